Source: an optimization exercise on an open RTL-to-GDS flow (aim: small area). Production flows keep margins and buffers that such runs may drop.
At most, simulation tests tie the RTL to the original design; equivalence was not proved.
Runs are listed by start time; runs that overlapped did not see each other's results, and the first one shown may already differ from the original design.
Some runs may be left out. An edit can pass the tests and still lose a function that they never use.
Only the layout flow was run in runs 4 to 6; the RTL was not checked for function there.
Power is estimated from default activity; no workload was simulated.

File: design/flow/config.mk
export PLATFORM = sky130hd
export DESIGN_NAME = sinc4_decim
export DESIGN_NICKNAME = sinc4_decim
export VERILOG_FILES = /design/flow/design.v
export SDC_FILE = /design/flow/constraint.sdc
export NUM_CORES = 4
export LEC_CHECK = 0
export CAP_MARGIN = 20
export CORE_MARGIN = 2
export CORE_UTILIZATION = 40
export SLEW_MARGIN = 20
File: design/flow/constraint.sdc
create_clock -name core_clock -period 20.0 [get_ports {clk}]
set_input_delay 4.0000 -clock core_clock [delete_from_list [all_inputs] [get_ports {clk}]]
set_output_delay 4.0000 -clock core_clock [all_outputs]
set_load 0.01 [all_outputs]
File: design/flow/design.v
module sinc4_decim (
    input  wire        clk,
    input  wire        rst,         
    input  wire        in_valid,
    input  wire [8:0]  in_bits,
    output reg         out_valid,
    output reg  [3:0]  out_lane,
    output reg  [18:0] out_data
);
    localparam LANES = 9;
    localparam W     = 19;          
    reg [W-1:0] int1 [0:LANES-1];
    reg [W-1:0] int2 [0:LANES-1];
    reg [W-1:0] int3 [0:LANES-1];
    reg [W-1:0] int4 [0:LANES-1];
    reg [W-1:0] dly1 [0:LANES-1];
    reg [W-1:0] dly2 [0:LANES-1];
    reg [W-1:0] dly3 [0:LANES-1];
    reg [W-1:0] dly4 [0:LANES-1];
    reg [W-1:0] result [0:LANES-1];
    reg [4:0]   phase;              
    reg         sending;
    reg [3:0]   send_lane;
    wire        decimate = in_valid && (phase == 5'd24);
    reg [W-1:0] s1 [0:LANES-1];
    reg [W-1:0] s2 [0:LANES-1];
    reg [W-1:0] s3 [0:LANES-1];
    reg [W-1:0] s4 [0:LANES-1];
    reg [W-1:0] c1 [0:LANES-1];
    reg [W-1:0] c2 [0:LANES-1];
    reg [W-1:0] c3 [0:LANES-1];
    reg [W-1:0] c4 [0:LANES-1];
    integer k;
    always @(*) begin
        for (k = 0; k < LANES; k = k + 1) begin
            s1[k] = int1[k] + {{(W-1){1'b0}}, in_bits[k]};
            s2[k] = int2[k] + s1[k];
            s3[k] = int3[k] + s2[k];
            s4[k] = int4[k] + s3[k];
            c1[k] = s4[k] - dly1[k];
            c2[k] = c1[k] - dly2[k];
            c3[k] = c2[k] - dly3[k];
            c4[k] = c3[k] - dly4[k];
        end
    end
    always @(posedge clk) begin
        if (rst) begin
            phase     <= 5'd0;
            sending   <= 1'b0;
            send_lane <= 4'd0;
            out_valid <= 1'b0;
            out_lane  <= 4'd0;
            out_data  <= {W{1'b0}};
            for (k = 0; k < LANES; k = k + 1) begin
                int1[k] <= {W{1'b0}};
                int2[k] <= {W{1'b0}};
                int3[k] <= {W{1'b0}};
                int4[k] <= {W{1'b0}};
                dly1[k] <= {W{1'b0}};
                dly2[k] <= {W{1'b0}};
                dly3[k] <= {W{1'b0}};
                dly4[k] <= {W{1'b0}};
            end
        end else begin
            if (in_valid) begin
                for (k = 0; k < LANES; k = k + 1) begin
                    int1[k] <= s1[k];
                    int2[k] <= s2[k];
                    int3[k] <= s3[k];
                    int4[k] <= s4[k];
                end
                phase <= (phase == 5'd24) ? 5'd0 : phase + 5'd1;
            end
            if (decimate) begin
                for (k = 0; k < LANES; k = k + 1) begin
                    dly1[k]   <= s4[k];
                    dly2[k]   <= c1[k];
                    dly3[k]   <= c2[k];
                    dly4[k]   <= c3[k];
                    result[k] <= c4[k];
                end
                sending   <= 1'b1;
                send_lane <= 4'd0;
            end else if (sending) begin
                send_lane <= send_lane + 4'd1;
                if (send_lane == LANES - 1)
                    sending <= 1'b0;
            end
            out_valid <= sending && !decimate;
            out_lane  <= send_lane;
            out_data  <= result[send_lane];
        end
    end
endmodule
File: design/flow/run.sh
#!/bin/bash
# synth_recipe.tcl (not shown) runs the flow's synth.tcl, then flattens the netlist and writes it again
# the make line also repeats each setting of config.mk as NAME=value (left out here)
make -C /OpenROAD-flow-scripts/flow DESIGN_CONFIG=/design/flow/config.mk WORK_HOME=/design/flow/orfs CLKGATE_MAP_FILE= SYNTH_SCRIPT=/design/flow/synth_recipe.tcl finish
==> reports/qor.yml, run 1 <==
status:
  status: "finished clean"
global_routing:
  globalRouteOverflowTotal: 0
  grt_max_degree: 185
  antenna_found_initial: 9
  first_global_vias: 80120
  grt_pass1_wl_mm: 405.6
  grtUsageTotal: 0.1756
clocking:
  cts_buffers: 192
  cts.sinks: 1573
  clk_pin_slew_ns: 0.06
  cts_resized: 0
  htreeDepth: 4
  cts_tree: "built"
  cts_root_buffer: "clkbuf_16"
  clock_path_buffers: 4
  postCtsSetupRepairBufs: 0
  cts_hold_buf: 0
  worstSkewPairLatency_ns: 0.87
setup_path:
  path_max_fanout: 7
  r2r-start: "int1[1][0]$_SDFFE_PP0P_"
  reg2reg_depth: 43
  r2r_setup_slack_ns: 10.25
  slowest_delay_ns: 0.63
  worstPathArrival_ns: 13.85
  critPathMostFrequentCell: "ha_1"
  rr_endpoint: "result[1][18]$_DFFE_PP_"
  start_kind: "primary input"
  crit_required_ns: 20.60
  crit_family: "compound AO/OA/AOI/OAI gates"
  critPathLaunch: "in_bits[8]"
  worstSetupPathType: "in2reg"
  worst-path-buf-inv: 1
  crit_path_top_delay_cell: "clkdlybuf4s50_1"
  cp-end-kind: "flip-flop"
yosys:
  async_reset_ff_frac: 0
  synth_area_per_cell_um2: 8.220
  synth_top_area_frac: 0.2609
  yosysWarnings: 18
  synth_area_leaders: "dfxtp_1, ha_1, xnor2_1"
  synthFlopType: "dfxtp_1"
  synthTopCellsByCount: "nand2_1, nor2_1, dfxtp_1"
  yosysMostFrequentCell: "nand2_1"
  synth_top_cell_by_area: "dfxtp_1"
  synth-seq-cells: 1573
  synth-edff-count: 171
  synth_area_mm2: 0.1076
  netlist_instances: 13090
  synth_sequential_area_ratio: 0.3086
  ys_types: 105
min_path:
  whs_path_depth: 2
  hp-start: "dly2[6][14]$_SDFFE_PP0P_"
  hold_path.class: "reg2reg"
  min_to: "dly2[6][14]$_SDFFE_PP0P_"
sta:
  period_share: 0.6623
  finClkSkew_ns: 0.06852
  hold_viol: 0
  setup-tns-final_ns: 0
  tightest_slew_ns: 1.083
  rsz0062_at_grt: "no"
  worst_slack_ns: 6.753
  max_freq_mhz: 75.49
  fin_crit_ns: 13.25
  final_max_slew_viol_count: 0
  setup_violations: 0
  slew_headroom: 0.2780
die:
  coreArea_mm2: 0.2677
  die_h_um: 522.6
  pin_count: 36
  die_w_um: 522.6
  initial_core_util: 0.4019
  rows: 190
  die_area_mm2: 0.2731
placed_design:
  place.gp.congestion: 0.8228
  dp_slack_ns: 6.016
  dp_hpwl_mm: 173.4
  portBuffers: 35
drt:
  first_pass_iters: 5
  via_count: 84430
  vias_per_cell: 5.068
  wl_per_cell_um: 14.64
  drtAntennaViolNets: 0
  drc: 0
  routed_wl_mm: 243.8
  detail_route.iter0.violations: 4290
cells_and_area:
  drive_above_1_share: 0.03747
  final_nets: 14230
  area_delta_synth_final_pct: 9.553
job:
  cap_violations: 0
==> layer usage <==
| metal | part of all wire | up-vias | GRT usage |
|---|---|---|---|
| met5 | 0 | - | 0 |
| met4 | 0.027 | 0 | 0.05126 |
| met3 | 0.039 | 332 | 0.02509 |
| met2 | 0.44 | 962 | 0.2889 |
| met1 | 0.50 | 38350 | 0.2375 |
| li1 | - | 44790 | - |
==> cells in the final DEF (no fill, tap or decap), types with 37 or more instances in the layout <==
cell type / instances
nand2_1: 1529
nor2_1: 1416
dfxtp_1: 1402
ha_1: 1194
a21oi_1: 1059
inv_1: 1045
xnor2_1: 774
o21ai_0: 512
xor2_1: 477
mux2i_1: 463
a21o_1: 231
nor3_1: 222
clkbuf_16: 194
nand3_1: 181
a211oi_1: 179
edfxtp_1: 171
nor2b_1: 168
and3_1: 167
o21a_1: 131
o21bai_1: 106
or3_1: 91
a31oi_1: 86
a22o_1: 85
a21boi_0: 83
nand2b_1: 80
and2_1: 64
fa_1: 63
nand4_1: 62
buf_4: 53
o31ai_1: 47
or2_2: 43
a221oi_1: 43
clkinv_2: 40
o21ai_1: 37
==> kinds of logic (layout without fill, tap and decap cells) <==
logic type,Yosys count,count (layout),synth area share
compound gates,2914,2914,0.1706
fa+ha+maj,1257,1257,0.1506
mux,465,465,0.04329
simple gates,4140,4140,0.1695
buf+inv,1466,1481,0.05119
xor+xnor,1274,1274,0.1063
other cells,0,3,0
flops,1573,1573,0.3086
==> worst min-delay path: cells and delay by family, from the launching register on <==
kind	cells	cell delay, ns
flops	1	0.30
simple gates	1	0.05
compound gates	1	0.05
==> per-stage QoR <==
step                      instance area, µm²  std cells  utilization  hold slack (ns)
final                                 117900      16660       0.4403           0.4501
after global routing                  117900      16660       0.4403           0.4654
after CTS                             117900      16660       0.4403           0.4543
after detailed placement              111300      16320       0.4160           0.4463
after global placement                111300      16320       0.4160           0.4418
after floorplan                       107600      13090            -           0.4300
==> cell type report <==
class / instances / area (µm²)
clock inverter: 93 / 1155
timing repair buffer: 93 / 858.3
inverter: 1048 / 3944
sequential: 1573 / 33200
fill: 26770 / 149800
multi-input combinational: 10050 / 68900
tap: 3552 / 4444
clock buffer: 247 / 5354
antenna: 3 / 7.507
==> flip-flops by register name (all words and copies together) (netlist names), 5 cells and up <==
register / cells
dly1: 171
dly2: 171
dly3: 171
dly4: 171
int1: 171
int2: 171
int3: 171
int4: 171
out_data: 19
phase: 5
result: 171
==> how the worst max path moves through the flow <==
stage,to,cells past startpoint
floorplan,result[1][18]$_DFFE_PP_,43
global placement,result[8][18]$_DFFE_PP_,43
detailed placement,result[8][18]$_DFFE_PP_,42
CTS,result[8][18]$_DFFE_PP_,42
global route,result[8][18]$_DFFE_PP_,41
finish,result[8][18]$_DFFE_PP_,42
Power of run 1 is not shown: default switching activity piles up to over one toggle a cycle in this logic, so the estimate is an artifact.
==> run 2: changes to the inputs <==
==> design/flow/design.v (replaced) <==
module sinc4_decim (
    input  wire        clk,
    input  wire        rst,         
    input  wire        in_valid,
    input  wire [8:0]  in_bits,
    output wire        out_valid,
    output wire [3:0]  out_lane,
    output wire [18:0] out_data
);
    reg  [69:0] ring [0:8];
    reg  [8:0]  lb;      
    reg  [3:0]  age;     
    reg  [4:0]  ql;      
    reg         dbl;     
    reg         xo;      
    reg  [3:0]  lane;    
    reg         clr;     
    wire        stb   = in_valid & ~rst;
    wire        pl    = ~age[3] | (age == 4'd8);
    wire        dact  = dbl & (age == 4'd0);
    wire        xn    = pl & lb[lane];
    wire        xold  = dact & xo;
    wire        q25   = dact & (ql == 5'd0);
    wire        shift = pl & ((ql == 5'd24) | q25);
    wire [3:0]  lnext = (lane == 4'd8) ? 4'd0 : lane + 4'd1;
    reg  [56:0] k;
    always @(*) begin
        case ({(q25 ? 5'd25 : ql), xold, xn})
            7'd0: k = {14'd0, 15'd0, 15'd0, 13'd0};
            7'd1: k = {14'd0, 15'd2300, 15'd10400, 13'd2925};
            7'd2: k = {14'd0, 15'd2024, 15'd10328, 13'd3272};
            7'd3: k = {14'd0, 15'd4324, 15'd20728, 13'd6197};
            7'd4: k = {14'd0, 15'd0, 15'd0, 13'd0};
            7'd5: k = {14'd0, 15'd2600, 15'd10425, 13'd2600};
            7'd6: k = {14'd0, 15'd2300, 15'd10400, 13'd2925};
            7'd7: k = {14'd0, 15'd4900, 15'd20825, 13'd5525};
            7'd8: k = {14'd0, 15'd0, 15'd0, 13'd0};
            7'd9: k = {14'd0, 15'd2925, 15'd10400, 13'd2300};
            7'd10: k = {14'd0, 15'd2600, 15'd10425, 13'd2600};
            7'd11: k = {14'd0, 15'd5525, 15'd20825, 13'd4900};
            7'd12: k = {14'd0, 15'd0, 15'd0, 13'd0};
            7'd13: k = {14'd1, 15'd3272, 15'd10328, 13'd2024};
            7'd14: k = {14'd0, 15'd2925, 15'd10400, 13'd2300};
            7'd15: k = {14'd1, 15'd6197, 15'd20728, 13'd4324};
            7'd16: k = {14'd0, 15'd0, 15'd0, 13'd0};
            7'd17: k = {14'd4, 15'd3638, 15'd10212, 13'd1771};
            7'd18: k = {14'd1, 15'd3272, 15'd10328, 13'd2024};
            7'd19: k = {14'd5, 15'd6910, 15'd20540, 13'd3795};
            7'd20: k = {14'd0, 15'd0, 15'd0, 13'd0};
            7'd21: k = {14'd10, 15'd4020, 15'd10055, 13'd1540};
            7'd22: k = {14'd4, 15'd3638, 15'd10212, 13'd1771};
            7'd23: k = {14'd14, 15'd7658, 15'd20267, 13'd3311};
            7'd24: k = {14'd0, 15'd0, 15'd0, 13'd0};
            7'd25: k = {14'd20, 15'd4415, 15'd9860, 13'd1330};
            7'd26: k = {14'd10, 15'd4020, 15'd10055, 13'd1540};
            7'd27: k = {14'd30, 15'd8435, 15'd19915, 13'd2870};
            7'd28: k = {14'd0, 15'd0, 15'd0, 13'd0};
            7'd29: k = {14'd35, 15'd4820, 15'd9630, 13'd1140};
            7'd30: k = {14'd20, 15'd4415, 15'd9860, 13'd1330};
            7'd31: k = {14'd55, 15'd9235, 15'd19490, 13'd2470};
            7'd32: k = {14'd0, 15'd0, 15'd0, 13'd0};
            7'd33: k = {14'd56, 15'd5232, 15'd9368, 13'd969};
            7'd34: k = {14'd35, 15'd4820, 15'd9630, 13'd1140};
            7'd35: k = {14'd91, 15'd10052, 15'd18998, 13'd2109};
            7'd36: k = {14'd0, 15'd0, 15'd0, 13'd0};
            7'd37: k = {14'd84, 15'd5648, 15'd9077, 13'd816};
            7'd38: k = {14'd56, 15'd5232, 15'd9368, 13'd969};
            7'd39: k = {14'd140, 15'd10880, 15'd18445, 13'd1785};
            7'd40: k = {14'd0, 15'd0, 15'd0, 13'd0};
            7'd41: k = {14'd120, 15'd6065, 15'd8760, 13'd680};
            7'd42: k = {14'd84, 15'd5648, 15'd9077, 13'd816};
            7'd43: k = {14'd204, 15'd11713, 15'd17837, 13'd1496};
            7'd44: k = {14'd0, 15'd0, 15'd0, 13'd0};
            7'd45: k = {14'd165, 15'd6480, 15'd8420, 13'd560};
            7'd46: k = {14'd120, 15'd6065, 15'd8760, 13'd680};
            7'd47: k = {14'd285, 15'd12545, 15'd17180, 13'd1240};
            7'd48: k = {14'd0, 15'd0, 15'd0, 13'd0};
            7'd49: k = {14'd220, 15'd6890, 15'd8060, 13'd455};
            7'd50: k = {14'd165, 15'd6480, 15'd8420, 13'd560};
            7'd51: k = {14'd385, 15'd13370, 15'd16480, 13'd1015};
            7'd52: k = {14'd0, 15'd0, 15'd0, 13'd0};
            7'd53: k = {14'd286, 15'd7292, 15'd7683, 13'd364};
            7'd54: k = {14'd220, 15'd6890, 15'd8060, 13'd455};
            7'd55: k = {14'd506, 15'd14182, 15'd15743, 13'd819};
            7'd56: k = {14'd0, 15'd0, 15'd0, 13'd0};
            7'd57: k = {14'd364, 15'd7683, 15'd7292, 13'd286};
            7'd58: k = {14'd286, 15'd7292, 15'd7683, 13'd364};
            7'd59: k = {14'd650, 15'd14975, 15'd14975, 13'd650};
            7'd60: k = {14'd0, 15'd0, 15'd0, 13'd0};
            7'd61: k = {14'd455, 15'd8060, 15'd6890, 13'd220};
            7'd62: k = {14'd364, 15'd7683, 15'd7292, 13'd286};
            7'd63: k = {14'd819, 15'd15743, 15'd14182, 13'd506};
            7'd64: k = {14'd0, 15'd0, 15'd0, 13'd0};
            7'd65: k = {14'd560, 15'd8420, 15'd6480, 13'd165};
            7'd66: k = {14'd455, 15'd8060, 15'd6890, 13'd220};
            7'd67: k = {14'd1015, 15'd16480, 15'd13370, 13'd385};
            7'd68: k = {14'd0, 15'd0, 15'd0, 13'd0};
            7'd69: k = {14'd680, 15'd8760, 15'd6065, 13'd120};
            7'd70: k = {14'd560, 15'd8420, 15'd6480, 13'd165};
            7'd71: k = {14'd1240, 15'd17180, 15'd12545, 13'd285};
            7'd72: k = {14'd0, 15'd0, 15'd0, 13'd0};
            7'd73: k = {14'd816, 15'd9077, 15'd5648, 13'd84};
            7'd74: k = {14'd680, 15'd8760, 15'd6065, 13'd120};
            7'd75: k = {14'd1496, 15'd17837, 15'd11713, 13'd204};
            7'd76: k = {14'd0, 15'd0, 15'd0, 13'd0};
            7'd77: k = {14'd969, 15'd9368, 15'd5232, 13'd56};
            7'd78: k = {14'd816, 15'd9077, 15'd5648, 13'd84};
            7'd79: k = {14'd1785, 15'd18445, 15'd10880, 13'd140};
            7'd80: k = {14'd0, 15'd0, 15'd0, 13'd0};
            7'd81: k = {14'd1140, 15'd9630, 15'd4820, 13'd35};
            7'd82: k = {14'd969, 15'd9368, 15'd5232, 13'd56};
            7'd83: k = {14'd2109, 15'd18998, 15'd10052, 13'd91};
            7'd84: k = {14'd0, 15'd0, 15'd0, 13'd0};
            7'd85: k = {14'd1330, 15'd9860, 15'd4415, 13'd20};
            7'd86: k = {14'd1140, 15'd9630, 15'd4820, 13'd35};
            7'd87: k = {14'd2470, 15'd19490, 15'd9235, 13'd55};
            7'd88: k = {14'd0, 15'd0, 15'd0, 13'd0};
            7'd89: k = {14'd1540, 15'd10055, 15'd4020, 13'd10};
            7'd90: k = {14'd1330, 15'd9860, 15'd4415, 13'd20};
            7'd91: k = {14'd2870, 15'd19915, 15'd8435, 13'd30};
            7'd92: k = {14'd0, 15'd0, 15'd0, 13'd0};
            7'd93: k = {14'd1771, 15'd10212, 15'd3638, 13'd4};
            7'd94: k = {14'd1540, 15'd10055, 15'd4020, 13'd10};
            7'd95: k = {14'd3311, 15'd20267, 15'd7658, 13'd14};
            7'd96: k = {14'd0, 15'd0, 15'd0, 13'd0};
            7'd97: k = {14'd2024, 15'd10328, 15'd3272, 13'd1};
            7'd98: k = {14'd1771, 15'd10212, 15'd3638, 13'd4};
            7'd99: k = {14'd3795, 15'd20540, 15'd6910, 13'd5};
            7'd100: k = {14'd0, 15'd0, 15'd0, 13'd0};
            7'd101: k = {14'd2300, 15'd10400, 15'd2925, 13'd0};
            7'd102: k = {14'd2024, 15'd10328, 15'd3272, 13'd1};
            7'd103: k = {14'd4324, 15'd20728, 15'd6197, 13'd1};
            default: k = 57'd0;
        endcase
    end
    wire [69:0] head = clr ? 70'd0 : ring[8];
    wire [18:0] r0 = head[18:0]  + {6'd0, k[12:0]};
    wire [18:0] r1 = head[37:19] + {4'd0, k[27:13]};
    wire [17:0] r2 = head[55:38] + {3'd0, k[42:28]};
    wire [14:0] r3 = {1'b0, head[69:56]} + {1'b0, k[56:43]};
    wire [69:0] upd = shift ? {14'd0, 3'd0, r3, 1'b0, r2, r1} : {r3[13:0], r2, r1, r0};
    integer i;
    always @(posedge clk) begin
        ring[0] <= upd;
        for (i = 1; i < 9; i = i + 1)
            ring[i] <= ring[i-1];
    end
    always @(posedge clk) begin
        if (rst) begin
            age  <= 4'd15;
            ql   <= 5'd24;
            dbl  <= 1'b0;
            lane <= 4'd0;
            clr  <= 1'b1;
        end else begin
            lane <= lnext;
            if (lane == 4'd8)
                clr <= 1'b0;
            if (stb) begin
                age <= 4'd0;
                ql  <= (ql == 5'd24) ? 5'd0 : ql + 5'd1;
                dbl <= (age == 4'd7);
            end else if (age != 4'd15) begin
                age <= age + 4'd1;
            end
        end
        if (stb) begin
            lb <= in_bits;
            xo <= lb[lnext];
        end
    end
    assign out_valid = shift;
    assign out_lane  = lane;
    assign out_data  = r0;
endmodule
--- a/design/flow/config.mk
+++ b/design/flow/config.mk
@@ -5,6 +5,7 @@
 export SDC_FILE = /design/flow/constraint.sdc
 export NUM_CORES = 4
 export LEC_CHECK = 0
+export ABC_AREA = 1
 export CAP_MARGIN = 20
 export CORE_MARGIN = 2
 export CORE_UTILIZATION = 40
==> reports/qor.yml, run 2 <==
status:
  stop_error: "ERROR: TCL interpreter returned an error: Source files actually used in the design:"
  haltStage: "1_2_yosys"
  status: "did not finish"
yosys:
  yosysWarnings: 2
==> run 3: changes to the inputs <==
--- a/design/flow/config.mk
+++ b/design/flow/config.mk
@@ -10,3 +10,4 @@
 export CORE_MARGIN = 2
 export CORE_UTILIZATION = 40
 export SLEW_MARGIN = 20
+export SYNTH_MEMORY_MAX_BITS = 16384
==> reports/qor.yml, run 3 <==
status:
  status: "finished clean"
setup_path:
  start_kind: "flip-flop"
  worstSetupPathType: "reg2out"
  r2r-start: "ql[2]$_SDFFE_PP0P_"
  path_cells: "buf_4 > nor2_4 > nand3_4 > nor2_8 > nor2_4 > inv_2 > nor2_1 > inv_1 > o21ai_0 > nand3_1 > nand2_1 > a21oi_1 > ha_1 > a21oi_1 > nand2_1 > a21oi_1 > o21ai_0 > a21boi_0 > o21ai_0 > xor2_1 > clkdlybuf4s50_1"
  r2r_setup_slack_ns: 13.61
  cp-end-kind: "output port"
  worstPathArrival_ns: 6.69
  path_max_fanout: 54
  crit_path_top_delay_cell: "nor2_1"
  crit_required_ns: 16.00
  rr_endpoint: "ring[0][28]$_DFF_P_"
  reg2reg_depth: 17
  slowest_delay_ns: 0.72
drt:
  vias_per_cell: 4.947
  dr_wl_met3_mm: 3.174
  wl_per_cell_um: 20.60
  detail_route.iter0.violations: 1038
  drc: 0
  drt-met1-wl_mm: 27.26
  first_pass_iters: 5
  maxUsedRoutingLayer: "met5"
  via_count: 14270
  drtAntennaViolNets: 0
  routed_wl_mm: 59.43
  wl_met2_mm: 26.18
sta:
  setup_violations: 0
  rsz0062_at_grt: "no"
  final_max_slew_viol_count: 0
  max_freq_mhz: 93.56
  fin_crit_ns: 10.69
  tightest_slew_ns: 0.9895
  slew_headroom: 0.3403
  hold_viol: 0
  finClkSkew_ns: 0.02713
  worst_slack_ns: 9.312
  setup-tns-final_ns: 0
  period_share: 0.5344
  holdWs_ns: 0.3167
global_routing:
  grt_pass1_wl_mm: 88.58
  first_global_vias: 14060
  grtUsageTotal: 0.2236
  globalRouteOverflowTotal: 0
  antenna_found_initial: 1
  grt_max_degree: 70
yosys:
  synth-edff-count: 10
  synth_top_cell_by_area: "dfxtp_1"
  synth_sequential_area_ratio: 0.6385
  synth_area_mm2: 0.02069
  yosysMostFrequentCell: "dfxtp_1"
  synthFlopType: "dfxtp_1"
  synth-seq-cells: 655
  ys_types: 56
  synthTopCellsByCount: "dfxtp_1, nand2_1, inv_1"
  yosysWarnings: 2
  async_reset_ff_frac: 0
  synth_top_area_frac: 0.6240
  netlist_instances: 2100
  synth_area_per_cell_um2: 9.854
  synth_area_leaders: "dfxtp_1, nand2_1, ha_1"
cells_and_area:
  stdcell_count: 2885
  layout_commonest_cell: "dfxtp_1"
  area_delta_synth_final_pct: 15.10
  n_fill_cell: 4852
  top_regs: "ring (630), lb (9), ql (5)"
  final_cell_mix: "dfxtp_1, nand2_1, inv_1"
  drive_above_1_share: 0.07800
  num_antenna_cells: 0
  largest_reg_flops: 630
  regMostFlops: "ring"
  final_nets: 2237
placed_design:
  dp_hpwl_mm: 43.25
  dp_slack_ns: 10.05
  portBuffers: 35
  place.gp.congestion: 0.9903
  dpl.cell_count: 2772
pwr:
  intPower_w: 0.002370
  irDropWorstVdd_mv: 0.08470
  pwr-share-clk: 0.366
  power_switching_w: 0.0008078
  p_sw_frac: 0.2542
  p_comb_frac: 0.115
  seqPwrFrac: 0.520
  p_per_area_mw_per_mm2: 133.4
  p_leak_nw: 10.53
die:
  initial_core_util: 0.4042
  rows: 83
  pin_count: 36
  coreArea_mm2: 0.05120
  die_area_mm2: 0.05357
  die_w_um: 231.5
  die_h_um: 231.5
clocking:
  cts_hold_buf: 0
  clk_pin_slew_ns: 0.07
  cts_tree: "built"
  cts_resized: 0
  htreeDepth: 2
  worstSkewPairLatency_ns: 0.64
  cts_root_buffer: "clkbuf_16"
  cts.sinks: 655
  clock_path_buffers: 3
  cts_buffers: 61
  postCtsSetupRepairBufs: 0
min_path:
  hold_path.class: "reg2reg"
  whs_path_depth: 0
  hp-start: "ring[3][0]$_DFF_P_"
  min_to: "ring[4][0]$_DFF_P_"
job:
  cap_violations: 0
-- run 3: power groups by stage --
stage	registers, W	clock network, W	logic, W
final	0.00165	0.00116	0.000364
after detailed placement	0.00168	0	0.000361
after CTS	0.00166	0.00120	0.000364
after global routing	0.00168	0.00125	0.000395
after floorplan	0.00165	0	0.000223
after global placement	0.00167	0	0.000363
-- run 3: worst max-delay path by stage --
stage / start / to / slack (ns) / cells after the start
after floorplan: lane[0]$_SDFF_PP0_ / out_data[11] / 12.28 / 28
after global placement: ql[2]$_SDFFE_PP0P_ / out_data[11] / 10.10 / 21
after detailed placement: ql[2]$_SDFFE_PP0P_ / out_data[11] / 10.05 / 21
after CTS: ql[2]$_SDFFE_PP0P_ / out_data[11] / 9.36 / 21
after global routing: ql[2]$_SDFFE_PP0P_ / out_data[11] / 8.79 / 21
final: ql[2]$_SDFFE_PP0P_ / out_data[11] / 9.31 / 21
-- run 3: cells by family after synthesis --
kind of cell	after synthesis	share of synthesized area
buffers and inverters	242	0.04716
AND/OR/NAND/NOR	769	0.1623
AO/OA/AOI/OAI	296	0.07878
multiplexers	11	0.005321
flip-flops	655	0.6385
adder cells (fa/ha/maj)	70	0.04378
XOR/XNOR	57	0.02412
-- run 3: layout make-up --
class	count	area [µm²]	share of cell area
Inverter	186	699.4	0.02937
Timing Repair Buffer	48	447.9	0.01881
Clock buffer	84	1744	0.07323
Clock inverter	29	354.1	0.01487
Tap cell	680	850.8	0.03572
Multi-Input combinational cell	1203	6507	0.2732
Sequential cell	655	13210	0.5548
-- run 3: layer usage --
layer,up-vias,track usage
met5,-,0
li1,6891,-
met4,2,0.1077
met1,6847,0.2974
met2,393,0.3509
met3,139,0.04085
-- run 3: worst max-delay path, delay by kind of cell, from the launching register on --
kind	cells	cell delay [ns]
compound gates	7	1.45
flops	1	0.31
buf+inv	4	1.93
xor+xnor	1	0.22
fa+ha+maj	1	0.37
simple gates	8	1.74
-- run 3: stage by stage --
stage          power, W    util  instance area [µm²]
2_1_floorplan  0.001877       -                20690
3_3_place_gp   0.002034  0.4242                21720
3_5_place_dp   0.002043  0.4242                21720
4_1_cts        0.003216  0.4652                23820
5_1_grt        0.003321  0.4652                23820
6_report       0.003178  0.4652                23820
==> run 4: changes to the inputs <==
--- a/design/flow/design.v
+++ b/design/flow/design.v
@@ -134,10 +134,13 @@
         endcase
     end
     wire [69:0] head = clr ? 70'd0 : ring[8];
-    wire [18:0] r0 = head[18:0]  + {6'd0, k[12:0]};
-    wire [18:0] r1 = head[37:19] + {4'd0, k[27:13]};
-    wire [17:0] r2 = head[55:38] + {3'd0, k[42:28]};
-    wire [14:0] r3 = {1'b0, head[69:56]} + {1'b0, k[56:43]};
+    wire [18:0] r0, r1;
+    wire [17:0] r2;
+    wire [14:0] r3;
+    rca #(19, 13) a0 (.a(head[18:0]),  .b(k[12:0]),  .s(r0));
+    rca #(19, 15) a1 (.a(head[37:19]), .b(k[27:13]), .s(r1));
+    rca #(18, 15) a2 (.a(head[55:38]), .b(k[42:28]), .s(r2));
+    rca #(15, 14) a3 (.a({1'b0, head[69:56]}), .b(k[56:43]), .s(r3));
     wire [69:0] upd = shift ? {14'd0, 3'd0, r3, 1'b0, r2, r1} : {r3[13:0], r2, r1, r0};
     integer i;
     always @(posedge clk) begin
@@ -173,3 +176,23 @@
     assign out_lane  = lane;
     assign out_data  = r0;
 endmodule
+module rca #(parameter W = 8, parameter WB = 8) (
+    input  wire [W-1:0]  a,
+    input  wire [WB-1:0] b,
+    output wire [W-1:0]  s
+);
+    wire [W:0] c;
+    assign c[0] = 1'b0;
+    genvar i;
+    generate
+        for (i = 0; i < W; i = i + 1) begin : g
+            if (i < WB) begin : f
+                assign s[i]   = a[i] ^ b[i] ^ c[i];
+                assign c[i+1] = (a[i] & b[i]) | (c[i] & (a[i] ^ b[i]));
+            end else begin : h
+                assign s[i]   = a[i] ^ c[i];
+                assign c[i+1] = a[i] & c[i];
+            end
+        end
+    endgenerate
+endmodule
==> reports/qor.yml, run 4 <==
sta:
  rsz0062_at_grt: "no"
  period_share: 0.6684
  fin_crit_ns: 13.37
  tightest_slew_ns: 0.6805
  hold_viol: 0
  max_freq_mhz: 74.81
  final_max_slew_viol_count: 0
  setup_violations: 0
  slew_headroom: 0.5415
  setup-tns-final_ns: 0
  finClkSkew_ns: 0.03502
setup_path:
  slowest_delay_ns: 0.57
  worstPathArrival_ns: 9.37
  worstSetupPathType: "reg2out"
  critPathMostFrequentCell: "fa_1"
  crit_required_ns: 16.00
  start_kind: "flip-flop"
  reg2reg_depth: 34
  crit_path_top_delay_cell: "clkdlybuf4s50_1"
  path_max_fanout: 13
  crit_end: "out_data[18]"
  r2r-start: "ql[1]$_SDFFE_PP0P_"
  cp-end-kind: "output port"
  critPathLaunch: "lane[0]$_SDFF_PP0_"
  r2r_setup_slack_ns: 9.62
  rr_endpoint: "ring[0][36]$_DFF_P_"
clocking:
  clock_path_buffers: 3
  cts_resized: 0
  cts.sinks: 655
  cts_tree: "built"
  worstSkewPairLatency_ns: 0.64
  htreeDepth: 2
  postCtsSetupRepairBufs: 0
  cts_hold_buf: 0
  clk_pin_slew_ns: 0.06
  cts_root_buffer: "clkbuf_16"
  cts_buffers: 60
cells_and_area:
  area_delta_synth_final_pct: 15.96
  regMostFlops: "ring"
  final_cell_mix: "dfxtp_1, nand2_1, inv_1"
  layout_commonest_cell: "dfxtp_1"
  final_nets: 1912
  num_antenna_cells: 0
  largest_reg_flops: 630
  finish.utilization: 0.4686
  drive_above_1_share: 0.09023
  top_regs: "ring (630), lb (9), ql (5)"
pwr:
  p_per_area_mw_per_mm2: 142.4
  irDropWorstVdd_mv: 0.06589
  p_leak_nw: 9.363
yosys:
  synth_top_area_frac: 0.6707
  synth_sequential_area_ratio: 0.6863
  synthFlopType: "dfxtp_1"
  synth_area_leaders: "dfxtp_1, nand2_1, fa_1"
  yosysWarnings: 2
  synth-edff-count: 10
  synth-seq-cells: 655
  synth_area_mm2: 0.01925
  yosysMostFrequentCell: "dfxtp_1"
  synthTopCellsByCount: "dfxtp_1, nand2_1, inv_1"
  synth_top_cell_by_area: "dfxtp_1"
  async_reset_ff_frac: 0
  netlist_instances: 1768
  synth_area_per_cell_um2: 10.89
  ys_types: 42
drt:
  drtAntennaViolNets: 0
  first_pass_iters: 5
  vias_per_cell: 4.818
  via_count: 11990
  wl_per_cell_um: 20.11
  drc: 0
  routed_wl_mm: 50.04
  detail_route.iter0.violations: 883
die:
  rows: 80
  die_area_mm2: 0.04990
  die_w_um: 223.4
  coreArea_mm2: 0.04765
  pin_count: 36
  initial_core_util: 0.4041
  die_h_um: 223.4
placed_design:
  place.gp.congestion: 0.9385
  portBuffers: 35
  dp_hpwl_mm: 35.61
status:
  status: "finished clean"
min_path:
  whs_path_depth: 0
  hold_path.class: "reg2reg"
global_routing:
  grtUsageTotal: 0.2040
  grt_pass1_wl_mm: 75.00
  antenna_found_initial: 0
  first_global_vias: 11830
  grt_max_degree: 48
  globalRouteOverflowTotal: 0
job:
  cap_violations: 0
run 4: routing by layer:
layer  vias up  share of wire  GRT usage
met2       346           0.44     0.3076
met4         0          0.034    0.07677
met3        98          0.052    0.03806
met1      5822           0.48     0.2918
li1       5721              -          -
met5         -              0          0
run 4: logic make-up after synthesis:
group                    Yosys count  share of synthesized area
buffers and inverters            208                    0.04289
adder cells (fa/ha/maj)           77                    0.07032
multiplexers                      18                   0.009358
XOR/XNOR                           6                   0.002730
AND/OR/NAND/NOR                  603                     0.1311
flip-flops                       655                     0.6863
AO/OA/AOI/OAI                    201                    0.05726
run 4: stage by stage:
stage / hold slack [ns] / instance area (µm²) / setup slack, ns / instances / power (W)
after floorplan: 0.3096 / 19250 / 8.911 / 1768 / 0.001895
after global placement: 0.3097 / 20250 / 7.309 / 2376 / 0.002056
after detailed placement: 0.3121 / 20250 / 7.252 / 2376 / 0.002063
after CTS: 0.3110 / 22330 / 6.543 / 2488 / 0.003214
after global routing: 0.3169 / 22330 / 6.084 / 2488 / 0.003327
final: 0.3063 / 22330 / 6.633 / 2488 / 0.003180
run 4: worst min-delay path by stage:
stage                        startpoint                  end  slack, ns
floorplan            ring[0][0]$_DFF_P_   ring[1][0]$_DFF_P_       0.31
global placement    ring[0][12]$_DFF_P_  ring[1][12]$_DFF_P_       0.31
detailed placement  ring[7][39]$_DFF_P_  ring[8][39]$_DFF_P_       0.31
CTS                  ring[4][8]$_DFF_P_   ring[5][8]$_DFF_P_       0.31
global route         ring[7][8]$_DFF_P_   ring[8][8]$_DFF_P_       0.32
finish              ring[7][21]$_DFF_P_  ring[8][21]$_DFF_P_       0.31
run 4: report_power, final:
group	internal (W)	leakage, nW	switching [W]
Clock	0.000665	1.02	0.000478
Combinational	0.000100	2.94	0.000245
Sequential	0.00162	5.40	0.0000688
Total	0.00239	9.36	0.000792
run 4: area by class of cell:
type                       instances  area [µm²]
timing repair buffer              54       493.0
inverter                         147       554.3
clock buffer                      85        1787
clock inverter                    27       289.0
fill                            4388       25320
multi-input combinational        905        5219
sequential                       655       13210
tap                              615       769.5
run 4: critical path, delay by kind of cell, from the launching register on:
family,cells,cell delay (ns)
and+or+nand+nor,12,1.52
AOI/OAI and AO/OA,1,0.16
xor gates and xnor gates,1,0.14
adders and majority gates,17,5.44
DFF,1,0.49
buffers and inverters,5,1.01
==> run 5: changes to the inputs <==
--- a/design/flow/config.mk
+++ b/design/flow/config.mk
@@ -9,5 +9,8 @@
 export CAP_MARGIN = 20
 export CORE_MARGIN = 2
 export CORE_UTILIZATION = 40
+export CTS_BUF_LIST = sky130_fd_sc_hd__clkbuf_8
+export CTS_CLUSTER_DIAMETER = 60
+export CTS_CLUSTER_SIZE = 20
 export SLEW_MARGIN = 20
 export SYNTH_MEMORY_MAX_BITS = 16384
==> reports/qor.yml, run 5 <==
setup_path:
  crit_family: "adder cells"
  path_max_fanout: 13
  start_kind: "flip-flop"
  worstPathArrival_ns: 9.38
  cp-end-kind: "output port"
  slowest_delay_ns: 0.57
  crit_required_ns: 16.00
  critPathMostFrequentCell: "fa_1"
  crit_path_top_delay_cell: "clkdlybuf4s50_1"
  worstSetupPathType: "reg2out"
  worst-path-buf-inv: 5
yosys:
  yosysWarnings: 2
  muxShareOfSynthArea: 0.009359
  synth_sequential_area_ratio: 0.6863
  synthTopCellsByCount: "dfxtp_1, nand2_1, inv_1"
  synth_fa_ha_area_frac: 0.07032
  yosysMostFrequentCell: "dfxtp_1"
  async_reset_ff_frac: 0
  synth-xor-area-share: 0.002730
  netlist_instances: 1768
  synth_compound_area_frac: 0.05726
  synthFlopType: "dfxtp_1"
  synth_top_cell_by_area: "dfxtp_1"
  synth-seq-cells: 655
  yosys.area_share.simple: 0.1311
  synth_top_area_frac: 0.6707
  synth-edff-count: 10
  synth_area_mm2: 0.01925
  synth_comb_area_leader: "simple AND/OR/NAND/NOR gates"
  ys_types: 42
  synth_area_per_cell_um2: 10.89
  synth_area_leaders: "dfxtp_1, nand2_1, fa_1"
clocking:
  cts.sinks: 655
  cts_resized: 0
  cts_buffers: 43
  postCtsSetupRepairBufs: 0
  worstSkewPairLatency_ns: 0.65
  cts_hold_buf: 0
  cts_tree: "built"
  htreeDepth: 2
  clock_path_buffers: 3
  cts_root_buffer: "clkbuf_8"
  clk_pin_slew_ns: 0.11
drt:
  wl_per_cell_um: 20.23
  via_count: 11800
  first_pass_iters: 5
  detail_route.iter0.violations: 900
  drtAntennaViolNets: 0
  vias_per_cell: 4.842
  routed_wl_mm: 49.29
  drc: 0
placed_design:
  dp_hpwl_mm: 35.61
  place.gp.congestion: 0.9385
  portBuffers: 35
cells_and_area:
  multi_input_area_mm2: 0.005219
  final_nets: 1895
  regMostFlops: "ring"
  final_cell_mix: "dfxtp_1, nand2_1, inv_1"
  area_delta_synth_final_pct: 9.365
  largest_reg_flops: 630
  regArea_mm2: 0.01321
  n_fill_cell: 4493
  drive_above_1_share: 0.06648
  top_regs: "ring (630), lb (9), ql (5)"
  layout_commonest_cell: "dfxtp_1"
job:
  cap_violations: 0
sta:
  rsz0062_at_grt: "no"
  slew_headroom: 0.5156
  holdWs_ns: 0.3025
  period_share: 0.6688
  max_freq_mhz: 74.76
  setup_violations: 0
  tightest_slew_ns: 0.7239
  fin_crit_ns: 13.38
  setup-tns-final_ns: 0
  finClkSkew_ns: 0.03541
  hold_viol: 0
  final_max_slew_viol_count: 0
die:
  rows: 80
  die_h_um: 223.4
  pin_count: 36
  die_area_mm2: 0.04990
  die_w_um: 223.4
  coreArea_mm2: 0.04765
  initial_core_util: 0.4041
status:
  status: "finished clean"
global_routing:
  grt_pass1_wl_mm: 73.77
  grtUsageTotal: 0.2009
  grt_max_degree: 48
  antenna_found_initial: 2
  first_global_vias: 11530
  globalRouteOverflowTotal: 0
pwr:
  p_per_area_mw_per_mm2: 126.8
  p_leak_nw: 8.759
  irDropWorstVdd_mv: 0.05584
min_path:
  hold_path.class: "reg2reg"
[run 5: cell types whose count changed in the layout (fill, tap and decap cells not counted), moves of 3 or more]
cell,previous run,this run
clkbuf_16,61,0
clkbuf_8,17,44
clkinv_2,12,0
clkbuf_1,7,0
clkinvlp_4,5,1
inv_12,0,3
[run 5: worst paths after layout]
path	from	to	slack [ns]	cells past startpoint
min	ring[3][0]$_DFF_P_	ring[4][0]$_DFF_P_	0.30	0
max reg2reg	ql[1]$_SDFFE_PP0P_	ring[0][36]$_DFF_P_	9.59	34
max	lane[0]$_SDFF_PP0_	out_data[18]	6.62	36
min reg2reg	ring[3][0]$_DFF_P_	ring[4][0]$_DFF_P_	0.30	0
[run 5: power by group]
part	internal [W]	total (W)	switching [W]	leakage [nW]
clock network	0.000241	0.000637	0.000396	0.413
registers	0.00162	0.00169	0.0000673	5.40
logic	0.000100	0.000345	0.000245	2.94
total	0.00196	0.00267	0.000708	8.76
[run 5: cell families after synthesis]
kind of cell    after synthesis
compound gates              201
mux                          18
xor+xnor                      6
buf+inv                     208
simple gates                603
flops                       655
fa+ha+maj                    77
[run 5: per-layer routing]
layer,global-route usage,vias up,wire length [µm],share of wire
li1,-,5653,-,-
met1,0.2909,5690,23520,0.48
met2,0.2997,352,21150,0.43
met3,0.03398,100,2843,0.058
met4,0.07892,0,1773,0.036
met5,0,-,0,0
[run 5: cell type report]
type                       instances  share of cell area
tap                              615             0.03655
clock inverter                    15            0.009389
clock buffer                      44             0.02876
inverter                         147             0.02633
multi-input combinational        905              0.2479
timing repair buffer              54             0.02341
antenna                            1           0.0001188
sequential                       655              0.6276
[run 5: per-stage QoR]
step | std cells | area, µm² | total power [W] | worst slack (ns) | util
final | 2436 | 21060 | 0.002669 | 6.625 | 0.4419
after global routing | 2436 | 21060 | 0.002809 | 6.064 | 0.4419
after CTS | 2435 | 21050 | 0.002702 | 6.514 | 0.4419
after detailed placement | 2376 | 20250 | 0.002063 | 7.252 | 0.4250
after global placement | 2376 | 20250 | 0.002056 | 7.309 | 0.4250
after floorplan | 1768 | 19250 | 0.001895 | 8.911 | -
==> run 6: changes to the inputs <==
--- a/design/flow/config.mk
+++ b/design/flow/config.mk
@@ -9,8 +9,8 @@
 export CAP_MARGIN = 20
 export CORE_MARGIN = 2
 export CORE_UTILIZATION = 40
-export CTS_BUF_LIST = sky130_fd_sc_hd__clkbuf_8
+export CTS_BUF_LIST = sky130_fd_sc_hd__clkbuf_16
 export CTS_CLUSTER_DIAMETER = 60
-export CTS_CLUSTER_SIZE = 20
+export CTS_CLUSTER_SIZE = 35
 export SLEW_MARGIN = 20
 export SYNTH_MEMORY_MAX_BITS = 16384
==> reports/qor.yml, run 6 <==
status:
  status: "finished clean"
setup_path:
  worst-path-buf-inv: 5
  start_kind: "flip-flop"
  path_max_fanout: 13
  cp-end-kind: "output port"
  worstPathArrival_ns: 9.30
  critPathMostFrequentCell: "fa_1"
  crit_family: "adder cells"
  slowest_delay_ns: 0.57
  crit_required_ns: 16.00
  crit_path_top_delay_cell: "clkdlybuf4s50_1"
  worstSetupPathType: "reg2out"
sta:
  holdWs_ns: 0.3108
  setup-tns-final_ns: 0
  setup_violations: 0
  finClkSkew_ns: 0.02327
  slew_headroom: 0.5011
  max_freq_mhz: 75.19
  final_max_slew_viol_count: 0
  hold_viol: 0
  period_share: 0.6650
  tightest_slew_ns: 0.7405
  fin_crit_ns: 13.30
  worst_slack_ns: 6.701
  rsz0062_at_grt: "no"
yosys:
  synth-edff-count: 10
  synth_top_area_frac: 0.6707
  synth_area_mm2: 0.01925
  yosysMostFrequentCell: "dfxtp_1"
  synth_area_per_cell_um2: 10.89
  synth_top_cell_by_area: "dfxtp_1"
  synth_area_leaders: "dfxtp_1, nand2_1, fa_1"
  synth_sequential_area_ratio: 0.6863
  ys_types: 42
  synth-seq-cells: 655
  synthFlopType: "dfxtp_1"
  netlist_instances: 1768
  synthTopCellsByCount: "dfxtp_1, nand2_1, inv_1"
  yosysWarnings: 2
  async_reset_ff_frac: 0
global_routing:
  antenna_found_initial: 0
  first_global_vias: 11500
  grtUsageTotal: 0.1997
  globalRouteOverflowTotal: 0
  grt_max_degree: 48
  grt_pass1_wl_mm: 73.59
pwr:
  p_per_area_mw_per_mm2: 133.9
  pwr-share-clk: 0.297
  p_comb_frac: 0.119
  p_leak_nw: 8.992
  p_sw_frac: 0.2687
  seqPwrFrac: 0.583
  irDropWorstVdd_mv: 0.06282
  power_switching_w: 0.0007770
  intPower_w: 0.002115
cells_and_area:
  drive_above_1_share: 0.06798
  stdcell_count: 2439
  final_nets: 1888
  largest_reg_flops: 630
  final_cell_mix: "dfxtp_1, nand2_1, inv_1"
  top_regs: "ring (630), lb (9), ql (5)"
  area_delta_synth_final_pct: 12.18
  regMostFlops: "ring"
  layout_commonest_cell: "dfxtp_1"
  num_antenna_cells: 0
drt:
  drc: 0
  wl_per_cell_um: 20.04
  detail_route.iter0.violations: 994
  vias_per_cell: 4.796
  drtAntennaViolNets: 0
  via_count: 11700
  routed_wl_mm: 48.89
  first_pass_iters: 5
placed_design:
  dp_slack_ns: 7.252
  place.gp.congestion: 0.9385
  dpl.cell_count: 2376
  portBuffers: 35
  dp_hpwl_mm: 35.61
min_path:
  hold_path.class: "reg2reg"
clocking:
  cts_hold_buf: 0
  htreeDepth: 2
  cts_resized: 0
  cts_root_buffer: "clkbuf_16"
  cts_buffers: 36
  postCtsSetupRepairBufs: 0
  cts.sinks: 655
  worstSkewPairLatency_ns: 0.58
  cts_tree: "built"
  clock_path_buffers: 3
  clk_pin_slew_ns: 0.10
die:
  coreArea_mm2: 0.04765
  initial_core_util: 0.4041
  die_h_um: 223.4
  die_w_um: 223.4
  pin_count: 36
  rows: 80
  die_area_mm2: 0.04990
job:
  cap_violations: 0
==> run 6: changes by cell type in the layout (fill, tap and decap cells not counted), sizes merged <==
cell      delta
clkinv       +7
clkbuf       -8
diode        -1
clkinvlp     -1
inv          +6
==> run 6: area by class of cell <==
class	count	area, µm²
well taps	615	769.5
flip-flops and latches	655	13210
multi-input cells	905	5219
fillers	4457	26050
clock buffers	36	900.9
inverters	147	554.3
clock inverters	27	446.7
repair buffers	54	493.0
==> run 6: worst paths after layout <==
path / slack, ns / cells after the start / end / from
max: 6.70 / 36 / out_data[18] / lane[0]$_SDFF_PP0_
min: 0.31 / 0 / ring[3][24]$_DFF_P_ / ring[2][24]$_DFF_P_
max reg2reg: 9.62 / 35 / ring[0][18]$_DFF_P_ / ql[1]$_SDFFE_PP0P_
min reg2reg: 0.31 / 0 / ring[3][24]$_DFF_P_ / ring[2][24]$_DFF_P_
==> run 6: metal layers <==
metal | GRT usage | part of all wire
met1 | 0.2891 | 0.49
met2 | 0.2994 | 0.43
met3 | 0.03451 | 0.048
met4 | 0.07462 | 0.037
met5 | 0 | 0
==> run 6: logic make-up after synthesis <==
| kind of cell | after synthesis | synth area share |
|---|---|---|
| AO/OA/AOI/OAI | 201 | 0.05726 |
| flip-flops | 655 | 0.6863 |
| buffers and inverters | 208 | 0.04289 |
| multiplexers | 18 | 0.009358 |
| AND/OR/NAND/NOR | 603 | 0.1311 |
| adder cells (fa/ha/maj) | 77 | 0.07032 |
| XOR/XNOR | 6 | 0.002730 |
==> run 6: per-stage QoR <==
| step | util | cell area (µm²) | power [W] |
|---|---|---|---|
| floorplan | - | 19250 | 0.001895 |
| global placement | 0.4250 | 20250 | 0.002056 |
| detailed placement | 0.4250 | 20250 | 0.002063 |
| CTS | 0.4533 | 21600 | 0.002924 |
| global route | 0.4533 | 21600 | 0.003034 |
| finish | 0.4533 | 21600 | 0.002892 |
==> run 6: power by group through the flow <==
stage / combinational (W) / clock (W) / sequential (W)
6_report: 0.000345 / 0.000860 / 0.00169
3_5_place_dp: 0.000341 / 0 / 0.00172
2_1_floorplan: 0.000202 / 0 / 0.00169
3_3_place_gp: 0.000348 / 0 / 0.00171
4_1_cts: 0.000344 / 0.000887 / 0.00169
5_1_grt: 0.000376 / 0.000939 / 0.00172
==> run 7: changes to the inputs <==
==> design/flow/design.v (replaced) <==
module sinc4_decim (
    input  wire        clk,
    input  wire        rst,         
    input  wire        in_valid,
    input  wire [8:0]  in_bits,
    output wire        out_valid,
    output wire [3:0]  out_lane,
    output wire [18:0] out_data
);
    reg  [69:0] ring [0:8];
    reg  [8:0]  lb;      
    reg  [3:0]  age;     
    reg  [4:0]  ql;      
    reg         dbl;     
    reg         xo;      
    reg  [3:0]  lane;    
    reg         clr;     
    wire        stb   = in_valid & ~rst;
    wire        pl    = ~age[3] | (age == 4'd8);
    wire        dact  = dbl & (age == 4'd0);
    wire        xn    = pl & lb[lane];
    wire        xold  = dact & xo;
    wire        q25   = dact & (ql == 5'd0);
    wire        shift = pl & ((ql == 5'd24) | q25);
    wire [3:0]  lnext = (lane == 4'd8) ? 4'd0 : lane + 4'd1;
    wire [56:0] k;
    coef_rom rom (.sel({(q25 ? 5'd25 : ql), xold, xn}), .k(k));
    wire [69:0] head = ring[8];
    wire [18:0] r0, r1;
    wire [17:0] r2;
    wire [14:0] r3;
    rca #(19, 13) a0 (.a(head[18:0]),  .b(k[12:0]),  .s(r0));
    rca #(19, 15) a1 (.a(head[37:19]), .b(k[27:13]), .s(r1));
    rca #(18, 15) a2 (.a(head[55:38]), .b(k[42:28]), .s(r2));
    rca #(15, 14) a3 (.a({1'b0, head[69:56]}), .b(k[56:43]), .s(r3));
    localparam [69:0] T0 = {14'd0, 18'd2300, 19'd10400, 19'd2925};
    wire [69:0] upd = clr ? (T0 & {70{xn}}) :
                      shift ? {14'd0, 3'd0, r3, 1'b0, r2, r1} : {r3[13:0], r2, r1, r0};
    integer i;
    always @(posedge clk) begin
        ring[0] <= upd;
        for (i = 1; i < 9; i = i + 1)
            ring[i] <= ring[i-1];
    end
    always @(posedge clk) begin
        if (rst) begin
            age  <= 4'd15;
            ql   <= 5'd24;
            dbl  <= 1'b0;
            lane <= 4'd0;
            clr  <= 1'b1;
        end else begin
            lane <= lnext;
            if (lane == 4'd8)
                clr <= 1'b0;
            if (stb) begin
                age <= 4'd0;
                ql  <= (ql == 5'd24) ? 5'd0 : ql + 5'd1;
                dbl <= (age == 4'd7);
            end else if (age != 4'd15) begin
                age <= age + 4'd1;
            end
        end
        if (stb) begin
            lb <= in_bits;
            xo <= lb[lnext];
        end
    end
    assign out_valid = shift;
    assign out_lane  = lane;
    assign out_data  = r0;
endmodule
module rca #(parameter W = 8, parameter WB = 8) (
    input  wire [W-1:0]  a,
    input  wire [WB-1:0] b,
    output wire [W-1:0]  s
);
    wire [W:0] c;
    assign c[0] = 1'b0;
    genvar i;
    generate
        for (i = 0; i < W; i = i + 1) begin : g
            if (i < WB) begin : f
                assign s[i]   = a[i] ^ b[i] ^ c[i];
                assign c[i+1] = (a[i] & b[i]) | (c[i] & (a[i] ^ b[i]));
            end else begin : h
                assign s[i]   = a[i] ^ c[i];
                assign c[i+1] = a[i] & c[i];
            end
        end
    endgenerate
endmodule
module coef_rom (
    input  wire [6:0]  sel,
    output wire [56:0] k
);
    wire new_n66, new_n67, new_n68, new_n69, new_n70, new_n71, new_n72, new_n74;
    wire new_n76, new_n77, new_n78, new_n79, new_n80, new_n81, new_n82, new_n83;
    wire new_n84, new_n85, new_n87, new_n88, new_n90, new_n91, new_n93, new_n94;
    wire new_n95, new_n96, new_n97, new_n98, new_n99, new_n100, new_n101, new_n102;
    wire new_n103, new_n104, new_n105, new_n106, new_n107, new_n108, new_n109, new_n110;
    wire new_n111, new_n112, new_n113, new_n114, new_n115, new_n116, new_n117, new_n118;
    wire new_n119, new_n120, new_n121, new_n122, new_n123, new_n124, new_n125, new_n126;
    wire new_n127, new_n128, new_n129, new_n130, new_n131, new_n132, new_n133, new_n134;
    wire new_n135, new_n136, new_n137, new_n138, new_n139, new_n140, new_n141, new_n142;
    wire new_n144, new_n145, new_n146, new_n147, new_n148, new_n149, new_n150, new_n151;
    wire new_n152, new_n153, new_n154, new_n155, new_n156, new_n157, new_n158, new_n159;
    wire new_n160, new_n161, new_n162, new_n163, new_n164, new_n165, new_n166, new_n167;
    wire new_n168, new_n169, new_n170, new_n171, new_n172, new_n173, new_n174, new_n175;
    wire new_n176, new_n177, new_n178, new_n179, new_n180, new_n181, new_n182, new_n183;
    wire new_n184, new_n185, new_n186, new_n187, new_n188, new_n189, new_n190, new_n191;
    wire new_n192, new_n193, new_n194, new_n195, new_n196, new_n197, new_n198, new_n199;
    wire new_n200, new_n201, new_n202, new_n203, new_n204, new_n205, new_n206, new_n207;
    wire new_n208, new_n209, new_n210, new_n211, new_n212, new_n213, new_n214, new_n215;
    wire new_n216, new_n217, new_n218, new_n219, new_n220, new_n221, new_n222, new_n223;
    wire new_n224, new_n225, new_n226, new_n227, new_n228, new_n229, new_n230, new_n231;
    wire new_n233, new_n234, new_n235, new_n236, new_n237, new_n238, new_n240, new_n241;
    wire new_n242, new_n243, new_n244, new_n245, new_n246, new_n247, new_n248, new_n249;
    wire new_n250, new_n251, new_n252, new_n253, new_n254, new_n255, new_n256, new_n257;
    wire new_n258, new_n259, new_n260, new_n261, new_n262, new_n263, new_n264, new_n265;
    wire new_n266, new_n267, new_n268, new_n269, new_n270, new_n271, new_n272, new_n273;
    wire new_n274, new_n275, new_n276, new_n277, new_n278, new_n279, new_n280, new_n281;
    wire new_n282, new_n284, new_n285, new_n286, new_n287, new_n288, new_n289, new_n290;
    wire new_n291, new_n292, new_n293, new_n294, new_n295, new_n296, new_n297, new_n298;
    wire new_n299, new_n300, new_n301, new_n302, new_n303, new_n304, new_n305, new_n306;
    wire new_n307, new_n308, new_n309, new_n310, new_n311, new_n312, new_n313, new_n314;
    wire new_n315, new_n316, new_n317, new_n319, new_n320, new_n321, new_n322, new_n323;
    wire new_n324, new_n325, new_n326, new_n327, new_n328, new_n329, new_n330, new_n331;
    wire new_n332, new_n334, new_n335, new_n336, new_n338, new_n339, new_n340, new_n341;
    wire new_n342, new_n343, new_n345, new_n346, new_n347, new_n348, new_n349, new_n351;
    wire new_n352, new_n353, new_n354, new_n355, new_n357, new_n358, new_n359, new_n360;
    wire new_n361, new_n362, new_n363, new_n364, new_n365, new_n366, new_n367, new_n368;
    wire new_n369, new_n370, new_n371, new_n372, new_n374, new_n375, new_n376, new_n377;
    wire new_n378, new_n379, new_n380, new_n381, new_n382, new_n383, new_n384, new_n385;
    wire new_n386, new_n387, new_n388, new_n389, new_n390, new_n391, new_n392, new_n393;
    wire new_n394, new_n395, new_n396, new_n397, new_n398, new_n399, new_n400, new_n402;
    wire new_n403, new_n404, new_n405, new_n406, new_n407, new_n408, new_n409, new_n410;
    wire new_n411, new_n413, new_n414, new_n415, new_n416, new_n417, new_n418, new_n419;
    wire new_n420, new_n421, new_n422, new_n424, new_n425, new_n426, new_n427, new_n428;
    wire new_n429, new_n430, new_n431, new_n432, new_n433, new_n435, new_n436, new_n437;
    wire new_n438, new_n439, new_n440, new_n441, new_n442, new_n443, new_n444, new_n445;
    wire new_n446, new_n447, new_n448, new_n449, new_n450, new_n451, new_n452, new_n454;
    wire new_n456, new_n457, new_n458, new_n459, new_n460, new_n464, new_n465, new_n466;
    wire new_n467, new_n468, new_n470, new_n471, new_n472, new_n473, new_n474, new_n475;
    wire new_n476, new_n477, new_n478, new_n480, new_n481, new_n482, new_n483, new_n485;
    wire new_n486, new_n487, new_n489, new_n490, new_n491, new_n493, new_n494, new_n495;
    wire new_n496, new_n497, new_n498, new_n499, new_n500, new_n501, new_n502, new_n503;
    wire new_n504, new_n505, new_n506, new_n507, new_n508, new_n509, new_n510, new_n512;
    wire new_n513, new_n515, new_n516, new_n517, new_n519, new_n520, new_n521, new_n522;
    wire new_n524, new_n526, new_n528, new_n529, new_n530, new_n531, new_n532, new_n534;
    wire new_n535, new_n536, new_n537, new_n538, new_n540, new_n541, new_n542, new_n543;
    wire new_n544, new_n545, new_n546, new_n548, new_n549, new_n550, new_n552, new_n553;
    wire new_n555, new_n556, new_n557, new_n558, new_n559, new_n560, new_n561, new_n562;
    wire new_n563, new_n564, new_n566, new_n567, new_n569, new_n570, new_n572, new_n573;
    wire new_n574, new_n576, new_n577, new_n579, new_n580, new_n581, new_n582, new_n584;
    wire new_n585, new_n586, new_n587, new_n588, new_n589, new_n591, new_n592, new_n593;
    wire new_n594, new_n595, new_n596, new_n597, new_n599, new_n600, new_n601, new_n602;
    wire new_n603, new_n604, new_n606, new_n607, new_n609, new_n611;
  assign new_n66 = ~sel[1] & sel[2];
  assign new_n67 = ~sel[0] & ~sel[2];
  assign new_n68 = ~new_n66 & ~new_n67;
  assign new_n69 = ~sel[3] & new_n68;
  assign new_n70 = ~sel[3] & ~sel[4];
  assign new_n71 = sel[5] & sel[6];
  assign new_n72 = ~new_n70 & new_n71;
  assign k[0] = new_n69 & ~new_n72;
  assign new_n74 = sel[4] & ~new_n71;
  assign k[1] = new_n68 & new_n74;
  assign new_n76 = ~sel[5] & new_n68;
  assign new_n77 = sel[0] & sel[2];
  assign new_n78 = sel[1] & ~sel[2];
  assign new_n79 = ~new_n77 & ~new_n78;
  assign new_n80 = ~sel[2] & ~sel[3];
  assign new_n81 = new_n74 & ~new_n80;
  assign new_n82 = ~sel[5] & ~sel[6];
  assign new_n83 = new_n70 & new_n78;
  assign new_n84 = ~new_n82 & new_n83;
  assign new_n85 = ~new_n81 & ~new_n84;
  assign k[14] = ~new_n79 & ~new_n85;
  assign new_n87 = new_n76 & ~k[14];
  assign new_n88 = ~new_n76 & k[14];
  assign k[30] = new_n87 | new_n88;
  assign new_n90 = k[1] & ~k[30];
  assign new_n91 = ~k[1] & k[30];
  assign k[2] = new_n90 | new_n91;
  assign new_n93 = sel[4] & ~sel[5];
  assign new_n94 = sel[3] & sel[4];
  assign new_n95 = sel[0] & sel[1];
  assign new_n96 = ~new_n94 & ~new_n95;
  assign new_n97 = ~sel[0] & ~sel[1];
  assign new_n98 = sel[2] & sel[3];
  assign new_n99 = ~new_n80 & ~new_n98;
  assign new_n100 = new_n95 & new_n99;
  assign new_n101 = ~sel[3] & ~new_n79;
  assign new_n102 = sel[3] & new_n95;
  assign new_n103 = ~sel[2] & new_n95;
  assign new_n104 = ~sel[3] & new_n78;
  assign new_n105 = ~new_n69 & ~new_n104;
  assign new_n106 = ~new_n103 & ~new_n105;
  assign new_n107 = ~new_n102 & ~new_n106;
  assign new_n108 = ~new_n101 & ~new_n107;
  assign new_n109 = sel[3] & new_n77;
  assign new_n110 = ~new_n104 & ~new_n109;
  assign new_n111 = ~new_n97 & new_n110;
  assign new_n112 = ~new_n108 & new_n111;
  assign new_n113 = ~new_n68 & ~new_n112;
  assign new_n114 = ~new_n100 & ~new_n113;
  assign new_n115 = ~new_n97 & ~new_n114;
  assign new_n116 = ~new_n96 & new_n115;
  assign new_n117 = new_n78 & ~new_n94;
  assign new_n118 = ~sel[1] & new_n109;
  assign new_n119 = ~new_n117 & ~new_n118;
  assign new_n120 = ~sel[5] & ~new_n119;
  assign new_n121 = sel[5] & ~new_n97;
  assign new_n122 = new_n79 & new_n121;
  assign new_n123 = ~sel[4] & ~sel[5];
  assign new_n124 = new_n77 & new_n123;
  assign new_n125 = ~new_n122 & ~new_n124;
  assign new_n126 = ~new_n120 & new_n125;
  assign new_n127 = ~sel[6] & new_n126;
  assign new_n128 = ~sel[4] & new_n102;
  assign new_n129 = ~sel[0] & new_n83;
  assign new_n130 = ~new_n128 & ~new_n129;
  assign new_n131 = new_n127 & new_n130;
  assign new_n132 = ~new_n116 & new_n131;
  assign new_n133 = ~sel[6] & ~new_n132;
  assign new_n134 = sel[3] & new_n103;
  assign new_n135 = ~new_n133 & ~new_n134;
  assign new_n136 = new_n93 & ~new_n135;
  assign new_n137 = ~sel[6] & new_n95;
  assign new_n138 = sel[4] & ~new_n104;
  assign new_n139 = sel[5] & ~sel[6];
  assign new_n140 = ~sel[5] & sel[6];
  assign new_n141 = ~new_n139 & ~new_n140;
  assign new_n142 = new_n138 & ~new_n141;
  assign k[27] = new_n137 & ~new_n142;
  assign new_n144 = ~new_n69 & new_n79;
  assign new_n145 = new_n139 & ~new_n144;
  assign new_n146 = ~k[27] & new_n145;
  assign new_n147 = sel[4] & new_n146;
  assign new_n148 = ~sel[3] & ~new_n95;
  assign new_n149 = ~new_n123 & ~new_n148;
  assign new_n150 = ~new_n97 & ~new_n149;
  assign new_n151 = ~sel[3] & ~new_n77;
  assign new_n152 = ~new_n66 & ~new_n78;
  assign new_n153 = ~new_n151 & ~new_n152;
  assign new_n154 = ~sel[4] & ~new_n77;
  assign new_n155 = ~new_n153 & new_n154;
  assign new_n156 = new_n150 & new_n155;
  assign new_n157 = ~new_n147 & ~new_n156;
  assign new_n158 = ~new_n136 & new_n157;
  assign new_n159 = ~new_n79 & new_n140;
  assign new_n160 = new_n158 & new_n159;
  assign new_n161 = ~sel[1] & new_n94;
  assign new_n162 = ~sel[6] & ~new_n161;
  assign new_n163 = ~new_n128 & new_n162;
  assign new_n164 = sel[5] & new_n70;
  assign new_n165 = new_n114 & new_n149;
  assign new_n166 = ~new_n79 & new_n99;
  assign new_n167 = ~sel[5] & new_n70;
  assign new_n168 = ~new_n166 & ~new_n167;
  assign new_n169 = new_n110 & new_n150;
  assign new_n170 = ~new_n168 & new_n169;
  assign new_n171 = ~new_n165 & ~new_n170;
  assign new_n172 = new_n164 & ~new_n171;
  assign new_n173 = sel[6] & new_n83;
  assign new_n174 = ~sel[4] & sel[5];
  assign new_n175 = ~sel[6] & new_n174;
  assign new_n176 = sel[3] & ~new_n97;
  assign new_n177 = ~new_n77 & new_n176;
  assign new_n178 = new_n175 & new_n177;
  assign new_n179 = ~new_n173 & ~new_n178;
  assign new_n180 = ~new_n172 & new_n179;
  assign new_n181 = sel[6] & ~new_n70;
  assign new_n182 = new_n121 & ~new_n181;
  assign new_n183 = ~new_n79 & new_n182;
  assign new_n184 = sel[4] & new_n78;
  assign new_n185 = ~new_n183 & ~new_n184;
  assign new_n186 = new_n180 & new_n185;
  assign new_n187 = new_n163 & ~new_n186;
  assign new_n188 = ~new_n99 & new_n187;
  assign new_n189 = ~sel[6] & ~new_n97;
  assign new_n190 = ~new_n95 & new_n189;
  assign new_n191 = new_n123 & new_n190;
  assign new_n192 = new_n93 & ~new_n137;
  assign new_n193 = sel[4] & new_n189;
  assign new_n194 = ~new_n192 & new_n193;
  assign new_n195 = ~new_n191 & ~new_n194;
  assign new_n196 = ~new_n188 & ~new_n195;
  assign new_n197 = new_n82 & new_n114;
  assign new_n198 = new_n70 & new_n71;
  assign new_n199 = ~new_n79 & new_n198;
  assign new_n200 = new_n68 & ~new_n94;
  assign new_n201 = ~new_n166 & ~new_n184;
  assign new_n202 = new_n200 & ~new_n201;
  assign new_n203 = ~new_n140 & ~new_n142;
  assign new_n204 = sel[0] & ~sel[5];
  assign new_n205 = sel[1] & ~sel[5];
  assign new_n206 = ~new_n83 & new_n205;
  assign new_n207 = ~new_n204 & ~new_n206;
  assign new_n208 = ~new_n95 & new_n207;
  assign new_n209 = ~new_n203 & ~new_n208;
  assign new_n210 = ~new_n202 & new_n209;
  assign new_n211 = ~new_n200 & new_n210;
  assign new_n212 = ~new_n199 & ~new_n211;
  assign new_n213 = ~new_n197 & new_n212;
  assign new_n214 = new_n67 & new_n205;
  assign new_n215 = new_n213 & new_n214;
  assign new_n216 = ~new_n196 & ~new_n215;
  assign new_n217 = ~new_n160 & new_n216;
  assign new_n218 = ~sel[4] & ~new_n217;
  assign new_n219 = sel[4] & new_n166;
  assign new_n220 = ~new_n122 & ~new_n219;
  assign new_n221 = new_n160 & new_n220;
  assign new_n222 = new_n150 & new_n198;
  assign new_n223 = ~sel[1] & new_n77;
  assign new_n224 = ~new_n70 & new_n140;
  assign new_n225 = new_n223 & new_n224;
  assign new_n226 = ~new_n222 & ~new_n225;
  assign new_n227 = ~sel[4] & ~new_n226;
  assign new_n228 = new_n68 & new_n175;
  assign new_n229 = ~new_n227 & ~new_n228;
  assign new_n230 = ~sel[6] & ~new_n220;
  assign new_n231 = new_n229 & ~new_n230;
  assign k[46] = new_n221 | ~new_n231;
  assign new_n233 = ~new_n192 & ~k[46];
  assign new_n234 = ~new_n77 & new_n114;
  assign new_n235 = ~new_n223 & ~new_n234;
  assign new_n236 = new_n74 & ~new_n235;
  assign new_n237 = new_n183 & ~new_n236;
  assign new_n238 = ~new_n183 & new_n236;
  assign k[15] = new_n237 | new_n238;
  assign new_n240 = ~new_n95 & k[15];
  assign new_n241 = k[46] & new_n240;
  assign new_n242 = ~new_n233 & ~new_n241;
  assign new_n243 = sel[4] & sel[5];
  assign new_n244 = ~new_n123 & ~new_n243;
  assign new_n245 = ~new_n78 & ~new_n95;
  assign new_n246 = ~sel[3] & ~new_n245;
  assign new_n247 = ~new_n244 & new_n246;
  assign new_n248 = sel[5] & new_n109;
  assign new_n249 = new_n103 & ~new_n243;
  assign new_n250 = new_n176 & new_n245;
  assign new_n251 = ~new_n249 & ~new_n250;
  assign new_n252 = ~new_n248 & new_n251;
  assign new_n253 = ~new_n247 & new_n252;
  assign new_n254 = new_n93 & ~new_n97;
  assign new_n255 = new_n253 & new_n254;
  assign new_n256 = ~new_n114 & new_n123;
  assign new_n257 = new_n229 & ~new_n256;
  assign new_n258 = ~new_n104 & ~new_n134;
  assign new_n259 = ~new_n250 & new_n258;
  assign new_n260 = ~new_n257 & ~new_n259;
  assign new_n261 = ~new_n255 & ~new_n260;
  assign new_n262 = ~sel[5] & ~new_n138;
  assign new_n263 = ~new_n261 & new_n262;
  assign new_n264 = new_n94 & new_n245;
  assign new_n265 = ~new_n79 & new_n204;
  assign new_n266 = new_n70 & ~new_n265;
  assign new_n267 = ~new_n264 & ~new_n266;
  assign new_n268 = ~new_n140 & ~new_n198;
  assign new_n269 = ~new_n97 & ~new_n268;
  assign new_n270 = ~new_n95 & ~new_n269;
  assign new_n271 = ~new_n267 & ~new_n270;
  assign new_n272 = ~new_n142 & ~new_n271;
  assign new_n273 = new_n108 & ~new_n272;
  assign new_n274 = sel[6] & new_n172;
  assign new_n275 = ~new_n273 & ~new_n274;
  assign new_n276 = ~new_n263 & new_n275;
  assign new_n277 = new_n95 & new_n160;
  assign new_n278 = ~new_n115 & ~k[15];
  assign new_n279 = new_n82 & ~new_n102;
  assign new_n280 = ~new_n107 & new_n174;
  assign new_n281 = ~sel[6] & new_n280;
  assign new_n282 = ~new_n279 & ~new_n281;
  assign k[10] = ~new_n278 & ~new_n282;
  assign new_n284 = new_n151 & new_n152;
  assign new_n285 = ~new_n153 & ~new_n284;
  assign new_n286 = k[10] & new_n285;
  assign new_n287 = new_n276 & ~new_n286;
  assign new_n288 = new_n255 & new_n287;
  assign new_n289 = new_n277 & ~new_n288;
  assign new_n290 = ~new_n139 & new_n207;
  assign new_n291 = ~new_n127 & ~new_n290;
  assign new_n292 = ~new_n289 & new_n291;
  assign new_n293 = ~new_n66 & ~new_n292;
  assign new_n294 = ~new_n276 & ~new_n293;
  assign new_n295 = ~sel[3] & sel[4];
  assign new_n296 = ~new_n184 & ~new_n295;
  assign new_n297 = new_n140 & ~new_n296;
  assign new_n298 = ~new_n175 & ~new_n297;
  assign new_n299 = ~new_n79 & ~new_n298;
  assign new_n300 = ~new_n148 & new_n254;
  assign new_n301 = ~new_n177 & new_n300;
  assign new_n302 = ~new_n95 & new_n243;
  assign new_n303 = new_n189 & ~new_n302;
  assign new_n304 = ~new_n301 & new_n303;
  assign new_n305 = ~new_n299 & new_n304;
  assign new_n306 = ~new_n294 & new_n305;
  assign new_n307 = k[30] & new_n306;
  assign new_n308 = sel[4] & ~sel[6];
  assign new_n309 = ~new_n307 & ~new_n308;
  assign new_n310 = ~new_n253 & ~new_n309;
  assign new_n311 = sel[3] & new_n310;
  assign new_n312 = ~new_n242 & ~new_n311;
  assign new_n313 = new_n242 & new_n310;
  assign new_n314 = ~new_n109 & ~new_n189;
  assign new_n315 = new_n259 & new_n314;
  assign new_n316 = ~new_n313 & ~new_n315;
  assign new_n317 = ~new_n312 & new_n316;
  assign k[3] = new_n218 | new_n317;
  assign new_n319 = sel[6] & new_n123;
  assign new_n320 = ~new_n112 & ~new_n301;
  assign new_n321 = ~sel[4] & ~sel[6];
  assign new_n322 = ~new_n140 & ~new_n321;
  assign new_n323 = new_n112 & new_n322;
  assign new_n324 = ~new_n320 & ~new_n323;
  assign new_n325 = ~new_n288 & new_n324;
  assign new_n326 = new_n68 & new_n324;
  assign new_n327 = new_n288 & ~new_n326;
  assign new_n328 = ~new_n325 & ~new_n327;
  assign new_n329 = new_n95 & ~new_n127;
  assign new_n330 = new_n83 & ~new_n329;
  assign new_n331 = new_n133 & new_n243;
  assign new_n332 = ~new_n330 & ~new_n331;
  assign k[37] = ~new_n328 | ~new_n332;
  assign new_n334 = new_n226 & ~k[37];
  assign new_n335 = new_n319 & ~new_n334;
  assign new_n336 = ~new_n299 & ~new_n335;
  assign k[4] = new_n310 | ~new_n336;
  assign new_n338 = new_n171 & new_n189;
  assign new_n339 = ~new_n218 & ~new_n338;
  assign new_n340 = ~sel[3] & k[10];
  assign new_n341 = ~new_n100 & ~new_n340;
  assign new_n342 = sel[3] & new_n277;
  assign new_n343 = new_n216 & ~new_n271;
  assign k[24] = new_n342 | ~new_n343;
  assign new_n345 = ~new_n341 & k[24];
  assign new_n346 = ~new_n277 & ~new_n345;
  assign new_n347 = ~new_n339 & new_n346;
  assign new_n348 = ~new_n294 & new_n347;
  assign new_n349 = ~new_n328 & ~new_n348;
  assign k[42] = new_n95 & ~new_n268;
  assign new_n351 = ~new_n324 & k[42];
  assign new_n352 = ~new_n207 & ~new_n351;
  assign new_n353 = ~new_n349 & new_n352;
  assign new_n354 = ~new_n134 & new_n187;
  assign new_n355 = new_n207 & new_n354;
  assign k[5] = new_n353 | new_n355;
  assign new_n357 = ~k[27] & k[4];
  assign new_n358 = ~new_n93 & new_n95;
  assign new_n359 = ~sel[3] & new_n204;
  assign new_n360 = ~new_n358 & new_n359;
  assign new_n361 = ~sel[0] & new_n243;
  assign new_n362 = ~new_n204 & ~new_n295;
  assign new_n363 = ~new_n361 & new_n362;
  assign new_n364 = ~new_n97 & ~new_n363;
  assign new_n365 = ~new_n360 & new_n364;
  assign new_n366 = ~new_n357 & ~new_n365;
  assign new_n367 = new_n171 & ~new_n366;
  assign new_n368 = new_n126 & new_n366;
  assign new_n369 = ~new_n367 & ~new_n368;
  assign new_n370 = new_n139 & new_n369;
  assign new_n371 = new_n142 & ~new_n253;
  assign new_n372 = new_n261 & ~new_n371;
  assign k[38] = new_n370 | ~new_n372;
  assign new_n374 = ~sel[5] & new_n138;
  assign new_n375 = ~new_n198 & ~new_n374;
  assign new_n376 = ~new_n288 & ~new_n375;
  assign new_n377 = k[38] & new_n376;
  assign new_n378 = ~new_n114 & ~new_n377;
  assign new_n379 = ~new_n298 & ~new_n378;
  assign new_n380 = ~sel[6] & ~new_n123;
  assign new_n381 = ~new_n319 & ~new_n380;
  assign new_n382 = new_n68 & ~new_n381;
  assign new_n383 = ~sel[5] & ~new_n295;
  assign new_n384 = new_n382 & new_n383;
  assign new_n385 = ~new_n379 & ~new_n384;
  assign new_n386 = new_n114 & new_n164;
  assign new_n387 = ~sel[5] & new_n83;
  assign new_n388 = ~new_n386 & ~new_n387;
  assign new_n389 = ~new_n189 & new_n388;
  assign new_n390 = new_n104 & new_n321;
  assign new_n391 = ~new_n389 & ~new_n390;
  assign new_n392 = ~new_n313 & new_n391;
  assign new_n393 = new_n385 & new_n392;
  assign new_n394 = ~k[42] & ~new_n393;
  assign new_n395 = new_n166 & ~new_n394;
  assign new_n396 = new_n269 & ~new_n375;
  assign new_n397 = ~new_n395 & new_n396;
  assign new_n398 = ~new_n190 & new_n203;
  assign new_n399 = ~new_n95 & ~new_n203;
  assign new_n400 = ~new_n398 & ~new_n399;
  assign k[26] = ~new_n397 & new_n400;
  assign new_n402 = new_n229 & ~new_n313;
  assign new_n403 = new_n183 & ~new_n402;
  assign new_n404 = sel[6] & new_n151;
  assign new_n405 = new_n254 & new_n404;
  assign new_n406 = ~new_n183 & ~new_n405;
  assign new_n407 = new_n229 & new_n406;
  assign new_n408 = ~new_n403 & ~new_n407;
  assign new_n409 = ~k[26] & new_n408;
  assign new_n410 = sel[4] & ~new_n287;
  assign new_n411 = ~new_n218 & ~new_n410;
  assign k[31] = new_n409 | ~new_n411;
  assign new_n413 = ~sel[6] & k[31];
  assign new_n414 = ~new_n108 & ~k[15];
  assign new_n415 = new_n82 & ~new_n414;
  assign new_n416 = ~new_n123 & ~new_n415;
  assign new_n417 = ~new_n181 & ~new_n348;
  assign new_n418 = ~new_n366 & new_n417;
  assign new_n419 = ~new_n83 & ~new_n157;
  assign new_n420 = ~new_n175 & ~new_n419;
  assign new_n421 = ~new_n417 & ~new_n420;
  assign new_n422 = new_n366 & new_n421;
  assign k[8] = new_n418 | new_n422;
  assign new_n424 = ~new_n416 & ~k[8];
  assign new_n425 = ~new_n405 & ~new_n424;
  assign new_n426 = ~new_n413 & new_n425;
  assign new_n427 = ~sel[6] & new_n166;
  assign new_n428 = k[37] & new_n427;
  assign new_n429 = ~sel[6] & ~new_n394;
  assign new_n430 = ~k[37] & ~new_n395;
  assign new_n431 = ~new_n429 & new_n430;
  assign new_n432 = ~new_n428 & ~new_n431;
  assign new_n433 = ~new_n426 & new_n432;
  assign k[6] = new_n281 | new_n433;
  assign new_n435 = new_n138 & ~new_n324;
  assign new_n436 = ~new_n426 & new_n435;
  assign new_n437 = ~new_n83 & new_n354;
  assign new_n438 = ~new_n436 & new_n437;
  assign new_n439 = new_n132 & new_n438;
  assign new_n440 = ~new_n331 & ~new_n439;
  assign new_n441 = new_n276 & new_n440;
  assign new_n442 = ~new_n95 & ~new_n441;
  assign new_n443 = ~new_n137 & ~new_n442;
  assign new_n444 = k[6] & ~new_n443;
  assign new_n445 = new_n99 & ~new_n365;
  assign new_n446 = ~new_n99 & new_n365;
  assign new_n447 = new_n123 & ~new_n446;
  assign new_n448 = ~new_n445 & new_n447;
  assign new_n449 = ~new_n382 & new_n448;
  assign new_n450 = k[4] & new_n449;
  assign new_n451 = ~k[4] & new_n382;
  assign new_n452 = ~new_n450 & ~new_n451;
  assign k[7] = new_n444 | ~new_n452;
  assign new_n454 = ~new_n285 & new_n305;
  assign k[9] = new_n438 | new_n454;
  assign new_n456 = ~sel[4] & ~new_n151;
  assign new_n457 = new_n137 & ~new_n243;
  assign new_n458 = ~new_n456 & new_n457;
  assign new_n459 = new_n123 & ~new_n137;
  assign new_n460 = new_n306 & new_n459;
  assign k[11] = new_n458 | new_n460;
  assign k[12] = new_n123 & new_n137;
  assign k[13] = ~new_n72 & new_n166;
  assign new_n464 = k[30] & new_n168;
  assign new_n465 = ~new_n348 & ~new_n464;
  assign new_n466 = new_n397 & new_n465;
  assign new_n467 = sel[6] & ~new_n466;
  assign new_n468 = new_n388 & new_n467;
  assign k[16] = ~new_n132 & ~new_n468;
  assign new_n470 = new_n180 & new_n213;
  assign new_n471 = new_n440 & new_n470;
  assign new_n472 = ~sel[5] & ~new_n471;
  assign new_n473 = new_n83 & ~new_n472;
  assign new_n474 = new_n345 & ~new_n471;
  assign new_n475 = new_n114 & new_n321;
  assign new_n476 = new_n465 & new_n475;
  assign new_n477 = ~new_n292 & ~new_n476;
  assign new_n478 = ~new_n474 & new_n477;
  assign k[17] = new_n473 | ~new_n478;
  assign new_n480 = new_n82 & ~new_n456;
  assign new_n481 = new_n112 & new_n480;
  assign new_n482 = ~new_n471 & new_n481;
  assign new_n483 = new_n471 & ~new_n481;
  assign k[18] = ~new_n482 & ~new_n483;
  assign new_n485 = ~new_n296 & new_n305;
  assign new_n486 = ~new_n405 & ~k[12];
  assign new_n487 = ~new_n485 & new_n486;
  assign k[19] = ~new_n441 | ~new_n487;
  assign new_n489 = new_n68 & ~new_n77;
  assign new_n490 = ~new_n375 & new_n489;
  assign new_n491 = ~new_n342 & ~new_n490;
  assign k[20] = new_n348 | ~new_n491;
  assign new_n493 = ~k[2] & new_n183;
  assign new_n494 = new_n114 & ~new_n140;
  assign new_n495 = ~new_n493 & new_n494;
  assign new_n496 = ~new_n171 & ~new_n495;
  assign new_n497 = new_n157 & new_n207;
  assign new_n498 = ~new_n432 & new_n497;
  assign new_n499 = sel[6] & ~new_n271;
  assign new_n500 = ~new_n280 & ~new_n499;
  assign new_n501 = sel[2] & new_n95;
  assign new_n502 = ~new_n500 & ~new_n501;
  assign new_n503 = ~new_n138 & ~new_n502;
  assign new_n504 = ~new_n114 & ~new_n374;
  assign new_n505 = ~new_n271 & ~new_n504;
  assign new_n506 = k[3] & ~new_n505;
  assign new_n507 = ~sel[6] & new_n506;
  assign new_n508 = ~new_n502 & ~new_n507;
  assign new_n509 = new_n138 & ~new_n508;
  assign new_n510 = ~new_n503 & ~new_n509;
  assign k[23] = ~new_n498 & new_n510;
  assign new_n512 = ~sel[6] & ~new_n369;
  assign new_n513 = k[23] & new_n512;
  assign k[21] = new_n496 | new_n513;
  assign new_n515 = sel[6] & ~new_n465;
  assign new_n516 = ~new_n172 & ~new_n476;
  assign new_n517 = ~new_n515 & new_n516;
  assign k[22] = new_n436 | ~new_n517;
  assign new_n519 = ~new_n97 & ~new_n203;
  assign new_n520 = ~new_n329 & ~new_n519;
  assign new_n521 = ~new_n70 & ~new_n96;
  assign new_n522 = new_n467 & new_n521;
  assign k[25] = ~new_n520 & ~new_n522;
  assign new_n524 = sel[3] & ~new_n71;
  assign k[28] = new_n68 & new_n524;
  assign new_n526 = ~new_n335 & ~new_n415;
  assign k[32] = new_n408 | ~new_n526;
  assign new_n528 = ~new_n270 & new_n433;
  assign new_n529 = new_n157 & ~new_n301;
  assign new_n530 = ~new_n203 & ~new_n529;
  assign new_n531 = ~new_n199 & ~new_n530;
  assign new_n532 = ~new_n306 & new_n531;
  assign k[33] = new_n528 | ~new_n532;
  assign new_n534 = new_n107 & ~k[4];
  assign new_n535 = ~new_n174 & ~new_n534;
  assign new_n536 = new_n174 & new_n534;
  assign new_n537 = ~new_n535 & ~new_n536;
  assign new_n538 = new_n432 & new_n537;
  assign k[34] = ~new_n158 | new_n538;
  assign new_n540 = ~new_n152 & new_n254;
  assign new_n541 = ~new_n260 & ~new_n540;
  assign new_n542 = ~new_n151 & ~new_n541;
  assign new_n543 = ~new_n280 & ~new_n480;
  assign new_n544 = ~new_n101 & ~new_n218;
  assign new_n545 = ~new_n543 & ~new_n544;
  assign new_n546 = ~new_n542 & ~new_n545;
  assign k[35] = new_n294 | ~new_n546;
  assign new_n548 = new_n420 & ~new_n448;
  assign new_n549 = ~new_n253 & ~new_n548;
  assign new_n550 = ~new_n481 & ~new_n549;
  assign k[36] = new_n377 | ~new_n550;
  assign new_n552 = ~new_n98 & new_n358;
  assign new_n553 = new_n420 & new_n552;
  assign k[39] = ~new_n394 & ~new_n553;
  assign new_n555 = new_n190 & ~new_n387;
  assign new_n556 = new_n137 & new_n387;
  assign new_n557 = ~new_n555 & ~new_n556;
  assign new_n558 = ~new_n182 & new_n557;
  assign new_n559 = new_n393 & new_n558;
  assign new_n560 = ~new_n393 & ~new_n557;
  assign new_n561 = ~new_n98 & new_n321;
  assign new_n562 = new_n182 & ~new_n561;
  assign new_n563 = new_n226 & new_n562;
  assign new_n564 = ~new_n560 & ~new_n563;
  assign k[40] = new_n559 | ~new_n564;
  assign new_n566 = ~sel[5] & ~new_n394;
  assign new_n567 = ~new_n270 & ~new_n329;
  assign k[41] = ~new_n566 & new_n567;
  assign new_n569 = ~sel[6] & new_n167;
  assign new_n570 = ~new_n72 & ~new_n110;
  assign k[43] = ~new_n569 & new_n570;
  assign new_n572 = ~k[1] & ~new_n84;
  assign new_n573 = new_n183 & ~new_n572;
  assign new_n574 = ~new_n183 & new_n572;
  assign k[45] = ~new_n573 & ~new_n574;
  assign new_n576 = new_n146 & new_n259;
  assign new_n577 = ~new_n172 & ~new_n576;
  assign k[47] = ~new_n385 | ~new_n577;
  assign new_n579 = ~new_n98 & new_n413;
  assign new_n580 = new_n82 & ~new_n301;
  assign new_n581 = ~new_n506 & ~new_n580;
  assign new_n582 = ~new_n498 & new_n581;
  assign k[48] = ~new_n579 & new_n582;
  assign new_n584 = sel[6] & new_n409;
  assign new_n585 = ~new_n78 & new_n331;
  assign new_n586 = ~new_n109 & ~new_n358;
  assign new_n587 = new_n140 & ~new_n586;
  assign new_n588 = new_n180 & ~new_n587;
  assign new_n589 = ~new_n585 & new_n588;
  assign k[49] = new_n584 | ~new_n589;
  assign new_n591 = sel[4] & ~new_n385;
  assign new_n592 = new_n159 & ~new_n591;
  assign new_n593 = ~new_n66 & new_n295;
  assign new_n594 = ~sel[6] & ~new_n593;
  assign new_n595 = ~new_n118 & new_n594;
  assign new_n596 = ~new_n100 & new_n595;
  assign new_n597 = new_n182 & ~new_n596;
  assign k[50] = new_n592 | new_n597;
  assign new_n599 = new_n243 & k[38];
  assign new_n600 = ~new_n259 & new_n319;
  assign new_n601 = ~new_n299 & ~new_n490;
  assign new_n602 = ~new_n163 & ~new_n601;
  assign new_n603 = new_n465 & new_n602;
  assign new_n604 = ~new_n600 & ~new_n603;
  assign k[51] = new_n599 | ~new_n604;
  assign new_n606 = ~new_n267 & new_n397;
  assign new_n607 = new_n210 & ~new_n397;
  assign k[52] = new_n606 | new_n607;
  assign new_n609 = ~sel[4] & new_n277;
  assign k[53] = new_n397 | new_n609;
  assign new_n611 = new_n95 & new_n192;
  assign k[54] = new_n274 | new_n611;
  assign k[55] = new_n198 & new_n501;
  assign k[56] = 1'b0;
  assign k[29] = k[1];
  assign k[44] = k[14];
endmodule
--- a/design/flow/config.mk
+++ b/design/flow/config.mk
@@ -8,9 +8,9 @@
 export ABC_AREA = 1
 export CAP_MARGIN = 20
 export CORE_MARGIN = 2
-export CORE_UTILIZATION = 40
-export CTS_BUF_LIST = sky130_fd_sc_hd__clkbuf_16
+export CORE_UTILIZATION = 65
+export CTS_BUF_LIST = sky130_fd_sc_hd__clkbuf_8
 export CTS_CLUSTER_DIAMETER = 60
-export CTS_CLUSTER_SIZE = 35
+export CTS_CLUSTER_SIZE = 20
 export SLEW_MARGIN = 20
 export SYNTH_MEMORY_MAX_BITS = 16384
==> reports/qor.yml, run 7 <==
status:
  status: "finished clean"
setup_path:
  crit_end: "out_data[18]"
  critPathMostFrequentCell: "nand2_2"
  slowest_delay_ns: 0.82
  crit_path_top_delay_cell: "dfxtp_1"
  rr_endpoint: "ring[0][36]$_SDFF_PP0_"
  r2r-start: "ql[2]$_SDFFE_PP0P_"
  start_kind: "flip-flop"
  worstSetupPathType: "reg2out"
  worstPathArrival_ns: 11.43
  r2r_setup_slack_ns: 7.55
  reg2reg_depth: 66
  crit_required_ns: 16.00
  cp-end-kind: "output port"
  path_max_fanout: 17
  critPathLaunch: "ql[2]$_SDFFE_PP0P_"
global_routing:
  grt_max_degree: 68
  globalRouteOverflowTotal: 0
  antenna_found_initial: 0
  grt_pass1_wl_mm: 72.39
  grtUsageTotal: 0.3270
  first_global_vias: 11770
drt:
  via_count: 11190
  wl_per_cell_um: 24.10
  routed_wl_mm: 49.23
  vias_per_cell: 5.478
  drc: 0
  first_pass_iters: 8
  detail_route.iter0.violations: 1167
  drtAntennaViolNets: 0
cells_and_area:
  area_delta_synth_final_pct: 7.321
  top_regs: "ring (630), lb (9), ql (5)"
  num_antenna_cells: 0
  final_cell_mix: "dfxtp_1, inv_1, nand2_1"
  n_fill_cell: 1928
  largest_reg_flops: 630
  layout_commonest_cell: "dfxtp_1"
  final_area_mm2: 0.02025
  regMostFlops: "ring"
  final_nets: 1741
  drive_above_1_share: 0.09162
clocking:
  cts_root_buffer: "clkbuf_8"
  worstSkewPairLatency_ns: 0.61
  clock_path_buffers: 3
  postCtsSetupRepairBufs: 0
  cts_buffers: 39
  cts.sinks: 655
  clk_pin_slew_ns: 0.12
  cts_tree: "built"
  htreeDepth: 2
  cts_resized: 0
  cts_hold_buf: 0
sta:
  setup-tns-final_ns: 0
  period_share: 0.7714
  finClkSkew_ns: 0.02895
  tightest_slew_ns: 1.011
  fin_crit_ns: 15.43
  slew_headroom: 0.3244
  hold_viol: 0
  final_max_slew_viol_count: 0
  setup_violations: 0
  worst_slack_ns: 4.571
  max_freq_mhz: 64.81
  holdWs_ns: 0.3260
  rsz0062_at_grt: "no"
pwr:
  p_sw_frac: 0.2672
  seqPwrFrac: 0.624
  power_switching_w: 0.0005971
  intPower_w: 0.001637
  p_comb_frac: 0.126
  p_leak_nw: 8.453
  irDropWorstVdd_mv: 0.1030
  p_per_area_mw_per_mm2: 110.3
  pwr-share-clk: 0.250
yosys:
  synthTopCellsByCount: "dfxtp_1, inv_1, nand2_1"
  synth_area_per_cell_um2: 11.83
  synth_top_cell_by_area: "dfxtp_1"
  synth_area_leaders: "dfxtp_1, fa_1, inv_1"
  synth_sequential_area_ratio: 0.7003
  synth_area_mm2: 0.01887
  yosysWarnings: 2
  synth_top_area_frac: 0.6844
  synthFlopType: "dfxtp_1"
  yosysMostFrequentCell: "dfxtp_1"
  async_reset_ff_frac: 0
  netlist_instances: 1595
  synth-seq-cells: 655
  ys_types: 58
  synth-edff-count: 10
placed_design:
  dp_slack_ns: 5.439
  dp_hpwl_mm: 36.73
  portBuffers: 35
  place.gp.congestion: 1.074
  placed_area_mm2: 0.01964
die:
  die_w_um: 174.4
  die_area_mm2: 0.03041
  die_h_um: 174.4
  rows: 62
  coreArea_mm2: 0.02863
  pin_count: 36
  initial_core_util: 0.6591
job:
  cap_violations: 0
min_path:
  hold_path.class: "reg2reg"
[run 7: cell type report]
| class | instances | area (µm²) | area share |
|---|---|---|---|
| well taps | 384 | 480.5 | 0.02373 |
| repair buffers | 40 | 387.9 | 0.01915 |
| inverters | 221 | 832.0 | 0.04109 |
| flip-flops and latches | 655 | 13210 | 0.6525 |
| clock inverters | 8 | 58.81 | 0.002904 |
| clock buffers | 40 | 550.5 | 0.02719 |
| multi-input cells | 695 | 4727 | 0.2334 |
[run 7: through the flow]
step,power (W),cells,util
finish,0.002234,2043,0.7074
global route,0.002307,2043,0.7074
CTS,0.002231,2043,0.7073
detailed placement,0.001694,1995,0.6860
global placement,0.001685,1995,0.6860
floorplan,0.001575,1595,-
[run 7: cell families (layout without fill, tap and decap cells)]
group	after synthesis	count (layout)	synth area share
AND/OR/NAND/NOR	388	388	0.1061
flip-flops	655	655	0.7003
AO/OA/AOI/OAI	219	219	0.06738
adder cells (fa/ha/maj)	77	77	0.07175
buffers and inverters	245	309	0.04940
XOR/XNOR	11	11	0.005106
[run 7: how the worst min path moves through the flow]
stage	from	cells after the start	to	slack [ns]
after floorplan	ring[0][0]$_DFF_P_	0	ring[1][0]$_DFF_P_	0.31
after global placement	ring[0][11]$_DFF_P_	0	ring[1][11]$_DFF_P_	0.31
after detailed placement	ring[0][55]$_SDFF_PP0_	0	ring[1][55]$_DFF_P_	0.31
after CTS	ring[4][63]$_DFF_P_	0	ring[5][63]$_DFF_P_	0.33
after global routing	ring[4][63]$_DFF_P_	0	ring[5][63]$_DFF_P_	0.32
final	ring[7][67]$_DFF_P_	0	ring[8][67]$_DFF_P_	0.33
[run 7: per-layer routing]
| metal | track usage | wire, µm | up-vias |
|---|---|---|---|
| met2 | 0.5450 | 23250 | 518 |
| li1 | - | - | 5073 |
| met3 | 0.05468 | 3249 | 161 |
| met4 | 0.1569 | 2719 | 0 |
| met1 | 0.4178 | 20010 | 5439 |
| met5 | 0 | 0 | - |
[run 7: worst max-delay path, delay by kind of cell (launching register included)]
kind / cells / cell delay (ns)
buffers and inverters: 9 / 1.88
adder cells (fa/ha/maj): 12 / 3.32
AND/OR/NAND/NOR: 37 / 4.16
XOR/XNOR: 1 / 0.20
AO/OA/AOI/OAI: 1 / 0.42
flip-flops: 1 / 0.82
[run 7: power by group through the flow]
| stage | Combinational (W) | Sequential, W | Clock (W) |
|---|---|---|---|
| floorplan | 0.000162 | 0.00141 | 0 |
| finish | 0.000282 | 0.00139 | 0.000559 |
| detailed placement | 0.000272 | 0.00142 | 0 |
| global route | 0.000299 | 0.00140 | 0.000609 |
| CTS | 0.000275 | 0.00139 | 0.000562 |
| global placement | 0.000269 | 0.00142 | 0 |
==> run 8: changes to the inputs <==
--- a/design/flow/config.mk
+++ b/design/flow/config.mk
@@ -8,7 +8,7 @@
 export ABC_AREA = 1
 export CAP_MARGIN = 20
 export CORE_MARGIN = 2
-export CORE_UTILIZATION = 65
+export CORE_UTILIZATION = 40
 export CTS_BUF_LIST = sky130_fd_sc_hd__clkbuf_8
 export CTS_CLUSTER_DIAMETER = 60
 export CTS_CLUSTER_SIZE = 20
==> reports/qor.yml, run 8 <==
status:
  status: "finished clean"
cells_and_area:
  area_delta_synth_final_pct: 9.794
  layout_commonest_cell: "dfxtp_1"
  finish.utilization: 0.4450
  largest_reg_flops: 630
  multi_input_area_mm2: 0.004727
  top_regs: "ring (630), lb (9), ql (5)"
  regMostFlops: "ring"
  final_nets: 1749
  drive_above_1_share: 0.1008
  n_fill_cell: 4399
  final_cell_mix: "dfxtp_1, inv_1, nand2_1"
  regArea_mm2: 0.01321
  num_antenna_cells: 0
  stdcell_count: 2284
setup_path:
  path_max_fanout: 17
  cp-end-kind: "output port"
  rr_endpoint: "ring[0][17]$_SDFF_PP0_"
  worstSetupPathType: "reg2out"
  r2r_setup_slack_ns: 7.18
  slowest_delay_ns: 0.85
  r2r-start: "ql[2]$_SDFFE_PP0P_"
  reg2reg_depth: 68
  crit_required_ns: 16.00
  start_kind: "flip-flop"
  crit_path_top_delay_cell: "dfxtp_1"
  critPathMostFrequentCell: "nand2_2"
  worstPathArrival_ns: 11.61
placed_design:
  dpl.cell_count: 2222
  dp_hpwl_mm: 35.71
  place.gp.congestion: 1.011
  portBuffers: 35
global_routing:
  first_global_vias: 10710
  antenna_found_initial: 1
  globalRouteOverflowTotal: 0
  grtUsageTotal: 0.1952
  grt_pass1_wl_mm: 70.03
  grt_max_degree: 68
die:
  die_h_um: 221.2
  die_w_um: 221.2
  initial_core_util: 0.4053
  pin_count: 36
  rows: 79
  die_area_mm2: 0.04892
  coreArea_mm2: 0.04656
clocking:
  cts_tree: "built"
  cts.sinks: 655
  cts_buffers: 43
  cts_resized: 0
  cts_root_buffer: "clkbuf_8"
  postCtsSetupRepairBufs: 0
  worstSkewPairLatency_ns: 0.64
  htreeDepth: 2
  cts_hold_buf: 0
  clk_pin_slew_ns: 0.11
  clock_path_buffers: 3
yosys:
  synth_area_mm2: 0.01887
  synth-edff-count: 10
  yosysMostFrequentCell: "dfxtp_1"
  synth_top_area_frac: 0.6844
  synth_area_leaders: "dfxtp_1, fa_1, inv_1"
  synthTopCellsByCount: "dfxtp_1, inv_1, nand2_1"
  synth_area_per_cell_um2: 11.83
  netlist_instances: 1595
  synth_sequential_area_ratio: 0.7003
  ys_types: 58
  synthFlopType: "dfxtp_1"
  synth-seq-cells: 655
  yosysWarnings: 2
  synth_top_cell_by_area: "dfxtp_1"
  async_reset_ff_frac: 0
job:
  cap_violations: 0
sta:
  fin_crit_ns: 15.61
  hold_viol: 0
  max_freq_mhz: 64.04
  holdWs_ns: 0.3194
  tightest_slew_ns: 1.162
  slew_headroom: 0.2236
  final_max_slew_viol_count: 0
  period_share: 0.7807
  rsz0062_at_grt: "no"
  setup-tns-final_ns: 0
  finClkSkew_ns: 0.02400
  setup_violations: 0
pwr:
  irDropWorstVdd_mv: 0.07502
  p_total_w: 0.002282
  p_leak_nw: 8.550
  p_per_area_mw_per_mm2: 110.2
drt:
  drc: 0
  via_count: 10630
  routed_wl_mm: 47.16
  detail_route.iter0.violations: 654
  drtAntennaViolNets: 0
  first_pass_iters: 5
  wl_per_cell_um: 20.65
  vias_per_cell: 4.655
min_path:
  hp-start: "ring[1][9]$_DFF_P_"
  hold_path.class: "reg2reg"
  whs_path_depth: 0
  min_to: "ring[2][9]$_DFF_P_"
run 8: kinds of logic after synthesis:
kind of cell / share of synthesized area
DFF: 0.7003
and+or+nand+nor: 0.1061
buffers and inverters: 0.04940
AOI/OAI and AO/OA: 0.06738
adders and majority gates: 0.07175
xor gates and xnor gates: 0.005106
run 8: metal layers:
metal	track usage	wire [µm]	up-vias	part of all wire
met5	0	18	-	0.00038
met4	0.07491	1553	2	0.033
met2	0.3030	21030	263	0.45
li1	-	-	5104	-
met3	0.03200	2265	78	0.048
met1	0.2740	22300	5186	0.47
run 8: worst max path at each step:
stage | from | end
after floorplan | ql[1]$_SDFFE_PP0P_ | out_data[18]
after global placement | ql[2]$_SDFFE_PP0P_ | out_data[18]
after detailed placement | ql[2]$_SDFFE_PP0P_ | out_data[18]
after CTS | ql[2]$_SDFFE_PP0P_ | out_data[18]
after global routing | ql[2]$_SDFFE_PP0P_ | out_data[18]
final | ql[2]$_SDFFE_PP0P_ | out_data[18]
run 8: area by class of cell:
| cell class | count | share of cell area |
|---|---|---|
| Clock buffer | 44 | 0.02923 |
| Clock inverter | 18 | 0.007791 |
| Inverter | 221 | 0.04016 |
| Multi-Input combinational cell | 695 | 0.2282 |
| Sequential cell | 655 | 0.6378 |
| Tap cell | 607 | 0.03666 |
| Timing Repair Buffer | 44 | 0.02017 |
run 8: metrics by stage:
step                      instance area (µm²)  worst slack (ns)
after floorplan                         18870             7.800
after global placement                  19950             4.794
after detailed placement                19950             5.133
after CTS                               20710             4.404
after global routing                    20720             3.756
final                                   20720             4.386
run 8: power by group:
group          internal [W]  switching, W
logic             0.0000793      0.000203
clock network      0.000217      0.000395
registers           0.00137     0.0000183
total               0.00167      0.000616
run 8: worst max-delay path: cells and delay by family (launching register included):
family / cells / cell delay (ns)
simple gates: 38 / 4.53
compound gates: 2 / 0.44
flops: 1 / 0.85
xor+xnor: 1 / 0.19
fa+ha+maj: 12 / 3.24
buf+inv: 9 / 1.69
==> run 9: changes to the inputs <==
==> design/flow/design.v (replaced) <==
module sinc4_decim (
    input  wire        clk,
    input  wire        rst,         
    input  wire        in_valid,
    input  wire [8:0]  in_bits,
    output wire        out_valid,
    output wire [3:0]  out_lane,
    output wire [18:0] out_data
);
    reg  [69:0] ring [0:8];
    reg  [8:0]  lb;      
    reg  [3:0]  age;     
    reg  [4:0]  ql;      
    reg         dbl;     
    reg         xo;      
    reg  [3:0]  lane;    
    reg         clr;     
    wire        stb   = in_valid & ~rst;
    wire        pl    = ~age[3] | (age == 4'd8);
    wire        dact  = dbl & (age == 4'd0);
    wire        xn    = pl & lb[lane];
    wire        xold  = dact & xo;
    wire        q25   = dact & (ql == 5'd0);
    wire        shift = pl & ((ql == 5'd24) | q25);
    wire [3:0]  lnext = (lane == 4'd8) ? 4'd0 : lane + 4'd1;
    wire [56:0] k;
    wire [6:0] rsel = {(q25 ? 5'd25 : ql), xold, xn};
    wire rn66, rn67, rn68, rn69, rn70, rn71, rn72, rn74;
    wire rn76, rn77, rn78, rn79, rn80, rn81, rn82, rn83;
    wire rn84, rn85, rn87, rn88, rn90, rn91, rn93, rn94;
    wire rn95, rn96, rn97, rn98, rn99, rn100, rn101, rn102;
    wire rn103, rn104, rn105, rn106, rn107, rn108, rn109, rn110;
    wire rn111, rn112, rn113, rn114, rn115, rn116, rn117, rn118;
    wire rn119, rn120, rn121, rn122, rn123, rn124, rn125, rn126;
    wire rn127, rn128, rn129, rn130, rn131, rn132, rn133, rn134;
    wire rn135, rn136, rn137, rn138, rn139, rn140, rn141, rn142;
    wire rn144, rn145, rn146, rn147, rn148, rn149, rn150, rn151;
    wire rn152, rn153, rn154, rn155, rn156, rn157, rn158, rn159;
    wire rn160, rn161, rn162, rn163, rn164, rn165, rn166, rn167;
    wire rn168, rn169, rn170, rn171, rn172, rn173, rn174, rn175;
    wire rn176, rn177, rn178, rn179, rn180, rn181, rn182, rn183;
    wire rn184, rn185, rn186, rn187, rn188, rn189, rn190, rn191;
    wire rn192, rn193, rn194, rn195, rn196, rn197, rn198, rn199;
    wire rn200, rn201, rn202, rn203, rn204, rn205, rn206, rn207;
    wire rn208, rn209, rn210, rn211, rn212, rn213, rn214, rn215;
    wire rn216, rn217, rn218, rn219, rn220, rn221, rn222, rn223;
    wire rn224, rn225, rn226, rn227, rn228, rn229, rn230, rn231;
    wire rn233, rn234, rn235, rn236, rn237, rn238, rn240, rn241;
    wire rn242, rn243, rn244, rn245, rn246, rn247, rn248, rn249;
    wire rn250, rn251, rn252, rn253, rn254, rn255, rn256, rn257;
    wire rn258, rn259, rn260, rn261, rn262, rn263, rn264, rn265;
    wire rn266, rn267, rn268, rn269, rn270, rn271, rn272, rn273;
    wire rn274, rn275, rn276, rn277, rn278, rn279, rn280, rn281;
    wire rn282, rn284, rn285, rn286, rn287, rn288, rn289, rn290;
    wire rn291, rn292, rn293, rn294, rn295, rn296, rn297, rn298;
    wire rn299, rn300, rn301, rn302, rn303, rn304, rn305, rn306;
    wire rn307, rn308, rn309, rn310, rn311, rn312, rn313, rn314;
    wire rn315, rn316, rn317, rn319, rn320, rn321, rn322, rn323;
    wire rn324, rn325, rn326, rn327, rn328, rn329, rn330, rn331;
    wire rn332, rn334, rn335, rn336, rn338, rn339, rn340, rn341;
    wire rn342, rn343, rn345, rn346, rn347, rn348, rn349, rn351;
    wire rn352, rn353, rn354, rn355, rn357, rn358, rn359, rn360;
    wire rn361, rn362, rn363, rn364, rn365, rn366, rn367, rn368;
    wire rn369, rn370, rn371, rn372, rn374, rn375, rn376, rn377;
    wire rn378, rn379, rn380, rn381, rn382, rn383, rn384, rn385;
    wire rn386, rn387, rn388, rn389, rn390, rn391, rn392, rn393;
    wire rn394, rn395, rn396, rn397, rn398, rn399, rn400, rn402;
    wire rn403, rn404, rn405, rn406, rn407, rn408, rn409, rn410;
    wire rn411, rn413, rn414, rn415, rn416, rn417, rn418, rn419;
    wire rn420, rn421, rn422, rn424, rn425, rn426, rn427, rn428;
    wire rn429, rn430, rn431, rn432, rn433, rn435, rn436, rn437;
    wire rn438, rn439, rn440, rn441, rn442, rn443, rn444, rn445;
    wire rn446, rn447, rn448, rn449, rn450, rn451, rn452, rn454;
    wire rn456, rn457, rn458, rn459, rn460, rn464, rn465, rn466;
    wire rn467, rn468, rn470, rn471, rn472, rn473, rn474, rn475;
    wire rn476, rn477, rn478, rn480, rn481, rn482, rn483, rn485;
    wire rn486, rn487, rn489, rn490, rn491, rn493, rn494, rn495;
    wire rn496, rn497, rn498, rn499, rn500, rn501, rn502, rn503;
    wire rn504, rn505, rn506, rn507, rn508, rn509, rn510, rn512;
    wire rn513, rn515, rn516, rn517, rn519, rn520, rn521, rn522;
    wire rn524, rn526, rn528, rn529, rn530, rn531, rn532, rn534;
    wire rn535, rn536, rn537, rn538, rn540, rn541, rn542, rn543;
    wire rn544, rn545, rn546, rn548, rn549, rn550, rn552, rn553;
    wire rn555, rn556, rn557, rn558, rn559, rn560, rn561, rn562;
    wire rn563, rn564, rn566, rn567, rn569, rn570, rn572, rn573;
    wire rn574, rn576, rn577, rn579, rn580, rn581, rn582, rn584;
    wire rn585, rn586, rn587, rn588, rn589, rn591, rn592, rn593;
    wire rn594, rn595, rn596, rn597, rn599, rn600, rn601, rn602;
    wire rn603, rn604, rn606, rn607, rn609, rn611;
  assign rn66 = ~rsel[1] & rsel[2];
  assign rn67 = ~rsel[0] & ~rsel[2];
  assign rn68 = ~rn66 & ~rn67;
  assign rn69 = ~rsel[3] & rn68;
  assign rn70 = ~rsel[3] & ~rsel[4];
  assign rn71 = rsel[5] & rsel[6];
  assign rn72 = ~rn70 & rn71;
  assign k[0] = rn69 & ~rn72;
  assign rn74 = rsel[4] & ~rn71;
  assign k[1] = rn68 & rn74;
  assign rn76 = ~rsel[5] & rn68;
  assign rn77 = rsel[0] & rsel[2];
  assign rn78 = rsel[1] & ~rsel[2];
  assign rn79 = ~rn77 & ~rn78;
  assign rn80 = ~rsel[2] & ~rsel[3];
  assign rn81 = rn74 & ~rn80;
  assign rn82 = ~rsel[5] & ~rsel[6];
  assign rn83 = rn70 & rn78;
  assign rn84 = ~rn82 & rn83;
  assign rn85 = ~rn81 & ~rn84;
  assign k[14] = ~rn79 & ~rn85;
  assign rn87 = rn76 & ~k[14];
  assign rn88 = ~rn76 & k[14];
  assign k[30] = rn87 | rn88;
  assign rn90 = k[1] & ~k[30];
  assign rn91 = ~k[1] & k[30];
  assign k[2] = rn90 | rn91;
  assign rn93 = rsel[4] & ~rsel[5];
  assign rn94 = rsel[3] & rsel[4];
  assign rn95 = rsel[0] & rsel[1];
  assign rn96 = ~rn94 & ~rn95;
  assign rn97 = ~rsel[0] & ~rsel[1];
  assign rn98 = rsel[2] & rsel[3];
  assign rn99 = ~rn80 & ~rn98;
  assign rn100 = rn95 & rn99;
  assign rn101 = ~rsel[3] & ~rn79;
  assign rn102 = rsel[3] & rn95;
  assign rn103 = ~rsel[2] & rn95;
  assign rn104 = ~rsel[3] & rn78;
  assign rn105 = ~rn69 & ~rn104;
  assign rn106 = ~rn103 & ~rn105;
  assign rn107 = ~rn102 & ~rn106;
  assign rn108 = ~rn101 & ~rn107;
  assign rn109 = rsel[3] & rn77;
  assign rn110 = ~rn104 & ~rn109;
  assign rn111 = ~rn97 & rn110;
  assign rn112 = ~rn108 & rn111;
  assign rn113 = ~rn68 & ~rn112;
  assign rn114 = ~rn100 & ~rn113;
  assign rn115 = ~rn97 & ~rn114;
  assign rn116 = ~rn96 & rn115;
  assign rn117 = rn78 & ~rn94;
  assign rn118 = ~rsel[1] & rn109;
  assign rn119 = ~rn117 & ~rn118;
  assign rn120 = ~rsel[5] & ~rn119;
  assign rn121 = rsel[5] & ~rn97;
  assign rn122 = rn79 & rn121;
  assign rn123 = ~rsel[4] & ~rsel[5];
  assign rn124 = rn77 & rn123;
  assign rn125 = ~rn122 & ~rn124;
  assign rn126 = ~rn120 & rn125;
  assign rn127 = ~rsel[6] & rn126;
  assign rn128 = ~rsel[4] & rn102;
  assign rn129 = ~rsel[0] & rn83;
  assign rn130 = ~rn128 & ~rn129;
  assign rn131 = rn127 & rn130;
  assign rn132 = ~rn116 & rn131;
  assign rn133 = ~rsel[6] & ~rn132;
  assign rn134 = rsel[3] & rn103;
  assign rn135 = ~rn133 & ~rn134;
  assign rn136 = rn93 & ~rn135;
  assign rn137 = ~rsel[6] & rn95;
  assign rn138 = rsel[4] & ~rn104;
  assign rn139 = rsel[5] & ~rsel[6];
  assign rn140 = ~rsel[5] & rsel[6];
  assign rn141 = ~rn139 & ~rn140;
  assign rn142 = rn138 & ~rn141;
  assign k[27] = rn137 & ~rn142;
  assign rn144 = ~rn69 & rn79;
  assign rn145 = rn139 & ~rn144;
  assign rn146 = ~k[27] & rn145;
  assign rn147 = rsel[4] & rn146;
  assign rn148 = ~rsel[3] & ~rn95;
  assign rn149 = ~rn123 & ~rn148;
  assign rn150 = ~rn97 & ~rn149;
  assign rn151 = ~rsel[3] & ~rn77;
  assign rn152 = ~rn66 & ~rn78;
  assign rn153 = ~rn151 & ~rn152;
  assign rn154 = ~rsel[4] & ~rn77;
  assign rn155 = ~rn153 & rn154;
  assign rn156 = rn150 & rn155;
  assign rn157 = ~rn147 & ~rn156;
  assign rn158 = ~rn136 & rn157;
  assign rn159 = ~rn79 & rn140;
  assign rn160 = rn158 & rn159;
  assign rn161 = ~rsel[1] & rn94;
  assign rn162 = ~rsel[6] & ~rn161;
  assign rn163 = ~rn128 & rn162;
  assign rn164 = rsel[5] & rn70;
  assign rn165 = rn114 & rn149;
  assign rn166 = ~rn79 & rn99;
  assign rn167 = ~rsel[5] & rn70;
  assign rn168 = ~rn166 & ~rn167;
  assign rn169 = rn110 & rn150;
  assign rn170 = ~rn168 & rn169;
  assign rn171 = ~rn165 & ~rn170;
  assign rn172 = rn164 & ~rn171;
  assign rn173 = rsel[6] & rn83;
  assign rn174 = ~rsel[4] & rsel[5];
  assign rn175 = ~rsel[6] & rn174;
  assign rn176 = rsel[3] & ~rn97;
  assign rn177 = ~rn77 & rn176;
  assign rn178 = rn175 & rn177;
  assign rn179 = ~rn173 & ~rn178;
  assign rn180 = ~rn172 & rn179;
  assign rn181 = rsel[6] & ~rn70;
  assign rn182 = rn121 & ~rn181;
  assign rn183 = ~rn79 & rn182;
  assign rn184 = rsel[4] & rn78;
  assign rn185 = ~rn183 & ~rn184;
  assign rn186 = rn180 & rn185;
  assign rn187 = rn163 & ~rn186;
  assign rn188 = ~rn99 & rn187;
  assign rn189 = ~rsel[6] & ~rn97;
  assign rn190 = ~rn95 & rn189;
  assign rn191 = rn123 & rn190;
  assign rn192 = rn93 & ~rn137;
  assign rn193 = rsel[4] & rn189;
  assign rn194 = ~rn192 & rn193;
  assign rn195 = ~rn191 & ~rn194;
  assign rn196 = ~rn188 & ~rn195;
  assign rn197 = rn82 & rn114;
  assign rn198 = rn70 & rn71;
  assign rn199 = ~rn79 & rn198;
  assign rn200 = rn68 & ~rn94;
  assign rn201 = ~rn166 & ~rn184;
  assign rn202 = rn200 & ~rn201;
  assign rn203 = ~rn140 & ~rn142;
  assign rn204 = rsel[0] & ~rsel[5];
  assign rn205 = rsel[1] & ~rsel[5];
  assign rn206 = ~rn83 & rn205;
  assign rn207 = ~rn204 & ~rn206;
  assign rn208 = ~rn95 & rn207;
  assign rn209 = ~rn203 & ~rn208;
  assign rn210 = ~rn202 & rn209;
  assign rn211 = ~rn200 & rn210;
  assign rn212 = ~rn199 & ~rn211;
  assign rn213 = ~rn197 & rn212;
  assign rn214 = rn67 & rn205;
  assign rn215 = rn213 & rn214;
  assign rn216 = ~rn196 & ~rn215;
  assign rn217 = ~rn160 & rn216;
  assign rn218 = ~rsel[4] & ~rn217;
  assign rn219 = rsel[4] & rn166;
  assign rn220 = ~rn122 & ~rn219;
  assign rn221 = rn160 & rn220;
  assign rn222 = rn150 & rn198;
  assign rn223 = ~rsel[1] & rn77;
  assign rn224 = ~rn70 & rn140;
  assign rn225 = rn223 & rn224;
  assign rn226 = ~rn222 & ~rn225;
  assign rn227 = ~rsel[4] & ~rn226;
  assign rn228 = rn68 & rn175;
  assign rn229 = ~rn227 & ~rn228;
  assign rn230 = ~rsel[6] & ~rn220;
  assign rn231 = rn229 & ~rn230;
  assign k[46] = rn221 | ~rn231;
  assign rn233 = ~rn192 & ~k[46];
  assign rn234 = ~rn77 & rn114;
  assign rn235 = ~rn223 & ~rn234;
  assign rn236 = rn74 & ~rn235;
  assign rn237 = rn183 & ~rn236;
  assign rn238 = ~rn183 & rn236;
  assign k[15] = rn237 | rn238;
  assign rn240 = ~rn95 & k[15];
  assign rn241 = k[46] & rn240;
  assign rn242 = ~rn233 & ~rn241;
  assign rn243 = rsel[4] & rsel[5];
  assign rn244 = ~rn123 & ~rn243;
  assign rn245 = ~rn78 & ~rn95;
  assign rn246 = ~rsel[3] & ~rn245;
  assign rn247 = ~rn244 & rn246;
  assign rn248 = rsel[5] & rn109;
  assign rn249 = rn103 & ~rn243;
  assign rn250 = rn176 & rn245;
  assign rn251 = ~rn249 & ~rn250;
  assign rn252 = ~rn248 & rn251;
  assign rn253 = ~rn247 & rn252;
  assign rn254 = rn93 & ~rn97;
  assign rn255 = rn253 & rn254;
  assign rn256 = ~rn114 & rn123;
  assign rn257 = rn229 & ~rn256;
  assign rn258 = ~rn104 & ~rn134;
  assign rn259 = ~rn250 & rn258;
  assign rn260 = ~rn257 & ~rn259;
  assign rn261 = ~rn255 & ~rn260;
  assign rn262 = ~rsel[5] & ~rn138;
  assign rn263 = ~rn261 & rn262;
  assign rn264 = rn94 & rn245;
  assign rn265 = ~rn79 & rn204;
  assign rn266 = rn70 & ~rn265;
  assign rn267 = ~rn264 & ~rn266;
  assign rn268 = ~rn140 & ~rn198;
  assign rn269 = ~rn97 & ~rn268;
  assign rn270 = ~rn95 & ~rn269;
  assign rn271 = ~rn267 & ~rn270;
  assign rn272 = ~rn142 & ~rn271;
  assign rn273 = rn108 & ~rn272;
  assign rn274 = rsel[6] & rn172;
  assign rn275 = ~rn273 & ~rn274;
  assign rn276 = ~rn263 & rn275;
  assign rn277 = rn95 & rn160;
  assign rn278 = ~rn115 & ~k[15];
  assign rn279 = rn82 & ~rn102;
  assign rn280 = ~rn107 & rn174;
  assign rn281 = ~rsel[6] & rn280;
  assign rn282 = ~rn279 & ~rn281;
  assign k[10] = ~rn278 & ~rn282;
  assign rn284 = rn151 & rn152;
  assign rn285 = ~rn153 & ~rn284;
  assign rn286 = k[10] & rn285;
  assign rn287 = rn276 & ~rn286;
  assign rn288 = rn255 & rn287;
  assign rn289 = rn277 & ~rn288;
  assign rn290 = ~rn139 & rn207;
  assign rn291 = ~rn127 & ~rn290;
  assign rn292 = ~rn289 & rn291;
  assign rn293 = ~rn66 & ~rn292;
  assign rn294 = ~rn276 & ~rn293;
  assign rn295 = ~rsel[3] & rsel[4];
  assign rn296 = ~rn184 & ~rn295;
  assign rn297 = rn140 & ~rn296;
  assign rn298 = ~rn175 & ~rn297;
  assign rn299 = ~rn79 & ~rn298;
  assign rn300 = ~rn148 & rn254;
  assign rn301 = ~rn177 & rn300;
  assign rn302 = ~rn95 & rn243;
  assign rn303 = rn189 & ~rn302;
  assign rn304 = ~rn301 & rn303;
  assign rn305 = ~rn299 & rn304;
  assign rn306 = ~rn294 & rn305;
  assign rn307 = k[30] & rn306;
  assign rn308 = rsel[4] & ~rsel[6];
  assign rn309 = ~rn307 & ~rn308;
  assign rn310 = ~rn253 & ~rn309;
  assign rn311 = rsel[3] & rn310;
  assign rn312 = ~rn242 & ~rn311;
  assign rn313 = rn242 & rn310;
  assign rn314 = ~rn109 & ~rn189;
  assign rn315 = rn259 & rn314;
  assign rn316 = ~rn313 & ~rn315;
  assign rn317 = ~rn312 & rn316;
  assign k[3] = rn218 | rn317;
  assign rn319 = rsel[6] & rn123;
  assign rn320 = ~rn112 & ~rn301;
  assign rn321 = ~rsel[4] & ~rsel[6];
  assign rn322 = ~rn140 & ~rn321;
  assign rn323 = rn112 & rn322;
  assign rn324 = ~rn320 & ~rn323;
  assign rn325 = ~rn288 & rn324;
  assign rn326 = rn68 & rn324;
  assign rn327 = rn288 & ~rn326;
  assign rn328 = ~rn325 & ~rn327;
  assign rn329 = rn95 & ~rn127;
  assign rn330 = rn83 & ~rn329;
  assign rn331 = rn133 & rn243;
  assign rn332 = ~rn330 & ~rn331;
  assign k[37] = ~rn328 | ~rn332;
  assign rn334 = rn226 & ~k[37];
  assign rn335 = rn319 & ~rn334;
  assign rn336 = ~rn299 & ~rn335;
  assign k[4] = rn310 | ~rn336;
  assign rn338 = rn171 & rn189;
  assign rn339 = ~rn218 & ~rn338;
  assign rn340 = ~rsel[3] & k[10];
  assign rn341 = ~rn100 & ~rn340;
  assign rn342 = rsel[3] & rn277;
  assign rn343 = rn216 & ~rn271;
  assign k[24] = rn342 | ~rn343;
  assign rn345 = ~rn341 & k[24];
  assign rn346 = ~rn277 & ~rn345;
  assign rn347 = ~rn339 & rn346;
  assign rn348 = ~rn294 & rn347;
  assign rn349 = ~rn328 & ~rn348;
  assign k[42] = rn95 & ~rn268;
  assign rn351 = ~rn324 & k[42];
  assign rn352 = ~rn207 & ~rn351;
  assign rn353 = ~rn349 & rn352;
  assign rn354 = ~rn134 & rn187;
  assign rn355 = rn207 & rn354;
  assign k[5] = rn353 | rn355;
  assign rn357 = ~k[27] & k[4];
  assign rn358 = ~rn93 & rn95;
  assign rn359 = ~rsel[3] & rn204;
  assign rn360 = ~rn358 & rn359;
  assign rn361 = ~rsel[0] & rn243;
  assign rn362 = ~rn204 & ~rn295;
  assign rn363 = ~rn361 & rn362;
  assign rn364 = ~rn97 & ~rn363;
  assign rn365 = ~rn360 & rn364;
  assign rn366 = ~rn357 & ~rn365;
  assign rn367 = rn171 & ~rn366;
  assign rn368 = rn126 & rn366;
  assign rn369 = ~rn367 & ~rn368;
  assign rn370 = rn139 & rn369;
  assign rn371 = rn142 & ~rn253;
  assign rn372 = rn261 & ~rn371;
  assign k[38] = rn370 | ~rn372;
  assign rn374 = ~rsel[5] & rn138;
  assign rn375 = ~rn198 & ~rn374;
  assign rn376 = ~rn288 & ~rn375;
  assign rn377 = k[38] & rn376;
  assign rn378 = ~rn114 & ~rn377;
  assign rn379 = ~rn298 & ~rn378;
  assign rn380 = ~rsel[6] & ~rn123;
  assign rn381 = ~rn319 & ~rn380;
  assign rn382 = rn68 & ~rn381;
  assign rn383 = ~rsel[5] & ~rn295;
  assign rn384 = rn382 & rn383;
  assign rn385 = ~rn379 & ~rn384;
  assign rn386 = rn114 & rn164;
  assign rn387 = ~rsel[5] & rn83;
  assign rn388 = ~rn386 & ~rn387;
  assign rn389 = ~rn189 & rn388;
  assign rn390 = rn104 & rn321;
  assign rn391 = ~rn389 & ~rn390;
  assign rn392 = ~rn313 & rn391;
  assign rn393 = rn385 & rn392;
  assign rn394 = ~k[42] & ~rn393;
  assign rn395 = rn166 & ~rn394;
  assign rn396 = rn269 & ~rn375;
  assign rn397 = ~rn395 & rn396;
  assign rn398 = ~rn190 & rn203;
  assign rn399 = ~rn95 & ~rn203;
  assign rn400 = ~rn398 & ~rn399;
  assign k[26] = ~rn397 & rn400;
  assign rn402 = rn229 & ~rn313;
  assign rn403 = rn183 & ~rn402;
  assign rn404 = rsel[6] & rn151;
  assign rn405 = rn254 & rn404;
  assign rn406 = ~rn183 & ~rn405;
  assign rn407 = rn229 & rn406;
  assign rn408 = ~rn403 & ~rn407;
  assign rn409 = ~k[26] & rn408;
  assign rn410 = rsel[4] & ~rn287;
  assign rn411 = ~rn218 & ~rn410;
  assign k[31] = rn409 | ~rn411;
  assign rn413 = ~rsel[6] & k[31];
  assign rn414 = ~rn108 & ~k[15];
  assign rn415 = rn82 & ~rn414;
  assign rn416 = ~rn123 & ~rn415;
  assign rn417 = ~rn181 & ~rn348;
  assign rn418 = ~rn366 & rn417;
  assign rn419 = ~rn83 & ~rn157;
  assign rn420 = ~rn175 & ~rn419;
  assign rn421 = ~rn417 & ~rn420;
  assign rn422 = rn366 & rn421;
  assign k[8] = rn418 | rn422;
  assign rn424 = ~rn416 & ~k[8];
  assign rn425 = ~rn405 & ~rn424;
  assign rn426 = ~rn413 & rn425;
  assign rn427 = ~rsel[6] & rn166;
  assign rn428 = k[37] & rn427;
  assign rn429 = ~rsel[6] & ~rn394;
  assign rn430 = ~k[37] & ~rn395;
  assign rn431 = ~rn429 & rn430;
  assign rn432 = ~rn428 & ~rn431;
  assign rn433 = ~rn426 & rn432;
  assign k[6] = rn281 | rn433;
  assign rn435 = rn138 & ~rn324;
  assign rn436 = ~rn426 & rn435;
  assign rn437 = ~rn83 & rn354;
  assign rn438 = ~rn436 & rn437;
  assign rn439 = rn132 & rn438;
  assign rn440 = ~rn331 & ~rn439;
  assign rn441 = rn276 & rn440;
  assign rn442 = ~rn95 & ~rn441;
  assign rn443 = ~rn137 & ~rn442;
  assign rn444 = k[6] & ~rn443;
  assign rn445 = rn99 & ~rn365;
  assign rn446 = ~rn99 & rn365;
  assign rn447 = rn123 & ~rn446;
  assign rn448 = ~rn445 & rn447;
  assign rn449 = ~rn382 & rn448;
  assign rn450 = k[4] & rn449;
  assign rn451 = ~k[4] & rn382;
  assign rn452 = ~rn450 & ~rn451;
  assign k[7] = rn444 | ~rn452;
  assign rn454 = ~rn285 & rn305;
  assign k[9] = rn438 | rn454;
  assign rn456 = ~rsel[4] & ~rn151;
  assign rn457 = rn137 & ~rn243;
  assign rn458 = ~rn456 & rn457;
  assign rn459 = rn123 & ~rn137;
  assign rn460 = rn306 & rn459;
  assign k[11] = rn458 | rn460;
  assign k[12] = rn123 & rn137;
  assign k[13] = ~rn72 & rn166;
  assign rn464 = k[30] & rn168;
  assign rn465 = ~rn348 & ~rn464;
  assign rn466 = rn397 & rn465;
  assign rn467 = rsel[6] & ~rn466;
  assign rn468 = rn388 & rn467;
  assign k[16] = ~rn132 & ~rn468;
  assign rn470 = rn180 & rn213;
  assign rn471 = rn440 & rn470;
  assign rn472 = ~rsel[5] & ~rn471;
  assign rn473 = rn83 & ~rn472;
  assign rn474 = rn345 & ~rn471;
  assign rn475 = rn114 & rn321;
  assign rn476 = rn465 & rn475;
  assign rn477 = ~rn292 & ~rn476;
  assign rn478 = ~rn474 & rn477;
  assign k[17] = rn473 | ~rn478;
  assign rn480 = rn82 & ~rn456;
  assign rn481 = rn112 & rn480;
  assign rn482 = ~rn471 & rn481;
  assign rn483 = rn471 & ~rn481;
  assign k[18] = ~rn482 & ~rn483;
  assign rn485 = ~rn296 & rn305;
  assign rn486 = ~rn405 & ~k[12];
  assign rn487 = ~rn485 & rn486;
  assign k[19] = ~rn441 | ~rn487;
  assign rn489 = rn68 & ~rn77;
  assign rn490 = ~rn375 & rn489;
  assign rn491 = ~rn342 & ~rn490;
  assign k[20] = rn348 | ~rn491;
  assign rn493 = ~k[2] & rn183;
  assign rn494 = rn114 & ~rn140;
  assign rn495 = ~rn493 & rn494;
  assign rn496 = ~rn171 & ~rn495;
  assign rn497 = rn157 & rn207;
  assign rn498 = ~rn432 & rn497;
  assign rn499 = rsel[6] & ~rn271;
  assign rn500 = ~rn280 & ~rn499;
  assign rn501 = rsel[2] & rn95;
  assign rn502 = ~rn500 & ~rn501;
  assign rn503 = ~rn138 & ~rn502;
  assign rn504 = ~rn114 & ~rn374;
  assign rn505 = ~rn271 & ~rn504;
  assign rn506 = k[3] & ~rn505;
  assign rn507 = ~rsel[6] & rn506;
  assign rn508 = ~rn502 & ~rn507;
  assign rn509 = rn138 & ~rn508;
  assign rn510 = ~rn503 & ~rn509;
  assign k[23] = ~rn498 & rn510;
  assign rn512 = ~rsel[6] & ~rn369;
  assign rn513 = k[23] & rn512;
  assign k[21] = rn496 | rn513;
  assign rn515 = rsel[6] & ~rn465;
  assign rn516 = ~rn172 & ~rn476;
  assign rn517 = ~rn515 & rn516;
  assign k[22] = rn436 | ~rn517;
  assign rn519 = ~rn97 & ~rn203;
  assign rn520 = ~rn329 & ~rn519;
  assign rn521 = ~rn70 & ~rn96;
  assign rn522 = rn467 & rn521;
  assign k[25] = ~rn520 & ~rn522;
  assign rn524 = rsel[3] & ~rn71;
  assign k[28] = rn68 & rn524;
  assign rn526 = ~rn335 & ~rn415;
  assign k[32] = rn408 | ~rn526;
  assign rn528 = ~rn270 & rn433;
  assign rn529 = rn157 & ~rn301;
  assign rn530 = ~rn203 & ~rn529;
  assign rn531 = ~rn199 & ~rn530;
  assign rn532 = ~rn306 & rn531;
  assign k[33] = rn528 | ~rn532;
  assign rn534 = rn107 & ~k[4];
  assign rn535 = ~rn174 & ~rn534;
  assign rn536 = rn174 & rn534;
  assign rn537 = ~rn535 & ~rn536;
  assign rn538 = rn432 & rn537;
  assign k[34] = ~rn158 | rn538;
  assign rn540 = ~rn152 & rn254;
  assign rn541 = ~rn260 & ~rn540;
  assign rn542 = ~rn151 & ~rn541;
  assign rn543 = ~rn280 & ~rn480;
  assign rn544 = ~rn101 & ~rn218;
  assign rn545 = ~rn543 & ~rn544;
  assign rn546 = ~rn542 & ~rn545;
  assign k[35] = rn294 | ~rn546;
  assign rn548 = rn420 & ~rn448;
  assign rn549 = ~rn253 & ~rn548;
  assign rn550 = ~rn481 & ~rn549;
  assign k[36] = rn377 | ~rn550;
  assign rn552 = ~rn98 & rn358;
  assign rn553 = rn420 & rn552;
  assign k[39] = ~rn394 & ~rn553;
  assign rn555 = rn190 & ~rn387;
  assign rn556 = rn137 & rn387;
  assign rn557 = ~rn555 & ~rn556;
  assign rn558 = ~rn182 & rn557;
  assign rn559 = rn393 & rn558;
  assign rn560 = ~rn393 & ~rn557;
  assign rn561 = ~rn98 & rn321;
  assign rn562 = rn182 & ~rn561;
  assign rn563 = rn226 & rn562;
  assign rn564 = ~rn560 & ~rn563;
  assign k[40] = rn559 | ~rn564;
  assign rn566 = ~rsel[5] & ~rn394;
  assign rn567 = ~rn270 & ~rn329;
  assign k[41] = ~rn566 & rn567;
  assign rn569 = ~rsel[6] & rn167;
  assign rn570 = ~rn72 & ~rn110;
  assign k[43] = ~rn569 & rn570;
  assign rn572 = ~k[1] & ~rn84;
  assign rn573 = rn183 & ~rn572;
  assign rn574 = ~rn183 & rn572;
  assign k[45] = ~rn573 & ~rn574;
  assign rn576 = rn146 & rn259;
  assign rn577 = ~rn172 & ~rn576;
  assign k[47] = ~rn385 | ~rn577;
  assign rn579 = ~rn98 & rn413;
  assign rn580 = rn82 & ~rn301;
  assign rn581 = ~rn506 & ~rn580;
  assign rn582 = ~rn498 & rn581;
  assign k[48] = ~rn579 & rn582;
  assign rn584 = rsel[6] & rn409;
  assign rn585 = ~rn78 & rn331;
  assign rn586 = ~rn109 & ~rn358;
  assign rn587 = rn140 & ~rn586;
  assign rn588 = rn180 & ~rn587;
  assign rn589 = ~rn585 & rn588;
  assign k[49] = rn584 | ~rn589;
  assign rn591 = rsel[4] & ~rn385;
  assign rn592 = rn159 & ~rn591;
  assign rn593 = ~rn66 & rn295;
  assign rn594 = ~rsel[6] & ~rn593;
  assign rn595 = ~rn118 & rn594;
  assign rn596 = ~rn100 & rn595;
  assign rn597 = rn182 & ~rn596;
  assign k[50] = rn592 | rn597;
  assign rn599 = rn243 & k[38];
  assign rn600 = ~rn259 & rn319;
  assign rn601 = ~rn299 & ~rn490;
  assign rn602 = ~rn163 & ~rn601;
  assign rn603 = rn465 & rn602;
  assign rn604 = ~rn600 & ~rn603;
  assign k[51] = rn599 | ~rn604;
  assign rn606 = ~rn267 & rn397;
  assign rn607 = rn210 & ~rn397;
  assign k[52] = rn606 | rn607;
  assign rn609 = ~rsel[4] & rn277;
  assign k[53] = rn397 | rn609;
  assign rn611 = rn95 & rn192;
  assign k[54] = rn274 | rn611;
  assign k[55] = rn198 & rn501;
  assign k[56] = 1'b0;
  assign k[29] = k[1];
  assign k[44] = k[14];
    wire [69:0] head = ring[8];
    wire [18:0] r0, r1;
    wire [17:0] r2;
    wire [14:0] r3;
    rca #(19, 13) a0 (.a(head[18:0]),  .b(k[12:0]),  .s(r0));
    rca #(19, 15) a1 (.a(head[37:19]), .b(k[27:13]), .s(r1));
    rca #(18, 15) a2 (.a(head[55:38]), .b(k[42:28]), .s(r2));
    rca #(15, 14) a3 (.a({1'b0, head[69:56]}), .b(k[56:43]), .s(r3));
    localparam [69:0] T0 = {14'd0, 18'd2300, 19'd10400, 19'd2925};
    wire [69:0] upd = clr ? (T0 & {70{xn}}) :
                      shift ? {14'd0, 3'd0, r3, 1'b0, r2, r1} : {r3[13:0], r2, r1, r0};
    integer i;
    always @(posedge clk) begin
        ring[0] <= upd;
        for (i = 1; i < 9; i = i + 1)
            ring[i] <= ring[i-1];
    end
    always @(posedge clk) begin
        if (rst) begin
            age  <= 4'd15;
            ql   <= 5'd24;
            dbl  <= 1'b0;
            lane <= 4'd0;
            clr  <= 1'b1;
        end else begin
            lane <= lnext;
            if (lane == 4'd8)
                clr <= 1'b0;
            if (stb) begin
                age <= 4'd0;
                ql  <= (ql == 5'd24) ? 5'd0 : ql + 5'd1;
                dbl <= (age == 4'd7);
            end else if (age != 4'd15) begin
                age <= age + 4'd1;
            end
        end
        if (stb) begin
            lb <= in_bits;
            xo <= lb[lnext];
        end
    end
    assign out_valid = shift;
    assign out_lane  = lane;
    assign out_data  = r0;
endmodule
module rca #(parameter W = 8, parameter WB = 8) (
    input  wire [W-1:0]  a,
    input  wire [WB-1:0] b,
    output wire [W-1:0]  s
);
    wire [W:0] c;
    assign c[0] = 1'b0;
    genvar i;
    generate
        for (i = 0; i < W; i = i + 1) begin : g
            if (i < WB) begin : f
                assign s[i]   = a[i] ^ b[i] ^ c[i];
                assign c[i+1] = (a[i] & b[i]) | (c[i] & (a[i] ^ b[i]));
            end else begin : h
                assign s[i]   = a[i] ^ c[i];
                assign c[i+1] = a[i] & c[i];
            end
        end
    endgenerate
endmodule
--- a/design/flow/config.mk
+++ b/design/flow/config.mk
@@ -8,9 +8,10 @@
 export ABC_AREA = 1
 export CAP_MARGIN = 20
 export CORE_MARGIN = 2
-export CORE_UTILIZATION = 40
+export CORE_UTILIZATION = 60
 export CTS_BUF_LIST = sky130_fd_sc_hd__clkbuf_8
 export CTS_CLUSTER_DIAMETER = 60
 export CTS_CLUSTER_SIZE = 20
 export SLEW_MARGIN = 20
+export SYNTH_HIERARCHICAL = 1
 export SYNTH_MEMORY_MAX_BITS = 16384
==> reports/qor.yml, run 9 <==
sta:
  holdWs_ns: 0.3222
  slew_headroom: 0.4130
  worst_slack_ns: 4.306
  finClkSkew_ns: 0.03548
  fin_crit_ns: 15.69
  final_max_slew_viol_count: 0
  setup-tns-final_ns: 0
  period_share: 0.7847
  hold_viol: 0
  setup_violations: 0
  max_freq_mhz: 63.72
  rsz0062_at_grt: "no"
  tightest_slew_ns: 0.8805
setup_path:
  crit_required_ns: 16.00
  r2r-start: "ql[2]$_SDFFE_PP0P_"
  reg2reg_depth: 65
  path_max_fanout: 17
  start_kind: "flip-flop"
  critPathMostFrequentCell: "nand2_2"
  r2r_setup_slack_ns: 7.35
  cp-end-kind: "output port"
  crit_path_top_delay_cell: "clkdlybuf4s50_1"
  worstPathArrival_ns: 11.69
  worstSetupPathType: "reg2out"
  rr_endpoint: "ring[0][36]$_SDFF_PP0_"
  slowest_delay_ns: 0.54
placed_design:
  dp_slack_ns: 5.171
  place.gp.congestion: 1.049
  dp_hpwl_mm: 34.06
  dpl.cell_count: 1965
  portBuffers: 35
drt:
  drtAntennaViolNets: 0
  routed_wl_mm: 45.25
  drc: 0
  wl_per_cell_um: 22.38
  detail_route.iter0.violations: 930
  vias_per_cell: 5.292
  first_pass_iters: 6
  via_count: 10700
cells_and_area:
  largest_reg_flops: 630
  num_antenna_cells: 0
  final_cell_mix: "dfxtp_1, nor2_1, nand2_1"
  area_delta_synth_final_pct: 8.282
  stdcell_count: 2022
  top_regs: "ring (630), lb (9), ql (5)"
  layout_commonest_cell: "dfxtp_1"
  drive_above_1_share: 0.09963
  final_nets: 1702
  regMostFlops: "ring"
yosys:
  synth-seq-cells: 655
  synth_sequential_area_ratio: 0.7093
  ys_types: 60
  netlist_instances: 1548
  async_reset_ff_frac: 0
  yosysWarnings: 8
  synth_top_area_frac: 0.6932
  synth_area_mm2: 0.01863
  synthTopCellsByCount: "dfxtp_1, nor2_1, nand2_1"
  synthFlopType: "dfxtp_1"
  synth_area_leaders: "dfxtp_1, fa_1, nor2_1"
  synth_top_cell_by_area: "dfxtp_1"
  yosysMostFrequentCell: "dfxtp_1"
  synth-edff-count: 10
  synth_area_per_cell_um2: 12.03
min_path:
  hold_path.class: "reg2reg"
  whs_path_depth: 0
  hp-start: "ring[6][56]$_DFF_P_"
  min_to: "ring[7][56]$_DFF_P_"
clocking:
  clock_path_buffers: 3
  cts_root_buffer: "clkbuf_8"
  cts.sinks: 655
  cts_resized: 0
  worstSkewPairLatency_ns: 0.60
  htreeDepth: 2
  cts_buffers: 41
  postCtsSetupRepairBufs: 0
  clk_pin_slew_ns: 0.11
  cts_tree: "built"
  cts_hold_buf: 0
job:
  cap_violations: 0
global_routing:
  grt_pass1_wl_mm: 68.03
  grt_max_degree: 70
  globalRouteOverflowTotal: 0
  grtUsageTotal: 0.2814
  first_global_vias: 10870
  antenna_found_initial: 0
die:
  die_h_um: 180.2
  die_w_um: 180.2
  initial_core_util: 0.6089
  coreArea_mm2: 0.03059
  die_area_mm2: 0.03247
  rows: 64
  pin_count: 36
pwr:
  p_leak_nw: 8.701
  irDropWorstVdd_mv: 0.09159
  p_total_w: 0.002228
  p_per_area_mw_per_mm2: 110.5
status:
  status: "finished clean"
[run 9: power breakdown]
group | total (W) | switching [W] | internal [W]
clock network | 0.000595 | 0.000377 | 0.000218
logic | 0.000238 | 0.000169 | 0.0000692
registers | 0.00140 | 0.0000243 | 0.00137
[run 9: worst max-delay path by stage]
stage                             from            to  slack [ns]  cells past startpoint
floorplan           ql[0]$_SDFFE_PP0P_  out_data[18]        7.87                     49
global placement    ql[2]$_SDFFE_PP0P_  out_data[18]        4.90                     61
detailed placement  ql[2]$_SDFFE_PP0P_  out_data[18]        5.17                     61
CTS                 ql[2]$_SDFFE_PP0P_  out_data[18]        4.54                     61
global route        ql[2]$_SDFFE_PP0P_  out_data[18]        3.81                     61
finish              ql[2]$_SDFFE_PP0P_  out_data[18]        4.31                     61
[run 9: critical path: cells and delay by family, from the launching register on]
kind,cells,cell delay (ns)
adders and majority gates,12,3.77
and+or+nand+nor,40,4.69
buffers and inverters,7,1.90
AOI/OAI and AO/OA,2,0.22
DFF,1,0.48
[run 9: cell families (layout without fill, tap and decap cells)]
kind of cell,Yosys count,after routing,share of synthesized area
flip-flops,655,655,0.7093
buffers and inverters,175,251,0.03661
other,1,3,0.0002013
AND/OR/NAND/NOR,437,437,0.1153
XOR/XNOR,8,8,0.003762
AO/OA/AOI/OAI,195,195,0.06167
adder cells (fa/ha/maj),77,77,0.07308
[run 9: through the flow]
stage                       util  area, µm²
after floorplan                -      18630
after global placement    0.6352      19430
after detailed placement  0.6352      19430
after CTS                 0.6588      20150
after global routing      0.6594      20170
final                     0.6594      20170
[run 9: layer usage]
layer	up-vias	track usage	part of all wire
met5	-	0	0.00086
met4	2	0.09548	0.034
met3	98	0.05255	0.068
met2	367	0.4353	0.45
met1	5216	0.4023	0.45
li1	5017	-	-
[run 9: final cells by class]
cell class                      instances  area, µm²
Fill cell                            2249      10420
Clock buffer                           43      591.8
Sequential cell                       655      13210
Inverter                              151      571.8
Multi-Input combinational cell        720       4742
Tap cell                              396      495.5
Clock inverter                         13      130.1
Timing Repair Buffer                   44      425.4
==> run 10: changes to the inputs <==
==> design/flow/flow/run.sh (new file) <==
#!/bin/bash
# Own layout flow: the standard synthesis, then the combinational logic between the
# registers re-mapped by ABC for area (the registers, their names and cell types are kept),
# then the standard layout from floorplan on, with the ports buffered by buf_1.
# Each tool writes its full output to a log file in this folder.
set -euo pipefail
W=$(pwd)
F=$W/flow
P=$FLOW_HOME/platforms/$FLOW_PLATFORM
LIB=$P/lib/sky130_fd_sc_hd__tt_025C_1v80.lib
R=$W/orfs/results/$FLOW_PLATFORM/sinc4_decim/base
YOSYS=$(command -v yosys || echo $FLOW_HOME/../tools/install/yosys/bin/yosys)

# 1. standard synthesis
bash standard.sh synth > $W/flow_1_synth.log 2>&1

# 2. re-map the logic between the registers
cp $R/1_2_yosys.v $W/synth_standard.v
python3 $F/lib2v.py $LIB > $W/cells_func.v
DU=$(sed -n '/DONT_USE_CELLS/,/^#/p' $P/config.mk | grep -o 'sky130_fd_sc_hd__[A-Za-z0-9_]*' | sed 's/^/-dont_use /' | tr '\n' ' ')
cat > $W/remap.ys <<EOS

read_verilog $W/cells_func.v
read_verilog $W/synth_standard.v
hierarchy -top $FLOW_TOP
flatten
read_liberty -lib $LIB
opt_clean -purge
techmap
opt -fast
abc -liberty $LIB $DU -script $F/remap.abc
opt_clean -purge
setundef -zero
hilomap -singleton -hicell sky130_fd_sc_hd__conb_1 HI -locell sky130_fd_sc_hd__conb_1 LO
splitnets
opt_clean -purge
insbuf -buf sky130_fd_sc_hd__buf_4 A X
check -assert -mapped
tee -o $W/remap_stat.txt stat -liberty $LIB
write_verilog -noattr -nohex -nodec $W/synth_remapped.v
EOS
$YOSYS -l $W/flow_2_remap.log -q -s $W/remap.ys
cp $W/synth_remapped.v $R/1_2_yosys.v
rm -f $R/1_synth.odb $R/1_synth.sdc

# 3. standard layout from the re-mapped netlist
bash standard.sh "BUFFER_PORTS_ARGS=-buffer_cell sky130_fd_sc_hd__buf_1" finish > $W/flow_3_layout.log 2>&1
test -s $W/out/final.def
==> design/flow/flow/lib2v.py (new file) <==
#!/usr/bin/env python3
# Writes Verilog models of a liberty file's cells: combinational cells as their function
# attributes, the others (flip-flops, latches, cells without a function) as black boxes.
import re, sys
txt = open(sys.argv[1]).read()
out = []
for m in re.finditer(r'\n\s*cell\s*\(\s*"?(\w+)"?\s*\)\s*\{', txt):
    name = m.group(1)
    start = m.end()
    nxt = re.search(r'\n\s*cell\s*\(', txt[start:])
    body = txt[start:start + nxt.start()] if nxt else txt[start:]
    seq = re.search(r'\b(ff|latch|statetable)\s*\(', body) is not None
    pins = re.findall(r'\bpin\s*\(\s*"?(\w+)"?\s*\)\s*\{(.*?)\n\s{8}\}', body, re.S)
    ins, outs, ok = [], [], True
    for pn, pb in pins:
        d = re.search(r'direction\s*:\s*"?(\w+)"?', pb)
        if not d:
            continue
        if d.group(1) == 'input':
            ins.append(pn)
        elif d.group(1) in ('output', 'inout'):
            f = re.search(r'\bfunction\s*:\s*"([^"]*)"', pb)
            if not f or re.search(r'three_state', pb):
                ok = False
            outs.append((pn, f.group(1) if f else None))
    if not outs:
        continue
    ports = ", ".join(["input " + p for p in ins] + ["output " + p for p, _ in outs])
    if seq or not ok:
        out.append("(* blackbox *)\nmodule %s(%s);\nendmodule" % (name, ports))
        continue
    out.append("module %s(%s);" % (name, ports))
    for p, f in outs:
        out.append("  assign %s = %s;" % (p, f.replace('!', '~')))
    out.append("endmodule")
print("\n".join(out))
==> design/flow/flow/remap.abc (new file) <==
strash
&get -n
&st
&dch
&nf -R 1000
&put
==> design/flow/standard.sh (new file) <==
#!/bin/bash
# synth_recipe.tcl (not shown) runs the flow's synth.tcl, then flattens the netlist and writes it again
# the make line also repeats each setting of config.mk as NAME=value (left out here)
make -C /OpenROAD-flow-scripts/flow DESIGN_CONFIG=/design/flow/config.mk WORK_HOME=/design/flow/orfs CLKGATE_MAP_FILE= SYNTH_SCRIPT=/design/flow/synth_recipe.tcl "${@:-finish}"
removed: design/flow/run.sh
==> reports/qor.yml, run 10 <==
status:
  status: "finished clean"
placed_design:
  dp_hpwl_mm: 33.60
  dp_slack_ns: 1.240
  place.gp.congestion: 1.028
  dpl.cell_count: 1879
  portBuffers: 35
clocking:
  clk_pin_slew_ns: 0.11
  htreeDepth: 2
  postCtsSetupRepairBufs: 0
  worstSkewPairLatency_ns: 0.60
  cts_root_buffer: "clkbuf_8"
  clock_path_buffers: 3
  cts_tree: "built"
  cts.sinks: 655
  cts_buffers: 41
setup_path:
  rr_endpoint: "ring[0][37]$_SDFF_PP0_"
  crit_path_top_delay_cell: "nor4b_2"
  critPathMostFrequentCell: "nor2_1"
  crit_required_ns: 16.00
  r2r_setup_slack_ns: 3.35
  worstSetupPathType: "reg2out"
  cp-end-kind: "output port"
  slowest_delay_ns: 0.55
  path_max_fanout: 13
  r2r-start: "lane[0]$_SDFF_PP0_"
  start_kind: "flip-flop"
  reg2reg_depth: 61
  worstPathArrival_ns: 14.75
die:
  pin_count: 36
  coreArea_mm2: 0.02956
  die_h_um: 176.9
  die_w_um: 176.9
  rows: 63
  die_area_mm2: 0.03129
  initial_core_util: 0.6067
min_path:
  hp-start: "ring[0][32]$_DFF_P_"
  min_to: "ring[1][32]$_DFF_P_"
  whs_path_depth: 0
  hold_path.class: "reg2reg"
cells_and_area:
  drive_above_1_share: 0.05509
  top_regs: "ring (630), lb (9), ql (5)"
  n_fill_cell: 2089
  final_nets: 1545
  regMostFlops: "ring"
  final_cell_mix: "dfxtp_1, nor2_1, nand2_1"
  largest_reg_flops: 630
  layout_commonest_cell: "dfxtp_1"
  area_delta_synth_final_pct: 7.493
  stdcell_count: 1933
  finish.utilization: 0.6521
  num_antenna_cells: 0
sta:
  worst_slack_ns: 1.249
  max_freq_mhz: 53.33
  period_share: 0.9376
  hold_viol: 0
  slew_headroom: 0.2152
  fin_crit_ns: 18.75
  tightest_slew_ns: 1.174
  finClkSkew_ns: 0.02836
  final_max_slew_viol_count: 0
  setup_violations: 0
global_routing:
  antenna_found_initial: 0
  grt_pass1_wl_mm: 68.55
  globalRouteOverflowTotal: 0
  first_global_vias: 11100
  grtUsageTotal: 0.2974
  grt_max_degree: 50
drt:
  drc: 0
  vias_per_cell: 5.550
  wl_per_cell_um: 23.53
  routed_wl_mm: 45.48
  detail_route.iter0.violations: 685
  first_pass_iters: 5
  drtAntennaViolNets: 0
  via_count: 10730
pwr:
  p_leak_nw: 7.391
  irDropWorstVdd_mv: 0.09693
  p_total_w: 0.002211
  p_per_area_mw_per_mm2: 114.7
job:
  cap_violations: 0
yosys:
  synth_area_mm2: 0.01793
  yosysWarnings: 8
  synth_area_per_cell_um2: 12.31
  netlist_instances: 1457
-- run 10: critical path: cells and delay by family, from the launching register on --
kind / cells / cell delay, ns
xor+xnor: 1 / 0.24
flops: 1 / 0.44
fa+ha+maj: 2 / 0.64
simple gates: 33 / 6.78
compound gates: 22 / 5.26
buf+inv: 5 / 0.78
-- run 10: how the worst max path moves through the flow --
stage | from | end | slack, ns | cells past startpoint
after floorplan | ql[2]$_SDFFE_PP0P_ | out_data[18] | 4.46 | 61
after global placement | lane[0]$_SDFF_PP0_ | out_data[18] | 1.92 | 63
after detailed placement | lane[0]$_SDFF_PP0_ | out_data[18] | 1.24 | 63
after CTS | lane[0]$_SDFF_PP0_ | out_data[18] | 0.53 | 63
after global routing | lane[0]$_SDFF_PP0_ | out_data[18] | -0.03 | 64
final | lane[0]$_SDFF_PP0_ | out_data[18] | 1.25 | 63
-- run 10: timing repair --
item,4_1_cts,5_1_grt
hold endpoints to repair,0,0
gates resized for setup,0,7
endpoints found under the setup margin,0,6
hold buffers,0,0
-- run 10: per-layer routing --
metal  track usage  vias to the layer above  share of wire  wire [µm]
li1              -                     5027              -          -
met1        0.3863                     5162           0.42      19230
met2        0.4969                      404           0.47      21530
met3       0.04360                      135          0.056       2539
met4        0.1305                        0          0.048       2182
met5             0                        -              0          0
-- run 10: power breakdown --
group	internal [W]	total (W)	switching [W]
logic	0.0000694	0.000238	0.000168
clock network	0.000205	0.000581	0.000376
registers	0.00137	0.00139	0.0000265
-- run 10: per-stage QoR --
stage / hold WS [ns] / TNS (ns) / cell area, µm²
after CTS: 0.3251 / 0 / 19230
after global routing: 0.3174 / -0.02733 / 19280
after floorplan: 0.3096 / 0 / 17930
after global placement: 0.3095 / 0 / 18540
after detailed placement: 0.3121 / 0 / 18540
final: 0.3213 / 0 / 19280
-- run 10: area by class of cell --
type,instances,area (µm²),area share
clock inverters,10,96.34,0.004998
well taps,390,488.0,0.02531
multi-input cells,752,4477,0.2322
repair buffers,56,309.0,0.01603
inverters,27,101.3,0.005257
clock buffers,43,591.8,0.03070
flip-flops and latches,655,13210,0.6855
==> run 11: changes to the inputs <==
--- a/design/flow/flow/run.sh
+++ b/design/flow/flow/run.sh
@@ -25,6 +25,7 @@
 hierarchy -top $FLOW_TOP
 flatten
 read_liberty -lib $LIB
+rename -hide w:* i:* %d o:* %d
 opt_clean -purge
 techmap
 opt -fast
@@ -34,7 +35,6 @@
 hilomap -singleton -hicell sky130_fd_sc_hd__conb_1 HI -locell sky130_fd_sc_hd__conb_1 LO
 splitnets
 opt_clean -purge
-insbuf -buf sky130_fd_sc_hd__buf_4 A X
 check -assert -mapped
 tee -o $W/remap_stat.txt stat -liberty $LIB
 write_verilog -noattr -nohex -nodec $W/synth_remapped.v
@@ -44,5 +44,5 @@
 rm -f $R/1_synth.odb $R/1_synth.sdc
 
 # 3. standard layout from the re-mapped netlist
-bash standard.sh "BUFFER_PORTS_ARGS=-buffer_cell sky130_fd_sc_hd__buf_1" finish > $W/flow_3_layout.log 2>&1
+bash standard.sh "BUFFER_PORTS_ARGS=-buffer_cell sky130_fd_sc_hd__buf_1" "CTS_ARGS=-sink_clustering_enable -repair_clock_nets -sink_clustering_size 30 -sink_clustering_max_diameter 50 -buf_list sky130_fd_sc_hd__clkbuf_8 sky130_fd_sc_hd__clkbuf_16 -sink_clustering_buffer sky130_fd_sc_hd__clkbuf_16 -dont_use_dummy_load" finish > $W/flow_3_layout.log 2>&1
 test -s $W/out/final.def
==> reports/qor.yml, run 11 <==
yosys:
  synth_area_mm2: 0.01776
  yosysWarnings: 8
  synth_area_per_cell_um2: 12.39
  netlist_instances: 1434
die:
  die_h_um: 176.1
  rows: 62
  die_w_um: 176.1
  initial_core_util: 0.6138
  pin_count: 36
placed_design:
  place.gp.congestion: 1.072
  placed_area_mm2: 0.01857
  dp_slack_ns: 1.835
  portBuffers: 35
  dp_hpwl_mm: 34.75
status:
  status: "did not finish"
  haltStage: "4_1_cts"
  stop_error: "[ERROR STA-0564] clock_tree_synthesis positional arguments not supported."
==> run 11: worst max path at each step <==
stage	slack, ns	to	start
detailed placement	1.84	out_data[18]	lane[0]$_SDFF_PP0_
global placement	2.55	out_data[18]	lane[0]$_SDFF_PP0_
floorplan	4.45	out_data[18]	lane[0]$_SDFF_PP0_
==> run 11: metrics by stage <==
| step | hold WS (ns) | util | cells |
|---|---|---|---|
| detailed placement | 0.3121 | 0.6418 | 1878 |
| global placement | 0.3095 | 0.6418 | 1878 |
| floorplan | 0.3096 | - | 1434 |
==> run 12: changes to the inputs <==
--- a/design/flow/flow/run.sh
+++ b/design/flow/flow/run.sh
@@ -44,5 +44,5 @@
 rm -f $R/1_synth.odb $R/1_synth.sdc
 
 # 3. standard layout from the re-mapped netlist
-bash standard.sh "BUFFER_PORTS_ARGS=-buffer_cell sky130_fd_sc_hd__buf_1" "CTS_ARGS=-sink_clustering_enable -repair_clock_nets -sink_clustering_size 30 -sink_clustering_max_diameter 50 -buf_list sky130_fd_sc_hd__clkbuf_8 sky130_fd_sc_hd__clkbuf_16 -sink_clustering_buffer sky130_fd_sc_hd__clkbuf_16 -dont_use_dummy_load" finish > $W/flow_3_layout.log 2>&1
+bash standard.sh "BUFFER_PORTS_ARGS=-buffer_cell sky130_fd_sc_hd__buf_1" "CTS_ARGS=-sink_clustering_enable -repair_clock_nets -sink_clustering_size 30 -sink_clustering_max_diameter 50 -buf_list sky130_fd_sc_hd__clkbuf_16 -sink_clustering_buffer sky130_fd_sc_hd__clkbuf_16 -dont_use_dummy_load" finish > $W/flow_3_layout.log 2>&1
 test -s $W/out/final.def
==> reports/qor.yml, run 12 <==
status:
  status: "finished clean"
clocking:
  cts_buffers: 37
  postCtsSetupRepairBufs: 0
  cts.sinks: 655
  cts_root_buffer: "clkbuf_16"
  htreeDepth: 2
  worstSkewPairLatency_ns: 0.55
  cts_tree: "built"
  clock_path_buffers: 3
  clk_pin_slew_ns: 0.09
die:
  die_w_um: 176.1
  initial_core_util: 0.6138
  die_h_um: 176.1
  die_area_mm2: 0.03099
  coreArea_mm2: 0.02894
  rows: 62
  pin_count: 36
setup_path:
  r2r-start: "lane[0]$_SDFF_PP0_"
  cp-end-kind: "output port"
  crit_end: "out_data[18]"
  reg2reg_depth: 65
  slowest_delay_ns: 0.56
  crit_required_ns: 16.00
  crit_path_top_delay_cell: "mux4_2"
  critPathLaunch: "lane[0]$_SDFF_PP0_"
  worstSetupPathType: "reg2out"
  rr_endpoint: "ring[0][18]$_SDFF_PP0_"
  worstPathArrival_ns: 14.72
  critPathMostFrequentCell: "nor2_1"
  path_max_fanout: 13
  r2r_setup_slack_ns: 3.50
  start_kind: "flip-flop"
min_path:
  hold_path.class: "reg2reg"
sta:
  tightest_slew_ns: 1.193
  hold_viol: 0
  final_max_slew_viol_count: 0
  holdWs_ns: 0.2936
  max_freq_mhz: 53.41
  setup-tns-final_ns: 0
  rsz0062_at_grt: "no"
  fin_crit_ns: 18.72
  setup_violations: 0
  period_share: 0.9361
  slew_headroom: 0.2028
  finClkSkew_ns: 0.06131
global_routing:
  grt_pass1_wl_mm: 72.99
  grt_max_degree: 50
  antenna_found_initial: 0
  globalRouteOverflowTotal: 0
  first_global_vias: 11460
  grtUsageTotal: 0.3191
job:
  cap_violations: 0
placed_design:
  portBuffers: 35
  placed_area_mm2: 0.01857
  dpl.cell_count: 1878
  place.gp.congestion: 1.072
  dp_hpwl_mm: 34.75
yosys:
  yosysWarnings: 8
  synth_area_per_cell_um2: 12.39
  netlist_instances: 1434
  synth_area_mm2: 0.01776
cells_and_area:
  regMostFlops: "ring"
  final_cell_mix: "dfxtp_1, nor2_1, nand2_1"
  final_area_mm2: 0.01952
  top_regs: "ring (630), lb (9), ql (5)"
  stdcell_count: 1915
  drive_above_1_share: 0.04637
  num_antenna_cells: 0
  area_delta_synth_final_pct: 9.891
  layout_commonest_cell: "dfxtp_1"
  final_nets: 1545
  largest_reg_flops: 630
drt:
  drc: 0
  wl_per_cell_um: 25.51
  drtAntennaViolNets: 0
  vias_per_cell: 5.730
  routed_wl_mm: 48.85
  via_count: 10970
  detail_route.iter0.violations: 962
  first_pass_iters: 5
pwr:
  irDropWorstVdd_mv: 0.1170
  p_leak_nw: 7.515
  p_total_w: 0.002350
  p_per_area_mw_per_mm2: 120.4
==> run 12: repair_timing <==
item,CTS,global route
resized for setup,0,2
setup endpoints to repair,0,5
hold buffers,0,0
==> run 12: final cells by class <==
class | instances | area (µm²)
inverter | 27 | 101.3
tap | 384 | 480.5
multi-input combinational | 752 | 4478
fill | 1941 | 9418
timing repair buffer | 60 | 319.1
clock buffer | 37 | 925.9
sequential | 655 | 13210
==> run 12: per-layer routing <==
metal / up-vias / GRT usage / wire, µm / share of wire
li1: 5019 / - / - / -
met1: 5345 / 0.4011 / 19710 / 0.40
met2: 459 / 0.5492 / 23740 / 0.49
met3: 150 / 0.04371 / 2833 / 0.058
met4: 0 / 0.1450 / 2568 / 0.053
met5: - / 0 / 0 / 0
==> run 12: per-stage QoR <==
stage	util	setup WS [ns]
2_1_floorplan	-	4.447
3_3_place_gp	0.6418	2.546
3_5_place_dp	0.6418	1.835
4_1_cts	0.6738	1.093
5_1_grt	0.6745	0.1234
6_report	0.6745	1.277
==> run 12: critical path: cells and delay by family, from the launching register on <==
family,cells,cell delay [ns]
AND/OR/NAND/NOR,29,4.73
multiplexers,2,0.69
XOR/XNOR,1,0.29
AO/OA/AOI/OAI,25,5.98
flip-flops,1,0.54
buffers and inverters,8,1.36
adder cells (fa/ha/maj),2,0.63
==> run 12: how the worst min path moves through the flow <==
| stage | startpoint | to | slack [ns] | cells after the start |
|---|---|---|---|---|
| floorplan | ring[0][0]$_DFF_P_ | ring[1][0]$_DFF_P_ | 0.31 | 0 |
| global placement | ring[6][43]$_DFF_P_ | ring[7][43]$_DFF_P_ | 0.31 | 0 |
| detailed placement | ring[0][42]$_DFF_P_ | ring[1][42]$_DFF_P_ | 0.31 | 0 |
| CTS | ring[3][42]$_DFF_P_ | ring[4][42]$_DFF_P_ | 0.29 | 0 |
| global route | ring[3][42]$_DFF_P_ | ring[4][42]$_DFF_P_ | 0.29 | 0 |
| finish | ring[4][50]$_DFF_P_ | ring[5][50]$_DFF_P_ | 0.29 | 0 |
==> run 12: power breakdown <==
group          internal [W]  switching [W]
Combinational     0.0000712       0.000175
Clock              0.000330       0.000381
Sequential          0.00137      0.0000268
Total               0.00177       0.000583
==> run 13: changes to the inputs <==
--- a/design/flow/flow/run.sh
+++ b/design/flow/flow/run.sh
@@ -44,5 +44,5 @@
 rm -f $R/1_synth.odb $R/1_synth.sdc
 
 # 3. standard layout from the re-mapped netlist
-bash standard.sh "BUFFER_PORTS_ARGS=-buffer_cell sky130_fd_sc_hd__buf_1" "CTS_ARGS=-sink_clustering_enable -repair_clock_nets -sink_clustering_size 30 -sink_clustering_max_diameter 50 -buf_list sky130_fd_sc_hd__clkbuf_16 -sink_clustering_buffer sky130_fd_sc_hd__clkbuf_16 -dont_use_dummy_load" finish > $W/flow_3_layout.log 2>&1
+bash standard.sh "BUFFER_PORTS_ARGS=-buffer_cell sky130_fd_sc_hd__buf_1" "CTS_ARGS=-sink_clustering_enable -repair_clock_nets -sink_clustering_size 20 -sink_clustering_max_diameter 60 -buf_list sky130_fd_sc_hd__clkbuf_8 -dont_use_dummy_load" finish > $W/flow_3_layout.log 2>&1
 test -s $W/out/final.def
--- a/design/flow/config.mk
+++ b/design/flow/config.mk
@@ -12,6 +12,7 @@
 export CTS_BUF_LIST = sky130_fd_sc_hd__clkbuf_8
 export CTS_CLUSTER_DIAMETER = 60
 export CTS_CLUSTER_SIZE = 20
+export GPL_TIMING_DRIVEN = 0
 export SLEW_MARGIN = 20
 export SYNTH_HIERARCHICAL = 1
 export SYNTH_MEMORY_MAX_BITS = 16384
==> reports/qor.yml, run 13 <==
global_routing:
  antenna_found_initial: 1
  grt.busiest_layer: "met2"
  globalRouteOverflowTotal: 0
  grt_pass1_wl_mm: 64.01
  first_global_vias: 10880
  use_met2: 0.4565
  grtUsageMet3: 0.04414
  grtUsageMet1: 0.3634
  grtUsageTotal: 0.2770
  grt_max_degree: 35
pwr:
  irDropWorstVdd_mv: 0.08519
  power_switching_w: 0.0005349
  pwr-share-clk: 0.245
  p_comb_frac: 0.108
  p_per_area_mw_per_mm2: 112.4
  p_sw_frac: 0.2486
  intPower_w: 0.001617
  p_leak_nw: 7.290
  seqPwrFrac: 0.647
drt:
  routed_wl_mm: 42.47
  wl_per_cell_um: 22.35
  drc: 0
  drtAntennaViolNets: 0
  via_count: 10640
  first_pass_iters: 5
  detail_route.iter0.violations: 841
  vias_per_cell: 5.600
status:
  status: "finished clean"
setup_path:
  cp-end-kind: "output port"
  worstPathArrival_ns: 15.33
  path_max_fanout: 13
  crit_required_ns: 16.00
  critPathMostFrequentCell: "nor2_1"
  crit_path_top_delay_cell: "dfxtp_1"
  start_kind: "flip-flop"
  worstSetupPathType: "reg2out"
  slowest_delay_ns: 0.54
sta:
  fin_crit_ns: 19.33
  slew_headroom: 0.2605
  setup-tns-final_ns: 0
  finClkSkew_ns: 0.06560
  max_freq_mhz: 51.73
  setup_violations: 0
  period_share: 0.9666
  hold_viol: 0
  tightest_slew_ns: 1.109
  rsz0062_at_grt: "no"
  final_max_slew_viol_count: 0
die:
  die_area_mm2: 0.03099
  coreArea_mm2: 0.02894
  die_w_um: 176.1
  initial_core_util: 0.6138
  pin_count: 36
  die_h_um: 176.1
  rows: 62
cells_and_area:
  final_area_mm2: 0.01914
  top_regs: "ring (630), lb (9), ql (5)"
  largest_reg_flops: 630
  drive_above_1_share: 0.05145
  num_antenna_cells: 0
  final_nets: 1530
  regMostFlops: "ring"
  area_delta_synth_final_pct: 7.749
  n_fill_cell: 2016
  final_cell_mix: "dfxtp_1, nor2_1, nand2_1"
  layout_commonest_cell: "dfxtp_1"
clocking:
  cts.sinks: 655
  clock_path_buffers: 3
  htreeDepth: 2
  clk_pin_slew_ns: 0.11
  worstSkewPairLatency_ns: 0.56
  cts_root_buffer: "clkbuf_8"
  cts_tree: "built"
  cts_buffers: 40
placed_design:
  placed_area_mm2: 0.01848
  dp_hpwl_mm: 31.40
  place.gp.congestion: 0.9975
  portBuffers: 35
min_path:
  hold_path.class: "reg2reg"
yosys:
  synth_area_per_cell_um2: 12.39
  synth_area_mm2: 0.01776
  netlist_instances: 1434
  yosysWarnings: 8
job:
  cap_violations: 0
run 13: cell type report:
| type | count | area, µm² | area share |
|---|---|---|---|
| inverter | 27 | 101.3 | 0.005296 |
| tap | 384 | 480.5 | 0.02511 |
| sequential | 655 | 13220 | 0.6907 |
| clock buffer | 40 | 550.5 | 0.02877 |
| timing repair buffer | 42 | 224.0 | 0.01170 |
| multi-input combinational | 752 | 4562 | 0.2384 |
run 13: layer usage:
layer / wire [µm] / up-vias / part of all wire
met5: 13 / - / 0.00031
met4: 1897 / 2 / 0.045
met3: 2689 / 130 / 0.063
met2: 19830 / 404 / 0.47
met1: 18030 / 5123 / 0.42
li1: - / 4981 / -
run 13: power by group through the flow:
stage          sequential, W  clock [W]  combinational (W)
4_1_cts              0.00139   0.000541           0.000222
6_report             0.00139   0.000528           0.000232
5_1_grt              0.00140   0.000589           0.000243
3_3_place_gp         0.00142          0           0.000217
3_5_place_dp         0.00142          0           0.000219
2_1_floorplan        0.00141          0           0.000137
run 13: stage by stage:
step / std cells / power [W] / utilization / hold slack, ns / worst slack [ns]
after floorplan: 1434 / 0.001548 / - / 0.3096 / 4.447
after global placement: 1853 / 0.001634 / 0.6350 / 0.3095 / -2.661
after detailed placement: 1859 / 0.001641 / 0.6385 / 0.3121 / -1.431
after CTS: 1899 / 0.002156 / 0.6592 / 0.2473 / 0.07663
after global routing: 1900 / 0.002231 / 0.6614 / 0.2565 / 0.03064
final: 1900 / 0.002152 / 0.6614 / 0.2456 / 0.6671
run 13: worst max-delay path, delay by kind of cell (launching register included):
family / cells / cell delay, ns
AND/OR/NAND/NOR: 30 / 6.21
AO/OA/AOI/OAI: 25 / 5.97
buffers and inverters: 5 / 0.76
adder cells (fa/ha/maj): 2 / 0.69
flip-flops: 1 / 0.54
multiplexers: 2 / 0.33
XOR/XNOR: 1 / 0.26
run 13: final timing paths:
path                       startpoint                endpoint  slack, ns  cells past startpoint
setup / recovery   lane[1]$_SDFF_PP0_            out_data[18]       0.67                     65
hold / removal    ring[4][24]$_DFF_P_     ring[5][24]$_DFF_P_       0.25                      0
setup reg to reg   lane[1]$_SDFF_PP0_  ring[0][18]$_SDFF_PP0_       2.78                     63
hold reg to reg   ring[4][24]$_DFF_P_     ring[5][24]$_DFF_P_       0.25                      0
run 13: repair_timing:
item	CTS	global route
hold buffers	0	0
resized for setup	17	16
endpoints found under the hold margin	0	0
setup buffers	0	1
endpoints found under the setup margin	9	6
pin swaps	0	1
==> run 14: changes to the inputs <==
--- a/design/flow/flow/run.sh
+++ b/design/flow/flow/run.sh
@@ -44,5 +44,5 @@
 rm -f $R/1_synth.odb $R/1_synth.sdc
 
 # 3. standard layout from the re-mapped netlist
-bash standard.sh "BUFFER_PORTS_ARGS=-buffer_cell sky130_fd_sc_hd__buf_1" "CTS_ARGS=-sink_clustering_enable -repair_clock_nets -sink_clustering_size 20 -sink_clustering_max_diameter 60 -buf_list sky130_fd_sc_hd__clkbuf_8 -dont_use_dummy_load" finish > $W/flow_3_layout.log 2>&1
+bash standard.sh "BUFFER_PORTS_ARGS=-buffer_cell sky130_fd_sc_hd__buf_1" "CTS_ARGS=-sink_clustering_enable -repair_clock_nets -sink_clustering_size 12 -sink_clustering_max_diameter 50 -buf_list sky130_fd_sc_hd__clkbuf_4 -dont_use_dummy_load" finish > $W/flow_3_layout.log 2>&1
 test -s $W/out/final.def
==> reports/qor.yml, run 14 <==
min_path:
  hold_path.class: "reg2reg"
pwr:
  p_leak_nw: 7.311
  irDropWorstVdd_mv: 0.07488
  p_total_w: 0.002139
  p_per_area_mw_per_mm2: 112.0
clocking:
  htreeDepth: 3
  cts_hold_buf: 0
  clock_path_buffers: 3
  cts.sinks: 655
  worstSkewPairLatency_ns: 0.73
  clk_pin_slew_ns: 0.12
  cts_tree: "built"
  cts_root_buffer: "clkbuf_4"
  cts_buffers: 67
cells_and_area:
  final_nets: 1557
  regMostFlops: "ring"
  largest_reg_flops: 630
  final_cell_mix: "dfxtp_1, nor2_1, nand2_1"
  drive_above_1_share: 0.06805
  area_delta_synth_final_pct: 7.496
  top_regs: "ring (630), lb (9), ql (5)"
  layout_commonest_cell: "dfxtp_1"
yosys:
  yosysWarnings: 8
  synth_area_mm2: 0.01776
  netlist_instances: 1434
  synth_area_per_cell_um2: 12.39
placed_design:
  portBuffers: 35
  dp_hpwl_mm: 31.40
  place.gp.congestion: 0.9975
setup_path:
  critPathMostFrequentCell: "nor2_1"
  crit_required_ns: 16.00
  slowest_delay_ns: 0.53
  path_max_fanout: 13
  worstSetupPathType: "reg2out"
  start_kind: "flip-flop"
  worstPathArrival_ns: 15.32
  crit_path_top_delay_cell: "mux4_2"
  cp-end-kind: "output port"
drt:
  drtAntennaViolNets: 0
  first_pass_iters: 8
  wl_per_cell_um: 22.32
  via_count: 10770
  routed_wl_mm: 43.03
  drc: 0
  detail_route.iter0.violations: 773
  vias_per_cell: 5.586
sta:
  fin_crit_ns: 19.32
  finClkSkew_ns: 0.1012
  final_max_slew_viol_count: 0
  setup_violations: 0
  slew_headroom: 0.2378
  tightest_slew_ns: 1.143
  setup-tns-final_ns: 0
  period_share: 0.9662
  hold_viol: 0
  max_freq_mhz: 51.75
  rsz0062_at_grt: "no"
die:
  die_w_um: 176.1
  die_h_um: 176.1
  die_area_mm2: 0.03099
  initial_core_util: 0.6138
  coreArea_mm2: 0.02894
  rows: 62
  pin_count: 36
status:
  status: "finished clean"
global_routing:
  grtUsageTotal: 0.2826
  antenna_found_initial: 2
  first_global_vias: 11180
  grt_max_degree: 35
  grt_pass1_wl_mm: 65.03
  globalRouteOverflowTotal: 0
job:
  cap_violations: 0
[run 14: layout make-up]
type / count / area [µm²]
diodes: 1 / 2.502
clock buffers: 67 / 503.0
fillers: 2034 / 9843
inverters: 27 / 101.3
multi-input cells: 752 / 4562
flip-flops and latches: 655 / 13220
well taps: 384 / 480.5
repair buffers: 42 / 224.0
[run 14: path summary, 6_finish.rpt]
check,slack (ns),startpoint,to,cells after the start
hold / removal,0.24,ring[7][20]$_DFF_P_,ring[8][20]$_DFF_P_,0
setup reg to reg,2.81,lane[0]$_SDFF_PP0_,ring[0][18]$_SDFF_PP0_,61
setup / recovery,0.68,lane[0]$_SDFF_PP0_,out_data[18],63
hold reg to reg,0.24,ring[7][20]$_DFF_P_,ring[8][20]$_DFF_P_,0
[run 14: metrics by stage]
stage | utilization | cell area, µm² | hold slack, ns | cells | setup WS, ns
floorplan | - | 17760 | 0.3096 | 1434 | 4.447
global placement | 0.6350 | 18370 | 0.3095 | 1853 | -2.661
detailed placement | 0.6385 | 18480 | 0.3121 | 1859 | -1.431
CTS | 0.6576 | 19030 | 0.2502 | 1926 | 0.02578
global route | 0.6598 | 19090 | 0.2422 | 1928 | 0.008663
finish | 0.6598 | 19090 | 0.2426 | 1928 | 0.6763
[run 14: worst max-delay path, delay by kind of cell, from the launching register on]
family                   cells  cell delay [ns]
buffers and inverters        5             0.72
XOR/XNOR                     1             0.23
multiplexers                 2             0.67
AO/OA/AOI/OAI               23             5.62
flip-flops                   1             0.48
AND/OR/NAND/NOR             30             6.14
adder cells (fa/ha/maj)      2             0.70
[run 14: timing repair]
item	4_1_cts	5_1_grt
endpoints found under the setup margin	11	8
pin swaps	0	1
resized for setup	18	16
setup buffers	0	1
[run 14: routing by layer]
layer	share of wire	track usage
met1	0.43	0.3625
met2	0.46	0.4608
met3	0.060	0.05469
met4	0.049	0.1391
met5	0.00030	0
[run 14: where the power goes]
part | switching (W) | leakage, nW | internal [W] | total [W]
logic | 0.000161 | 1.67 | 0.0000700 | 0.000231
registers | 0.0000267 | 5.33 | 0.00137 | 0.00139
clock network | 0.000359 | 0.308 | 0.000156 | 0.000515
total | 0.000547 | 7.31 | 0.00159 | 0.00214
==> run 15: changes to the inputs <==
--- a/design/flow/flow/run.sh
+++ b/design/flow/flow/run.sh
@@ -44,5 +44,5 @@
 rm -f $R/1_synth.odb $R/1_synth.sdc
 
 # 3. standard layout from the re-mapped netlist
-bash standard.sh "BUFFER_PORTS_ARGS=-buffer_cell sky130_fd_sc_hd__buf_1" "CTS_ARGS=-sink_clustering_enable -repair_clock_nets -sink_clustering_size 12 -sink_clustering_max_diameter 50 -buf_list sky130_fd_sc_hd__clkbuf_4 -dont_use_dummy_load" finish > $W/flow_3_layout.log 2>&1
+bash standard.sh "BUFFER_PORTS_ARGS=-buffer_cell sky130_fd_sc_hd__buf_1" "CTS_ARGS=-sink_clustering_enable -repair_clock_nets -sink_clustering_size 20 -sink_clustering_max_diameter 60 -buf_list sky130_fd_sc_hd__clkbuf_8 -dont_use_dummy_load" finish > $W/flow_3_layout.log 2>&1
 test -s $W/out/final.def
--- a/design/flow/config.mk
+++ b/design/flow/config.mk
@@ -12,7 +12,6 @@
 export CTS_BUF_LIST = sky130_fd_sc_hd__clkbuf_8
 export CTS_CLUSTER_DIAMETER = 60
 export CTS_CLUSTER_SIZE = 20
-export GPL_TIMING_DRIVEN = 0
 export SLEW_MARGIN = 20
 export SYNTH_HIERARCHICAL = 1
 export SYNTH_MEMORY_MAX_BITS = 16384
==> reports/qor.yml, run 15 <==
setup_path:
  cp-end-kind: "output port"
  crit_required_ns: 16.00
  critPathMostFrequentCell: "nor2_1"
  worst-path-buf-inv: 10
  worstPathArrival_ns: 14.63
  path_depth: 67
  crit_path_top_delay_cell: "and2_0"
  path_max_fanout: 13
  reg2reg_depth: 65
  slowest_delay_ns: 0.55
  start_kind: "flip-flop"
  worstSetupPathType: "reg2out"
  crit_family: "compound AO/OA/AOI/OAI gates"
clocking:
  worstSkewPairLatency_ns: 0.59
  htreeDepth: 2
  cts_root_buffer: "clkbuf_8"
  cts_buffers: 42
  cts_tree: "built"
  clk_pin_slew_ns: 0.11
  cts_hold_buf: 0
  cts.sinks: 655
  clock_path_buffers: 3
drt:
  routed_wl_mm: 46.68
  wl_per_cell_um: 24.30
  via_count: 10850
  drtAntennaViolNets: 0
  first_pass_iters: 5
  vias_per_cell: 5.648
  detail_route.iter0.violations: 912
  drc: 0
status:
  status: "finished clean"
cells_and_area:
  drive_above_1_share: 0.04945
  final_cell_mix: "dfxtp_1, nor2_1, nand2_1"
  largest_reg_flops: 630
  regMostFlops: "ring"
  layout_commonest_cell: "dfxtp_1"
  top_regs: "ring (630), lb (9), ql (5)"
  num_antenna_cells: 0
  final_nets: 1551
  area_delta_synth_final_pct: 7.988
sta:
  max_freq_mhz: 53.67
  rsz0062_at_grt: "no"
  fin_crit_ns: 18.63
  hold_viol: 0
  setup_violations: 0
  final_max_slew_viol_count: 0
  finClkSkew_ns: 0.07042
  slew_headroom: 0.2339
  holdWs_ns: 0.2584
  period_share: 0.9316
  tightest_slew_ns: 1.142
  setup-tns-final_ns: 0
min_path:
  whs_path_depth: 0
  hold_path.class: "reg2reg"
global_routing:
  globalRouteOverflowTotal: 0
  grt_max_degree: 50
  grt_pass1_wl_mm: 69.70
  antenna_found_initial: 1
  first_global_vias: 11280
  grtUsageTotal: 0.3049
yosys:
  yosysWarnings: 8
  netlist_instances: 1434
  synth_area_mm2: 0.01776
  synth_area_per_cell_um2: 12.39
placed_design:
  place.gp.congestion: 1.072
  portBuffers: 35
  dp_hpwl_mm: 34.75
pwr:
  p_leak_nw: 7.368
  pwr-share-clk: 0.250
  p_sw_frac: 0.2543
  intPower_w: 0.001627
  p_comb_frac: 0.112
  power_switching_w: 0.0005551
  seqPwrFrac: 0.638
  irDropWorstVdd_mv: 0.09476
  p_per_area_mw_per_mm2: 113.8
die:
  rows: 62
  pin_count: 36
  die_area_mm2: 0.03099
  initial_core_util: 0.6138
  coreArea_mm2: 0.02894
  die_w_um: 176.1
  die_h_um: 176.1
job:
  cap_violations: 0
-- run 15: cell types whose count changed in the layout (fill, tap and decap cells not counted), sizes merged --
| cell | delta |
|---|---|
| diode | -1 |
| buf | +19 |
| clkbuf | -25 |
-- run 15: final timing paths --
kind	startpoint	to	slack [ns]
worst max-delay path	lane[1]$_SDFF_PP0_	out_data[18]	1.37
worst min-delay path	ring[7][43]$_DFF_P_	ring[8][43]$_DFF_P_	0.26
worst max register to register	lane[1]$_SDFF_PP0_	ring[0][18]$_SDFF_PP0_	3.60
worst min register to register	ring[7][43]$_DFF_P_	ring[8][43]$_DFF_P_	0.26
-- run 15: final cells by class --
class / count / area (µm²)
repair buffers: 61 / 334.1
well taps: 384 / 480.5
fillers: 2039 / 9756
multi-input cells: 752 / 4473
flip-flops and latches: 655 / 13210
clock buffers: 42 / 578.1
inverters: 27 / 101.3
-- run 15: stage by stage --
stage / utilization / power (W) / area (µm²) / std cells / setup slack (ns)
2_1_floorplan: - / 0.001548 / 17760 / 1434 / 4.447
3_3_place_gp: 0.6418 / 0.001653 / 18570 / 1878 / 2.546
3_5_place_dp: 0.6418 / 0.001656 / 18570 / 1878 / 1.835
4_1_cts: 0.6618 / 0.002182 / 19150 / 1920 / 1.154
5_1_grt: 0.6628 / 0.002254 / 19180 / 1921 / 0.1820
6_report: 0.6628 / 0.002183 / 19180 / 1921 / 1.369
-- run 15: timing repair --
action | 4_1_cts | 5_1_grt
resized for setup | 0 | 2
setup buffers | 0 | 0
setup endpoints to repair | 0 | 4
endpoints found under the hold margin | 0 | 0
-- run 15: power by group through the flow --
stage	registers (W)	clock network [W]	logic, W
5_1_grt	0.00140	0.000601	0.000256
2_1_floorplan	0.00141	0	0.000137
3_5_place_dp	0.00142	0	0.000234
3_3_place_gp	0.00142	0	0.000237
6_report	0.00139	0.000546	0.000244
4_1_cts	0.00139	0.000554	0.000236
-- run 15: routing by layer --
metal | track usage | share of wire
met5 | 0 | 0.00026
met4 | 0.1546 | 0.056
met3 | 0.04888 | 0.053
met2 | 0.5172 | 0.48
met1 | 0.3785 | 0.41
==> run 16: changes to the inputs <==
==> design/flow/flow/remap.abc (replaced) <==
strash
&get -n
&st
&dch
&nf -R 50
&put
--- a/design/flow/config.mk
+++ b/design/flow/config.mk
@@ -8,10 +8,11 @@
 export ABC_AREA = 1
 export CAP_MARGIN = 20
 export CORE_MARGIN = 2
-export CORE_UTILIZATION = 60
+export CORE_UTILIZATION = 70
 export CTS_BUF_LIST = sky130_fd_sc_hd__clkbuf_8
 export CTS_CLUSTER_DIAMETER = 60
 export CTS_CLUSTER_SIZE = 20
+export GPL_TIMING_DRIVEN = 0
 export SLEW_MARGIN = 20
 export SYNTH_HIERARCHICAL = 1
 export SYNTH_MEMORY_MAX_BITS = 16384
==> reports/qor.yml, run 16 <==
status:
  status: "finished clean"
clocking:
  worstSkewPairLatency_ns: 0.59
  cts_tree: "built"
  clock_path_buffers: 3
  cts_hold_buf: 0
  cts_buffers: 39
  postCtsSetupRepairBufs: 0
  htreeDepth: 2
  cts_root_buffer: "clkbuf_8"
  clk_pin_slew_ns: 0.12
  cts.sinks: 655
sta:
  final_max_slew_viol_count: 0
  slew_headroom: 0.2337
  period_share: 0.9608
  finClkSkew_ns: 0.03605
  fin_crit_ns: 19.22
  max_freq_mhz: 52.04
  tightest_slew_ns: 1.147
  holdWs_ns: 0.2995
  setup-tns-final_ns: 0
  hold_viol: 0
  rsz0062_at_grt: "no"
  setup_violations: 0
  worst_slack_ns: 0.7835
cells_and_area:
  final_nets: 1524
  layout_commonest_cell: "dfxtp_1"
  final_cell_mix: "dfxtp_1, nor2_1, nand2_1"
  num_antenna_cells: 0
  stdcell_count: 1840
  top_regs: "ring (630), lb (9), ql (5)"
  area_delta_synth_final_pct: 7.016
  n_fill_cell: 1446
  finish.utilization: 0.7593
  regMostFlops: "ring"
  largest_reg_flops: 630
  drive_above_1_share: 0.04238
global_routing:
  grtUsageTotal: 0.3408
  grt_pass1_wl_mm: 67.15
  first_global_vias: 11130
  antenna_found_initial: 0
  globalRouteOverflowTotal: 0
  grt_max_degree: 35
job:
  cap_violations: 0
die:
  coreArea_mm2: 0.02504
  die_h_um: 163.3
  die_w_um: 163.3
  pin_count: 36
  rows: 58
  die_area_mm2: 0.02667
  initial_core_util: 0.7095
drt:
  wl_per_cell_um: 24.55
  drtAntennaViolNets: 0
  drc: 0
  first_pass_iters: 7
  via_count: 11040
  detail_route.iter0.violations: 1034
  vias_per_cell: 5.997
  routed_wl_mm: 45.17
pwr:
  seqPwrFrac: 0.646
  p_comb_frac: 0.105
  p_per_area_mw_per_mm2: 113.6
  pwr-share-clk: 0.250
  power_switching_w: 0.0005498
  intPower_w: 0.001610
  irDropWorstVdd_mv: 0.09654
  p_leak_nw: 7.217
  p_sw_frac: 0.2545
placed_design:
  place.gp.congestion: 1.021
  dp_hpwl_mm: 31.39
  portBuffers: 35
  dp_slack_ns: -0.1860
  dpl.cell_count: 1801
setup_path:
  worstSetupPathType: "reg2out"
  worstPathArrival_ns: 15.22
  start_kind: "flip-flop"
  critPathMostFrequentCell: "a21oi_1"
  slowest_delay_ns: 0.51
  crit_required_ns: 16.00
  crit_path_top_delay_cell: "a221oi_1"
  path_max_fanout: 9
  r2r_setup_slack_ns: 2.46
  cp-end-kind: "output port"
yosys:
  synth_area_per_cell_um2: 12.40
  yosysWarnings: 8
  synth_area_mm2: 0.01776
  netlist_instances: 1432
min_path:
  hold_path.class: "reg2reg"
run 16: metal layers:
layer / global-route usage / wire (µm) / vias to the layer above
met1: 0.4265 / 17640 / 5320
met5: 0 / 0 / -
li1: - / - / 4962
met4: 0.1706 / 2321 / 0
met2: 0.5719 / 21980 / 587
met3: 0.06069 / 3233 / 166
run 16: area by class of cell:
class	count	area [µm²]	area share
timing repair buffer	39	190.2	0.01000
sequential	655	13220	0.6952
inverter	21	78.83	0.004147
clock buffer	39	536.8	0.02824
tap	330	412.9	0.02172
multi-input combinational	756	4576	0.2407
run 16: worst max-delay path: cells and delay by family, from the launching register on:
family,cells,cell delay [ns]
AOI/OAI and AO/OA,29,7.63
and+or+nand+nor,23,5.43
buffers and inverters,3,0.59
xor gates and xnor gates,2,0.53
DFF,1,0.39
run 16: power groups by stage:
stage               Combinational (W)  Clock (W)  Sequential, W
floorplan                    0.000134          0        0.00141
global placement             0.000203          0        0.00142
detailed placement           0.000210          0        0.00142
CTS                          0.000213   0.000541        0.00139
global route                 0.000237   0.000586        0.00140
finish                       0.000226   0.000539        0.00139
run 16: worst paths after layout:
kind | from | to | cells past startpoint
setup / recovery | age[1]$_SDFFE_PP1P_ | out_data[18] | 57
hold / removal | ring[6][53]$_DFF_P_ | ring[7][53]$_DFF_P_ | 0
setup reg to reg | age[1]$_SDFFE_PP1P_ | ring[0][16]$_SDFF_PP0_ | 58
hold reg to reg | ring[6][53]$_DFF_P_ | ring[7][53]$_DFF_P_ | 0
run 16: timing repair:
item                       CTS  global route
pin swaps                    0             0
resized for setup            4            13
setup endpoints to repair    6             7
run 16: through the flow:
step           total power [W]  instance area (µm²)
2_1_floorplan         0.001545                17760
3_3_place_gp          0.001619                18310
3_5_place_dp          0.001633                18390
4_1_cts               0.002148                18940
5_1_grt               0.002222                19010
6_report              0.002160                19010
==> run 17: changes to the inputs <==
==> design/flow/design.v (replaced) <==
module sinc4_decim (
    input  wire        clk,
    input  wire        rst,         
    input  wire        in_valid,
    input  wire [8:0]  in_bits,
    output wire        out_valid,
    output wire [3:0]  out_lane,
    output wire [18:0] out_data
);
    reg  [69:0] ring [0:8];
    reg  [8:0]  lb;      
    reg  [3:0]  age;     
    reg  [4:0]  ql;      
    reg         xo;      
    reg  [3:0]  lane;    
    reg         clr;     
    wire        stb   = in_valid & ~rst;
    wire        pl    = ~age[3] | (age[2:1] == 2'd0);
    wire        dact  = (age == 4'd9);
    wire        xn    = pl & lb[lane];
    wire        xold  = dact & xo;
    wire        q25   = dact & (ql == 5'd0);
    wire        shift = pl & ((ql == 5'd24) | q25);
    wire [3:0]  lnext = (lane == 4'd8) ? 4'd0 : lane + 4'd1;
    wire [56:0] k;
    wire [6:0] rsel = {(q25 ? 5'd25 : ql), xold, xn};
    wire rn66, rn67, rn68, rn69, rn70, rn71, rn72, rn73;
    wire rn74, rn75, rn77, rn78, rn80, rn81, rn82, rn83;
    wire rn84, rn85, rn86, rn87, rn88, rn89, rn90, rn92;
    wire rn93, rn94, rn96, rn97, rn99, rn100, rn101, rn102;
    wire rn103, rn104, rn105, rn106, rn107, rn108, rn109, rn110;
    wire rn111, rn112, rn113, rn114, rn115, rn116, rn117, rn118;
    wire rn119, rn120, rn121, rn122, rn123, rn124, rn125, rn126;
    wire rn127, rn128, rn129, rn130, rn131, rn132, rn133, rn134;
    wire rn135, rn136, rn137, rn138, rn139, rn140, rn141, rn142;
    wire rn143, rn144, rn145, rn146, rn147, rn148, rn149, rn150;
    wire rn151, rn152, rn153, rn154, rn155, rn156, rn157, rn158;
    wire rn159, rn160, rn162, rn163, rn164, rn165, rn166, rn167;
    wire rn168, rn169, rn171, rn172, rn173, rn174, rn175, rn176;
    wire rn177, rn178, rn179, rn180, rn181, rn182, rn183, rn184;
    wire rn185, rn186, rn187, rn188, rn189, rn190, rn191, rn192;
    wire rn193, rn194, rn195, rn196, rn197, rn198, rn199, rn200;
    wire rn201, rn202, rn203, rn204, rn205, rn206, rn207, rn208;
    wire rn209, rn210, rn211, rn212, rn213, rn214, rn215, rn216;
    wire rn217, rn218, rn219, rn220, rn221, rn222, rn223, rn224;
    wire rn225, rn226, rn227, rn228, rn229, rn230, rn231, rn232;
    wire rn233, rn234, rn235, rn236, rn237, rn238, rn240, rn241;
    wire rn242, rn243, rn244, rn245, rn246, rn247, rn248, rn249;
    wire rn250, rn251, rn252, rn253, rn254, rn255, rn256, rn257;
    wire rn258, rn259, rn260, rn261, rn262, rn263, rn265, rn266;
    wire rn267, rn268, rn269, rn270, rn271, rn272, rn273, rn274;
    wire rn276, rn277, rn278, rn279, rn280, rn281, rn282, rn283;
    wire rn284, rn285, rn286, rn287, rn288, rn289, rn290, rn291;
    wire rn292, rn293, rn294, rn295, rn296, rn297, rn298, rn299;
    wire rn300, rn301, rn302, rn303, rn304, rn305, rn306, rn307;
    wire rn308, rn309, rn310, rn311, rn312, rn313, rn314, rn315;
    wire rn317, rn318, rn319, rn320, rn321, rn322, rn323, rn324;
    wire rn325, rn326, rn327, rn328, rn329, rn330, rn331, rn332;
    wire rn334, rn335, rn336, rn337, rn338, rn339, rn340, rn341;
    wire rn342, rn343, rn344, rn345, rn346, rn348, rn349, rn350;
    wire rn351, rn352, rn353, rn354, rn355, rn356, rn358, rn360;
    wire rn361, rn362, rn363, rn364, rn365, rn367, rn368, rn369;
    wire rn370, rn371, rn372, rn373, rn374, rn375, rn376, rn377;
    wire rn378, rn380, rn381, rn382, rn383, rn384, rn385, rn386;
    wire rn387, rn388, rn389, rn390, rn392, rn393, rn394, rn395;
    wire rn396, rn397, rn398, rn399, rn400, rn402, rn403, rn404;
    wire rn405, rn406, rn407, rn408, rn409, rn411, rn412, rn413;
    wire rn414, rn415, rn416, rn417, rn418, rn420, rn421, rn422;
    wire rn423, rn424, rn425, rn426, rn427, rn428, rn429, rn430;
    wire rn431, rn432, rn433, rn434, rn436, rn437, rn438, rn439;
    wire rn440, rn441, rn442, rn443, rn444, rn445, rn446, rn447;
    wire rn448, rn450, rn452, rn453, rn454, rn457, rn458, rn459;
    wire rn460, rn461, rn462, rn463, rn464, rn466, rn467, rn469;
    wire rn470, rn471, rn472, rn473, rn474, rn475, rn476, rn478;
    wire rn479, rn480, rn481, rn483, rn484, rn485, rn487, rn488;
    wire rn489, rn491, rn492, rn493, rn494, rn495, rn496, rn497;
    wire rn498, rn499, rn500, rn501, rn502, rn503, rn504, rn505;
    wire rn506, rn507, rn508, rn509, rn511, rn512, rn514, rn515;
    wire rn516, rn517, rn519, rn520, rn521, rn522, rn523, rn524;
    wire rn525, rn527, rn529, rn531, rn532, rn533, rn534, rn535;
    wire rn536, rn537, rn539, rn540, rn541, rn542, rn543, rn545;
    wire rn546, rn547, rn549, rn550, rn552, rn553, rn554, rn555;
    wire rn557, rn559, rn561, rn562, rn563, rn565, rn566, rn568;
    wire rn569, rn570, rn571, rn573, rn574, rn575, rn576, rn577;
    wire rn579, rn580, rn581, rn582, rn583, rn584, rn586, rn587;
    wire rn588, rn589, rn591, rn592, rn593, rn594, rn595, rn596;
    wire rn597, rn598, rn600, rn602;
  assign rn66 = rsel[0] & rsel[1];
  assign rn67 = rsel[0] & ~rsel[2];
  assign rn68 = ~rsel[0] & rsel[1];
  assign rn69 = rsel[2] & rn68;
  assign rn70 = ~rn67 & ~rn69;
  assign rn71 = ~rn66 & rn70;
  assign rn72 = ~rsel[3] & ~rsel[4];
  assign rn73 = rsel[5] & ~rn72;
  assign rn74 = rsel[6] & rn73;
  assign rn75 = ~rsel[3] & ~rn74;
  assign k[0] = ~rn71 & rn75;
  assign rn77 = rsel[5] & rsel[6];
  assign rn78 = rsel[4] & ~rn77;
  assign k[1] = ~rn71 & rn78;
  assign rn80 = ~rsel[0] & ~rsel[1];
  assign rn81 = ~rn66 & ~rn80;
  assign rn82 = ~rn70 & rn81;
  assign rn83 = ~rn80 & ~rn82;
  assign rn84 = ~rn74 & rn83;
  assign rn85 = ~rsel[2] & ~rsel[3];
  assign rn86 = rsel[4] & ~rn85;
  assign rn87 = ~rsel[5] & ~rsel[6];
  assign rn88 = ~rsel[2] & rn72;
  assign rn89 = ~rn87 & rn88;
  assign rn90 = ~rn86 & ~rn89;
  assign k[14] = rn84 & ~rn90;
  assign rn92 = ~rsel[5] & ~rn71;
  assign rn93 = ~k[14] & rn92;
  assign rn94 = k[14] & ~rn92;
  assign k[30] = rn93 | rn94;
  assign rn96 = k[1] & ~k[30];
  assign rn97 = ~k[1] & k[30];
  assign k[2] = rn96 | rn97;
  assign rn99 = ~rsel[4] & ~rsel[5];
  assign rn100 = ~rsel[6] & rn81;
  assign rn101 = rn72 & ~rn80;
  assign rn102 = rsel[0] & rsel[3];
  assign rn103 = ~rsel[1] & rsel[2];
  assign rn104 = rsel[1] & ~rsel[2];
  assign rn105 = ~rn103 & ~rn104;
  assign rn106 = rn102 & ~rn105;
  assign rn107 = ~rn80 & ~rn102;
  assign rn108 = rsel[0] & rsel[2];
  assign rn109 = rsel[3] & rn108;
  assign rn110 = ~rsel[3] & ~rn108;
  assign rn111 = ~rn109 & ~rn110;
  assign rn112 = rn66 & rn111;
  assign rn113 = rsel[3] & rn66;
  assign rn114 = ~rn80 & ~rn113;
  assign rn115 = rn111 & rn114;
  assign rn116 = rn71 & ~rn115;
  assign rn117 = ~rn112 & ~rn116;
  assign rn118 = rn107 & ~rn117;
  assign rn119 = rsel[3] & ~rn104;
  assign rn120 = rn82 & ~rn119;
  assign rn121 = ~rn118 & ~rn120;
  assign rn122 = ~rn106 & rn121;
  assign rn123 = ~rn99 & rn122;
  assign rn124 = rn101 & rn123;
  assign rn125 = rsel[6] & rn124;
  assign rn126 = ~rsel[3] & rn104;
  assign rn127 = ~rn119 & ~rn126;
  assign rn128 = ~rn113 & ~rn127;
  assign rn129 = ~rn106 & ~rn128;
  assign rn130 = rsel[4] & ~rn126;
  assign rn131 = ~rsel[5] & ~rn130;
  assign rn132 = ~rn129 & rn131;
  assign rn133 = ~rn122 & rn132;
  assign rn134 = rsel[4] & ~rsel[5];
  assign rn135 = rn81 & rn119;
  assign rn136 = rn134 & rn135;
  assign rn137 = rsel[4] & rsel[5];
  assign rn138 = ~rn99 & ~rn137;
  assign rn139 = ~rsel[3] & ~rn138;
  assign rn140 = rn66 & rn139;
  assign rn141 = rn99 & rn111;
  assign rn142 = rn101 & ~rn141;
  assign rn143 = ~rn140 & rn142;
  assign rn144 = ~rn136 & ~rn143;
  assign rn145 = ~rn100 & ~rn144;
  assign rn146 = rn78 & ~rn87;
  assign rn147 = ~rn145 & ~rn146;
  assign rn148 = ~rsel[1] & rn109;
  assign rn149 = ~rn118 & ~rn148;
  assign rn150 = ~rn115 & rn149;
  assign rn151 = ~rn113 & rn121;
  assign rn152 = rn150 & ~rn151;
  assign rn153 = ~rn147 & rn152;
  assign rn154 = ~rn133 & ~rn153;
  assign rn155 = ~rn125 & rn154;
  assign rn156 = rsel[5] & rn84;
  assign rn157 = rn78 & rn114;
  assign rn158 = ~rn118 & rn157;
  assign rn159 = ~rn156 & rn158;
  assign rn160 = rn156 & ~rn158;
  assign k[15] = rn159 | rn160;
  assign rn162 = ~rn72 & k[15];
  assign rn163 = rn149 & ~rn162;
  assign rn164 = ~rsel[4] & rn66;
  assign rn165 = rsel[5] & ~rsel[6];
  assign rn166 = rsel[4] & ~rn165;
  assign rn167 = ~rn164 & ~rn166;
  assign rn168 = rn73 & rn167;
  assign rn169 = ~rsel[6] & ~rn168;
  assign k[10] = ~rn163 & rn169;
  assign rn171 = rn105 & rn110;
  assign rn172 = ~rn105 & ~rn110;
  assign rn173 = ~rn171 & ~rn172;
  assign rn174 = k[10] & rn173;
  assign rn175 = rn155 & ~rn174;
  assign rn176 = ~rn80 & rn134;
  assign rn177 = rn129 & rn176;
  assign rn178 = rn175 & rn177;
  assign rn179 = rsel[6] & rn66;
  assign rn180 = ~k[14] & rn151;
  assign rn181 = rn167 & ~rn180;
  assign rn182 = rn83 & rn99;
  assign rn183 = ~rn126 & ~rn148;
  assign rn184 = ~rsel[5] & ~rn183;
  assign rn185 = rsel[5] & rn82;
  assign rn186 = ~rn184 & ~rn185;
  assign rn187 = ~rn182 & rn186;
  assign rn188 = ~rn117 & rn130;
  assign rn189 = rn187 & ~rn188;
  assign rn190 = rn176 & ~rn189;
  assign rn191 = ~rsel[3] & rsel[6];
  assign rn192 = rn190 & ~rn191;
  assign rn193 = ~rn82 & ~rn126;
  assign rn194 = rn99 & ~rn193;
  assign rn195 = ~rn192 & ~rn194;
  assign rn196 = ~rn181 & rn195;
  assign rn197 = rn179 & rn196;
  assign rn198 = ~rn178 & rn197;
  assign rn199 = ~rsel[6] & rn187;
  assign rn200 = rsel[1] & ~rn88;
  assign rn201 = ~rsel[0] & ~rn200;
  assign rn202 = ~rsel[5] & ~rn201;
  assign rn203 = ~rn165 & ~rn202;
  assign rn204 = ~rn199 & ~rn203;
  assign rn205 = ~rn198 & rn204;
  assign rn206 = ~rn103 & ~rn205;
  assign rn207 = ~rn155 & ~rn206;
  assign rn208 = rsel[5] & rn130;
  assign rn209 = rn100 & ~rn208;
  assign rn210 = ~rsel[6] & rn66;
  assign rn211 = ~rn209 & ~rn210;
  assign rn212 = ~k[1] & rn156;
  assign rn213 = ~rsel[3] & rn66;
  assign rn214 = ~rn109 & ~rn213;
  assign rn215 = rn134 & ~rn214;
  assign rn216 = ~rn212 & ~rn215;
  assign rn217 = ~rn211 & rn216;
  assign rn218 = ~rn207 & rn217;
  assign rn219 = rsel[6] & ~rn73;
  assign rn220 = rn81 & rn219;
  assign rn221 = ~rn210 & ~rn220;
  assign rn222 = ~rn218 & rn221;
  assign rn223 = ~rsel[4] & rsel[5];
  assign rn224 = rsel[3] & ~rsel[4];
  assign rn225 = rn103 & rn224;
  assign rn226 = ~rn223 & ~rn225;
  assign rn227 = ~rn222 & ~rn226;
  assign rn228 = ~rsel[6] & ~rn80;
  assign rn229 = rn99 & rn127;
  assign rn230 = rn101 & ~rn229;
  assign rn231 = ~rn228 & ~rn230;
  assign rn232 = rsel[4] & rn111;
  assign rn233 = rn84 & ~rn232;
  assign rn234 = rn231 & ~rn233;
  assign rn235 = ~rn84 & ~rn137;
  assign rn236 = ~rn231 & rn233;
  assign rn237 = ~rn235 & ~rn236;
  assign rn238 = ~rn234 & rn237;
  assign k[46] = rn227 | rn238;
  assign rn240 = ~rn100 & ~k[46];
  assign rn241 = rsel[6] & rn99;
  assign rn242 = ~rn71 & rn241;
  assign rn243 = rsel[6] & ~rn80;
  assign rn244 = ~rsel[5] & rn243;
  assign rn245 = ~k[0] & rn244;
  assign rn246 = ~rn242 & rn245;
  assign rn247 = rn240 & ~rn246;
  assign rn248 = rn99 & ~rn247;
  assign rn249 = rsel[2] & rsel[3];
  assign rn250 = rsel[5] & rn249;
  assign rn251 = rsel[0] & ~rn137;
  assign rn252 = ~rn139 & ~rn251;
  assign rn253 = ~rsel[2] & ~rn252;
  assign rn254 = ~rn250 & ~rn253;
  assign rn255 = rsel[1] & ~rn254;
  assign rn256 = ~rn135 & ~rn255;
  assign rn257 = ~rn140 & rn256;
  assign rn258 = rsel[4] & ~rsel[6];
  assign rn259 = ~rn257 & rn258;
  assign rn260 = rsel[3] & ~rn256;
  assign rn261 = ~rn100 & ~rn260;
  assign rn262 = rn134 & ~rn261;
  assign rn263 = ~k[46] & ~rn262;
  assign k[27] = ~rn208 & rn210;
  assign rn265 = k[30] & ~rn257;
  assign rn266 = rn218 & rn265;
  assign rn267 = ~rn150 & rn241;
  assign rn268 = ~rsel[6] & rn223;
  assign rn269 = rsel[6] & rn134;
  assign rn270 = ~rn119 & rn269;
  assign rn271 = ~rn268 & ~rn270;
  assign rn272 = rn83 & ~rn271;
  assign rn273 = ~rn267 & ~rn272;
  assign rn274 = ~rn259 & rn273;
  assign k[4] = rn266 | ~rn274;
  assign rn276 = ~rn190 & ~k[4];
  assign rn277 = ~k[27] & ~rn276;
  assign rn278 = rn107 & rn137;
  assign rn279 = ~rn102 & ~rn164;
  assign rn280 = ~rsel[5] & ~rn279;
  assign rn281 = ~rn278 & ~rn280;
  assign rn282 = ~rn277 & rn281;
  assign rn283 = ~rn187 & rn282;
  assign rn284 = rn122 & ~rn282;
  assign rn285 = ~rn283 & ~rn284;
  assign rn286 = rn165 & ~rn285;
  assign rn287 = rn146 & rn260;
  assign rn288 = ~rn129 & ~rn223;
  assign rn289 = ~rsel[4] & rn129;
  assign rn290 = ~rn288 & ~rn289;
  assign rn291 = ~rn222 & rn290;
  assign rn292 = ~rn287 & ~rn291;
  assign rn293 = ~rn286 & rn292;
  assign rn294 = ~rn177 & rn293;
  assign rn295 = rn224 & ~rn294;
  assign rn296 = rn72 & rn104;
  assign rn297 = rsel[6] & rn296;
  assign rn298 = ~rn124 & ~rn297;
  assign rn299 = ~rn295 & rn298;
  assign rn300 = ~rn156 & ~rn190;
  assign rn301 = rn299 & rn300;
  assign rn302 = rn208 & rn228;
  assign rn303 = ~rn189 & rn302;
  assign rn304 = rsel[2] & rn66;
  assign rn305 = rsel[4] & rn304;
  assign rn306 = rn175 & rn305;
  assign rn307 = ~rn115 & rn215;
  assign rn308 = ~rn77 & ~rn258;
  assign rn309 = rn115 & rn308;
  assign rn310 = ~rn307 & ~rn309;
  assign rn311 = ~rn181 & ~rn268;
  assign rn312 = rn296 & ~rn311;
  assign rn313 = rn310 & ~rn312;
  assign rn314 = ~rn178 & rn313;
  assign rn315 = ~rn306 & ~rn314;
  assign k[37] = rn303 | rn315;
  assign rn317 = ~rsel[1] & rsel[4];
  assign rn318 = k[37] & rn317;
  assign rn319 = rsel[1] & ~rsel[4];
  assign rn320 = ~k[37] & rn319;
  assign rn321 = ~rsel[6] & ~rn320;
  assign rn322 = ~rn318 & rn321;
  assign rn323 = ~rn301 & rn322;
  assign rn324 = ~rn238 & ~rn261;
  assign rn325 = rn238 & rn261;
  assign rn326 = ~rn324 & ~rn325;
  assign rn327 = ~rn323 & rn326;
  assign rn328 = ~rn263 & ~rn327;
  assign rn329 = rn259 & rn328;
  assign rn330 = ~rn104 & rn259;
  assign rn331 = ~rn328 & ~rn330;
  assign rn332 = ~rn329 & ~rn331;
  assign k[3] = rn248 | rn332;
  assign rn334 = ~rn202 & ~rn323;
  assign rn335 = rn66 & ~rn249;
  assign rn336 = ~rn73 & ~rn131;
  assign rn337 = ~rn165 & rn336;
  assign rn338 = ~rn70 & rn337;
  assign rn339 = ~rn272 & ~rn338;
  assign rn340 = ~rn323 & ~rn339;
  assign rn341 = rn134 & ~rn151;
  assign rn342 = ~rn340 & rn341;
  assign rn343 = rn131 & rn273;
  assign rn344 = ~rn208 & ~rn343;
  assign rn345 = ~rn240 & ~rn344;
  assign rn346 = ~rn145 & ~rn345;
  assign k[24] = rn342 | ~rn346;
  assign rn348 = rn335 & k[24];
  assign rn349 = rn87 & rn117;
  assign rn350 = ~rn246 & ~rn349;
  assign rn351 = rn99 & ~rn350;
  assign rn352 = ~rsel[6] & ~rn99;
  assign rn353 = ~rn122 & rn352;
  assign rn354 = ~rn351 & ~rn353;
  assign rn355 = ~rn207 & ~rn354;
  assign rn356 = ~rn348 & rn355;
  assign k[38] = rn133 | ~rn294;
  assign rn358 = ~rn202 & ~k[38];
  assign k[42] = ~rn73 & rn179;
  assign rn360 = rn314 & ~k[42];
  assign rn361 = ~rn306 & ~rn360;
  assign rn362 = ~rn358 & ~rn361;
  assign rn363 = ~rn202 & rn361;
  assign rn364 = ~rn362 & ~rn363;
  assign rn365 = ~rn356 & rn364;
  assign k[5] = ~rn334 & ~rn365;
  assign rn367 = ~rn244 & ~rn302;
  assign rn368 = rn66 & ~rn367;
  assign rn369 = ~rn209 & ~rn368;
  assign rn370 = ~rn178 & rn337;
  assign rn371 = k[38] & rn370;
  assign rn372 = ~rn117 & ~rn371;
  assign rn373 = ~rn271 & ~rn372;
  assign rn374 = rsel[6] & ~rn72;
  assign rn375 = ~rn356 & ~rn374;
  assign rn376 = rn282 & ~rn311;
  assign rn377 = ~rn375 & ~rn376;
  assign rn378 = rn282 & rn375;
  assign k[8] = ~rn377 & ~rn378;
  assign rn380 = rn337 & k[8];
  assign rn381 = ~rn373 & ~rn380;
  assign rn382 = ~rn242 & rn381;
  assign rn383 = ~rn241 & rn296;
  assign rn384 = ~rn231 & ~rn383;
  assign rn385 = ~rn329 & rn384;
  assign rn386 = rn382 & rn385;
  assign rn387 = ~k[42] & ~rn386;
  assign rn388 = rn111 & ~rn387;
  assign rn389 = rn243 & rn336;
  assign rn390 = ~rn388 & rn389;
  assign k[26] = ~rn369 & ~rn390;
  assign rn392 = ~rn193 & rn270;
  assign rn393 = ~rn156 & ~rn392;
  assign rn394 = ~rn329 & ~rn393;
  assign rn395 = rn227 & ~rn394;
  assign rn396 = ~rn227 & rn394;
  assign rn397 = ~rn395 & ~rn396;
  assign rn398 = ~k[26] & ~rn397;
  assign rn399 = rsel[4] & ~rn175;
  assign rn400 = ~rn248 & ~rn399;
  assign k[31] = rn398 | ~rn400;
  assign rn402 = ~rsel[6] & k[31];
  assign rn403 = ~rn152 & ~k[15];
  assign rn404 = rn87 & ~rn403;
  assign rn405 = ~rn99 & ~rn404;
  assign rn406 = ~k[8] & ~rn405;
  assign rn407 = ~rn392 & ~rn406;
  assign rn408 = ~rn402 & rn407;
  assign rn409 = ~rsel[5] & ~rn386;
  assign k[13] = rn84 & rn111;
  assign rn411 = k[37] & k[13];
  assign rn412 = ~rn409 & rn411;
  assign rn413 = ~k[37] & ~k[13];
  assign rn414 = ~rn386 & rn413;
  assign rn415 = ~rn412 & ~rn414;
  assign rn416 = ~rn408 & rn415;
  assign rn417 = ~rn151 & rn223;
  assign rn418 = ~rsel[6] & rn417;
  assign k[6] = rn416 | rn418;
  assign rn420 = rn130 & rn310;
  assign rn421 = ~rn408 & rn420;
  assign rn422 = ~rn88 & rn323;
  assign rn423 = ~rn421 & rn422;
  assign rn424 = rn303 & ~rn423;
  assign rn425 = ~rn223 & ~rn282;
  assign rn426 = rn118 & ~rn425;
  assign rn427 = rn122 & ~k[27];
  assign rn428 = rn202 & ~rn427;
  assign rn429 = rn111 & ~rn428;
  assign rn430 = rn291 & rn429;
  assign rn431 = ~rn291 & rn428;
  assign rn432 = ~rn207 & ~rn431;
  assign rn433 = ~rn430 & rn432;
  assign rn434 = ~rn304 & ~rn433;
  assign k[35] = rn426 | rn434;
  assign rn436 = ~rn303 & ~k[35];
  assign rn437 = rn423 & rn436;
  assign rn438 = ~rn424 & ~rn437;
  assign rn439 = rn155 & rn438;
  assign rn440 = ~rn66 & rn439;
  assign rn441 = ~rsel[6] & k[6];
  assign rn442 = ~rn440 & rn441;
  assign rn443 = ~rn241 & ~rn352;
  assign rn444 = ~rn71 & ~rn443;
  assign rn445 = ~k[4] & rn444;
  assign rn446 = rn99 & rn384;
  assign rn447 = k[4] & rn446;
  assign rn448 = ~rn445 & ~rn447;
  assign k[7] = rn442 | ~rn448;
  assign rn450 = ~rn173 & rn217;
  assign k[9] = rn423 | rn450;
  assign rn452 = ~rn134 & ~rn296;
  assign rn453 = rn210 & ~rn452;
  assign rn454 = rn218 & rn248;
  assign k[11] = rn453 | rn454;
  assign k[12] = rn87 & rn164;
  assign rn457 = k[30] & ~rn229;
  assign rn458 = ~rn178 & rn457;
  assign rn459 = ~rn356 & ~rn458;
  assign rn460 = rn390 & rn459;
  assign rn461 = rsel[6] & ~rn417;
  assign rn462 = rn189 & ~rn418;
  assign rn463 = ~rn461 & rn462;
  assign rn464 = ~rn231 & ~rn463;
  assign k[16] = rn460 | rn464;
  assign rn466 = k[1] & rn156;
  assign rn467 = rsel[5] & ~rn85;
  assign k[55] = k[42] & rn467;
  assign rn469 = rn350 & ~k[55];
  assign rn470 = ~rn466 & rn469;
  assign rn471 = rn299 & rn470;
  assign rn472 = rn438 & rn471;
  assign rn473 = rn348 & ~rn472;
  assign rn474 = rn117 & rn268;
  assign rn475 = ~rn383 & ~rn474;
  assign rn476 = ~rn205 & rn475;
  assign k[17] = rn473 | ~rn476;
  assign rn478 = rn87 & rn232;
  assign rn479 = ~rn150 & rn478;
  assign rn480 = ~rn472 & ~rn479;
  assign rn481 = rn472 & rn479;
  assign k[18] = rn480 | rn481;
  assign rn483 = ~rn217 & ~rn392;
  assign rn484 = ~rn66 & ~rn178;
  assign rn485 = ~rn483 & ~rn484;
  assign k[19] = ~rn439 | rn485;
  assign rn487 = rsel[3] & ~rsel[5];
  assign rn488 = rn179 & rn487;
  assign rn489 = ~rn338 & ~rn488;
  assign k[20] = rn356 | ~rn489;
  assign rn491 = ~rn123 & ~rn229;
  assign rn492 = k[2] & ~rn117;
  assign rn493 = ~k[2] & rn156;
  assign rn494 = ~rn244 & ~rn493;
  assign rn495 = ~rn492 & rn494;
  assign rn496 = ~rn491 & ~rn495;
  assign rn497 = rn196 & ~rn202;
  assign rn498 = ~rn415 & rn497;
  assign rn499 = ~rn117 & ~rn337;
  assign rn500 = ~rn145 & ~rn499;
  assign rn501 = k[3] & ~rn500;
  assign rn502 = rn208 & rn501;
  assign rn503 = rsel[6] & rn144;
  assign rn504 = ~rn417 & ~rn503;
  assign rn505 = ~rn304 & ~rn504;
  assign rn506 = rn130 & ~rn505;
  assign rn507 = ~rn130 & rn505;
  assign rn508 = ~rn506 & ~rn507;
  assign rn509 = ~rn502 & ~rn508;
  assign k[23] = ~rn498 & rn509;
  assign rn511 = ~rsel[6] & rn285;
  assign rn512 = k[23] & rn511;
  assign k[21] = rn496 | rn512;
  assign rn514 = rsel[6] & ~rn459;
  assign rn515 = rn459 & rn474;
  assign rn516 = ~rn124 & ~rn515;
  assign rn517 = ~rn514 & rn516;
  assign k[22] = rn421 | ~rn517;
  assign rn519 = ~rn261 & rn390;
  assign rn520 = rn66 & rn374;
  assign rn521 = ~rn390 & rn520;
  assign rn522 = ~rsel[6] & ~rn131;
  assign rn523 = rn66 & ~rn522;
  assign rn524 = rn367 & ~rn523;
  assign rn525 = ~rn521 & ~rn524;
  assign k[25] = ~rn519 & rn525;
  assign rn527 = rsel[3] & ~rn77;
  assign k[28] = ~rn71 & rn527;
  assign rn529 = ~rn267 & ~rn404;
  assign k[32] = ~rn397 | ~rn529;
  assign rn531 = rsel[5] & rn222;
  assign rn532 = ~rn100 & ~rn223;
  assign rn533 = ~rn531 & ~rn532;
  assign rn534 = rn416 & ~rn533;
  assign rn535 = rsel[6] & ~rn216;
  assign rn536 = ~rn194 & ~rn535;
  assign rn537 = ~rn218 & rn536;
  assign k[33] = rn534 | ~rn537;
  assign rn539 = rn151 & ~k[4];
  assign rn540 = ~rn223 & ~rn539;
  assign rn541 = rn223 & rn539;
  assign rn542 = ~rn540 & ~rn541;
  assign rn543 = rn415 & rn542;
  assign k[34] = ~rn196 | rn543;
  assign rn545 = ~rn141 & rn311;
  assign rn546 = ~rn257 & ~rn545;
  assign rn547 = ~rn479 & ~rn546;
  assign k[36] = rn371 | ~rn547;
  assign rn549 = ~rn134 & rn335;
  assign rn550 = rn311 & rn549;
  assign k[39] = ~rn387 & ~rn550;
  assign rn552 = ~rn383 & ~rn386;
  assign rn553 = ~rn156 & ~rn533;
  assign rn554 = rn552 & ~rn553;
  assign rn555 = ~rn533 & ~rn552;
  assign k[40] = rn554 | rn555;
  assign rn557 = ~rsel[5] & ~rn552;
  assign k[41] = ~rn221 & ~rn557;
  assign rn559 = rn301 & ~rn487;
  assign k[43] = ~rn111 & ~rn559;
  assign rn561 = ~k[1] & ~rn296;
  assign rn562 = ~rn156 & rn561;
  assign rn563 = ~rn383 & ~rn466;
  assign k[45] = ~rn562 & rn563;
  assign rn565 = rn129 & rn302;
  assign rn566 = ~rn124 & ~rn565;
  assign k[47] = ~rn382 | ~rn566;
  assign rn568 = ~rn249 & rn402;
  assign rn569 = rn87 & ~rn215;
  assign rn570 = ~rn501 & ~rn569;
  assign rn571 = ~rn498 & rn570;
  assign k[48] = ~rn568 & rn571;
  assign rn573 = k[2] & k[46];
  assign rn574 = ~rn398 & ~rn573;
  assign rn575 = rsel[6] & ~rn574;
  assign rn576 = ~rn104 & rn303;
  assign rn577 = rn299 & ~rn576;
  assign k[49] = rn575 | ~rn577;
  assign rn579 = ~rn84 & rn231;
  assign rn580 = ~rn122 & rn467;
  assign rn581 = rn85 & rn137;
  assign rn582 = ~rsel[6] & ~rn581;
  assign rn583 = ~rn580 & rn582;
  assign rn584 = ~rn579 & ~rn583;
  assign k[50] = rn381 & rn584;
  assign rn586 = rn340 & rn459;
  assign rn587 = rn137 & ~rn293;
  assign rn588 = rn241 & ~rn256;
  assign rn589 = ~rn587 & ~rn588;
  assign k[51] = rn586 | ~rn589;
  assign rn591 = rsel[6] & ~rn335;
  assign rn592 = rn196 & ~rn591;
  assign rn593 = ~rn202 & ~k[28];
  assign rn594 = ~rn87 & ~rn593;
  assign rn595 = ~rn592 & rn594;
  assign rn596 = ~rn390 & ~rn595;
  assign rn597 = ~rn135 & rn595;
  assign rn598 = rn390 & rn597;
  assign k[52] = ~rn596 & ~rn598;
  assign rn600 = rn99 & rn197;
  assign k[53] = rn390 | rn600;
  assign rn602 = rn134 & rn179;
  assign k[54] = rn125 | rn602;
  assign k[56] = 1'b0;
  assign k[29] = k[1];
  assign k[44] = k[14];
    wire [69:0] head = ring[8];
    wire [18:0] r0, r1;
    wire [17:0] r2;
    wire [14:0] r3;
    rca #(19, 13) a0 (.a(head[18:0]),  .b(k[12:0]),  .s(r0));
    rca #(19, 15) a1 (.a(head[37:19]), .b(k[27:13]), .s(r1));
    rca #(18, 15) a2 (.a(head[55:38]), .b(k[42:28]), .s(r2));
    rca #(15, 14) a3 (.a({1'b0, head[69:56]}), .b(k[56:43]), .s(r3));
    localparam [69:0] T0 = {14'd0, 18'd2300, 19'd10400, 19'd2925};
    wire [69:0] upd = clr ? (T0 & {70{xn}}) :
                      shift ? {14'd0, 3'd0, r3, 1'b0, r2, r1} : {r3[13:0], r2, r1, r0};
    integer i;
    always @(posedge clk) begin
        ring[0] <= upd;
        for (i = 1; i < 9; i = i + 1)
            ring[i] <= ring[i-1];
    end
    always @(posedge clk) begin
        if (rst) begin
            age  <= 4'd15;
            ql   <= 5'd24;
            lane <= 4'd0;
            clr  <= 1'b1;
        end else begin
            lane <= lnext;
            if (lane == 4'd8)
                clr <= 1'b0;
            if (stb) begin
                age <= (age == 4'd7) ? 4'd9 : 4'd0;
                ql  <= (ql == 5'd24) ? 5'd0 : ql + 5'd1;
            end else if (age == 4'd9) begin
                age <= 4'd1;
            end else if (age == 4'd8) begin
                age <= 4'd15;
            end else if (age != 4'd15) begin
                age <= age + 4'd1;
            end
        end
        if (stb) begin
            lb <= in_bits;
            xo <= lb[lnext];
        end
    end
    assign out_valid = shift;
    assign out_lane  = lane;
    assign out_data  = r0;
endmodule
module rca #(parameter W = 8, parameter WB = 8) (
    input  wire [W-1:0]  a,
    input  wire [WB-1:0] b,
    output wire [W-1:0]  s
);
    wire [W:0] c;
    assign c[0] = 1'b0;
    genvar i;
    generate
        for (i = 0; i < W; i = i + 1) begin : g
            if (i < WB) begin : f
                assign s[i]   = a[i] ^ b[i] ^ c[i];
                assign c[i+1] = (a[i] & b[i]) | (c[i] & (a[i] ^ b[i]));
            end else begin : h
                assign s[i]   = a[i] ^ c[i];
                assign c[i+1] = a[i] & c[i];
            end
        end
    endgenerate
endmodule
--- a/design/flow/config.mk
+++ b/design/flow/config.mk
@@ -12,7 +12,7 @@
 export CTS_BUF_LIST = sky130_fd_sc_hd__clkbuf_8
 export CTS_CLUSTER_DIAMETER = 60
 export CTS_CLUSTER_SIZE = 20
-export GPL_TIMING_DRIVEN = 0
+export GPL_TIMING_DRIVEN = 1
 export SLEW_MARGIN = 20
 export SYNTH_HIERARCHICAL = 1
 export SYNTH_MEMORY_MAX_BITS = 16384
==> reports/qor.yml, run 17 <==
setup_path:
  start_kind: "flip-flop"
  slowest_delay_ns: 0.45
  critPathMostFrequentCell: "nor2_1"
  rr_endpoint: "ring[0][16]$_SDFF_PP0_"
  r2r-start: "age[1]$_SDFFE_PP1P_"
  crit_path_top_delay_cell: "a221oi_2"
  critPathLaunch: "age[1]$_SDFFE_PP1P_"
  crit_required_ns: 16.00
  worstPathArrival_ns: 15.10
  crit_end: "out_data[18]"
  worstSetupPathType: "reg2out"
  r2r_setup_slack_ns: 3.37
  cp-end-kind: "output port"
  reg2reg_depth: 66
  path_max_fanout: 7
clocking:
  cts_hold_buf: 0
  worstSkewPairLatency_ns: 0.60
  clk_pin_slew_ns: 0.12
  cts_root_buffer: "clkbuf_8"
  cts_tree: "built"
  htreeDepth: 2
  cts_buffers: 40
  clock_path_buffers: 3
  cts.sinks: 654
cells_and_area:
  drive_above_1_share: 0.04829
  final_cell_mix: "dfxtp_1, nor2_1, nand2_1"
  layout_commonest_cell: "dfxtp_1"
  n_fill_cell: 1493
  top_regs: "ring (630), lb (9), ql (5)"
  regArea_mm2: 0.01319
  largest_reg_flops: 630
  stdcell_count: 1883
  area_delta_synth_final_pct: 7.407
  final_nets: 1567
  num_antenna_cells: 0
  regMostFlops: "ring"
  multi_input_area_mm2: 0.004667
drt:
  detail_route.iter0.violations: 1094
  via_count: 11400
  wl_per_cell_um: 25.15
  drt-met1-wl_mm: 18.53
  first_pass_iters: 5
  vias_per_cell: 6.056
  maxUsedRoutingLayer: "met4"
  drtAntennaViolNets: 0
  dr_wl_met3_mm: 4.018
  drc: 0
  wl_met2_mm: 21.84
  routed_wl_mm: 47.36
global_routing:
  grtUsageTotal: 0.3572
  globalRouteOverflowTotal: 0
  grt_pass1_wl_mm: 70.25
  antenna_found_initial: 0
  first_global_vias: 11630
  grt_max_degree: 32
die:
  pin_count: 36
  coreArea_mm2: 0.02511
  rows: 58
  die_w_um: 163.8
  initial_core_util: 0.7118
  die_h_um: 163.8
  die_area_mm2: 0.02683
pwr:
  p_comb_frac: 0.123
  seqPwrFrac: 0.630
  power_switching_w: 0.0005789
  p_sw_frac: 0.2645
  pwr-share-clk: 0.246
  p_per_area_mw_per_mm2: 114.0
  intPower_w: 0.001610
  p_leak_nw: 7.522
  p_total_w: 0.002189
  irDropWorstVdd_mv: 0.1147
min_path:
  hold_path.class: "reg2reg"
yosys:
  synth_area_per_cell_um2: 12.29
  netlist_instances: 1454
  synth_area_mm2: 0.01787
  yosysWarnings: 8
sta:
  holdWs_ns: 0.2673
  period_share: 0.9551
  slew_headroom: 0.2276
  fin_crit_ns: 19.10
  max_freq_mhz: 52.35
  rsz0062_at_grt: "no"
  setup-tns-final_ns: 0
  final_max_slew_viol_count: 0
  setup_violations: 0
  hold_viol: 0
  finClkSkew_ns: 0.06230
  worst_slack_ns: 0.8975
  tightest_slew_ns: 1.156
placed_design:
  dp_slack_ns: 0.8050
  portBuffers: 35
  place.gp.congestion: 1.240
  dp_hpwl_mm: 33.60
  dpl.cell_count: 1842
job:
  cap_violations: 0
status:
  status: "finished clean"
-- run 17: metrics by stage --
stage	instance area [µm²]	util
global placement	18600	0.7407
floorplan	17870	-
global route	19200	0.7646
CTS	19150	0.7626
finish	19200	0.7646
detailed placement	18600	0.7407
-- run 17: worst min-delay path by stage --
stage                                 startpoint                   to  slack (ns)  depth (start not counted)
after global routing      ring[0][23]$_SDFF_PP0_  ring[1][23]$_DFF_P_        0.26                          0
after CTS                 ring[0][23]$_SDFF_PP0_  ring[1][23]$_DFF_P_        0.27                          0
after floorplan               ring[0][0]$_DFF_P_   ring[1][0]$_DFF_P_        0.31                          0
final                     ring[0][21]$_SDFF_PP0_  ring[1][21]$_DFF_P_        0.27                          0
after detailed placement     ring[1][60]$_DFF_P_  ring[2][60]$_DFF_P_        0.31                          0
after global placement       ring[4][50]$_DFF_P_  ring[5][50]$_DFF_P_        0.31                          0
-- run 17: timing repair --
item / CTS / global route
endpoints found under the hold margin: 0 / 0
setup buffers: 0 / 0
endpoints found under the setup margin: 0 / 9
resized for setup: 0 / 12
-- run 17: critical path, delay by kind of cell, from the launching register on --
kind	cells	cell delay, ns
compound gates	21	4.68
mux	3	0.99
simple gates	27	4.76
buf+inv	5	0.77
flops	1	0.41
xor+xnor	2	0.37
fa+ha+maj	6	2.55
-- run 17: final cells by class --
class                   count  share of cell area
flip-flops and latches    654              0.6873
inverters                  17            0.003324
repair buffers             59             0.01610
well taps                 330             0.02151
multi-input cells         783              0.2431
clock buffers              40             0.02868
-- run 17: per-layer routing --
metal / global-route usage / up-vias
li1: - / 5069
met4: 0.1850 / 0
met1: 0.4515 / 5459
met2: 0.5817 / 657
met3: 0.07601 / 218
met5: 0 / -
-- run 17: power groups by stage --
| stage | logic (W) | clock network, W | registers (W) |
|---|---|---|---|
| after floorplan | 0.000146 | 0 | 0.00140 |
| after global placement | 0.000243 | 0 | 0.00140 |
| after detailed placement | 0.000245 | 0 | 0.00141 |
| after CTS | 0.000248 | 0.000539 | 0.00138 |
| after global routing | 0.000276 | 0.000586 | 0.00138 |
| final | 0.000269 | 0.000539 | 0.00138 |
==> run 18: changes to the inputs <==
==> design/flow/design.v: back to that of run 9 <==
==> reports/qor.yml, run 18 <==
setup_path:
  crit_required_ns: 16.00
  crit_path_top_delay_cell: "a211oi_1"
  path_max_fanout: 9
  cp-end-kind: "output port"
  worstSetupPathType: "reg2out"
  critPathMostFrequentCell: "o21ai_0"
  worstPathArrival_ns: 14.90
  slowest_delay_ns: 0.53
  start_kind: "flip-flop"
sta:
  setup-tns-final_ns: 0
  hold_viol: 0
  slew_headroom: 0.2113
  tightest_slew_ns: 1.180
  final_max_slew_viol_count: 0
  holdWs_ns: 0.2751
  finClkSkew_ns: 0.06007
  fin_crit_ns: 18.90
  max_freq_mhz: 52.91
  setup_violations: 0
  period_share: 0.9449
  rsz0062_at_grt: "no"
cells_and_area:
  num_antenna_cells: 0
  layout_commonest_cell: "dfxtp_1"
  largest_reg_flops: 630
  area_delta_synth_final_pct: 7.093
  final_nets: 1539
  finish.utilization: 0.7598
  top_regs: "ring (630), lb (9), ql (5)"
  final_cell_mix: "dfxtp_1, nor2_1, nand2_1"
  stdcell_count: 1855
  drive_above_1_share: 0.04393
  multi_input_area_mm2: 0.004502
  n_fill_cell: 1479
  regArea_mm2: 0.01321
  regMostFlops: "ring"
pwr:
  irDropWorstVdd_mv: 0.09878
  pwr-share-clk: 0.250
  seqPwrFrac: 0.642
  p_total_w: 0.002169
  p_leak_nw: 7.269
  p_per_area_mw_per_mm2: 114.0
  power_switching_w: 0.0005526
  p_sw_frac: 0.2548
  p_comb_frac: 0.108
  intPower_w: 0.001617
placed_design:
  dpl.cell_count: 1815
  place.gp.congestion: 1.086
  portBuffers: 35
  dp_hpwl_mm: 32.40
clocking:
  cts_tree: "built"
  cts.sinks: 655
  cts_resized: 0
  worstSkewPairLatency_ns: 0.59
  cts_root_buffer: "clkbuf_8"
  clk_pin_slew_ns: 0.12
  clock_path_buffers: 3
  postCtsSetupRepairBufs: 0
  htreeDepth: 2
  cts_hold_buf: 0
  cts_buffers: 40
min_path:
  hold_path.class: "reg2reg"
drt:
  wl_per_cell_um: 24.81
  detail_route.iter0.violations: 1176
  first_pass_iters: 7
  vias_per_cell: 6.025
  via_count: 11180
  drc: 0
  drtAntennaViolNets: 0
  routed_wl_mm: 46.02
yosys:
  synth_area_mm2: 0.01776
  yosysWarnings: 8
  netlist_instances: 1432
  synth_area_per_cell_um2: 12.40
die:
  die_w_um: 163.3
  rows: 58
  die_area_mm2: 0.02667
  initial_core_util: 0.7095
  coreArea_mm2: 0.02504
  die_h_um: 163.3
  pin_count: 36
global_routing:
  globalRouteOverflowTotal: 0
  grtUsageTotal: 0.3457
  first_global_vias: 11290
  grt_max_degree: 50
  grt_pass1_wl_mm: 67.88
  antenna_found_initial: 0
status:
  status: "finished clean"
job:
  cap_violations: 0
run 18: cell types whose count changed in the layout (fill, tap and decap cells not counted), moves of 5 or more:
| cell | previous run | this run |
|---|---|---|
| o21bai_1 | 7 | 1 |
| maj3_1 | 37 | 32 |
| nand2_1 | 134 | 111 |
| xor2_1 | 51 | 37 |
| nor2_1 | 145 | 133 |
| buf_4 | 23 | 18 |
| xnor2_1 | 68 | 75 |
| o221ai_1 | 5 | 11 |
| o21ai_0 | 66 | 72 |
| nor3_1 | 24 | 35 |
| a21oi_1 | 51 | 57 |
run 18: worst max-delay path: cells and delay by family, from the launching register on:
kind,cells,cell delay [ns]
buffers and inverters,4,0.85
and+or+nand+nor,22,4.92
xor gates and xnor gates,2,0.56
DFF,1,0.37
AOI/OAI and AO/OA,29,7.61
run 18: stage by stage:
stage	area, µm²	worst slack [ns]
2_1_floorplan	17760	4.845
3_3_place_gp	18450	2.521
3_5_place_dp	18450	1.796
4_1_cts	19000	1.180
5_1_grt	19020	0.1387
6_report	19020	1.101
run 18: worst paths after layout:
path	from	to	slack, ns	depth (start not counted)
max	age[1]$_SDFFE_PP1P_	out_data[18]	1.10	57
min	ring[3][5]$_DFF_P_	ring[4][5]$_DFF_P_	0.28	0
min reg2reg	ring[3][5]$_DFF_P_	ring[4][5]$_DFF_P_	0.28	0
max reg2reg	age[1]$_SDFFE_PP1P_	ring[0][18]$_SDFF_PP0_	3.16	58
run 18: layer usage:
layer | wire (µm) | share of wire | track usage | vias to the layer above
met3 | 3466 | 0.075 | 0.06094 | 185
met2 | 21930 | 0.48 | 0.5715 | 624
met5 | 0 | 0 | 0 | -
li1 | - | - | - | 4994
met1 | 17800 | 0.39 | 0.4297 | 5373
met4 | 2820 | 0.061 | 0.1991 | 0
run 18: cell type report:
class,instances,area share
Clock buffer,40,0.02894
Multi-Input combinational cell,756,0.2366
Timing Repair Buffer,53,0.01401
Tap cell,330,0.02170
Sequential cell,655,0.6946
Inverter,21,0.004144
run 18: power by group through the flow:
| stage | clock network [W] | logic (W) | registers (W) |
|---|---|---|---|
| after global routing | 0.000585 | 0.000243 | 0.00140 |
| after detailed placement | 0 | 0.000220 | 0.00142 |
| after global placement | 0 | 0.000218 | 0.00141 |
| after floorplan | 0 | 0.000134 | 0.00141 |
| after CTS | 0.000543 | 0.000223 | 0.00139 |
| final | 0.000542 | 0.000235 | 0.00139 |

-- afterwards: timing with drivers on the ports --
The results above use ideal ports. As a check the final layouts listed here were re-extracted and re-timed, cells and wires unchanged.
Step 1 assumes that a clkbuf_16 drives the clock port and a buf_2 every other input.
Step 2 also shifts input and output timing later by t, the mid clock arrival at the registers, as if the neighbouring blocks saw the same clock.
a / b / c = ideal ports / drivers / drivers and shift; a / b = the first two.
| run | shift t [ns] | setup WS [ns] | worst slew at a driven data input, ns |
|---|---|---|---|
| run 1 | 0.939 | 6.753 / 6.821 / 5.883 | 0.31 |
| run 3 | 0.685 | 9.312 / 9.254 / 9.939 | 0.04 |
| run 4 | 0.672 | 6.633 / 6.580 / 7.253 | 0.04 |
| run 5 | 0.683 | 6.625 / 6.573 / 7.256 | 0.04 |
| run 6 | 0.621 | 6.701 / 6.645 / 7.266 | 0.04 |
| run 7 | 0.645 | 4.571 / 4.521 / 5.166 | 0.09 |
| run 8 | 0.675 | 4.386 / 4.335 / 5.010 | 0.04 |
| run 9 | 0.627 | 4.306 / 4.259 / 4.887 | 0.05 |
| run 10 | 0.638 | 1.249 / 1.197 / 1.835 | 0.04 |
| run 12 | 0.573 | 1.277 / 1.225 / 1.797 | 0.04 |
| run 13 | 0.583 | 0.667 / 0.619 / 1.202 | 0.04 |
| run 14 | 0.721 | 0.676 / 0.632 / 1.353 | 0.04 |
| run 15 | 0.605 | 1.368 / 1.319 / 1.923 | 0.04 |
| run 16 | 0.614 | 0.783 / 0.738 / 1.352 | 0.05 |
| run 17 | 0.604 | 0.897 / 0.851 / 1.455 | 0.05 |
| run 18 | 0.605 | 1.101 / 1.055 / 1.660 | 0.03 |
After both steps every run listed still meets setup and hold. The setup slack of run 1, which loses most, moves by +0.068 ns with the drivers and by -0.870 ns with both steps.
